What follows belongs to an exercise in optimizing a design on an open flow for small area, a short achievable clock period and few clock cycles per item; a production flow would make more cautious choices.
Only simulation tests tie the RTL to the original design; equivalence was not proved.
Runs are listed by start time; runs that overlapped did not see each other's results, and the first one shown may already differ from the original design.
Some runs may be left out. An edit can pass the tests and still lose a function that they never use.
Power figures rest on the tool's default switching activity, not on a simulated workload.

==> design/flow/design.v <==
module press_f0_dec (
    input  wire        clk,
    input  wire        rst,
    input  wire        in_valid,
    output wire        in_ready,
    input  wire [31:0] in_data,
    input  wire        in_last,
    input  wire [31:0] in_base,
    input  wire [31:0] in_first_run,
    input  wire [13:0] in_nw,
    output wire        out_valid,
    input  wire        out_ready,
    output wire [31:0] out_data,
    output wire        out_last
);
    localparam [31:0] NO_RUN = 32'hC000_0000;
    localparam [1:0]  C_M = 2'd0, C_G = 2'd1, C_S = 2'd2, C_L = 2'd3;
    localparam [2:0] S_IDLE = 3'd0,     
                     S_DISP = 3'd1,     
                     S_RU   = 3'd2,     
                     S_RR   = 3'd3,     
                     S_RAW  = 3'd4,     
                     S_OUT  = 3'd5,     
                     S_END  = 3'd6;     
    reg [2:0]  state;
    reg [63:0] bbuf;
    reg [6:0]  cnt;
    reg        got_last;        
    reg [31:0] p, q;
    reg [19:0] ps;
    reg [10:0] need;
    reg [2:0]  body;
    reg [13:0] left;            
    reg [31:0] ctx_a [0:3];
    reg [5:0]  ctx_n [0:3];
    reg [1:0]  cur;
    reg [4:0]  k_r;
    reg [4:0]  uq;              
    reg        esc_r;
    reg [5:0]  m_left;          
    reg [5:0]  npos;            
    reg [31:0] r;
    reg [21:0] z_s;             
    reg [31:0] x;               
    reg        o_valid;
    reg [31:0] o_data;
    reg        o_last;
    assign out_valid = o_valid;
    assign out_data  = o_data;
    assign out_last  = o_last;
    function [4:0] rice_k;
        input [31:0] a;
        input [5:0]  n;
        integer i;
        reg [63:0] t;
        begin
            rice_k = 5'd31;
            for (i = 30; i >= 0; i = i - 1) begin
                t = {58'd0, n} << i;
                if (t >= {32'd0, a})
                    rice_k = i[4:0];
            end
        end
    endfunction
    function [4:0] ones24;
        input [23:0] v;
        integer i;
        reg stop;
        begin
            ones24 = 5'd0;
            stop = 1'b0;
            for (i = 0; i < 24; i = i + 1) begin
                if (!stop && v[i])
                    ones24 = ones24 + 5'd1;
                else
                    stop = 1'b1;
            end
        end
    endfunction
    wire is_value = (need != 11'd0);
    wire is_body  = !is_value && (body != 3'd0);
    wire [4:0]  k_c   = rice_k(ctx_a[cur], ctx_n[cur]);
    wire [4:0]  n_one = ones24(bbuf[23:0]);
    wire [31:0] low_k = bbuf[31:0] & ((32'd1 << k_r) - 32'd1);
    wire [31:0] u_val = esc_r ? bbuf[31:0] : (({27'd0, uq} << k_r) | low_k);
    reg  [6:0] want;
    reg  [6:0] take;
    always @(*) begin
        want = 7'd0;
        take = 7'd0;
        case (state)
            S_DISP: begin
                want = is_body ? 7'd32 : 7'd1;
                take = want;
            end
            S_RU: begin
                want = 7'd25;
                take = (n_one == 5'd24) ? 7'd24 : {2'd0, n_one} + 7'd1;
            end
            S_RR: begin
                want = esc_r ? 7'd32 : {2'd0, k_r};
                take = want;
            end
            S_RAW: begin
                want = 7'd32;
                take = 7'd32;
            end
            default: ;
        endcase
    end
    wire have = (cnt >= want) || got_last;
    wire go   = have && (state == S_DISP || state == S_RU || state == S_RR || state == S_RAW);
    wire [63:0] buf_c = go ? (bbuf >> take) : bbuf;
    wire [6:0]  cnt_c = go ? ((cnt > take) ? cnt - take : 7'd0) : cnt;
    assign in_ready = !got_last && (cnt <= 7'd32);
    wire take_in = in_valid && in_ready;
    wire signed [21:0] z_d = z_s[0] ? -$signed({1'b0, z_s[21:1]}) - 22'sd1
                                    :  $signed({1'b0, z_s[21:1]});
    wire [19:0] skip_new = ps + z_d[19:0];    
    integer c;
    always @(posedge clk) begin
        if (rst) begin
            state    <= S_IDLE;
            cnt      <= 7'd0;
            bbuf     <= 64'd0;
            got_last <= 1'b0;
            o_valid  <= 1'b0;
        end else begin
            if (out_ready)
                o_valid <= 1'b0;
            if (take_in) begin
                bbuf <= buf_c | ({32'd0, in_data} << cnt_c);
                cnt  <= cnt_c + 7'd32;
                if (in_last)
                    got_last <= 1'b1;
            end else begin
                bbuf <= buf_c;
                cnt  <= cnt_c;
            end
            if (take_in && state == S_IDLE) begin
                p    <= in_base;
                q    <= 32'd0;
                body <= 3'd0;
                left <= in_nw;
                if (in_first_run != NO_RUN) begin
                    ps   <= in_first_run[19:0];
                    need <= {1'b0, in_first_run[29:20]} + 11'd1;
                end else begin
                    ps   <= 20'd0;
                    need <= 11'd0;
                end
                for (c = 0; c < 4; c = c + 1) begin
                    ctx_a[c] <= 32'd1;
                    ctx_n[c] <= 6'd1;
                end
                state <= S_DISP;
            end
            case (state)
                S_DISP: if (go) begin
                    if (is_value) begin
                        if (bbuf[0]) begin
                            x     <= p ^ q;
                            state <= S_OUT;
                        end else begin
                            cur   <= C_M;
                            r     <= 32'd0;
                            npos  <= 6'd0;
                            state <= S_RU;
                        end
                    end else if (is_body) begin
                        x     <= bbuf[31:0];
                        state <= S_OUT;
                    end else begin
                        if (bbuf[0]) begin
                            state <= S_RAW;
                        end else begin
                            cur   <= C_S;
                            state <= S_RU;
                        end
                    end
                end
                S_RU: if (go) begin
                    k_r   <= k_c;
                    uq    <= n_one;
                    esc_r <= (n_one == 5'd24);
                    state <= S_RR;
                end
                S_RR: if (go) begin
                    if (ctx_n[cur] == 6'd31) begin
                        ctx_a[cur] <= (ctx_a[cur] + u_val) >> 1;
                        ctx_n[cur] <= 6'd16;
                    end else begin
                        ctx_a[cur] <= ctx_a[cur] + u_val;
                        ctx_n[cur] <= ctx_n[cur] + 6'd1;
                    end
                    case (cur)
                        C_M: begin
                            m_left <= u_val[5:0];
                            if (u_val[5:0] == 6'd0) begin
                                x     <= p;
                                state <= S_OUT;
                            end else begin
                                cur   <= C_G;
                                state <= S_RU;
                            end
                        end
                        C_G: begin
                            r      <= r | (32'd1 << (npos[4:0] + u_val[4:0]));
                            npos   <= npos + u_val[5:0] + 6'd1;
                            m_left <= m_left - 6'd1;
                            if (m_left == 6'd1) begin
                                x     <= p ^ (r | (32'd1 << (npos[4:0] + u_val[4:0])));
                                state <= S_OUT;
                            end else begin
                                state <= S_RU;
                            end
                        end
                        C_S: begin
                            z_s   <= u_val[21:0];
                            cur   <= C_L;
                            state <= S_RU;
                        end
                        default: begin
                            x     <= {2'b00, u_val[9:0], skip_new};
                            state <= S_OUT;
                        end
                    endcase
                end
                S_RAW: if (go) begin
                    x     <= bbuf[31:0];
                    state <= S_OUT;
                end
                S_OUT: if (!o_valid || out_ready) begin
                    o_valid <= 1'b1;
                    o_data  <= x;
                    o_last  <= (left == 14'd1);
                    left    <= left - 14'd1;
                    if (is_value) begin
                        q    <= x ^ p;
                        p    <= x;
                        need <= need - 11'd1;
                    end else if (is_body) begin
                        body <= body - 3'd1;
                    end else if (x[31:30] == 2'b00) begin
                        ps   <= x[19:0];
                        need <= {1'b0, x[29:20]} + 11'd1;
                    end else if (x[31:30] == 2'b10) begin
                        body <= 3'd5;
                    end
                    state <= (left == 14'd1) ? S_END : S_DISP;
                end
                S_END: begin
                    if (got_last) begin
                        bbuf     <= 64'd0;
                        cnt      <= 7'd0;
                        got_last <= 1'b0;
                        state    <= S_IDLE;
                    end
                end
                default: ;
            endcase
        end
    end
endmodule
==> design/flow/run.sh <==
#!/bin/bash
# synth_recipe.tcl (not shown) runs the flow's synth.tcl, then flattens the netlist and writes it again
# the make line also repeats each setting of config.mk as NAME=value (left out here)
make -C /OpenROAD-flow-scripts/flow DESIGN_CONFIG=/design/flow/config.mk WORK_HOME=/design/flow/orfs CLKGATE_MAP_FILE= SYNTH_SCRIPT=/design/flow/synth_recipe.tcl finish
==> design/flow/config.mk <==
export PLATFORM = sky130hd
export DESIGN_NAME = press_f0_dec
export DESIGN_NICKNAME = press_f0_dec
export VERILOG_FILES = /design/flow/design.v
export SDC_FILE = /design/flow/constraint.sdc
export NUM_CORES = 4
export LEC_CHECK = 0
export CAP_MARGIN = 20
export CORE_MARGIN = 2
export CORE_UTILIZATION = 40
export PLACE_DENSITY = 0.6
export SLEW_MARGIN = 20
==> design/flow/constraint.sdc <==
create_clock -name core_clock -period 22.0 [get_ports {clk}]
set_input_delay 4.4000 -clock core_clock [delete_from_list [all_inputs] [get_ports {clk}]]
set_output_delay 4.4000 -clock core_clock [all_outputs]
set_load 0.01 [all_outputs]
==> results of run 1 <==
==> cells by family (layout without fill, tap and decap cells) <==
family | Yosys count | count (layout)
buffers and inverters | 428 | 501
other | 0 | 5
multiplexers | 330 | 330
adder cells (fa/ha/maj) | 284 | 284
AND/OR/NAND/NOR | 1485 | 1485
AO/OA/AOI/OAI | 1221 | 1221
XOR/XNOR | 217 | 217
flip-flops | 484 | 484
==> Yosys cell counts, drive strengths merged, types with 91 or more instances <==
master	count	share of area, %
a21oi	297	3.8
a31oi	91	1.5
clkbuf	187	1.8
edfxtp	406	31
ha	278	8.8
inv	166	1.6
mux2i	246	6.2
nand2	482	4.6
nor2	500	4.7
nor3	91	1.2
o21ai	315	4.0
xnor2	116	2.6
xor2	94	2.1
==> metrics by stage <==
step                total power [mW]  utilization, %  cell area (sq um)  hold WS, ps  instances
finish                          4.99            45.2              44400          518       5814
global route                    5.29            45.2              44400          576       5809
CTS                             4.95            45.2              44400          524       5809
detailed placement              3.96            43.2              42500          513       5707
global placement                3.93            43.2              42500          511       5706
floorplan                       3.14               -              39600          470       4449
==> placed cells by master, fill, tap and decap left out, types with 75 or more instances in the layout <==
master           netlist  final
a21oi_1              295    295
a31oi_1               90     89
buf_4                  9     82
clkdlybuf4s50_1        0    149
dfxtp_1               78     76
edfxtp_1             406    406
ha_1                 278    278
inv_1                165    163
mux2i_1              245    245
nand2_1              482    481
nor2_1               500    495
nor2b_1               76     75
nor3_1                85     82
o21ai_0              304    298
xnor2_1              113    113
xor2_1                93     93
==> worst min-delay path, delay by kind of cell, from the launching register on <==
kind | cells | cell delay (ps)
DFF | 1 | 310
and+or+nand+nor | 1 | 90
AOI/OAI and AO/OA | 1 | 60
==> area by class of cell <==
cell class	instances	share of cell area, %
antenna	5	0.0282
clock buffer	68	3.30
clock inverter	34	0.975
inverter	167	1.42
multi-input combinational	3537	54.9
sequential	484	31.0
tap	1287	3.62
timing repair buffer	232	4.75
==> sequential cells by signal, summed over array words and instances (netlist names), 2 cells and up, named ones only <==
name	cells
p	32
o_data	32
cur	2
uq	5
z_s	21
r	32
m_left	6
bbuf	64
left	14
body	3
need	11
x	32
cnt	7
state	3
q	32
ctx_a	128
ps	20
ctx_n	24
k_r	5
npos	5
==> power breakdown <==
part           leakage [nW]  total, mW  switching (mW)  internal (mW)
sequential             4.47       1.45           0.230           1.22
clock                 0.910      0.980           0.409          0.571
combinational          12.0       2.56            1.58          0.980
total                  17.4       4.99            2.22           2.77
==> worst min path at each step <==
stage                           to  slack (ps)  cells after the start
after floorplan           got_last         470                      2
after global placement     o_valid         510                      2
after detailed placement   o_valid         510                      2
after CTS                  o_valid         520                      2
after global routing          r[0]         580                      2
final                      o_valid         520                      2
==> metal layers <==
metal  global-route usage [%]  up-vias  share of wire, %
met5                        0        -                 0
met4                     9.71        0               4.0
met3                     3.63      275               8.9
met1                     36.3    17100                43
li1                         -    16500                 -
met2                     39.5     1735                44
==> reports/metrics.csv, run 1 <==
metric,value,unit
RSZ-0062 raised after global routing,false,
Tcrit/Tclk final,76.3,%
max-cap violations,0,
main flop type after synthesis,edfxtp_1,
area grow syn2layout,12.0,%
# hold bufs at CTS,0,
Async SR Flop Fraction,0,%
# Post-CTS Setup Buffers,0,
Clock Skew,39.3,ps
Final min period,16800,ps
# DRC,0,
"CP delay by family, top",compound AO/OA/AOI/OAI gates,
total grt overflow,0,
Worst setup endpoint,bbuf[29],
final hold vios,0,
sequential area share after synthesis,34.7,%
setup slack after layout,5200,ps
clock sinks,484,
pin count of the biggest net entering global routing,105,
io pins,150,
Rows,115,
Worst-path clk slew,60,ps
Critical Path Max Stage Delay,910,ps
initial antenna violation count,4,
register area,13800,sq um
H-tree depth,2,
clk latency of the worst-skew pair,650,ps
fin nets,4875,
clk buf depth,3,
Worst Tran Pin Value,1240,ps
core box area,98300,sq um
peak supply drop,0.0690,mV
Leakage Power,17.4,nW
post-synthesis xor/xnor area fraction,5.14,%
Unique masters post-synth,101,
startpoint types,flip-flop,
setup violation total in the final timing report,0,
vias in the first global route,33500,
GR Util All Layers,25.6,%
Initial Util,40.3,%
Yosys warning count,1,
WP buf/inv,3,
CTS tree,done,
complex-gate fraction of the synthesized area,19.9,%
routed len/inst,23.0,microns
Fill cells,9456,
Die Wd,319,microns
drt pass-1 iters,6,
critical path required time,22500,ps
achievable frequency,59.5,MHz
R2R Setup Slk,5200,ps
DR vias/cell,6.12,
"EDFF count, synth",406,
routability cong.,0.955,
Reg2Reg Depth,68,
Worst Path Max Fanout,62,
main combinational cell family by area after synthesis,compound AO/OA/AOI/OAI gates,
"wirelength, routed",134000,microns
CP Capture Type,flip-flop,
Die Area,102000,sq um
adder-cell share of the synthesized area,9.05,%
CTS buffer count,55,
simple-gate share of the synthesized area,17.1,%
I/O Buffers,149,
Post-DP HPWL,96000,microns
Cells after Synth,4449,
die span in y,319,microns
Mean Syn Cell Area,8.91,sq um
Critical Path AT,17290,ps
mux share of post-synthesis cell area,9.86,%
Setup Total Neg Slack,0,ps
initial DRC count,4312,
Slew Limit Fails,0,
first-pass GRT wire length,205000,microns
multi-input logic area,24400,sq um
Post-CTS Resized,0,
Worst Setup Path Type,reg2reg,
DR vias,35600,
CP Launch Point,bbuf[0],
register bit count reported by yosys,484,
worst rel slew slack,17.0,%
post-route ant nets,0,
"Slowest-stage cell, CP",a22o_2,
most frequent CP cell,ha_1,
layout cell share with drive strength beyond 1,7.78,%
Min-Delay Path Class,reg2reg,
dpl ws,5570,ps
Worst R2R End,bbuf[29],
RR Startpoint,bbuf[0],
Syn Std Cell Area,39600,sq um
Root Buffer,clkbuf_16,
hold_sp,o_valid,
PwrDens,112,nW/um^2
outcome,"complete, no violations",
cell count along the critical path,68,
Testbench counts, summed over its fixed seeds: cycles 1,049,037, items 152,338.
==> inputs of run 2 (changes only) <==
==> design/flow/design.v (replaced) <==
module press_f0_dec (
    input  wire        clk,
    input  wire        rst,
    input  wire        in_valid,
    output wire        in_ready,
    input  wire [31:0] in_data,
    input  wire        in_last,
    input  wire [31:0] in_base,
    input  wire [31:0] in_first_run,
    input  wire [13:0] in_nw,
    output wire        out_valid,
    input  wire        out_ready,
    output wire [31:0] out_data,
    output wire        out_last
);
    localparam [31:0] NO_RUN = 32'hC000_0000;
    localparam [2:0] MD_VAL  = 3'd0,    
                     MD_GAP  = 3'd1,    
                     MD_BODY = 3'd2,    
                     MD_HEAD = 3'd3,    
                     MD_L    = 3'd4;    
    reg [31:0] w0, w1, w2;
    reg [1:0]  vc;
    reg [4:0]  o;
    reg        got_last;        
    reg        idle;            
    reg [2:0]  md;
    reg        esc;             
    reg [31:0] p, q;
    reg [19:0] ps;
    reg [10:0] need;
    reg [2:0]  body;
    reg [13:0] left;            
    reg [5:0]  mleft;           
    reg [4:0]  npos;            
    reg [10:0] a_m;  reg [4:0] n_m;
    reg [9:0]  a_g;  reg [4:0] n_g;
    reg [25:0] a_s;  reg [4:0] n_s;
    reg [14:0] a_l;  reg [4:0] n_l;
    reg        o_valid;
    reg        o_last;
    reg        o_selp;          
    reg [31:0] h;
    assign out_valid = o_valid;
    assign out_data  = o_selp ? p : h;
    assign out_last  = o_last;
    assign in_ready = !got_last && (vc != 2'd3);
    wire take_in = in_valid && in_ready;
    function [4:0] kof;
        input [25:0] a;
        input [4:0]  n;
        input [4:0]  kmax;
        integer i;
        reg [31:0] t;
        reg done;
        begin
            kof = kmax;
            done = 1'b0;
            for (i = 0; i <= 26; i = i + 1) begin
                t = {27'd0, n} << i;
                if (!done && i <= kmax && t >= {6'd0, a}) begin
                    kof = i[4:0];
                    done = 1'b1;
                end
            end
        end
    endfunction
    wire [4:0] k_m = kof({15'd0, a_m}, n_m, 5'd6);
    wire [4:0] k_g = kof({16'd0, a_g}, n_g, 5'd5);
    wire [4:0] k_s = kof(a_s,          n_s, 5'd26);
    wire [4:0] k_l = kof({11'd0, a_l}, n_l, 5'd15);
    reg [4:0] k;
    always @(*) begin
        case (md)
            MD_VAL:  k = k_m;
            MD_GAP:  k = k_g;
            MD_HEAD: k = k_s;
            default: k = k_l;
        endcase
    end
    wire [63:0] pair = {w1, w0};
    wire [32:0] win  = pair[o +: 33];
    wire has_flag = !esc && (md == MD_VAL || md == MD_HEAD);
    wire flag     = win[0];
    wire [31:0] rw = has_flag ? win[32:1] : win[31:0];
    reg [4:0] q1;
    integer i;
    always @(*) begin
        q1 = 5'd24;
        for (i = 23; i >= 0; i = i - 1)
            if (!rw[i]) q1 = i[4:0];
    end
    wire start_esc = (q1 == 5'd24);
    wire [31:0] v    = rw >> q1 >> 1;
    wire [20:0] low  = v[20:0] & ~(21'h1F_FFFF << k);
    wire [20:0] u_rc = ({16'd0, q1} << k) | low;
    wire [20:0] u    = esc ? win[20:0] : u_rc;
    wire have = (vc[1] || got_last) && !idle;
    wire run  = have && !(o_valid && !out_ready);
    wire [19:0] unz    = u[20:1] ^ {20{u[0]}};        
    wire [4:0]  gidx   = npos + u[4:0];
    wire [31:0] gbit   = 32'd1 << gidx;
    wire [31:0] raw    = win[32:1];
    wire        lit    = has_flag && flag;             
    wire        escnow = !esc && !lit && start_esc && (md != MD_BODY);
    reg  [5:0]  t;           
    reg         emit;        
    reg         emit_p;      
    reg  [31:0] hx;          
    reg  [2:0]  md_n;
    reg  [31:0] p_n, q_n;
    reg  [19:0] ps_n;
    reg  [10:0] need_n;
    reg  [2:0]  body_n;
    reg  [5:0]  mleft_n;
    reg  [4:0]  npos_n;
    reg         upd_m, upd_g, upd_s, upd_l;
    always @(*) begin
        t       = 6'd0;
        emit    = 1'b0;
        emit_p  = 1'b0;
        hx      = raw;
        md_n    = md;
        p_n     = p;
        q_n     = q;
        ps_n    = ps;
        need_n  = need;
        body_n  = body;
        mleft_n = mleft;
        npos_n  = npos;
        upd_m   = 1'b0;
        upd_g   = 1'b0;
        upd_s   = 1'b0;
        upd_l   = 1'b0;
        if (esc || md == MD_BODY)
            t = 6'd32;
        else if (lit)
            t = (md == MD_VAL) ? 6'd1 : 6'd33;
        else if (start_esc)
            t = {5'd0, has_flag} + 6'd24;
        else
            t = {5'd0, has_flag} + {1'b0, q1} + 6'd1 + {1'b0, k};
        case (md)
            MD_VAL: begin
                if (lit) begin
                    p_n    = p ^ q;
                    emit   = 1'b1;
                    emit_p = 1'b1;
                end else if (!escnow) begin
                    upd_m = 1'b1;
                    q_n   = 32'd0;
                    if (u[5:0] == 6'd0) begin
                        emit   = 1'b1;
                        emit_p = 1'b1;
                    end else begin
                        mleft_n = u[5:0];
                        npos_n  = 5'd0;
                        md_n    = MD_GAP;
                    end
                end
            end
            MD_GAP: if (!escnow) begin
                upd_g   = 1'b1;
                p_n     = p ^ gbit;
                q_n     = q | gbit;
                npos_n  = gidx + 5'd1;
                mleft_n = mleft - 6'd1;
                if (mleft == 6'd1) begin
                    emit   = 1'b1;
                    emit_p = 1'b1;
                end
            end
            MD_BODY: begin
                hx     = win[31:0];
                emit   = 1'b1;
                body_n = body - 3'd1;
                if (body == 3'd1)
                    md_n = MD_HEAD;
            end
            MD_HEAD: begin
                if (lit) begin
                    emit = 1'b1;
                    if (raw[31:30] == 2'b00) begin
                        ps_n   = raw[19:0];
                        need_n = {1'b0, raw[29:20]} + 11'd1;
                        md_n   = MD_VAL;
                    end else if (raw[31:30] == 2'b10) begin
                        body_n = 3'd5;
                        md_n   = MD_BODY;
                    end
                end else if (!escnow) begin
                    upd_s = 1'b1;
                    ps_n  = ps + unz;
                    md_n  = MD_L;
                end
            end
            default: if (!escnow) begin        
                upd_l  = 1'b1;
                hx     = {2'b00, u[9:0], ps};
                emit   = 1'b1;
                need_n = {1'b0, u[9:0]} + 11'd1;
                md_n   = MD_VAL;
            end
        endcase
        if (emit_p) begin
            need_n = need - 11'd1;
            md_n   = (need == 11'd1) ? MD_HEAD : MD_VAL;
        end
    end
    wire [6:0] opos = {2'd0, o} + {1'b0, t};
    wire [1:0] pops = run ? opos[6:5] : 2'd0;
    wire       fin  = run && emit && (left == 14'd1);    
    always @(posedge clk) begin
        case (pops)
            2'd0: begin
                if (vc == 2'd0) w0 <= in_data;
                if (vc <= 2'd1) w1 <= in_data;
                if (vc <= 2'd2) w2 <= in_data;
            end
            2'd1: begin
                w0 <= (vc <= 2'd1) ? in_data : w1;
                w1 <= (vc <= 2'd2) ? in_data : w2;
                w2 <= in_data;
            end
            default: begin
                w0 <= (vc <= 2'd2) ? in_data : w2;
                w1 <= in_data;
                w2 <= in_data;
            end
        endcase
        if (idle) begin
            p    <= in_base;
            q    <= 32'd0;
            body <= 3'd0;
            left <= in_nw;
            esc  <= 1'b0;
            if (in_first_run != NO_RUN) begin
                ps   <= in_first_run[19:0];
                need <= {1'b0, in_first_run[29:20]} + 11'd1;
                md   <= MD_VAL;
            end else begin
                ps   <= 20'd0;
                need <= 11'd0;
                md   <= MD_HEAD;
            end
            a_m <= 11'd1; n_m <= 5'd1;
            a_g <= 10'd1; n_g <= 5'd1;
            a_s <= 26'd1; n_s <= 5'd1;
            a_l <= 15'd1; n_l <= 5'd1;
        end else if (run) begin
            esc   <= escnow;
            md    <= md_n;
            p     <= p_n;
            q     <= q_n;
            ps    <= ps_n;
            need  <= need_n;
            body  <= body_n;
            mleft <= mleft_n;
            npos  <= npos_n;
            if (emit) begin
                left   <= left - 14'd1;
                o_selp <= emit_p && (left != 14'd1);
                o_last <= (left == 14'd1);
                if (!emit_p)
                    h <= hx;
                else if (left == 14'd1)
                    h <= p_n;
            end
            if (upd_m) begin
                if (n_m == 5'd31) begin
                    a_m <= (a_m + u[10:0]) >> 1;
                    n_m <= 5'd16;
                end else begin
                    a_m <= a_m + u[10:0];
                    n_m <= n_m + 5'd1;
                end
            end
            if (upd_g) begin
                if (n_g == 5'd31) begin
                    a_g <= (a_g + u[9:0]) >> 1;
                    n_g <= 5'd16;
                end else begin
                    a_g <= a_g + u[9:0];
                    n_g <= n_g + 5'd1;
                end
            end
            if (upd_s) begin
                if (n_s == 5'd31) begin
                    a_s <= (a_s + {5'd0, u}) >> 1;
                    n_s <= 5'd16;
                end else begin
                    a_s <= a_s + {5'd0, u};
                    n_s <= n_s + 5'd1;
                end
            end
            if (upd_l) begin
                if (n_l == 5'd31) begin
                    a_l <= (a_l + u[14:0]) >> 1;
                    n_l <= 5'd16;
                end else begin
                    a_l <= a_l + u[14:0];
                    n_l <= n_l + 5'd1;
                end
            end
        end
        if (rst) begin
            vc       <= 2'd0;
            o        <= 5'd0;
            got_last <= 1'b0;
            idle     <= 1'b1;
            o_valid  <= 1'b0;
        end else begin
            if (fin) begin
                vc       <= 2'd0;
                o        <= 5'd0;
                got_last <= 1'b0;
                idle     <= 1'b1;
            end else begin
                vc <= vc - pops + {1'b0, take_in};
                if (run)
                    o <= opos[4:0];
                if (take_in) begin
                    idle <= 1'b0;
                    if (in_last)
                        got_last <= 1'b1;
                end
            end
            if (run && emit)
                o_valid <= 1'b1;
            else if (out_ready)
                o_valid <= 1'b0;
        end
    end
endmodule
==> run 2 against run 1 <==
Against the previous run:
- still clean on timing, DRC and antenna
- hold slack got worse by 56 ps
- final cell count decreased by 2.2%
- non-clock buffer count increased by 6
- clock-buffer cell count decreased by 9
- fmax increased by 42%
- synthesized area decreased by 6.5%
- die area decreased by 6.5%
- sequential share of layout area decreased by 10 points
- clock skew decreased by 11 ps
- utilization decreased by 0.56 points
- combinational power decreased by 2%
- critical path type unchanged
- largest cell class unchanged
==> reports/metrics.csv, run 2 <==
metric,value,unit,change
Pwr Total,4.15,mW,-17%
simple-gate share of the synthesized area,17.4,%,+0.32 points
RSZ-0062 raised after global routing,false,,
sequential area share after synthesis,23.1,%,-12 points
complex-gate fraction of the synthesized area,24.6,%,+4.8 points
initial antenna violation count,2,,-2
routability cong.,1.05,,+10%
Antenna Cells,0,,-5
mux share of post-synthesis cell area,12.6,%,+2.7 points
Clock Skew,28.6,ps,-10.7 ps
routed len/inst,25.0,microns,+8.3%
vias in the first global route,34000,,+1.5%
worst rel slew slack,14.5,%,-2.5 points
clk latency of the worst-skew pair,620,ps,-30 ps
synth cell count leaders,"nand2_1 (461), nor2_1 (416), a21oi_1 (366)",,
Critical Path AT,12180,ps,-5110 ps
# hold bufs at CTS,0,,unchanged
I/O Buffers,149,,unchanged
CTS buffer count,42,,-24%
Post-Route Utilization,44.6,%,-0.56 points
DR vias/cell,6.36,,+4.0%
GR Util All Layers,29.0,%,+3.4 points
Worst-path clk slew,70,ps,about the same
Die Wd,308,microns,-3.3%
Tcrit/Tclk final,53.9,%,-22 points
"area leader, netlist",edfxtp_1,,
Leakage Power,15.7,nW,-9.9%
total grt overflow,0,,unchanged
Min-Delay Path Class,reg2reg,,
peak supply drop,0.0547,mV,-21%
dpl ws,10240,ps,+4670 ps
CP Capture Type,flip-flop,,
core box area,91700,sq um,-6.7%
Root Buffer,clkbuf_16,,
pin count of the biggest net entering global routing,100,,-4.8%
setup violation total in the final timing report,0,,unchanged
outcome,"complete, no violations",,
io pins,150,,unchanged
Cells after Synth,4452,,+0.067%
post-synth top area share,12.7,%,-18 points
fin nets,4950,,+1.5%
first-pass GRT wire length,214000,microns,+4.4%
Critical Path Max Stage Delay,810,ps,-100 ps
Worst Setup Path Type,reg2reg,,
max-cap violations,0,,unchanged
PwrDens,101,nW/um^2,-9.6%
Final min period,11850,ps,-4950 ps
register bit count reported by yosys,349,,-28%
"wirelength, routed",142000,microns,+6.0%
final hold vios,0,,unchanged
layout cell share with drive strength beyond 1,9.95,%,+2.2 points
post-synthesis xor/xnor area fraction,4.28,%,-0.86 points
main flop type after synthesis,dfxtp_1,,
Post-DP HPWL,106000,microns,+10%
DR vias,36200,,+1.7%
"EDFF count, synth",157,,-61%
post-route cell area,40900,sq um,-7.9%
Worst Path Max Fanout,53,,-15%
drt pass-1 iters,8,,+2
Async SR Flop Fraction,0,%,unchanged
Yosys warning count,1,,unchanged
critical path required time,22330,ps,-170 ps
top post-synthesis cells by area,"edfxtp_1 (13%), ha_1 (12%), dfxtp_1 (10%)",,
adder-cell share of the synthesized area,12.6,%,+3.5 points
"commonest non-fill, non-tap cell in the layout",nand2_1,,
Hold WS,462,ps,-56.1 ps
Post-CTS Resized,0,,unchanged
post-route ant nets,0,,unchanged
clk buf depth,3,,unchanged
multi-input logic area,26600,sq um,+8.9%
main combinational cell family by area after synthesis,compound AO/OA/AOI/OAI gates,,
die span in y,308,microns,-3.3%
Initial Util,40.4,%,+0.081 points
# Post-CTS Setup Buffers,0,,unchanged
Die Area,95100,sq um,-6.5%
setup slack after layout,10150,ps,+4950 ps
DP Area,39500,sq um,-7.1%
placed cell count,5608,,-1.7%
most numerous cell in the Yosys netlist,nand2_1,,
CTS tree,done,,
"Slowest-stage cell, CP",buf_4,,
register area,8570,sq um,-38%
startpoint types,flip-flop,,
Worst Tran Pin Value,1270,ps,+29.0 ps
# DRC,0,,unchanged
Mean Syn Cell Area,8.32,sq um,-6.6%
clock sinks,349,,-28%
Slew Limit Fails,0,,unchanged
Setup Total Neg Slack,0,ps,unchanged
Syn Std Cell Area,37100,sq um,-6.5%
achievable frequency,84.4,MHz,+42%
"commonest non-fill, non-tap cells in the layout","nand2_1 (460), nor2_1 (410), a21oi_1 (366)",,
Finished Layout Cells,5687,,-2.2%
Unique masters post-synth,110,,+8.9%
H-tree depth,2,,unchanged
Rows,111,,-3.5%
area grow syn2layout,10.4,%,
initial DRC count,3993,,-7.4%
Fill cells,9119,,-3.6%
## run 2: changes by cell type after synthesis, moves of 49 or more
cell      delta
nor2_1      -84
edfxtp_1   -249
ha_1        +82
mux2i_1     -70
mux2_2      +71
a211oi_1    +50
nand2b_1    -50
a31oi_1     -49
dfxtp_1    +114
a22o_1      -51
a21oi_1     +71
## run 2: final timing paths
path | start | to | slack (ps) | depth (start not counted)
hold reg to reg | q[19] | q[19] | 460 | 2
setup / recovery | o[1] | ps[18] | 10150 | 38
setup reg to reg | o[1] | ps[18] | 10150 | 38
hold / removal | q[19] | q[19] | 460 | 2
## run 2: metal layers
layer / vias up / wire [microns] / global-route usage [%]
met1: 17300 / 61000 / 39.8
met3: 329 / 12400 / 5.24
met5: - / 23 / 0
met2: 1670 / 62100 / 45.1
li1: 16900 / - / -
met4: 4 / 6390 / 11.5
## run 2: cell families (layout without fill, tap and decap cells)
logic type,count (synthesis),in the layout
muxes,363,363
xor gates and xnor gates,181,181
adders and majority gates,368,368
and+or+nand+nor,1387,1387
DFF,349,349
AOI/OAI and AO/OA,1354,1354
buffers and inverters,450,499
## run 2: layout make-up
type,count,share of cell area (%)
Multi-Input combinational cell,3653,65.0
Timing Repair Buffer,238,5.29
Clock inverter,19,0.434
Clock buffer,59,3.05
Sequential cell,349,21.0
Tap cell,1186,3.63
Inverter,183,1.69
## run 2: power breakdown
| part | internal [mW] | total (mW) | leakage, nW | switching, mW |
|---|---|---|---|---|
| logic | 0.905 | 2.50 | 11.9 | 1.60 |
| registers | 0.793 | 0.919 | 3.14 | 0.126 |
| clock network | 0.414 | 0.732 | 0.702 | 0.318 |
| total | 2.11 | 4.15 | 15.7 | 2.04 |
## run 2: worst max-delay path, delay by kind of cell (launching register included)
family | cells | cell delay, ps
AO/OA/AOI/OAI | 26 | 5030
flip-flops | 1 | 600
buffers and inverters | 6 | 2980
multiplexers | 1 | 660
adder cells (fa/ha/maj) | 3 | 990
AND/OR/NAND/NOR | 2 | 1260
Testbench counts for the RTL of run 2, summed over its fixed seeds: cycles 446,943, items 152,338.
==> inputs of run 3 (changes only) <==
--- a/design/flow/design.v
+++ b/design/flow/design.v
@@ -28,7 +28,7 @@
     reg        esc;             
     reg [31:0] p, q;
     reg [19:0] ps;
-    reg [10:0] need;
+    reg [9:0]  nrem;            
     reg [2:0]  body;
     reg [13:0] left;            
     reg [5:0]  mleft;           
@@ -37,6 +37,13 @@
     reg [9:0]  a_g;  reg [4:0] n_g;
     reg [25:0] a_s;  reg [4:0] n_s;
     reg [14:0] a_l;  reg [4:0] n_l;
+    reg [5:0]  pu;              
+    reg        pm, pg;          
+    reg        ph;              
+    reg [20:0] zs;              
+    reg        hs;
+    reg [9:0]  zl;              
+    reg        pl, hl;
     reg        o_valid;
     reg        o_last;
     reg        o_selp;          
@@ -65,10 +72,14 @@
             end
         end
     endfunction
-    wire [4:0] k_m = kof({15'd0, a_m}, n_m, 5'd6);
-    wire [4:0] k_g = kof({16'd0, a_g}, n_g, 5'd5);
-    wire [4:0] k_s = kof(a_s,          n_s, 5'd26);
-    wire [4:0] k_l = kof({11'd0, a_l}, n_l, 5'd15);
+    wire [10:0] am_sum = a_m + {5'd0, pu};
+    wire [9:0]  ag_sum = a_g + {4'd0, pu};
+    wire [10:0] am_eff = !pm ? a_m : ph ? {1'b0, am_sum[10:1]} : am_sum;
+    wire [9:0]  ag_eff = !pg ? a_g : ph ? {1'b0, ag_sum[9:1]}  : ag_sum;
+    wire [4:0] k_m = kof({15'd0, am_eff}, n_m, 5'd6);
+    wire [4:0] k_g = kof({16'd0, ag_eff}, n_g, 5'd5);
+    wire [4:0] k_s = kof(a_s,             n_s, 5'd26);
+    wire [4:0] k_l = kof({11'd0, a_l},    n_l, 5'd15);
     reg [4:0] k;
     always @(*) begin
         case (md)
@@ -97,34 +108,37 @@
     wire [20:0] u    = esc ? win[20:0] : u_rc;
     wire have = (vc[1] || got_last) && !idle;
     wire run  = have && !(o_valid && !out_ready);
-    wire [19:0] unz    = u[20:1] ^ {20{u[0]}};        
+    wire [19:0] ps_new = ps + (zs[20:1] ^ {20{zs[0]}});    
     wire [4:0]  gidx   = npos + u[4:0];
     wire [31:0] gbit   = 32'd1 << gidx;
     wire [31:0] raw    = win[32:1];
     wire        lit    = has_flag && flag;             
     wire        escnow = !esc && !lit && start_esc && (md != MD_BODY);
-    reg  [5:0]  t;           
+    wire        t_rc   = !esc && md != MD_BODY && !lit && !start_esc;
+    wire [6:0]  o_base = {2'd0, o} + {6'd0, has_flag}
+                       + (t_rc ? {2'd0, k} + 7'd1 : 7'd0)
+                       + ((esc || md == MD_BODY) ? 7'd32 : 7'd0)
+                       + ((lit && md == MD_HEAD) ? 7'd32 : 7'd0);
+    wire [6:0]  o_var  = start_esc ? 7'd24 : {2'd0, q1};
+    wire [6:0]  opos   = o_base + ((t_rc || escnow) ? o_var : 7'd0);
     reg         emit;        
     reg         emit_p;      
     reg  [31:0] hx;          
     reg  [2:0]  md_n;
     reg  [31:0] p_n, q_n;
-    reg  [19:0] ps_n;
-    reg  [10:0] need_n;
+    reg  [9:0]  nrem_n;
     reg  [2:0]  body_n;
     reg  [5:0]  mleft_n;
     reg  [4:0]  npos_n;
     reg         upd_m, upd_g, upd_s, upd_l;
     always @(*) begin
-        t       = 6'd0;
         emit    = 1'b0;
         emit_p  = 1'b0;
         hx      = raw;
         md_n    = md;
         p_n     = p;
         q_n     = q;
-        ps_n    = ps;
-        need_n  = need;
+        nrem_n  = nrem;
         body_n  = body;
         mleft_n = mleft;
         npos_n  = npos;
@@ -132,14 +146,6 @@
         upd_g   = 1'b0;
         upd_s   = 1'b0;
         upd_l   = 1'b0;
-        if (esc || md == MD_BODY)
-            t = 6'd32;
-        else if (lit)
-            t = (md == MD_VAL) ? 6'd1 : 6'd33;
-        else if (start_esc)
-            t = {5'd0, has_flag} + 6'd24;
-        else
-            t = {5'd0, has_flag} + {1'b0, q1} + 6'd1 + {1'b0, k};
         case (md)
             MD_VAL: begin
                 if (lit) begin
@@ -181,8 +187,7 @@
                 if (lit) begin
                     emit = 1'b1;
                     if (raw[31:30] == 2'b00) begin
-                        ps_n   = raw[19:0];
-                        need_n = {1'b0, raw[29:20]} + 11'd1;
+                        nrem_n = raw[29:20];
                         md_n   = MD_VAL;
                     end else if (raw[31:30] == 2'b10) begin
                         body_n = 3'd5;
@@ -190,24 +195,22 @@
                     end
                 end else if (!escnow) begin
                     upd_s = 1'b1;
-                    ps_n  = ps + unz;
                     md_n  = MD_L;
                 end
             end
             default: if (!escnow) begin        
                 upd_l  = 1'b1;
-                hx     = {2'b00, u[9:0], ps};
+                hx     = {2'b00, u[9:0], ps_new};
                 emit   = 1'b1;
-                need_n = {1'b0, u[9:0]} + 11'd1;
+                nrem_n = u[9:0];
                 md_n   = MD_VAL;
             end
         endcase
         if (emit_p) begin
-            need_n = need - 11'd1;
-            md_n   = (need == 11'd1) ? MD_HEAD : MD_VAL;
+            nrem_n = nrem - 10'd1;
+            md_n   = (nrem == 10'd0) ? MD_HEAD : MD_VAL;
         end
     end
-    wire [6:0] opos = {2'd0, o} + {1'b0, t};
     wire [1:0] pops = run ? opos[6:5] : 2'd0;
     wire       fin  = run && emit && (left == 14'd1);    
     always @(posedge clk) begin
@@ -228,6 +231,12 @@
                 w2 <= in_data;
             end
         endcase
+        if (pm) a_m <= am_eff;
+        if (pg) a_g <= ag_eff;
+        if (pl) a_l <= hl ? (a_l + {5'd0, zl}) >> 1 : a_l + {5'd0, zl};
+        pm <= 1'b0;
+        pg <= 1'b0;
+        pl <= 1'b0;
         if (idle) begin
             p    <= in_base;
             q    <= 32'd0;
@@ -236,11 +245,10 @@
             esc  <= 1'b0;
             if (in_first_run != NO_RUN) begin
                 ps   <= in_first_run[19:0];
-                need <= {1'b0, in_first_run[29:20]} + 11'd1;
+                nrem <= in_first_run[29:20];
                 md   <= MD_VAL;
             end else begin
                 ps   <= 20'd0;
-                need <= 11'd0;
                 md   <= MD_HEAD;
             end
             a_m <= 11'd1; n_m <= 5'd1;
@@ -252,8 +260,7 @@
             md    <= md_n;
             p     <= p_n;
             q     <= q_n;
-            ps    <= ps_n;
-            need  <= need_n;
+            nrem  <= nrem_n;
             body  <= body_n;
             mleft <= mleft_n;
             npos  <= npos_n;
@@ -266,41 +273,30 @@
                 else if (left == 14'd1)
                     h <= p_n;
             end
-            if (upd_m) begin
-                if (n_m == 5'd31) begin
-                    a_m <= (a_m + u[10:0]) >> 1;
-                    n_m <= 5'd16;
-                end else begin
-                    a_m <= a_m + u[10:0];
-                    n_m <= n_m + 5'd1;
-                end
-            end
-            if (upd_g) begin
-                if (n_g == 5'd31) begin
-                    a_g <= (a_g + u[9:0]) >> 1;
-                    n_g <= 5'd16;
-                end else begin
-                    a_g <= a_g + u[9:0];
-                    n_g <= n_g + 5'd1;
-                end
-            end
+            if (upd_m || upd_g) begin
+                pu <= u[5:0];
+                pm <= upd_m;
+                pg <= upd_g;
+                ph <= upd_m ? (n_m == 5'd31) : (n_g == 5'd31);
+            end
+            if (upd_m)
+                n_m <= (n_m == 5'd31) ? 5'd16 : n_m + 5'd1;
+            if (upd_g)
+                n_g <= (n_g == 5'd31) ? 5'd16 : n_g + 5'd1;
             if (upd_s) begin
-                if (n_s == 5'd31) begin
-                    a_s <= (a_s + {5'd0, u}) >> 1;
-                    n_s <= 5'd16;
-                end else begin
-                    a_s <= a_s + {5'd0, u};
-                    n_s <= n_s + 5'd1;
-                end
+                zs  <= u;
+                hs  <= (n_s == 5'd31);
+                n_s <= (n_s == 5'd31) ? 5'd16 : n_s + 5'd1;
             end
+            if (md == MD_HEAD && lit && raw[31:30] == 2'b00)
+                ps <= raw[19:0];
             if (upd_l) begin
-                if (n_l == 5'd31) begin
-                    a_l <= (a_l + u[14:0]) >> 1;
-                    n_l <= 5'd16;
-                end else begin
-                    a_l <= a_l + u[14:0];
-                    n_l <= n_l + 5'd1;
-                end
+                ps  <= ps_new;
+                a_s <= hs ? (a_s + {5'd0, zs}) >> 1 : a_s + {5'd0, zs};
+                zl  <= u[9:0];
+                hl  <= (n_l == 5'd31);
+                pl  <= 1'b1;
+                n_l <= (n_l == 5'd31) ? 5'd16 : n_l + 5'd1;
             end
         end
         if (rst) begin
==> run 3 against run 2 <==
Against the previous run:
- register-to-register slack improved by 1900 ps
- flip-flop and latch count increased by 42
- highest routed layer unchanged
- wire length decreased by 3.9%
- largest power group unchanged
- critical path type unchanged
- critical endpoint is now h[18]
==> reports/metrics.csv, run 3 <==
metric,value,unit,change
# hold bufs at CTS,0,,unchanged
Pint,2.59,mW,+23%
Hold WS,474,ps,+13.0 ps
Post-DP HPWL,101000,microns,-4.8%
sequential power share,20.5,%,-1.6 points
final hold vios,0,,unchanged
setup violation total in the final timing report,0,,unchanged
register bit count reported by yosys,391,,+12%
RSZ-0062 raised after global routing,false,,
Fill cells,8966,,-1.7%
post-synth top area share,15.9,%,+3.2 points
Die Wd,308,microns,about the same
Final min period,9930,ps,-1920 ps
R2R Setup Slk,12070,ps,+1920 ps
outcome,"complete, no violations",,
routed len/inst,24.2,microns,-3.1%
main combinational cell family by area after synthesis,compound AO/OA/AOI/OAI gates,,
Unique masters post-synth,103,,-6.4%
adder-cell share of the synthesized area,12.1,%,-0.51 points
PwrDens,130,nW/um^2,+28%
complex-gate fraction of the synthesized area,23.1,%,-1.5 points
Mean Syn Cell Area,8.58,sq um,+3.1%
synth cell count leaders,"nand2_1 (418), nor2_1 (378), ha_1 (337)",,
GR Util All Layers,27.9,%,-1.2 points
register area,9800,sq um,+14%
Rows,111,,unchanged
hold_sp,q[24],,
Slew Limit Fails,0,,unchanged
# Post-CTS Setup Buffers,0,,unchanged
Async SR Flop Fraction,0,%,unchanged
"Slowest-stage cell, CP",a221oi_2,,
"EDFF count, synth",196,,+25%
Leakage Power,15.7,nW,+0.22%
achievable frequency,101,MHz,+19%
worst rel slew slack,22.9,%,+8.4 points
Worst Path Max Fanout,55,,+3.8%
Net Sw Frac,52.1,%,+2.9 points
CP Capture Type,flip-flop,,
# DRC,0,,unchanged
Worst-path clk slew,60,ps,about the same
CTS buffer count,50,,+19%
clk latency of the worst-skew pair,650,ps,+30 ps
Cells after Synth,4319,,-3.0%
critical path required time,22360,ps,+30 ps
Clock power frac,15.5,%,-2.1 points
post-route ant nets,0,,unchanged
"area leader, netlist",edfxtp_1,,
"CP delay by family, top",compound AO/OA/AOI/OAI gates,,
top post-synthesis cells by area,"edfxtp_1 (16%), ha_1 (11%), dfxtp_1 (11%)",,
"commonest non-fill, non-tap cells in the layout","nand2_1 (417), nor2_1 (373), ha_1 (337)",,
I/O Buffers,149,,unchanged
sequential area share after synthesis,26.4,%,+3.3 points
setup slack after layout,12070,ps,+1920 ps
routability cong.,1.04,,-1.4%
Initial Util,40.4,%,-0.060 points
Worst Setup Path Type,reg2reg,,
sw power,2.81,mW,+38%
clk buf depth,3,,unchanged
CTS tree,done,,
first-pass GRT wire length,206000,microns,-3.6%
startpoint types,flip-flop,,
pin count of the biggest net entering global routing,177,,+77%
DR vias/cell,6.30,,-1.1%
vias in the first global route,33600,,-1.2%
crit path cell chain,"buf_4, mux2_2, mux4_2, a221oi_2, a21oi_1, o31ai_1, a211oi_2, a2111oi_4, nor2_2, buf_4, a311oi_2, a222oi_1, a32o_1, a31oi_1, inv_1, fa_1, a21o_1, a21oi_1, xnor2_1, xnor2_2, or2_0, o21ai_0, xnor2_1, a21oi_1",,
post-synthesis xor/xnor area fraction,3.56,%,-0.72 points
most frequent CP cell,a21oi_1,,
multi-input logic area,25700,sq um,-3.5%
Yosys warning count,1,,unchanged
Root Buffer,clkbuf_16,,
peak supply drop,0.0895,mV,+64%
main flop type after synthesis,edfxtp_1,,
RR Startpoint,o[1],,
Setup Total Neg Slack,0,ps,unchanged
DR vias,35500,,-1.9%
most numerous cell in the Yosys netlist,nand2_1,,
drt pass-1 iters,8,,unchanged
dpl ws,12430,ps,+2190 ps
Critical Path AT,10280,ps,-1900 ps
io pins,150,,unchanged
Die Area,95100,sq um,about the same
Tcrit/Tclk final,45.1,%,-8.7 points
Clock Skew,57.6,ps,+28.9 ps
H-tree depth,2,,unchanged
initial antenna violation count,6,,+4
clock sinks,391,,+12%
"wirelength, routed",136000,microns,-3.9%
Worst Tran Pin Value,1140,ps,-129 ps
area grow syn2layout,11.9,%,
Min-Delay Path Class,reg2reg,,
simple-gate share of the synthesized area,16.6,%,-0.85 points
layout cell share with drive strength beyond 1,10.9,%,+0.94 points
Worst R2R End,h[18],,
Syn Std Cell Area,37100,sq um,about the same
WP buf/inv,3,,-3
max-cap violations,0,,unchanged
core box area,91800,sq um,+0.15%
Post-CTS Resized,0,,unchanged
Reg2Reg Depth,24,,-37%
Worst setup endpoint,h[18],,
CP Launch Point,o[1],,
die span in y,308,microns,about the same
Critical Path Max Stage Delay,950,ps,+140 ps
mux share of post-synthesis cell area,13.6,%,+0.95 points
"commonest non-fill, non-tap cell in the layout",nand2_1,,
combinational group share of total power,64.0,%,+3.8 points
initial DRC count,4162,,+4.2%
total grt overflow,0,,unchanged
fin nets,4819,,-2.6%
cell count along the critical path,24,,-37%
## run 3: cell count changes in the layout (fill, tap and decap cells not counted), sizes merged, moves of 35 or more
cell	before	now
a21oi	367	278
o22ai	40	96
nand2	461	419
edfxtp	157	196
xnor2	133	94
nor2	416	379
mux2	117	153
o2bb2ai	41	6
## run 3: how the worst min path moves through the flow
stage | depth (start not counted) | to | slack, ps
finish | 2 | q[24] | 470
global route | 2 | q[3] | 500
CTS | 2 | body[2] | 470
detailed placement | 2 | q[4] | 460
global placement | 2 | q[17] | 450
floorplan | 2 | q[0] | 440
## run 3: cell type report
cell class              count  share of cell area [%]
multi-input cells        3516                    61.9
repair buffers            244                    5.37
clock inverters            19                   0.549
diodes                      1                 0.00604
inverters                 151                    1.37
well taps                1243                    3.75
flip-flops and latches    391                    23.6
clock buffers              75                    3.44
## run 3: power groups by stage
| stage | clock network [mW] | logic [mW] | registers (mW) |
|---|---|---|---|
| final | 0.838 | 3.46 | 1.11 |
| after global routing | 0.875 | 3.65 | 1.11 |
| after CTS | 0.850 | 3.32 | 1.10 |
| after detailed placement | 0 | 3.31 | 1.11 |
| after global placement | 0 | 3.32 | 1.11 |
| after floorplan | 0 | 2.28 | 1.02 |
## run 3: logic make-up (layout without fill, tap and decap cells)
kind of cell | Yosys count | in the layout
and+or+nand+nor | 1311 | 1311
AOI/OAI and AO/OA | 1301 | 1301
DFF | 391 | 391
muxes | 404 | 404
adders and majority gates | 350 | 350
other | 1 | 2
buffers and inverters | 412 | 489
xor gates and xnor gates | 149 | 149
## run 3: metrics by stage
stage,total power [mW],util (%),instance area [sq um],std cells
2_1_floorplan,3.30,-,37100,4319
3_5_place_dp,4.42,43.3,39800,5544
6_report,5.40,45.2,41500,5640
4_1_cts,5.27,45.1,41400,5638
5_1_grt,5.64,45.2,41500,5639
3_3_place_gp,4.43,43.3,39800,5544
## run 3: worst min-delay path: cells and delay by family (launching register included)
family	cells	cell delay, ps
AOI/OAI and AO/OA	1	40
and+or+nand+nor	1	70
DFF	1	330
## run 3: routing by layer
metal / global-route usage (%) / share of wire, %
met1: 37.0 / 42
met2: 43.6 / 44
met3: 5.68 / 9.3
met4: 12.5 / 4.9
met5: 0 / 0.023
Testbench counts for the RTL of run 3, summed over its fixed seeds: cycles 446,943, items 152,338.
==> inputs of run 4 (changes only) <==
--- a/design/flow/design.v
+++ b/design/flow/design.v
@@ -19,14 +19,17 @@
                      MD_BODY = 3'd2,    
                      MD_HEAD = 3'd3,    
                      MD_L    = 3'd4;    
-    reg [31:0] w0, w1, w2;
-    reg [1:0]  vc;
-    reg [4:0]  o;
+    reg [31:0] w0, w1, w2, w3;
+    reg [6:0]  ptr;
+    reg [1:0]  wp;
+    reg [2:0]  vc;
     reg        got_last;        
     reg        idle;            
     reg [2:0]  md;
     reg        esc;             
     reg [31:0] p, q;
+    reg [4:0]  pidx;            
+    reg        pv;
     reg [19:0] ps;
     reg [9:0]  nrem;            
     reg [2:0]  body;
@@ -48,38 +51,71 @@
     reg        o_last;
     reg        o_selp;          
     reg [31:0] h;
+    wire [31:0] pbit  = pv ? (32'd1 << pidx) : 32'd0;
+    wire [31:0] p_cur = p ^ pbit;
+    wire [31:0] q_cur = q | pbit;
     assign out_valid = o_valid;
-    assign out_data  = o_selp ? p : h;
+    assign out_data  = o_selp ? p_cur : h;
     assign out_last  = o_last;
-    assign in_ready = !got_last && (vc != 2'd3);
+    wire hold_p  = o_valid && o_selp;
+    wire load    = idle && !hold_p;
+    assign in_ready = !got_last && !vc[2] && !(idle && hold_p);
     wire take_in = in_valid && in_ready;
-    function [4:0] kof;
-        input [25:0] a;
+    function [4:0] kof_small;
+        input [10:0] a;
         input [4:0]  n;
         input [4:0]  kmax;
         integer i;
-        reg [31:0] t;
-        reg done;
+        reg hi, lo, done;
+        reg [4:0] aw;
         begin
-            kof = kmax;
+            kof_small = kmax;
             done = 1'b0;
-            for (i = 0; i <= 26; i = i + 1) begin
-                t = {27'd0, n} << i;
-                if (!done && i <= kmax && t >= {6'd0, a}) begin
-                    kof = i[4:0];
+            for (i = 0; i <= 6; i = i + 1) begin
+                hi = |(a >> (i + 5));
+                lo = |(a & ~(11'h7FF << i));
+                aw = a >> i;
+                if (!done && i < kmax && !hi && ({aw, lo} <= {n, 1'b0})) begin
+                    kof_small = i[4:0];
                     done = 1'b1;
                 end
             end
         end
     endfunction
+    function [4:0] msb26;
+        input [25:0] a;
+        integer i;
+        begin
+            msb26 = 5'd0;
+            for (i = 0; i < 26; i = i + 1)
+                if (a[i]) msb26 = i[4:0];
+        end
+    endfunction
+    function [4:0] kof_wide;
+        input [25:0] a;
+        input [4:0]  n;
+        reg [4:0]  la, ln, k0;
+        reg [25:0] nk;
+        begin
+            la = msb26(a);
+            ln = msb26({21'd0, n});
+            k0 = la - ln;
+            nk = {21'd0, n} << k0;
+            if (la < ln || a == 26'd0)
+                kof_wide = 5'd0;
+            else if (nk >= a)
+                kof_wide = k0;
+            else
+                kof_wide = k0 + 5'd1;
+        end
+    endfunction
     wire [10:0] am_sum = a_m + {5'd0, pu};
     wire [9:0]  ag_sum = a_g + {4'd0, pu};
     wire [10:0] am_eff = !pm ? a_m : ph ? {1'b0, am_sum[10:1]} : am_sum;
     wire [9:0]  ag_eff = !pg ? a_g : ph ? {1'b0, ag_sum[9:1]}  : ag_sum;
-    wire [4:0] k_m = kof({15'd0, am_eff}, n_m, 5'd6);
-    wire [4:0] k_g = kof({16'd0, ag_eff}, n_g, 5'd5);
-    wire [4:0] k_s = kof(a_s,             n_s, 5'd26);
-    wire [4:0] k_l = kof({11'd0, a_l},    n_l, 5'd15);
+    wire [4:0] k_m = kof_small(am_eff,          n_m, 5'd6);
+    wire [4:0] k_g = kof_small({1'b0, ag_eff},  n_g, 5'd5);
+    reg  [4:0] k_s, k_l;
     reg [4:0] k;
     always @(*) begin
         case (md)
@@ -89,8 +125,8 @@
             default: k = k_l;
         endcase
     end
-    wire [63:0] pair = {w1, w0};
-    wire [32:0] win  = pair[o +: 33];
+    wire [255:0] ring2 = {w3, w2, w1, w0, w3, w2, w1, w0};
+    wire [32:0]  win   = ring2[ptr +: 33];
     wire has_flag = !esc && (md == MD_VAL || md == MD_HEAD);
     wire flag     = win[0];
     wire [31:0] rw = has_flag ? win[32:1] : win[31:0];
@@ -106,21 +142,22 @@
     wire [20:0] low  = v[20:0] & ~(21'h1F_FFFF << k);
     wire [20:0] u_rc = ({16'd0, q1} << k) | low;
     wire [20:0] u    = esc ? win[20:0] : u_rc;
-    wire have = (vc[1] || got_last) && !idle;
+    wire have = (vc[2] || vc[1] || got_last) && !idle;
     wire run  = have && !(o_valid && !out_ready);
     wire [19:0] ps_new = ps + (zs[20:1] ^ {20{zs[0]}});    
     wire [4:0]  gidx   = npos + u[4:0];
-    wire [31:0] gbit   = 32'd1 << gidx;
+    wire [31:0] kmask1 = ~(32'hFFFF_FFFE << k);
+    wire        mzero  = esc ? (win[5:0] == 6'd0) : ((rw & kmask1) == 32'd0);
     wire [31:0] raw    = win[32:1];
     wire        lit    = has_flag && flag;             
     wire        escnow = !esc && !lit && start_esc && (md != MD_BODY);
-    wire        t_rc   = !esc && md != MD_BODY && !lit && !start_esc;
-    wire [6:0]  o_base = {2'd0, o} + {6'd0, has_flag}
-                       + (t_rc ? {2'd0, k} + 7'd1 : 7'd0)
-                       + ((esc || md == MD_BODY) ? 7'd32 : 7'd0)
-                       + ((lit && md == MD_HEAD) ? 7'd32 : 7'd0);
-    wire [6:0]  o_var  = start_esc ? 7'd24 : {2'd0, q1};
-    wire [6:0]  opos   = o_base + ((t_rc || escnow) ? o_var : 7'd0);
+    wire [4:0]  o      = ptr[4:0];
+    wire [6:0]  b_esc  = {2'd0, o} + {6'd0, has_flag};
+    wire [6:0]  b_rc   = b_esc + {2'd0, k} + 7'd1;
+    wire [6:0]  o_rc   = (start_esc ? b_esc : b_rc) + {2'd0, q1};
+    wire [6:0]  opos   = (esc || md == MD_BODY) ? {2'd1, o}
+                       : lit ? ((md == MD_HEAD) ? {2'd0, o} + 7'd33 : {2'd0, o} + 7'd1)
+                       : o_rc;
     reg         emit;        
     reg         emit_p;      
     reg  [31:0] hx;          
@@ -136,8 +173,8 @@
         emit_p  = 1'b0;
         hx      = raw;
         md_n    = md;
-        p_n     = p;
-        q_n     = q;
+        p_n     = p_cur;
+        q_n     = q_cur;
         nrem_n  = nrem;
         body_n  = body;
         mleft_n = mleft;
@@ -149,13 +186,13 @@
         case (md)
             MD_VAL: begin
                 if (lit) begin
-                    p_n    = p ^ q;
+                    p_n    = p_cur ^ q_cur;
                     emit   = 1'b1;
                     emit_p = 1'b1;
                 end else if (!escnow) begin
                     upd_m = 1'b1;
                     q_n   = 32'd0;
-                    if (u[5:0] == 6'd0) begin
+                    if (mzero) begin
                         emit   = 1'b1;
                         emit_p = 1'b1;
                     end else begin
@@ -167,8 +204,6 @@
             end
             MD_GAP: if (!escnow) begin
                 upd_g   = 1'b1;
-                p_n     = p ^ gbit;
-                q_n     = q | gbit;
                 npos_n  = gidx + 5'd1;
                 mleft_n = mleft - 6'd1;
                 if (mleft == 6'd1) begin
@@ -212,32 +247,30 @@
         end
     end
     wire [1:0] pops = run ? opos[6:5] : 2'd0;
+    wire       pset = run && md == MD_GAP && !escnow;
     wire       fin  = run && emit && (left == 14'd1);    
     always @(posedge clk) begin
-        case (pops)
-            2'd0: begin
-                if (vc == 2'd0) w0 <= in_data;
-                if (vc <= 2'd1) w1 <= in_data;
-                if (vc <= 2'd2) w2 <= in_data;
-            end
-            2'd1: begin
-                w0 <= (vc <= 2'd1) ? in_data : w1;
-                w1 <= (vc <= 2'd2) ? in_data : w2;
-                w2 <= in_data;
-            end
-            default: begin
-                w0 <= (vc <= 2'd2) ? in_data : w2;
-                w1 <= in_data;
-                w2 <= in_data;
-            end
-        endcase
+        if (!vc[2]) begin
+            case (wp)
+                2'd0: w0 <= in_data;
+                2'd1: w1 <= in_data;
+                2'd2: w2 <= in_data;
+                default: w3 <= in_data;
+            endcase
+        end
+        p    <= p_cur;
+        q    <= q_cur;
+        pidx <= gidx;
+        pv   <= pset;
+        k_s <= kof_wide(a_s, n_s);
+        k_l <= kof_wide({11'd0, a_l}, n_l);
         if (pm) a_m <= am_eff;
         if (pg) a_g <= ag_eff;
         if (pl) a_l <= hl ? (a_l + {5'd0, zl}) >> 1 : a_l + {5'd0, zl};
         pm <= 1'b0;
         pg <= 1'b0;
         pl <= 1'b0;
-        if (idle) begin
+        if (load) begin
             p    <= in_base;
             q    <= 32'd0;
             body <= 3'd0;
@@ -251,11 +284,13 @@
                 ps   <= 20'd0;
                 md   <= MD_HEAD;
             end
+            k_s <= 5'd0;
+            k_l <= 5'd0;
             a_m <= 11'd1; n_m <= 5'd1;
             a_g <= 10'd1; n_g <= 5'd1;
             a_s <= 26'd1; n_s <= 5'd1;
             a_l <= 15'd1; n_l <= 5'd1;
-        end else if (run) begin
+        end else if (run && !idle) begin
             esc   <= escnow;
             md    <= md_n;
             p     <= p_n;
@@ -266,12 +301,10 @@
             npos  <= npos_n;
             if (emit) begin
                 left   <= left - 14'd1;
-                o_selp <= emit_p && (left != 14'd1);
+                o_selp <= emit_p;
                 o_last <= (left == 14'd1);
                 if (!emit_p)
                     h <= hx;
-                else if (left == 14'd1)
-                    h <= p_n;
             end
             if (upd_m || upd_g) begin
                 pu <= u[5:0];
@@ -300,22 +333,25 @@
             end
         end
         if (rst) begin
-            vc       <= 2'd0;
-            o        <= 5'd0;
+            vc       <= 3'd0;
+            ptr      <= 7'd0;
+            wp       <= 2'd0;
             got_last <= 1'b0;
             idle     <= 1'b1;
             o_valid  <= 1'b0;
         end else begin
             if (fin) begin
-                vc       <= 2'd0;
-                o        <= 5'd0;
+                vc       <= 3'd0;
+                ptr      <= 7'd0;
+                wp       <= 2'd0;
                 got_last <= 1'b0;
                 idle     <= 1'b1;
             end else begin
-                vc <= vc - pops + {1'b0, take_in};
+                vc <= vc - {1'b0, pops} + {2'd0, take_in};
                 if (run)
-                    o <= opos[4:0];
+                    ptr <= {ptr[6:5] + opos[6:5], opos[4:0]};
                 if (take_in) begin
+                    wp   <= wp + 2'd1;
                     idle <= 1'b0;
                     if (in_last)
                         got_last <= 1'b1;
--- a/design/flow/config.mk
+++ b/design/flow/config.mk
@@ -5,8 +5,9 @@
 export SDC_FILE = /design/flow/constraint.sdc
 export NUM_CORES = 4
 export LEC_CHECK = 0
+export ABC_AREA = 1
 export CAP_MARGIN = 20
 export CORE_MARGIN = 2
-export CORE_UTILIZATION = 40
-export PLACE_DENSITY = 0.6
+export CORE_UTILIZATION = 65
+export PLACE_DENSITY = 0.75
 export SLEW_MARGIN = 20
==> run 4 against run 3 <==
Against the previous run:
- cell area shrank 2.1%
- synthesized cell count grew 27%
- setup slack gained 620 ps
- clock-buffer cell count shrank 17
- global-route usage grew 20 points
- die area shrank 37%
- synthesized area grew 1.3%
- critical path type unchanged
- via count grew 16%
==> reports/metrics.csv, run 4 <==
metric,value,unit,change
dpl ws,13410,ps,+982 ps
Min-Delay Path Class,reg2reg,,
initial DRC count,7078,,+70%
Worst R2R End,npos[4],,
multi-input logic area,22900,sq um,-11%
first-pass GRT wire length,220000,microns,+6.9%
Hold Path Cell Cnt,2,,unchanged
io pins,150,,unchanged
worst rel slew slack,21.6,%,-1.3 points
RSZ-0062 raised after global routing,false,,
register area,11500,sq um,+17%
sequential area share after synthesis,30.6,%,+4.2 points
"wirelength, routed",146000,microns,+7.3%
DR vias/cell,6.57,,+4.3%
Worst Setup Path Type,reg2reg,,
"commonest non-fill, non-tap cell in the layout",nand2_1,,
Fill cells,4823,,-46%
drt pass-1 iters,11,,+3
Mean Syn Cell Area,6.82,sq um,-20%
Clock Skew,30.4,ps,-27.2 ps
core box area,57400,sq um,-38%
Async SR Flop Fraction,0,%,unchanged
Root Buffer,clkbuf_16,,
H-tree depth,2,,unchanged
"Slowest-stage cell, CP",clkinv_2,,
CTS tree,done,,
Rows,88,,-21%
# Post-CTS Setup Buffers,0,,unchanged
Slew Limit Fails,0,,unchanged
outcome,"complete, no violations",,
Post-DP HPWL,108000,microns,+7.3%
Cells after Synth,5500,,+27%
Worst Path Max Fanout,67,,+22%
die span in y,244,microns,-21%
achievable frequency,107,MHz,+6.6%
# hold bufs at CTS,0,,unchanged
RR Startpoint,ptr[1],,
Tcrit/Tclk final,42.3,%,-2.8 points
"area leader, netlist",edfxtp_1,,
setup slack after layout,12690,ps,+618 ps
register bit count reported by yosys,444,,+14%
Critical Path Max Stage Delay,980,ps,+30 ps
GR Util All Layers,48.1,%,+20 points
setup violation total in the final timing report,0,,unchanged
layout cell share with drive strength beyond 1,4.22,%,-6.7 points
pin count of the biggest net entering global routing,131,,-26%
Critical Path AT,9680,ps,-600 ps
hold worst-path end,q[19],,
total grt overflow,0,,unchanged
Die Area,59700,sq um,-37%
Final min period,9310,ps,-618 ps
Syn Std Cell Area,37500,sq um,+1.3%
critical path required time,22370,ps,about the same
fin nets,5788,,+20%
Die Wd,244,microns,-21%
Worst-path clk slew,70,ps,about the same
routability cong.,1.17,,+13%
WP buf/inv,3,,unchanged
post-route ant nets,0,,unchanged
routed len/inst,23.4,microns,-3.3%
main flop type after synthesis,edfxtp_1,,
vias in the first global route,37400,,+11%
final hold vios,0,,unchanged
initial antenna violation count,10,,+4
Reg2Reg Depth,40,,+67%
post-synth top area share,20.8,%,+4.9 points
Worst Tran Pin Value,1160,ps,+23.0 ps
Unique masters post-synth,75,,-27%
most frequent CP cell,nand2_1,,
clock sinks,444,,+14%
"commonest non-fill, non-tap cells in the layout","nand2_1 (1,310), nand3_1 (1,005), nor2_1 (480)",,
most numerous cell in the Yosys netlist,nand2_1,,
R2R Setup Slk,12690,ps,+620 ps
"CP delay by family, top",simple AND/OR/NAND/NOR gates,,
DR vias,41100,,+16%
max-cap violations,0,,unchanged
Initial Util,65.4,%,+25 points
# DRC,0,,unchanged
hold_sp,q[19],,
I/O Buffers,149,,unchanged
top post-synthesis cells by area,"edfxtp_1 (21%), nand3_1 (13%), nand2_1 (13%)",,
area grow syn2layout,8.17,%,
Setup Total Neg Slack,0,ps,unchanged
Post-CTS Resized,0,,unchanged
"EDFF count, synth",260,,+33%
Yosys warning count,1,,unchanged
clk buf depth,3,,unchanged
CTS buffer count,46,,-8.0%
CP Capture Type,flip-flop,,
clk latency of the worst-skew pair,630,ps,-20 ps
synth cell count leaders,"nand2_1 (1,310), nand3_1 (1,005), nor2_1 (486)",,
startpoint types,flip-flop,,
==> run 4: worst min-delay path, cell delays in order (launching register included) <==
cell	delay (ps)
dfxtp_1	300
inv_1	60
a21oi_1	50
==> run 4: metrics by stage <==
stage | cell area, sq um | hold slack (ps) | utilization (%) | std cells
finish | 40600 | 463 | 70.8 | 6264
global route | 40600 | 481 | 70.7 | 6260
global placement | 39000 | 444 | 67.9 | 6172
CTS | 40500 | 456 | 70.6 | 6256
floorplan | 37500 | 432 | - | 5500
detailed placement | 39000 | 446 | 67.9 | 6172
==> run 4: metal layers <==
metal	vias to the layer above	track usage, %	wire [microns]
met1	18500	60.7	53100
li1	18800	-	-
met3	742	16.8	21500
met5	-	0.327	168
met4	18	30.3	12400
met2	3117	70.0	59200
==> run 4: kinds of logic (layout without fill, tap and decap cells) <==
kind of cell	after synthesis	in the layout	synth area share [%]
muxes	33	33	0.987
other	0	4	0
DFF	444	444	30.6
and+or+nand+nor	2957	2957	34.0
adders and majority gates	214	214	7.36
xor gates and xnor gates	187	187	4.36
buffers and inverters	765	760	8.50
AOI/OAI and AO/OA	900	900	14.2
==> run 4: layout make-up <==
| class | count | area share (%) |
|---|---|---|
| Inverter | 483 | 4.49 |
| Multi-Input combinational cell | 4291 | 56.4 |
| Tap cell | 765 | 2.36 |
| Clock inverter | 26 | 0.801 |
| Clock buffer | 58 | 2.97 |
| Sequential cell | 444 | 28.4 |
| Antenna cell | 4 | 0.0247 |
| Timing Repair Buffer | 193 | 4.60 |
==> run 4: worst max path at each step <==
stage | slack [ps] | to | cells after the start | startpoint
6_report | 12690 | npos[4] | 40 | ptr[1]
5_1_grt | 12340 | npos[4] | 42 | ptr[1]
4_1_cts | 13360 | npos[4] | 46 | ptr[1]
3_5_place_dp | 13410 | npos[4] | 43 | ptr[1]
3_3_place_gp | 13490 | npos[4] | 46 | ptr[1]
2_1_floorplan | 15040 | mleft[0] | 7 | out_ready
Testbench counts for the RTL of run 4, summed over its fixed seeds: cycles 447,187, items 152,338.
Power of run 4 is not shown: the default activity estimate is doubtful for this run.
==> inputs of run 5 (changes only) <==
--- a/design/flow/design.v
+++ b/design/flow/design.v
@@ -21,14 +21,17 @@
                      MD_L    = 3'd4;    
     reg [31:0] w0, w1, w2, w3;
     reg [6:0]  ptr;
+    reg [6:0]  ptr_x;           
     reg [1:0]  wp;
     reg [2:0]  vc;
     reg        got_last;        
     reg        idle;            
     reg [2:0]  md;
     reg        esc;             
+    reg        hf_a, hf_x;      
     reg [31:0] p, q;
-    reg [4:0]  pidx;            
+    reg [4:0]  plo;             
+    reg [5:0]  phi;
     reg        pv;
     reg [19:0] ps;
     reg [9:0]  nrem;            
@@ -51,7 +54,11 @@
     reg        o_last;
     reg        o_selp;          
     reg [31:0] h;
-    wire [31:0] pbit  = pv ? (32'd1 << pidx) : 32'd0;
+    reg  [31:0] pbit;
+    integer pb;
+    always @(*)
+        for (pb = 0; pb < 32; pb = pb + 1)
+            pbit[pb] = pv && (pb >= plo) && (pb < phi);
     wire [31:0] p_cur = p ^ pbit;
     wire [31:0] q_cur = q | pbit;
     assign out_valid = o_valid;
@@ -125,19 +132,65 @@
             default: k = k_l;
         endcase
     end
-    wire [255:0] ring2 = {w3, w2, w1, w0, w3, w2, w1, w0};
-    wire [32:0]  win   = ring2[ptr +: 33];
-    wire has_flag = !esc && (md == MD_VAL || md == MD_HEAD);
+    wire [6:0]  ptr_b = ~ptr_x;
+    reg  [31:0] wa_lo, wa_hi, wb_lo, wb_hi;
+    always @(*) begin
+        case (ptr[6:5])
+            2'd0: begin wa_lo = w0; wa_hi = w1; end
+            2'd1: begin wa_lo = w1; wa_hi = w2; end
+            2'd2: begin wa_lo = w2; wa_hi = w3; end
+            default: begin wa_lo = w3; wa_hi = w0; end
+        endcase
+        case (ptr_b[6:5])
+            2'd0: begin wb_lo = w0; wb_hi = w1; end
+            2'd1: begin wb_lo = w1; wb_hi = w2; end
+            2'd2: begin wb_lo = w2; wb_hi = w3; end
+            default: begin wb_lo = w3; wb_hi = w0; end
+        endcase
+    end
+    wire [63:0] s5 = {wb_hi, wb_lo[31:16], wa_lo[15:0]};
+    reg  [47:0] s4;
+    reg  [39:0] s3;
+    reg  [35:0] s2;
+    reg  [33:0] s1;
+    reg  [32:0] win;
+    integer fi;
+    always @(*) begin
+        for (fi = 0; fi < 48; fi = fi + 1)
+            s4[fi] = ((fi < 24) ? ptr[4] : ptr_b[4]) ? s5[fi + 16] : s5[fi];
+        for (fi = 0; fi < 40; fi = fi + 1)
+            s3[fi] = ((fi < 20) ? ptr[3] : ptr_b[3]) ? s4[fi + 8] : s4[fi];
+        for (fi = 0; fi < 36; fi = fi + 1)
+            s2[fi] = ((fi < 18) ? ptr[2] : ptr_b[2]) ? s3[fi + 4] : s3[fi];
+        for (fi = 0; fi < 34; fi = fi + 1)
+            s1[fi] = ((fi < 17) ? ptr[1] : ptr_b[1]) ? s2[fi + 2] : s2[fi];
+        for (fi = 0; fi < 33; fi = fi + 1)
+            win[fi] = ((fi < 17) ? ptr[0] : ptr_b[0]) ? s1[fi + 1] : s1[fi];
+    end
+    wire has_flag = hf_a;
     wire flag     = win[0];
-    wire [31:0] rw = has_flag ? win[32:1] : win[31:0];
-    reg [4:0] q1;
-    integer i;
+    reg  [31:0] rw;
+    always @(*)
+        for (fi = 0; fi < 32; fi = fi + 1)
+            rw[fi] = ((fi < 16) ? hf_a : !hf_x) ? win[fi + 1] : win[fi];
+    reg [24:0] ones;         
+    reg [23:0] fz;           
+    reg [4:0]  q1;
+    integer i, j;
     always @(*) begin
-        q1 = 5'd24;
-        for (i = 23; i >= 0; i = i - 1)
-            if (!rw[i]) q1 = i[4:0];
+        for (i = 0; i <= 24; i = i + 1)
+            ones[i] = &(rw[23:0] | (24'hFF_FFFF << i));
+        for (i = 0; i < 24; i = i + 1)
+            fz[i] = ones[i] & !rw[i];
+        for (j = 0; j < 5; j = j + 1) begin
+            q1[j] = 1'b0;
+            for (i = 0; i < 24; i = i + 1)
+                if ((i >> j) & 1) q1[j] = q1[j] | fz[i];
+        end
+        q1[4] = q1[4] | ones[24];
+        q1[3] = q1[3] | ones[24];
     end
-    wire start_esc = (q1 == 5'd24);
+    wire start_esc = ones[24];
     wire [31:0] v    = rw >> q1 >> 1;
     wire [20:0] low  = v[20:0] & ~(21'h1F_FFFF << k);
     wire [20:0] u_rc = ({16'd0, q1} << k) | low;
@@ -146,16 +199,35 @@
     wire run  = have && !(o_valid && !out_ready);
     wire [19:0] ps_new = ps + (zs[20:1] ^ {20{zs[0]}});    
     wire [4:0]  gidx   = npos + u[4:0];
+    wire        ksame1 = (kof_small({1'b0, ag_eff}, n_g + 5'd1, 5'd5) == k_g);
+    reg         z1, z2;
+    always @(*) begin
+        case (k_g[2:0])
+            3'd0:    begin z1 = !rw[0];          z2 = (rw[1:0]  == 2'd0);  end
+            3'd1:    begin z1 = (rw[1:0] == 0);  z2 = (rw[3:0]  == 4'd0);  end
+            3'd2:    begin z1 = (rw[2:0] == 0);  z2 = (rw[5:0]  == 6'd0);  end
+            3'd3:    begin z1 = (rw[3:0] == 0);  z2 = (rw[7:0]  == 8'd0);  end
+            3'd4:    begin z1 = (rw[4:0] == 0);  z2 = (rw[9:0]  == 10'd0); end
+            default: begin z1 = (rw[5:0] == 0);  z2 = (rw[11:0] == 12'd0); end
+        endcase
+    end
+    wire        zrun  = z1 && !esc;
+    wire        ztwo  = z2 && ksame1 && (mleft != 6'd1) && (n_g != 5'd31);
+    wire [3:0]  zn    = ztwo ? 4'd2 : 4'd1;
+    wire [5:0]  zbits = ztwo ? {k_g[4:0], 1'b0} + 6'd2 : {1'b0, k_g} + 6'd1;
+    wire [5:0]  zhi   = {1'b0, npos} + {2'd0, zn};
+    wire        zhalf = ({1'b0, n_g} + {2'd0, zn} == 6'd32);
     wire [31:0] kmask1 = ~(32'hFFFF_FFFE << k);
     wire        mzero  = esc ? (win[5:0] == 6'd0) : ((rw & kmask1) == 32'd0);
     wire [31:0] raw    = win[32:1];
     wire        lit    = has_flag && flag;             
-    wire        escnow = !esc && !lit && start_esc && (md != MD_BODY);
+    wire        escnow = !esc && !lit && start_esc && (md != MD_BODY) && !(md == MD_GAP && zrun);
     wire [4:0]  o      = ptr[4:0];
     wire [6:0]  b_esc  = {2'd0, o} + {6'd0, has_flag};
     wire [6:0]  b_rc   = b_esc + {2'd0, k} + 7'd1;
     wire [6:0]  o_rc   = (start_esc ? b_esc : b_rc) + {2'd0, q1};
-    wire [6:0]  opos   = (esc || md == MD_BODY) ? {2'd1, o}
+    wire [6:0]  opos   = (md == MD_GAP && zrun) ? {2'd0, o} + {1'b0, zbits}
+                       : (esc || md == MD_BODY) ? {2'd1, o}
                        : lit ? ((md == MD_HEAD) ? {2'd0, o} + 7'd33 : {2'd0, o} + 7'd1)
                        : o_rc;
     reg         emit;        
@@ -202,7 +274,14 @@
                     end
                 end
             end
-            MD_GAP: if (!escnow) begin
+            MD_GAP: if (zrun) begin
+                npos_n  = zhi[4:0];
+                mleft_n = mleft - {2'd0, zn};
+                if (mleft == {2'd0, zn}) begin
+                    emit   = 1'b1;
+                    emit_p = 1'b1;
+                end
+            end else if (!escnow) begin
                 upd_g   = 1'b1;
                 npos_n  = gidx + 5'd1;
                 mleft_n = mleft - 6'd1;
@@ -247,7 +326,13 @@
         end
     end
     wire [1:0] pops = run ? opos[6:5] : 2'd0;
-    wire       pset = run && md == MD_GAP && !escnow;
+    wire       hf_n = !escnow && (md_n == MD_VAL || md_n == MD_HEAD);
+    wire [2:0] vc_t  = vc + {2'd0, take_in};
+    wire [2:0] vc_n  = (pops == 2'd0) ? vc_t : (pops == 2'd1) ? vc_t - 3'd1 : vc_t - 3'd2;
+    wire [1:0] rp1   = ptr[6:5] + 2'd1;
+    wire [1:0] rp2   = ptr[6:5] + 2'd2;
+    wire [6:0] ptr_n = {(opos[6:5] == 2'd0) ? ptr[6:5] : (opos[6:5] == 2'd1) ? rp1 : rp2, opos[4:0]};
+    wire       pset = run && md == MD_GAP && (zrun || !escnow);
     wire       fin  = run && emit && (left == 14'd1);    
     always @(posedge clk) begin
         if (!vc[2]) begin
@@ -260,7 +345,8 @@
         end
         p    <= p_cur;
         q    <= q_cur;
-        pidx <= gidx;
+        plo  <= zrun ? npos : gidx;
+        phi  <= zrun ? zhi : {1'b0, gidx} + 6'd1;
         pv   <= pset;
         k_s <= kof_wide(a_s, n_s);
         k_l <= kof_wide({11'd0, a_l}, n_l);
@@ -276,6 +362,8 @@
             body <= 3'd0;
             left <= in_nw;
             esc  <= 1'b0;
+            hf_a <= 1'b1;
+            hf_x <= 1'b0;
             if (in_first_run != NO_RUN) begin
                 ps   <= in_first_run[19:0];
                 nrem <= in_first_run[29:20];
@@ -293,6 +381,8 @@
         end else if (run && !idle) begin
             esc   <= escnow;
             md    <= md_n;
+            hf_a  <= hf_n;
+            hf_x  <= !hf_n;
             p     <= p_n;
             q     <= q_n;
             nrem  <= nrem_n;
@@ -316,6 +406,12 @@
                 n_m <= (n_m == 5'd31) ? 5'd16 : n_m + 5'd1;
             if (upd_g)
                 n_g <= (n_g == 5'd31) ? 5'd16 : n_g + 5'd1;
+            if (md == MD_GAP && zrun) begin
+                pu  <= 6'd0;
+                pg  <= 1'b1;
+                ph  <= zhalf;
+                n_g <= zhalf ? 5'd16 : n_g + {1'b0, zn};
+            end
             if (upd_s) begin
                 zs  <= u;
                 hs  <= (n_s == 5'd31);
@@ -335,6 +431,7 @@
         if (rst) begin
             vc       <= 3'd0;
             ptr      <= 7'd0;
+            ptr_x    <= 7'h7F;
             wp       <= 2'd0;
             got_last <= 1'b0;
             idle     <= 1'b1;
@@ -343,13 +440,16 @@
             if (fin) begin
                 vc       <= 3'd0;
                 ptr      <= 7'd0;
+                ptr_x    <= 7'h7F;
                 wp       <= 2'd0;
                 got_last <= 1'b0;
                 idle     <= 1'b1;
             end else begin
-                vc <= vc - {1'b0, pops} + {2'd0, take_in};
-                if (run)
-                    ptr <= {ptr[6:5] + opos[6:5], opos[4:0]};
+                vc <= vc_n;
+                if (run) begin
+                    ptr   <= ptr_n;
+                    ptr_x <= ~ptr_n;
+                end
                 if (take_in) begin
                     wp   <= wp + 2'd1;
                     idle <= 1'b0;
==> run 5 against run 4 <==
Against the previous run:
- flip-flop and latch count up 15
- register-to-register slack better by 1000 ps
- largest cell class unchanged
- cell area down 1.9%
- hold slack worse by 7.3 ps
- highest routed layer unchanged
- synthesized cell count down 9.0%
- wire length down 17%
- still clean
- critical path type unchanged
==> reports/metrics.csv, run 5 <==
metric,value,unit,change
Yosys warning count,1,,unchanged
main flop type after synthesis,edfxtp_1,,
io pins,150,,unchanged
clock sinks,459,,+3.4%
Setup Total Neg Slack,0,ps,unchanged
routability cong.,1.10,,-6.4%
Cells after Synth,5006,,-9.0%
sequential area share after synthesis,32.3,%,+1.7 points
Die Wd,241,microns,-1.4%
Syn Std Cell Area,36500,sq um,-2.8%
Post-CTS Resized,0,,unchanged
total grt overflow,0,,unchanged
clk buf depth,3,,unchanged
Hold WS,455,ps,-7.28 ps
Slew Limit Fails,0,,unchanged
Clock Skew,22.8,ps,-7.55 ps
register bit count reported by yosys,459,,+3.4%
I/O Buffers,149,,unchanged
startpoint types,flip-flop,,
Worst Path Max Fanout,46,,-31%
Leakage Power,17.6,nW,
# Post-CTS Setup Buffers,0,,unchanged
Post-DP HPWL,90800,microns,-16%
initial DRC count,4645,,-34%
Rows,86,,-2.3%
clk latency of the worst-skew pair,610,ps,-20 ps
Min-Delay Path Class,reg2reg,,
top post-synthesis cells by area,"edfxtp_1 (21%), nand2_1 (12%), dfxtp_1 (11%)",,
achievable frequency,121,MHz,+13%
dpl ws,14220,ps,+817 ps
Worst Tran Pin Value,1040,ps,-120 ps
pin count of the biggest net entering global routing,88,,-33%
final hold vios,0,,unchanged
die span in y,241,microns,-1.4%
post-synth top area share,21.4,%,+0.59 points
vias in the first global route,33400,,-11%
Critical Path Max Stage Delay,670,ps,-310 ps
initial antenna violation count,7,,-3
post-route ant nets,0,,unchanged
Unique masters post-synth,81,,+8.0%
"EDFF count, synth",260,,unchanged
drt pass-1 iters,7,,-4
Root Buffer,clkbuf_16,,
fin nets,5422,,-6.3%
Initial Util,66.0,%,+0.55 points
# DRC,0,,unchanged
synth cell count leaders,"nand2_1 (1,134), nand3_1 (546), inv_1 (495)",,
"commonest non-fill, non-tap cell in the layout",nand2_1,,
"area leader, netlist",edfxtp_1,,
H-tree depth,2,,unchanged
Critical Path AT,8610,ps,-1070 ps
peak supply drop,0.172,mV,
Worst Setup Path Type,reg2reg,,
CTS tree,done,,
first-pass GRT wire length,186000,microns,-16%
hold_sp,q[16],,
RR Startpoint,ptr_x[6],,
GR Util All Layers,41.0,%,-7.1 points
DR vias/cell,6.30,,-4.1%
Mean Syn Cell Area,7.29,sq um,+6.8%
DR vias,36700,,-11%
layout cell share with drive strength beyond 1,6.14,%,+1.9 points
RSZ-0062 raised after global routing,false,,
CP Capture Type,flip-flop,,
Final min period,8270,ps,-1040 ps
setup violation total in the final timing report,0,,unchanged
# hold bufs at CTS,0,,unchanged
most numerous cell in the Yosys netlist,nand2_1,,
max-cap violations,0,,unchanged
Async SR Flop Fraction,0,%,unchanged
worst rel slew slack,28.7,%,+7.0 points
CP Launch Point,ptr_x[6],,
area grow syn2layout,9.12,%,
core box area,55300,sq um,-3.6%
Tcrit/Tclk final,37.6,%,-4.7 points
CTS buffer count,49,,+6.5%
Die Area,58000,sq um,-2.7%
critical path required time,22340,ps,-30 ps
PwrDens,109,nW/um^2,
outcome,"complete, no violations",,
setup slack after layout,13730,ps,+1040 ps
"commonest non-fill, non-tap cells in the layout","nand2_1 (1,134), nand3_1 (546), inv_1 (493)",,
"wirelength, routed",121000,microns,-17%
Worst-path clk slew,60,ps,about the same
routed len/inst,20.7,microns,-11%
"Slowest-stage cell, CP",dfxtp_1,,
-- run 5: logic make-up (layout without fill, tap and decap cells) --
logic type	count (synthesis)	count (layout)	share of synthesized area, %
AO/OA/AOI/OAI	952	952	15.6
XOR/XNOR	193	193	4.63
adder cells (fa/ha/maj)	263	263	9.31
buffers and inverters	741	816	8.29
flip-flops	459	459	32.3
multiplexers	38	38	1.15
other	1	5	0.0103
AND/OR/NAND/NOR	2359	2359	28.7
-- run 5: through the flow --
stage	utilization [%]	cells	instance area [sq um]	total power, mW
floorplan	-	5006	36500	2.69
global placement	69.1	5740	38200	3.37
detailed placement	69.1	5740	38200	3.39
CTS	71.9	5828	39800	4.22
global route	72.0	5833	39800	4.56
finish	72.0	5833	39800	4.34
-- run 5: per-layer routing --
metal  track usage, %  share of wire (%)  vias to the layer above
met5                0             0.0091                        -
met4             19.1                5.2                        2
met3             8.85                 12                      416
met2             62.4                 43                     2266
met1             55.8                 40                    16900
li1                 -                  -                    17200
-- run 5: area by class of cell --
| class | count | area (sq um) |
|---|---|---|
| diodes | 4 | 10.0 |
| clock buffers | 68 | 1340 |
| inverters | 545 | 2050 |
| multi-input cells | 3806 | 21700 |
| clock inverters | 20 | 236 |
| fillers | 4538 | 15500 |
| flip-flops and latches | 459 | 11800 |
| well taps | 748 | 936 |
| repair buffers | 183 | 1750 |
-- run 5: final timing paths --
path / endpoint / slack, ps / cells after the start
min: q[16] / 460 / 2
max reg2reg: npos[3] / 13730 / 33
min reg2reg: q[16] / 460 / 2
max: npos[3] / 13730 / 33
-- run 5: power breakdown --
part	switching, mW	internal (mW)	leakage (nW)
registers	0.0802	1.05	4.08
clock network	0.359	0.473	0.762
logic	1.70	0.672	12.7
-- run 5: critical path, delay by kind of cell (launching register included) --
kind | cells | cell delay, ps
buf+inv | 2 | 730
flops | 1 | 670
fa+ha+maj | 1 | 460
compound gates | 5 | 1660
xor+xnor | 1 | 330
simple gates | 24 | 4140
Testbench counts for the RTL of run 5, summed over its fixed seeds: cycles 381,304, items 152,338.
==> inputs of run 6 (changes only) <==
--- a/design/flow/design.v
+++ b/design/flow/design.v
@@ -217,9 +217,9 @@
     wire [5:0]  zbits = ztwo ? {k_g[4:0], 1'b0} + 6'd2 : {1'b0, k_g} + 6'd1;
     wire [5:0]  zhi   = {1'b0, npos} + {2'd0, zn};
     wire        zhalf = ({1'b0, n_g} + {2'd0, zn} == 6'd32);
-    wire [31:0] kmask1 = ~(32'hFFFF_FFFE << k);
-    wire        mzero  = esc ? (win[5:0] == 6'd0) : ((rw & kmask1) == 32'd0);
-    wire [31:0] raw    = win[32:1];
+    wire [6:0]  kmask1 = ~(7'h7E << k);
+    wire        mzero  = esc ? (win[5:0] == 6'd0) : ((rw[6:0] & kmask1) == 7'd0);
+    wire [31:0] raw    = rw;
     wire        lit    = has_flag && flag;             
     wire        escnow = !esc && !lit && start_esc && (md != MD_BODY) && !(md == MD_GAP && zrun);
     wire [4:0]  o      = ptr[4:0];
@@ -291,7 +291,7 @@
                 end
             end
             MD_BODY: begin
-                hx     = win[31:0];
+                hx     = rw;
                 emit   = 1'b1;
                 body_n = body - 3'd1;
                 if (body == 3'd1)
==> run 6 against run 5 <==
Against the previous run:
- critical endpoint is now out_data[21]
- setup slack improved by 350 ps
- utilization up 0.052 points
- sequential power about the same
- wire length down 1.6%
- global-route usage is 0.28 points lower
- critical path type is now reg2out
- via count down 0.94%
- critical path depth decreased by 23
- first-iteration DRC count decreased by 3.3%
- die area fell by 0.97%
==> reports/metrics.csv, run 6 <==
metric,value,unit,change
CTS buffer count,50,,+2.0%
Yosys warning count,1,,unchanged
Leakage Power,17.6,nW,+0.19%
worst rel slew slack,19.7,%,-8.9 points
Pwr Total,4.14,mW,-4.7%
Worst R2R End,h[1],,
initial DRC count,4492,,-3.3%
"EDFF count, synth",260,,unchanged
# Post-CTS Setup Buffers,0,,unchanged
Async SR Flop Fraction,0,%,unchanged
"commonest non-fill, non-tap cells in the layout","nand2_1 (1,196), nand3_1 (603), inv_1 (474)",,
Slew Limit Fails,0,,unchanged
clk latency of the worst-skew pair,650,ps,+40 ps
DR vias,36400,,-0.94%
Die Area,57500,sq um,-0.97%
RR Startpoint,pu[0],,
Mean Syn Cell Area,7.18,sq um,-1.4%
# hold bufs at CTS,0,,unchanged
Syn Std Cell Area,36100,sq um,-0.99%
Setup Total Neg Slack,0,ps,unchanged
H-tree depth,2,,unchanged
Clock Skew,53.1,ps,+30.3 ps
outcome,"complete, no violations",,
Worst Setup Path Type,reg2out,,
Final min period,7920,ps,-355 ps
most numerous cell in the Yosys netlist,nand2_1,,
Root Buffer,clkbuf_16,,
pin count of the biggest net entering global routing,145,,+65%
final hold vios,0,,unchanged
GR Util All Layers,40.7,%,-0.28 points
max-cap violations,0,,unchanged
Reg2Reg Depth,39,,+18%
io pins,150,,unchanged
startpoint types,flip-flop,,
Post-CTS Resized,0,,unchanged
Fill cells,4439,,-2.2%
register bit count reported by yosys,459,,unchanged
Worst-path clk slew,70,ps,about the same
"wirelength, routed",119000,microns,-1.6%
layout cell share with drive strength beyond 1,5.48,%,-0.67 points
clock sinks,459,,unchanged
Initial Util,65.7,%,-0.27 points
area grow syn2layout,9.64,%,
Die Wd,240,microns,-0.49%
Tcrit/Tclk final,36.0,%,-1.6 points
crit path cell chain,"inv_1, nor2_1, inv_1, nor2_1, o21ai_0, a211oi_1, xor2_1, nand2_1, nand2_1, clkdlybuf4s50_1",,
sequential area share after synthesis,32.6,%,+0.32 points
Worst Path Max Fanout,7,,-85%
Cells after Synth,5028,,+0.44%
Critical Path AT,3520,ps,-5090 ps
CP Capture Type,primary output,,
Post-Route Utilization,72.0,%,about the same
first-pass GRT wire length,183000,microns,-1.3%
R2R Setup Slk,14100,ps,+370 ps
Post-DP HPWL,89500,microns,-1.4%
WP buf/inv,3,,+1
setup violation total in the final timing report,0,,unchanged
post-route ant nets,0,,unchanged
clk buf depth,3,,unchanged
die span in y,240,microns,-0.49%
Hold WS,456,ps,+0.464 ps
Rows,86,,unchanged
routed len/inst,20.3,microns,-2.1%
initial antenna violation count,7,,unchanged
"commonest non-fill, non-tap cell in the layout",nand2_1,,
Unique masters post-synth,82,,+1.2%
fin nets,5450,,+0.52%
top post-synthesis cells by area,"edfxtp_1 (22%), nand2_1 (12%), dfxtp_1 (11%)",,
Worst Tran Pin Value,1190,ps,+148 ps
peak supply drop,0.0770,mV,-55%
Min-Delay Path Class,reg2reg,,
DR vias/cell,6.21,,-1.4%
Hold Path Cell Cnt,2,,unchanged
critical path required time,17600,ps,-4740 ps
main flop type after synthesis,edfxtp_1,,
"CP delay by family, top",buffers and inverters,,
RSZ-0062 raised after global routing,false,,
PwrDens,104,nW/um^2,-4.2%
vias in the first global route,33900,,+1.4%
I/O Buffers,149,,unchanged
"area leader, netlist",edfxtp_1,,
hold worst-path end,q[24],,
core box area,55000,sq um,-0.58%
routability cong.,1.07,,-2.3%
"Slowest-stage cell, CP",clkdlybuf4s50_1,,
hold_sp,q[24],,
achievable frequency,126,MHz,+4.5%
# DRC,0,,unchanged
CTS tree,done,,
total grt overflow,0,,unchanged
post-synth top area share,21.6,%,+0.21 points
drt pass-1 iters,9,,+2
synth cell count leaders,"nand2_1 (1,196), nand3_1 (603), inv_1 (476)",,
Critical Path Max Stage Delay,540,ps,-130 ps
[run 6: changes by cell type after synthesis, moves of 24 or more]
| cell | previous run | this run |
|---|---|---|
| mux2_2 | 32 | 0 |
| nand2_1 | 1134 | 1196 |
| nand3_1 | 546 | 603 |
| nor2_1 | 399 | 423 |
| o21ai_0 | 307 | 331 |
| o221ai_1 | 54 | 15 |
[run 6: kinds of logic after synthesis]
kind of cell    Yosys count  share of synthesized area [%]
buf+inv                 705                           8.06
mux                       3                         0.0831
flops                   459                           32.6
compound gates          912                           14.6
fa+ha+maj               263                           9.40
simple gates           2483                           30.3
other cells               1                         0.0104
xor+xnor                202                           4.90
[run 6: layer usage]
layer / vias to the layer above / track usage, % / part of all wire (%)
met1: 16700 / 53.0 / 39
met4: 2 / 21.3 / 5.9
met3: 448 / 7.02 / 11
li1: 17100 / - / -
met2: 2126 / 65.0 / 44
met5: - / 0 / 0.034
[run 6: metrics by stage]
stage	worst slack, ps	std cells	instance area (sq um)
floorplan	13770	5028	36100
global placement	14390	5768	37900
detailed placement	14270	5768	37900
CTS	14140	5862	39600
global route	13450	5862	39600
finish	14080	5863	39600
[run 6: final cells by class]
cell class                 instances  area [sq um]  share of cell area (%)
antenna                            1          2.50                 0.00632
clock buffer                      64          1340                    3.37
clock inverter                    30           357                   0.900
inverter                         512          1940                    4.90
multi-input combinational       3864         21500                    54.2
sequential                       459         11800                    29.8
tap                              748           936                    2.36
timing repair buffer             185          1770                    4.48
[run 6: report_power, final]
group	leakage, nW	total [mW]	switching [mW]	internal [mW]
clock network	0.813	0.880	0.384	0.496
logic	12.7	2.14	1.51	0.635
registers	4.08	1.12	0.0738	1.04
[run 6: worst reg2reg max path: cells and delay by family (launching register included)]
| family | cells | cell delay, ps |
|---|---|---|
| adder cells (fa/ha/maj) | 6 | 1800 |
| buffers and inverters | 6 | 1110 |
| AO/OA/AOI/OAI | 4 | 1060 |
| AND/OR/NAND/NOR | 22 | 2950 |
| flip-flops | 1 | 410 |
| XOR/XNOR | 1 | 190 |
[run 6: worst max-delay path by stage]
stage / from / end / slack (ps) / cells past startpoint
after global routing: pu[0] / vc[2] / 13450 / 44
after CTS: pv / out_data[21] / 14140 / 10
final: pv / out_data[21] / 14080 / 10
after detailed placement: pu[0] / vc[2] / 14270 / 41
after floorplan: pu[0] / h[0] / 13770 / 39
after global placement: pu[0] / vc[2] / 14390 / 43
Testbench counts for the RTL of run 6, summed over its fixed seeds: cycles 381,304, items 152,338.
==> inputs of run 7 (changes only) <==
--- a/design/flow/design.v
+++ b/design/flow/design.v
@@ -19,7 +19,7 @@
                      MD_BODY = 3'd2,    
                      MD_HEAD = 3'd3,    
                      MD_L    = 3'd4;    
-    reg [31:0] w0, w1, w2, w3;
+    reg [31:0] w0, w1, w2;
     reg [6:0]  ptr;
     reg [6:0]  ptr_x;           
     reg [1:0]  wp;
@@ -66,7 +66,7 @@
     assign out_last  = o_last;
     wire hold_p  = o_valid && o_selp;
     wire load    = idle && !hold_p;
-    assign in_ready = !got_last && !vc[2] && !(idle && hold_p);
+    assign in_ready = !got_last && (vc != 3'd3) && !(idle && hold_p);
     wire take_in = in_valid && in_ready;
     function [4:0] kof_small;
         input [10:0] a;
@@ -138,14 +138,12 @@
         case (ptr[6:5])
             2'd0: begin wa_lo = w0; wa_hi = w1; end
             2'd1: begin wa_lo = w1; wa_hi = w2; end
-            2'd2: begin wa_lo = w2; wa_hi = w3; end
-            default: begin wa_lo = w3; wa_hi = w0; end
+            default: begin wa_lo = w2; wa_hi = w0; end
         endcase
         case (ptr_b[6:5])
             2'd0: begin wb_lo = w0; wb_hi = w1; end
             2'd1: begin wb_lo = w1; wb_hi = w2; end
-            2'd2: begin wb_lo = w2; wb_hi = w3; end
-            default: begin wb_lo = w3; wb_hi = w0; end
+            default: begin wb_lo = w2; wb_hi = w0; end
         endcase
     end
     wire [63:0] s5 = {wb_hi, wb_lo[31:16], wa_lo[15:0]};
@@ -195,28 +193,42 @@
     wire [20:0] low  = v[20:0] & ~(21'h1F_FFFF << k);
     wire [20:0] u_rc = ({16'd0, q1} << k) | low;
     wire [20:0] u    = esc ? win[20:0] : u_rc;
-    wire have = (vc[2] || vc[1] || got_last) && !idle;
+    wire have = (vc[1] || got_last) && !idle;
     wire run  = have && !(o_valid && !out_ready);
     wire [19:0] ps_new = ps + (zs[20:1] ^ {20{zs[0]}});    
     wire [4:0]  gidx   = npos + u[4:0];
     wire        ksame1 = (kof_small({1'b0, ag_eff}, n_g + 5'd1, 5'd5) == k_g);
-    reg         z1, z2;
+    wire        ksame2 = (kof_small({1'b0, ag_eff}, n_g + 5'd2, 5'd5) == k_g);
+    reg         z1, z2, z3;
     always @(*) begin
         case (k_g[2:0])
-            3'd0:    begin z1 = !rw[0];          z2 = (rw[1:0]  == 2'd0);  end
-            3'd1:    begin z1 = (rw[1:0] == 0);  z2 = (rw[3:0]  == 4'd0);  end
-            3'd2:    begin z1 = (rw[2:0] == 0);  z2 = (rw[5:0]  == 6'd0);  end
-            3'd3:    begin z1 = (rw[3:0] == 0);  z2 = (rw[7:0]  == 8'd0);  end
-            3'd4:    begin z1 = (rw[4:0] == 0);  z2 = (rw[9:0]  == 10'd0); end
-            default: begin z1 = (rw[5:0] == 0);  z2 = (rw[11:0] == 12'd0); end
+            3'd0:    begin z1 = !rw[0];          z2 = (rw[1:0]  == 2'd0);  z3 = (rw[2:0]  == 3'd0);  end
+            3'd1:    begin z1 = (rw[1:0] == 0);  z2 = (rw[3:0]  == 4'd0);  z3 = (rw[5:0]  == 6'd0);  end
+            3'd2:    begin z1 = (rw[2:0] == 0);  z2 = (rw[5:0]  == 6'd0);  z3 = (rw[8:0]  == 9'd0);  end
+            3'd3:    begin z1 = (rw[3:0] == 0);  z2 = (rw[7:0]  == 8'd0);  z3 = (rw[11:0] == 12'd0); end
+            3'd4:    begin z1 = (rw[4:0] == 0);  z2 = (rw[9:0]  == 10'd0); z3 = (rw[14:0] == 15'd0); end
+            default: begin z1 = (rw[5:0] == 0);  z2 = (rw[11:0] == 12'd0); z3 = (rw[17:0] == 18'd0); end
         endcase
     end
     wire        zrun  = z1 && !esc;
     wire        ztwo  = z2 && ksame1 && (mleft != 6'd1) && (n_g != 5'd31);
-    wire [3:0]  zn    = ztwo ? 4'd2 : 4'd1;
-    wire [5:0]  zbits = ztwo ? {k_g[4:0], 1'b0} + 6'd2 : {1'b0, k_g} + 6'd1;
-    wire [5:0]  zhi   = {1'b0, npos} + {2'd0, zn};
-    wire        zhalf = ({1'b0, n_g} + {2'd0, zn} == 6'd32);
+    wire        zthr  = ztwo && z3 && ksame2 && (mleft != 6'd2) && (n_g != 5'd30);
+    wire [3:0]  zn    = zthr ? 4'd3 : ztwo ? 4'd2 : 4'd1;
+    wire        zlast = zthr ? (mleft == 6'd3) : ztwo ? (mleft == 6'd2) : (mleft == 6'd1);
+    wire [5:0]  zl1   = {1'b0, k_g} + 6'd1;          
+    wire [5:0]  zl2   = {k_g, 1'b0} + 6'd2;
+    wire [5:0]  zl3   = zl1 + zl2;
+    wire [5:0]  zhi1  = {1'b0, npos} + 6'd1;
+    wire [5:0]  zhi2  = {1'b0, npos} + 6'd2;
+    wire [5:0]  zhi3  = {1'b0, npos} + 6'd3;
+    wire [5:0]  zhi   = zthr ? zhi3 : ztwo ? zhi2 : zhi1;
+    wire [5:0]  ml1   = mleft - 6'd1;
+    wire [5:0]  ml2   = mleft - 6'd2;
+    wire [5:0]  ml3   = mleft - 6'd3;
+    wire [4:0]  ng1   = n_g + 5'd1;
+    wire [4:0]  ng2   = n_g + 5'd2;
+    wire [4:0]  ng3   = n_g + 5'd3;
+    wire        zhalf = zthr ? (n_g == 5'd29) : ztwo ? (n_g == 5'd30) : (n_g == 5'd31);
     wire [6:0]  kmask1 = ~(7'h7E << k);
     wire        mzero  = esc ? (win[5:0] == 6'd0) : ((rw[6:0] & kmask1) == 7'd0);
     wire [31:0] raw    = rw;
@@ -226,7 +238,10 @@
     wire [6:0]  b_esc  = {2'd0, o} + {6'd0, has_flag};
     wire [6:0]  b_rc   = b_esc + {2'd0, k} + 7'd1;
     wire [6:0]  o_rc   = (start_esc ? b_esc : b_rc) + {2'd0, q1};
-    wire [6:0]  opos   = (md == MD_GAP && zrun) ? {2'd0, o} + {1'b0, zbits}
+    wire [6:0]  oz1    = {2'd0, o} + {1'b0, zl1};
+    wire [6:0]  oz2    = {2'd0, o} + {1'b0, zl2};
+    wire [6:0]  oz3    = {2'd0, o} + {1'b0, zl3};
+    wire [6:0]  opos   = (md == MD_GAP && zrun) ? (zthr ? oz3 : ztwo ? oz2 : oz1)
                        : (esc || md == MD_BODY) ? {2'd1, o}
                        : lit ? ((md == MD_HEAD) ? {2'd0, o} + 7'd33 : {2'd0, o} + 7'd1)
                        : o_rc;
@@ -276,8 +291,8 @@
             end
             MD_GAP: if (zrun) begin
                 npos_n  = zhi[4:0];
-                mleft_n = mleft - {2'd0, zn};
-                if (mleft == {2'd0, zn}) begin
+                mleft_n = zthr ? ml3 : ztwo ? ml2 : ml1;
+                if (zlast) begin
                     emit   = 1'b1;
                     emit_p = 1'b1;
                 end
@@ -329,18 +344,18 @@
     wire       hf_n = !escnow && (md_n == MD_VAL || md_n == MD_HEAD);
     wire [2:0] vc_t  = vc + {2'd0, take_in};
     wire [2:0] vc_n  = (pops == 2'd0) ? vc_t : (pops == 2'd1) ? vc_t - 3'd1 : vc_t - 3'd2;
-    wire [1:0] rp1   = ptr[6:5] + 2'd1;
-    wire [1:0] rp2   = ptr[6:5] + 2'd2;
+    wire [1:0] rp1   = (ptr[6:5] == 2'd2) ? 2'd0 : ptr[6:5] + 2'd1;
+    wire [1:0] rp2   = (ptr[6:5] == 2'd0) ? 2'd2 : ptr[6:5] - 2'd1;
     wire [6:0] ptr_n = {(opos[6:5] == 2'd0) ? ptr[6:5] : (opos[6:5] == 2'd1) ? rp1 : rp2, opos[4:0]};
     wire       pset = run && md == MD_GAP && (zrun || !escnow);
     wire       fin  = run && emit && (left == 14'd1);    
     always @(posedge clk) begin
-        if (!vc[2]) begin
+        if (vc != 3'd3) begin
             case (wp)
                 2'd0: w0 <= in_data;
                 2'd1: w1 <= in_data;
                 2'd2: w2 <= in_data;
-                default: w3 <= in_data;
+                default: ;
             endcase
         end
         p    <= p_cur;
@@ -410,7 +425,7 @@
                 pu  <= 6'd0;
                 pg  <= 1'b1;
                 ph  <= zhalf;
-                n_g <= zhalf ? 5'd16 : n_g + {1'b0, zn};
+                n_g <= zhalf ? 5'd16 : zthr ? ng3 : ztwo ? ng2 : ng1;
             end
             if (upd_s) begin
                 zs  <= u;
@@ -451,7 +466,7 @@
                     ptr_x <= ~ptr_n;
                 end
                 if (take_in) begin
-                    wp   <= wp + 2'd1;
+                    wp   <= (wp == 2'd2) ? 2'd0 : wp + 2'd1;
                     idle <= 1'b0;
                     if (in_last)
                         got_last <= 1'b1;
==> run 7 against run 6 <==
Against the previous run:
- register-to-register slack got worse by 300 ps
- wire length up 6.0%
- power shrank 14%
- synthesized area is 2.3% higher
- cell area is 1.8% higher
- clock skew fell by 25 ps
- first-iteration DRC count grew 12%
- die area grew 2.3%
- hold slack worse by 2.4 ps
- flip-flop and latch count fell by 32
- clock power decreased by 5.1%
- synthesized cell count up 5.3%
- largest cell class unchanged
- largest power group unchanged
==> reports/metrics.csv, run 7 <==
metric,value,unit,change
worst rel slew slack,22.7,%,+2.9 points
synth cell count leaders,"nand2_1 (1,273), nand3_1 (561), inv_1 (551)",,
Cells after Synth,5294,,+5.3%
post-synth top area share,18.5,%,-3.1 points
DR vias/cell,6.25,,+0.71%
CP Capture Type,flip-flop,,
# hold bufs at CTS,0,,unchanged
R2R Setup Slk,13800,ps,-300 ps
"Slowest-stage cell, CP",nand2_1,,
Unique masters post-synth,87,,+6.1%
Initial Util,65.7,%,about the same
"commonest non-fill, non-tap cell in the layout",nand2_1,,
CTS tree,done,,
layout cell share with drive strength beyond 1,5.69,%,+0.21 points
Post-CTS Resized,0,,unchanged
Min-Delay Path Class,reg2reg,,
Clock power frac,23.5,%,+2.2 points
most frequent CP cell,nand2_1,,
Final min period,8210,ps,+289 ps
Rows,87,,+1.2%
# DRC,0,,unchanged
most numerous cell in the Yosys netlist,nand2_1,,
fin nets,5758,,+5.7%
I/O Buffers,149,,unchanged
Net Sw Frac,46.1,%,-1.4 points
Worst Path Max Fanout,13,,+6
Pint,1.92,mW,-12%
CTS buffer count,46,,-8.0%
sequential area share after synthesis,29.3,%,-3.3 points
Post-Route Utilization,71.7,%,-0.36 points
"commonest non-fill, non-tap cells in the layout","nand2_1 (1,272), nand3_1 (561), inv_1 (551)",,
routed len/inst,20.6,microns,+1.2%
Worst Tran Pin Value,1150,ps,-42.0 ps
Worst Setup Path Type,reg2reg,,
placed cell count,6051,,+4.9%
first-pass GRT wire length,194000,microns,+6.0%
Antenna Cells,0,,-1
max-cap violations,0,,unchanged
setup violation total in the final timing report,0,,unchanged
"wirelength, routed",126000,microns,+6.0%
clock sinks,427,,-7.0%
top post-synthesis cells by area,"edfxtp_1 (19%), nand2_1 (13%), dfxtp_1 (11%)",,
Fill cells,4665,,+5.1%
H-tree depth,2,,unchanged
# Post-CTS Setup Buffers,0,,unchanged
DR vias,38400,,+5.4%
routability cong.,1.10,,+2.7%
Die Area,58800,sq um,+2.3%
"EDFF count, synth",228,,-12%
Leakage Power,18.4,nW,+4.4%
RSZ-0062 raised after global routing,false,,
Setup Total Neg Slack,0,ps,unchanged
critical path required time,22510,ps,+4910 ps
pin count of the biggest net entering global routing,71,,-51%
Die Wd,242,microns,+1.1%
Async SR Flop Fraction,0,%,unchanged
achievable frequency,122,MHz,-3.5%
Yosys warning count,1,,unchanged
Mean Syn Cell Area,6.98,sq um,-2.8%
initial DRC count,5013,,+12%
Post-DP HPWL,96000,microns,+7.2%
Critical Path AT,8720,ps,+5200 ps
total grt overflow,0,,unchanged
startpoint types,flip-flop,,
Slew Limit Fails,0,,unchanged
main flop type after synthesis,edfxtp_1,,
post-route ant nets,0,,unchanged
Finished Layout Cells,6137,,+4.7%
WL met3,14400,microns,+11%
"area leader, netlist",edfxtp_1,,
io pins,150,,unchanged
PwrDens,88.1,nW/um^2,-16%
peak supply drop,0.0882,mV,+14%
Clock Skew,27.8,ps,-25.3 ps
clk latency of the worst-skew pair,630,ps,-20 ps
Tcrit/Tclk final,37.3,%,+1.3 points
Critical Path Max Stage Delay,500,ps,-40 ps
Metal-1 WL,49700,microns,+6.0%
Root Buffer,clkbuf_16,,
final hold vios,0,,unchanged
initial antenna violation count,3,,-4
area grow syn2layout,9.13,%,
clk buf depth,3,,unchanged
Worst-path clk slew,60,ps,about the same
combinational group share of total power,48.1,%,-3.7 points
Syn Std Cell Area,37000,sq um,+2.3%
Routed met2 length,54900,microns,+5.2%
drt pass-1 iters,7,,-2
GR Util All Layers,41.5,%,+0.82 points
Hold WS,453,ps,-2.37 ps
vias in the first global route,35600,,+5.0%
outcome,"complete, no violations",,
register bit count reported by yosys,427,,-7.0%
core box area,56300,sq um,+2.4%
sequential power share,28.4,%,+1.4 points
highest routed layer,met5,,
die span in y,242,microns,+1.1%
sw power,1.64,mW,-17%
==> run 7: cell type report <==
type | instances | area, sq um | share of cell area, %
Multi-Input combinational cell | 4084 | 22900 | 56.8
Timing Repair Buffer | 187 | 1780 | 4.41
Clock inverter | 25 | 328 | 0.813
Sequential cell | 427 | 10800 | 26.9
Tap cell | 756 | 946 | 2.35
Inverter | 597 | 2260 | 5.60
Clock buffer | 61 | 1280 | 3.18
==> run 7: path summary, 6_finish.rpt <==
check | start | cells past startpoint | to
hold reg to reg | q[10] | 2 | q[10]
hold / removal | q[10] | 2 | q[10]
setup / recovery | pu[0] | 44 | ptr_x[5]
setup reg to reg | pu[0] | 44 | ptr_x[5]
==> run 7: power by group through the flow <==
stage	logic (mW)	clock network, mW	registers, mW
2_1_floorplan	1.15	0	0.995
3_3_place_gp	1.61	0	1.02
3_5_place_dp	1.62	0	1.02
4_1_cts	1.64	0.837	1.01
5_1_grt	1.85	0.864	1.01
6_report	1.71	0.835	1.01
==> run 7: kinds of logic (layout without fill, tap and decap cells) <==
logic type	Yosys count	in the layout	synth area share [%]
and+or+nand+nor	2625	2625	31.6
muxes	8	8	0.217
DFF	427	427	29.3
AOI/OAI and AO/OA	930	930	14.4
buffers and inverters	787	870	8.86
adders and majority gates	300	300	10.4
other	1	5	0.0101
xor gates and xnor gates	216	216	5.14
==> run 7: worst max-delay path, delay by kind of cell, from the launching register on <==
family	cells	cell delay, ps
simple gates	20	2950
compound gates	10	1710
fa+ha+maj	5	1520
buf+inv	7	1170
flops	1	430
xor+xnor	2	270
==> run 7: layer usage <==
layer	vias up	track usage, %
met2	2281	65.1
met1	17700	53.5
met5	-	0
met4	2	21.4
li1	18000	-
met3	443	9.79
==> run 7: stage by stage <==
step,total power [mW],instance area [sq um],setup WS [ps]
after floorplan,2.14,37000,15080
after global placement,2.64,38700,14130
after detailed placement,2.65,38700,14030
after CTS,3.48,40300,13960
after global routing,3.72,40300,13210
final,3.56,40300,13800
Testbench counts for the RTL of run 7, summed over its fixed seeds: cycles 361,143, items 152,338.
==> inputs of run 8 (changes only) <==
--- a/design/flow/design.v
+++ b/design/flow/design.v
@@ -19,7 +19,7 @@
                      MD_BODY = 3'd2,    
                      MD_HEAD = 3'd3,    
                      MD_L    = 3'd4;    
-    reg [31:0] w0, w1, w2;
+    reg [31:0] w0, w1, w2, w3;
     reg [6:0]  ptr;
     reg [6:0]  ptr_x;           
     reg [1:0]  wp;
@@ -46,7 +46,6 @@
     reg [5:0]  pu;              
     reg        pm, pg;          
     reg        ph;              
-    reg [20:0] zs;              
     reg        hs;
     reg [9:0]  zl;              
     reg        pl, hl;
@@ -66,7 +65,7 @@
     assign out_last  = o_last;
     wire hold_p  = o_valid && o_selp;
     wire load    = idle && !hold_p;
-    assign in_ready = !got_last && (vc != 3'd3) && !(idle && hold_p);
+    assign in_ready = !got_last && !vc[2] && !(idle && hold_p);
     wire take_in = in_valid && in_ready;
     function [4:0] kof_small;
         input [10:0] a;
@@ -138,12 +137,14 @@
         case (ptr[6:5])
             2'd0: begin wa_lo = w0; wa_hi = w1; end
             2'd1: begin wa_lo = w1; wa_hi = w2; end
-            default: begin wa_lo = w2; wa_hi = w0; end
+            2'd2: begin wa_lo = w2; wa_hi = w3; end
+            default: begin wa_lo = w3; wa_hi = w0; end
         endcase
         case (ptr_b[6:5])
             2'd0: begin wb_lo = w0; wb_hi = w1; end
             2'd1: begin wb_lo = w1; wb_hi = w2; end
-            default: begin wb_lo = w2; wb_hi = w0; end
+            2'd2: begin wb_lo = w2; wb_hi = w3; end
+            default: begin wb_lo = w3; wb_hi = w0; end
         endcase
     end
     wire [63:0] s5 = {wb_hi, wb_lo[31:16], wa_lo[15:0]};
@@ -193,42 +194,29 @@
     wire [20:0] low  = v[20:0] & ~(21'h1F_FFFF << k);
     wire [20:0] u_rc = ({16'd0, q1} << k) | low;
     wire [20:0] u    = esc ? win[20:0] : u_rc;
-    wire have = (vc[1] || got_last) && !idle;
+    wire have = (vc[2] || vc[1] || got_last) && !idle;
     wire run  = have && !(o_valid && !out_ready);
+    wire [20:0] zs     = h[20:0];
     wire [19:0] ps_new = ps + (zs[20:1] ^ {20{zs[0]}});    
     wire [4:0]  gidx   = npos + u[4:0];
     wire        ksame1 = (kof_small({1'b0, ag_eff}, n_g + 5'd1, 5'd5) == k_g);
-    wire        ksame2 = (kof_small({1'b0, ag_eff}, n_g + 5'd2, 5'd5) == k_g);
-    reg         z1, z2, z3;
+    reg         z1, z2;
     always @(*) begin
         case (k_g[2:0])
-            3'd0:    begin z1 = !rw[0];          z2 = (rw[1:0]  == 2'd0);  z3 = (rw[2:0]  == 3'd0);  end
-            3'd1:    begin z1 = (rw[1:0] == 0);  z2 = (rw[3:0]  == 4'd0);  z3 = (rw[5:0]  == 6'd0);  end
-            3'd2:    begin z1 = (rw[2:0] == 0);  z2 = (rw[5:0]  == 6'd0);  z3 = (rw[8:0]  == 9'd0);  end
-            3'd3:    begin z1 = (rw[3:0] == 0);  z2 = (rw[7:0]  == 8'd0);  z3 = (rw[11:0] == 12'd0); end
-            3'd4:    begin z1 = (rw[4:0] == 0);  z2 = (rw[9:0]  == 10'd0); z3 = (rw[14:0] == 15'd0); end
-            default: begin z1 = (rw[5:0] == 0);  z2 = (rw[11:0] == 12'd0); z3 = (rw[17:0] == 18'd0); end
+            3'd0:    begin z1 = !rw[0];          z2 = (rw[1:0]  == 2'd0);  end
+            3'd1:    begin z1 = (rw[1:0] == 0);  z2 = (rw[3:0]  == 4'd0);  end
+            3'd2:    begin z1 = (rw[2:0] == 0);  z2 = (rw[5:0]  == 6'd0);  end
+            3'd3:    begin z1 = (rw[3:0] == 0);  z2 = (rw[7:0]  == 8'd0);  end
+            3'd4:    begin z1 = (rw[4:0] == 0);  z2 = (rw[9:0]  == 10'd0); end
+            default: begin z1 = (rw[5:0] == 0);  z2 = (rw[11:0] == 12'd0); end
         endcase
     end
     wire        zrun  = z1 && !esc;
     wire        ztwo  = z2 && ksame1 && (mleft != 6'd1) && (n_g != 5'd31);
-    wire        zthr  = ztwo && z3 && ksame2 && (mleft != 6'd2) && (n_g != 5'd30);
-    wire [3:0]  zn    = zthr ? 4'd3 : ztwo ? 4'd2 : 4'd1;
-    wire        zlast = zthr ? (mleft == 6'd3) : ztwo ? (mleft == 6'd2) : (mleft == 6'd1);
-    wire [5:0]  zl1   = {1'b0, k_g} + 6'd1;          
-    wire [5:0]  zl2   = {k_g, 1'b0} + 6'd2;
-    wire [5:0]  zl3   = zl1 + zl2;
-    wire [5:0]  zhi1  = {1'b0, npos} + 6'd1;
-    wire [5:0]  zhi2  = {1'b0, npos} + 6'd2;
-    wire [5:0]  zhi3  = {1'b0, npos} + 6'd3;
-    wire [5:0]  zhi   = zthr ? zhi3 : ztwo ? zhi2 : zhi1;
-    wire [5:0]  ml1   = mleft - 6'd1;
-    wire [5:0]  ml2   = mleft - 6'd2;
-    wire [5:0]  ml3   = mleft - 6'd3;
-    wire [4:0]  ng1   = n_g + 5'd1;
-    wire [4:0]  ng2   = n_g + 5'd2;
-    wire [4:0]  ng3   = n_g + 5'd3;
-    wire        zhalf = zthr ? (n_g == 5'd29) : ztwo ? (n_g == 5'd30) : (n_g == 5'd31);
+    wire [3:0]  zn    = ztwo ? 4'd2 : 4'd1;
+    wire [5:0]  zbits = ztwo ? {k_g[4:0], 1'b0} + 6'd2 : {1'b0, k_g} + 6'd1;
+    wire [5:0]  zhi   = {1'b0, npos} + {2'd0, zn};
+    wire        zhalf = ({1'b0, n_g} + {2'd0, zn} == 6'd32);
     wire [6:0]  kmask1 = ~(7'h7E << k);
     wire        mzero  = esc ? (win[5:0] == 6'd0) : ((rw[6:0] & kmask1) == 7'd0);
     wire [31:0] raw    = rw;
@@ -238,10 +226,7 @@
     wire [6:0]  b_esc  = {2'd0, o} + {6'd0, has_flag};
     wire [6:0]  b_rc   = b_esc + {2'd0, k} + 7'd1;
     wire [6:0]  o_rc   = (start_esc ? b_esc : b_rc) + {2'd0, q1};
-    wire [6:0]  oz1    = {2'd0, o} + {1'b0, zl1};
-    wire [6:0]  oz2    = {2'd0, o} + {1'b0, zl2};
-    wire [6:0]  oz3    = {2'd0, o} + {1'b0, zl3};
-    wire [6:0]  opos   = (md == MD_GAP && zrun) ? (zthr ? oz3 : ztwo ? oz2 : oz1)
+    wire [6:0]  opos   = (md == MD_GAP && zrun) ? {2'd0, o} + {1'b0, zbits}
                        : (esc || md == MD_BODY) ? {2'd1, o}
                        : lit ? ((md == MD_HEAD) ? {2'd0, o} + 7'd33 : {2'd0, o} + 7'd1)
                        : o_rc;
@@ -291,8 +276,8 @@
             end
             MD_GAP: if (zrun) begin
                 npos_n  = zhi[4:0];
-                mleft_n = zthr ? ml3 : ztwo ? ml2 : ml1;
-                if (zlast) begin
+                mleft_n = mleft - {2'd0, zn};
+                if (mleft == {2'd0, zn}) begin
                     emit   = 1'b1;
                     emit_p = 1'b1;
                 end
@@ -324,6 +309,7 @@
                     end
                 end else if (!escnow) begin
                     upd_s = 1'b1;
+                    hx    = {11'd0, u};
                     md_n  = MD_L;
                 end
             end
@@ -344,18 +330,18 @@
     wire       hf_n = !escnow && (md_n == MD_VAL || md_n == MD_HEAD);
     wire [2:0] vc_t  = vc + {2'd0, take_in};
     wire [2:0] vc_n  = (pops == 2'd0) ? vc_t : (pops == 2'd1) ? vc_t - 3'd1 : vc_t - 3'd2;
-    wire [1:0] rp1   = (ptr[6:5] == 2'd2) ? 2'd0 : ptr[6:5] + 2'd1;
-    wire [1:0] rp2   = (ptr[6:5] == 2'd0) ? 2'd2 : ptr[6:5] - 2'd1;
+    wire [1:0] rp1   = ptr[6:5] + 2'd1;
+    wire [1:0] rp2   = ptr[6:5] + 2'd2;
     wire [6:0] ptr_n = {(opos[6:5] == 2'd0) ? ptr[6:5] : (opos[6:5] == 2'd1) ? rp1 : rp2, opos[4:0]};
     wire       pset = run && md == MD_GAP && (zrun || !escnow);
     wire       fin  = run && emit && (left == 14'd1);    
     always @(posedge clk) begin
-        if (vc != 3'd3) begin
+        if (!vc[2]) begin
             case (wp)
                 2'd0: w0 <= in_data;
                 2'd1: w1 <= in_data;
                 2'd2: w2 <= in_data;
-                default: ;
+                default: w3 <= in_data;
             endcase
         end
         p    <= p_cur;
@@ -408,9 +394,8 @@
                 left   <= left - 14'd1;
                 o_selp <= emit_p;
                 o_last <= (left == 14'd1);
-                if (!emit_p)
-                    h <= hx;
             end
+            h <= hx;
             if (upd_m || upd_g) begin
                 pu <= u[5:0];
                 pm <= upd_m;
@@ -425,10 +410,9 @@
                 pu  <= 6'd0;
                 pg  <= 1'b1;
                 ph  <= zhalf;
-                n_g <= zhalf ? 5'd16 : zthr ? ng3 : ztwo ? ng2 : ng1;
+                n_g <= zhalf ? 5'd16 : n_g + {1'b0, zn};
             end
             if (upd_s) begin
-                zs  <= u;
                 hs  <= (n_s == 5'd31);
                 n_s <= (n_s == 5'd31) ? 5'd16 : n_s + 5'd1;
             end
@@ -466,7 +450,7 @@
                     ptr_x <= ~ptr_n;
                 end
                 if (take_in) begin
-                    wp   <= (wp == 2'd2) ? 2'd0 : wp + 2'd1;
+                    wp   <= wp + 2'd1;
                     idle <= 1'b0;
                     if (in_last)
                         got_last <= 1'b1;
==> run 8 against run 7 <==
Against the previous run:
- final cell count fell by 5.5%
- sequential power rose by 15%
- synthesized area fell by 2.7%
- critical path depth rose by 4
- wire length fell by 4.3%
- non-clock buffer count rose by 1
- critical path type unchanged
- clock power rose by 4.0%
- utilization barely moved
- still clean
- power rose by 55%
==> reports/metrics.csv, run 8 <==
metric,value,unit,change
outcome,"complete, no violations",,
worst rel slew slack,15.1,%,-7.6 points
Clock Skew,27.3,ps,-0.557 ps
Rows,86,,-1.1%
Slew Limit Fails,0,,unchanged
Cells after Synth,5016,,-5.3%
DR vias/cell,6.29,,+0.54%
drt pass-1 iters,6,,-1
combinational group share of total power,63.3,%,+15 points
Worst Path Max Fanout,11,,-2
layout cell share with drive strength beyond 1,6.79,%,+1.1 points
Die Wd,239,microns,-1.4%
achievable frequency,120,MHz,-1.2%
peak supply drop,0.167,mV,+90%
post-route ant nets,0,,unchanged
Setup Total Neg Slack,0,ps,unchanged
# Post-CTS Setup Buffers,0,,unchanged
sequential area share after synthesis,31.0,%,+1.7 points
main flop type after synthesis,edfxtp_1,,
Initial Util,65.5,%,-0.17 points
post-synth top area share,20.0,%,+1.4 points
"commonest non-fill, non-tap cell in the layout",nand2_1,,
final hold vios,0,,unchanged
critical path required time,22490,ps,-20 ps
Root Buffer,clkbuf_16,,
Final min period,8300,ps,+99.0 ps
"wirelength, routed",121000,microns,-4.3%
total grt overflow,0,,unchanged
Post-DP HPWL,90800,microns,-5.5%
CTS tree,done,,
"Slowest-stage cell, CP",inv_1,,
initial DRC count,4976,,-0.74%
Pwr Total,5.53,mW,+55%
sw power,2.93,mW,+79%
Syn Std Cell Area,35900,sq um,-2.7%
pin count of the biggest net entering global routing,92,,+30%
Antenna Cells,0,,unchanged
die span in y,239,microns,-1.4%
Tcrit/Tclk final,37.7,%,+0.45 points
Worst Setup Path Type,reg2reg,,
clk buf depth,3,,unchanged
Net Sw Frac,53.1,%,+7.0 points
H-tree depth,2,,unchanged
PwrDens,141,nW/um^2,+60%
Pint,2.59,mW,+35%
DP Area,37600,sq um,-2.8%
# hold bufs at CTS,0,,unchanged
clock sinks,438,,+2.6%
register bit count reported by yosys,438,,+2.6%
io pins,150,,unchanged
max-cap violations,0,,unchanged
setup slack after layout,13700,ps,-99.0 ps
Post-CTS Resized,0,,unchanged
fin nets,5434,,-5.6%
Fill cells,4634,,-0.66%
"area leader, netlist",edfxtp_1,,
first-pass GRT wire length,185000,microns,-4.9%
Worst-path clk slew,60,ps,about the same
Min-Delay Path Class,reg2reg,,
Critical Path AT,8800,ps,+80 ps
CP Capture Type,flip-flop,,
Worst Tran Pin Value,1260,ps,+111 ps
top post-synthesis cells by area,"edfxtp_1 (20%), nand2_1 (12%), dfxtp_1 (11%)",,
Critical Path Max Stage Delay,590,ps,+90 ps
Yosys warning count,1,,unchanged
most numerous cell in the Yosys netlist,nand2_1,,
initial antenna violation count,1,,-2
Leakage Power,17.5,nW,-4.8%
multi-input logic area,21900,sq um,-4.6%
core box area,54900,sq um,-2.5%
# DRC,0,,unchanged
setup violation total in the final timing report,0,,unchanged
dpl ws,13970,ps,-57.2 ps
routability cong.,1.13,,+2.9%
startpoint types,flip-flop,,
CTS buffer count,50,,+8.7%
"commonest non-fill, non-tap cells in the layout","nand2_1 (1,145), nand3_1 (561), inv_1 (457)",,
Unique masters post-synth,85,,-2.3%
Die Area,57200,sq um,-2.7%
Async SR Flop Fraction,0,%,unchanged
vias in the first global route,33700,,-5.3%
clk latency of the worst-skew pair,630,ps,about the same
RSZ-0062 raised after global routing,false,,
Mean Syn Cell Area,7.17,sq um,+2.7%
"EDFF count, synth",239,,+4.8%
most frequent CP cell,nand2_1,,
synth cell count leaders,"nand2_1 (1,146), nand3_1 (561), inv_1 (459)",,
DR vias,36500,,-5.0%
routed len/inst,20.8,microns,+1.2%
post-route cell area,39300,sq um,-2.5%
area grow syn2layout,9.35,%,
Clock power frac,15.7,%,-7.8 points
I/O Buffers,149,,unchanged
sequential power share,21.0,%,-7.4 points
GR Util All Layers,41.4,%,-0.11 points
register area,11200,sq um,+3.0%
[run 8: changes by cell type in the layout (fill, tap and decap cells not counted), moves of 24 or more]
cell	previous run	this run
inv_1	551	457
xor2_1	155	131
nor2_1	422	377
ha_1	286	249
nand3_2	15	58
nand4_1	100	60
nand2_1	1272	1145
[run 8: cell type report]
class / count / share of cell area [%]
clock inverter: 30 / 0.859
multi-input combinational: 3866 / 55.6
inverter: 512 / 4.93
sequential: 438 / 28.4
timing repair buffer: 188 / 4.54
clock buffer: 63 / 3.43
tap: 704 / 2.24
[run 8: routing by layer]
metal / global-route usage (%) / vias to the layer above / routed length, microns
met5: 0 / - / 13
met1: 54.4 / 16700 / 47500
met3: 8.05 / 438 / 13300
met4: 22.3 / 2 / 7260
li1: - / 17200 / -
met2: 64.6 / 2075 / 52700
[run 8: worst paths after layout]
kind	endpoint	slack, ps	start	depth (start not counted)
max reg2reg	vc[2]	13700	pu[2]	48
min	q[17]	450	q[17]	2
max	vc[2]	13700	pu[2]	48
min reg2reg	q[17]	450	q[17]	2
[run 8: cell families after synthesis]
| family | Yosys count | synth area share, % |
|---|---|---|
| simple gates | 2441 | 30.9 |
| compound gates | 967 | 15.6 |
| buf+inv | 712 | 8.23 |
| flops | 438 | 31.0 |
| fa+ha+maj | 263 | 9.45 |
| xor+xnor | 190 | 4.65 |
| mux | 4 | 0.111 |
| other cells | 1 | 0.0104 |
[run 8: stage by stage]
stage,utilization (%),instances,hold WS (ps)
2_1_floorplan,-,5016,432
3_3_place_gp,68.5,5708,441
3_5_place_dp,68.5,5708,446
4_1_cts,71.6,5801,455
5_1_grt,71.6,5801,474
6_report,71.6,5801,454
[run 8: critical path: cells and delay by family, from the launching register on]
family,cells,cell delay (ps)
AO/OA/AOI/OAI,10,1510
flip-flops,1,420
AND/OR/NAND/NOR,24,2810
adder cells (fa/ha/maj),5,1770
XOR/XNOR,2,380
buffers and inverters,7,1270
[run 8: power groups by stage]
stage / Combinational (mW) / Sequential, mW / Clock, mW
final: 3.50 / 1.16 / 0.868
after global routing: 3.78 / 1.17 / 0.902
after CTS: 3.36 / 1.16 / 0.870
after detailed placement: 3.33 / 1.17 / 0
after global placement: 3.31 / 1.17 / 0
after floorplan: 2.43 / 1.12 / 0
Testbench counts for the RTL of run 8, summed over its fixed seeds: cycles 381,304, items 152,338.
==> inputs of run 9 (changes only) <==
--- a/design/flow/design.v
+++ b/design/flow/design.v
@@ -19,7 +19,7 @@
                      MD_BODY = 3'd2,    
                      MD_HEAD = 3'd3,    
                      MD_L    = 3'd4;    
-    reg [31:0] w0, w1, w2, w3;
+    reg [31:0] w0, w1, w2;
     reg [6:0]  ptr;
     reg [6:0]  ptr_x;           
     reg [1:0]  wp;
@@ -65,7 +65,7 @@
     assign out_last  = o_last;
     wire hold_p  = o_valid && o_selp;
     wire load    = idle && !hold_p;
-    assign in_ready = !got_last && !vc[2] && !(idle && hold_p);
+    assign in_ready = !got_last && (vc != 3'd3) && !(idle && hold_p);
     wire take_in = in_valid && in_ready;
     function [4:0] kof_small;
         input [10:0] a;
@@ -137,14 +137,12 @@
         case (ptr[6:5])
             2'd0: begin wa_lo = w0; wa_hi = w1; end
             2'd1: begin wa_lo = w1; wa_hi = w2; end
-            2'd2: begin wa_lo = w2; wa_hi = w3; end
-            default: begin wa_lo = w3; wa_hi = w0; end
+            default: begin wa_lo = w2; wa_hi = w0; end
         endcase
         case (ptr_b[6:5])
             2'd0: begin wb_lo = w0; wb_hi = w1; end
             2'd1: begin wb_lo = w1; wb_hi = w2; end
-            2'd2: begin wb_lo = w2; wb_hi = w3; end
-            default: begin wb_lo = w3; wb_hi = w0; end
+            default: begin wb_lo = w2; wb_hi = w0; end
         endcase
     end
     wire [63:0] s5 = {wb_hi, wb_lo[31:16], wa_lo[15:0]};
@@ -194,29 +192,43 @@
     wire [20:0] low  = v[20:0] & ~(21'h1F_FFFF << k);
     wire [20:0] u_rc = ({16'd0, q1} << k) | low;
     wire [20:0] u    = esc ? win[20:0] : u_rc;
-    wire have = (vc[2] || vc[1] || got_last) && !idle;
+    wire have = (vc[1] || got_last) && !idle;
     wire run  = have && !(o_valid && !out_ready);
     wire [20:0] zs     = h[20:0];
     wire [19:0] ps_new = ps + (zs[20:1] ^ {20{zs[0]}});    
     wire [4:0]  gidx   = npos + u[4:0];
     wire        ksame1 = (kof_small({1'b0, ag_eff}, n_g + 5'd1, 5'd5) == k_g);
-    reg         z1, z2;
+    wire        ksame2 = (kof_small({1'b0, ag_eff}, n_g + 5'd2, 5'd5) == k_g);
+    reg         z1, z2, z3;
     always @(*) begin
         case (k_g[2:0])
-            3'd0:    begin z1 = !rw[0];          z2 = (rw[1:0]  == 2'd0);  end
-            3'd1:    begin z1 = (rw[1:0] == 0);  z2 = (rw[3:0]  == 4'd0);  end
-            3'd2:    begin z1 = (rw[2:0] == 0);  z2 = (rw[5:0]  == 6'd0);  end
-            3'd3:    begin z1 = (rw[3:0] == 0);  z2 = (rw[7:0]  == 8'd0);  end
-            3'd4:    begin z1 = (rw[4:0] == 0);  z2 = (rw[9:0]  == 10'd0); end
-            default: begin z1 = (rw[5:0] == 0);  z2 = (rw[11:0] == 12'd0); end
+            3'd0:    begin z1 = !rw[0];          z2 = (rw[1:0]  == 2'd0);  z3 = (rw[2:0]  == 3'd0);  end
+            3'd1:    begin z1 = (rw[1:0] == 0);  z2 = (rw[3:0]  == 4'd0);  z3 = (rw[5:0]  == 6'd0);  end
+            3'd2:    begin z1 = (rw[2:0] == 0);  z2 = (rw[5:0]  == 6'd0);  z3 = (rw[8:0]  == 9'd0);  end
+            3'd3:    begin z1 = (rw[3:0] == 0);  z2 = (rw[7:0]  == 8'd0);  z3 = (rw[11:0] == 12'd0); end
+            3'd4:    begin z1 = (rw[4:0] == 0);  z2 = (rw[9:0]  == 10'd0); z3 = (rw[14:0] == 15'd0); end
+            default: begin z1 = (rw[5:0] == 0);  z2 = (rw[11:0] == 12'd0); z3 = (rw[17:0] == 18'd0); end
         endcase
     end
     wire        zrun  = z1 && !esc;
     wire        ztwo  = z2 && ksame1 && (mleft != 6'd1) && (n_g != 5'd31);
-    wire [3:0]  zn    = ztwo ? 4'd2 : 4'd1;
-    wire [5:0]  zbits = ztwo ? {k_g[4:0], 1'b0} + 6'd2 : {1'b0, k_g} + 6'd1;
-    wire [5:0]  zhi   = {1'b0, npos} + {2'd0, zn};
-    wire        zhalf = ({1'b0, n_g} + {2'd0, zn} == 6'd32);
+    wire        zthr  = ztwo && z3 && ksame2 && (mleft != 6'd2) && (n_g != 5'd30);
+    wire [3:0]  zn    = zthr ? 4'd3 : ztwo ? 4'd2 : 4'd1;
+    wire        zlast = zthr ? (mleft == 6'd3) : ztwo ? (mleft == 6'd2) : (mleft == 6'd1);
+    wire [5:0]  zl1   = {1'b0, k_g} + 6'd1;          
+    wire [5:0]  zl2   = {k_g, 1'b0} + 6'd2;
+    wire [5:0]  zl3   = zl1 + zl2;
+    wire [5:0]  zhi1  = {1'b0, npos} + 6'd1;
+    wire [5:0]  zhi2  = {1'b0, npos} + 6'd2;
+    wire [5:0]  zhi3  = {1'b0, npos} + 6'd3;
+    wire [5:0]  zhi   = zthr ? zhi3 : ztwo ? zhi2 : zhi1;
+    wire [5:0]  ml1   = mleft - 6'd1;
+    wire [5:0]  ml2   = mleft - 6'd2;
+    wire [5:0]  ml3   = mleft - 6'd3;
+    wire [4:0]  ng1   = n_g + 5'd1;
+    wire [4:0]  ng2   = n_g + 5'd2;
+    wire [4:0]  ng3   = n_g + 5'd3;
+    wire        zhalf = zthr ? (n_g == 5'd29) : ztwo ? (n_g == 5'd30) : (n_g == 5'd31);
     wire [6:0]  kmask1 = ~(7'h7E << k);
     wire        mzero  = esc ? (win[5:0] == 6'd0) : ((rw[6:0] & kmask1) == 7'd0);
     wire [31:0] raw    = rw;
@@ -226,7 +238,10 @@
     wire [6:0]  b_esc  = {2'd0, o} + {6'd0, has_flag};
     wire [6:0]  b_rc   = b_esc + {2'd0, k} + 7'd1;
     wire [6:0]  o_rc   = (start_esc ? b_esc : b_rc) + {2'd0, q1};
-    wire [6:0]  opos   = (md == MD_GAP && zrun) ? {2'd0, o} + {1'b0, zbits}
+    wire [6:0]  oz1    = {2'd0, o} + {1'b0, zl1};
+    wire [6:0]  oz2    = {2'd0, o} + {1'b0, zl2};
+    wire [6:0]  oz3    = {2'd0, o} + {1'b0, zl3};
+    wire [6:0]  opos   = (md == MD_GAP && zrun) ? (zthr ? oz3 : ztwo ? oz2 : oz1)
                        : (esc || md == MD_BODY) ? {2'd1, o}
                        : lit ? ((md == MD_HEAD) ? {2'd0, o} + 7'd33 : {2'd0, o} + 7'd1)
                        : o_rc;
@@ -276,8 +291,8 @@
             end
             MD_GAP: if (zrun) begin
                 npos_n  = zhi[4:0];
-                mleft_n = mleft - {2'd0, zn};
-                if (mleft == {2'd0, zn}) begin
+                mleft_n = zthr ? ml3 : ztwo ? ml2 : ml1;
+                if (zlast) begin
                     emit   = 1'b1;
                     emit_p = 1'b1;
                 end
@@ -330,18 +345,18 @@
     wire       hf_n = !escnow && (md_n == MD_VAL || md_n == MD_HEAD);
     wire [2:0] vc_t  = vc + {2'd0, take_in};
     wire [2:0] vc_n  = (pops == 2'd0) ? vc_t : (pops == 2'd1) ? vc_t - 3'd1 : vc_t - 3'd2;
-    wire [1:0] rp1   = ptr[6:5] + 2'd1;
-    wire [1:0] rp2   = ptr[6:5] + 2'd2;
+    wire [1:0] rp1   = (ptr[6:5] == 2'd2) ? 2'd0 : ptr[6:5] + 2'd1;
+    wire [1:0] rp2   = (ptr[6:5] == 2'd0) ? 2'd2 : ptr[6:5] - 2'd1;
     wire [6:0] ptr_n = {(opos[6:5] == 2'd0) ? ptr[6:5] : (opos[6:5] == 2'd1) ? rp1 : rp2, opos[4:0]};
     wire       pset = run && md == MD_GAP && (zrun || !escnow);
     wire       fin  = run && emit && (left == 14'd1);    
     always @(posedge clk) begin
-        if (!vc[2]) begin
+        if (vc != 3'd3) begin
             case (wp)
                 2'd0: w0 <= in_data;
                 2'd1: w1 <= in_data;
                 2'd2: w2 <= in_data;
-                default: w3 <= in_data;
+                default: ;
             endcase
         end
         p    <= p_cur;
@@ -410,7 +425,7 @@
                 pu  <= 6'd0;
                 pg  <= 1'b1;
                 ph  <= zhalf;
-                n_g <= zhalf ? 5'd16 : n_g + {1'b0, zn};
+                n_g <= zhalf ? 5'd16 : zthr ? ng3 : ztwo ? ng2 : ng1;
             end
             if (upd_s) begin
                 hs  <= (n_s == 5'd31);
@@ -450,7 +465,7 @@
                     ptr_x <= ~ptr_n;
                 end
                 if (take_in) begin
-                    wp   <= wp + 2'd1;
+                    wp   <= (wp == 2'd2) ? 2'd0 : wp + 2'd1;
                     idle <= 1'b0;
                     if (in_last)
                         got_last <= 1'b1;
==> run 9 against run 8 <==
Against the previous run:
- highest routed layer unchanged
- via count grew 4.3%
- final cell count grew 5.6%
- sequential power shrank 16%
- critical path type unchanged
- cell area grew 0.84%
- non-clock buffer count grew 4
- largest cell class unchanged
- synthesized cell count grew 5.5%
- fmax shrank 1.9%
- hold slack is essentially flat
- clock-buffer cell count shrank 1
==> reports/metrics.csv, run 9 <==
metric,value,unit,change
CP Capture Type,flip-flop,,
top post-synthesis cells by area,"edfxtp_1 (17%), nand2_1 (13%), dfxtp_1 (11%)",,
initial DRC count,4938,,-0.76%
Worst Setup Path Type,reg2reg,,
hold worst-path end,q[19],,
R2R Setup Slk,13540,ps,-160 ps
Critical Path AT,8850,ps,+50 ps
Worst R2R End,npos[4],,
Slew Limit Fails,0,,unchanged
"area leader, netlist",edfxtp_1,,
H-tree depth,2,,unchanged
setup violation total in the final timing report,0,,unchanged
PwrDens,92.8,nW/um^2,-34%
most numerous cell in the Yosys netlist,nand2_1,,
Worst Path Max Fanout,73,,+62
Reg2Reg Depth,35,,-27%
# hold bufs at CTS,0,,unchanged
RSZ-0062 raised after global routing,false,,
area grow syn2layout,9.38,%,about the same
post-synth top area share,17.2,%,-2.8 points
outcome,"complete, no violations",,
"EDFF count, synth",207,,-13%
fin nets,5755,,+5.9%
clk latency of the worst-skew pair,640,ps,about the same
Setup Total Neg Slack,0,ps,unchanged
Die Wd,240,microns,+0.40%
CTS tree,done,,
"commonest non-fill, non-tap cell in the layout",nand2_1,,
Antenna Cells,0,,unchanged
DR vias,38000,,+4.3%
post-route cell area,39600,sq um,+0.84%
startpoint types,flip-flop,,
Final min period,8460,ps,+161 ps
clk buf depth,3,,unchanged
routability cong.,1.07,,-5.0%
clock sinks,406,,-7.3%
"commonest non-fill, non-tap cells in the layout","nand2_1 (1,257), inv_1 (564), nand3_1 (562)",,
Clock Skew,37.0,ps,+9.78 ps
achievable frequency,118,MHz,-1.9%
"wirelength, routed",122000,microns,+0.79%
Unique masters post-synth,75,,-12%
DP Area,38100,sq um,+1.2%
die span in y,240,microns,+0.40%
post-route ant nets,0,,unchanged
register bit count reported by yosys,406,,-7.3%
total grt overflow,0,,unchanged
Async SR Flop Fraction,0,%,unchanged
Cells after Synth,5294,,+5.5%
Rows,86,,unchanged
"Slowest-stage cell, CP",nor2_2,,
final hold vios,0,,unchanged
routed len/inst,19.9,microns,-4.5%
Critical Path Max Stage Delay,830,ps,+240 ps
RR Startpoint,ptr_x[6],,
Worst-path clk slew,60,ps,about the same
core box area,55100,sq um,+0.39%
Syn Std Cell Area,36200,sq um,+0.81%
Leakage Power,18.2,nW,+4.1%
first-pass GRT wire length,188000,microns,+1.8%
Mean Syn Cell Area,6.85,sq um,-4.5%
pin count of the biggest net entering global routing,74,,-20%
vias in the first global route,35200,,+4.6%
I/O Buffers,149,,unchanged
Fill cells,4693,,+1.3%
Worst Tran Pin Value,1070,ps,-195 ps
CTS buffer count,47,,-6.0%
Hold Path Cell Cnt,2,,unchanged
main flop type after synthesis,edfxtp_1,,
DR vias/cell,6.21,,-1.3%
Post-CTS Resized,0,,unchanged
max-cap violations,0,,unchanged
Min-Delay Path Class,reg2reg,,
# DRC,0,,unchanged
hold_sp,q[19],,
Tcrit/Tclk final,38.5,%,+0.73 points
critical path required time,22380,ps,-110 ps
Initial Util,65.8,%,+0.27 points
peak supply drop,0.101,mV,-40%
most frequent CP cell,nand2_1,,
sequential area share after synthesis,28.1,%,-2.9 points
worst rel slew slack,28.2,%,+13 points
Post-DP HPWL,92500,microns,+1.9%
GR Util All Layers,41.4,%,about the same
Yosys warning count,1,,unchanged
synth cell count leaders,"nand2_1 (1,258), inv_1 (565), nand3_1 (562)",,
initial antenna violation count,3,,+2
layout cell share with drive strength beyond 1,5.11,%,-1.7 points
Root Buffer,clkbuf_16,,
Die Area,57700,sq um,+0.80%
drt pass-1 iters,7,,+1
# Post-CTS Setup Buffers,0,,unchanged
io pins,150,,unchanged
[run 9: metrics by stage]
| stage | instances | power (mW) | util (%) | worst slack (ps) | hold slack, ps |
|---|---|---|---|---|---|
| after floorplan | 5298 | 2.26 | - | 15170 | 432 |
| after global placement | 6038 | 2.78 | 69.1 | 13900 | 439 |
| after detailed placement | 6039 | 2.80 | 69.1 | 13900 | 444 |
| after CTS | 6125 | 3.60 | 71.9 | 13910 | 453 |
| after global routing | 6125 | 3.88 | 71.9 | 12820 | 475 |
| final | 6125 | 3.68 | 71.9 | 13540 | 453 |
[run 9: report_power, final]
group	switching (mW)	internal [mW]	leakage, nW	total, mW
sequential	0.0698	0.911	3.60	0.980
clock	0.347	0.459	0.773	0.806
combinational	1.34	0.555	13.8	1.89
total	1.76	1.92	18.2	3.68
[run 9: logic make-up (layout without fill, tap and decap cells)]
| family | Yosys count | count (layout) | share of synthesized area (%) |
|---|---|---|---|
| and+or+nand+nor | 2565 | 2565 | 31.1 |
| AOI/OAI and AO/OA | 1004 | 1004 | 16.0 |
| buffers and inverters | 804 | 883 | 8.92 |
| DFF | 406 | 406 | 28.1 |
| adders and majority gates | 300 | 300 | 10.6 |
| xor gates and xnor gates | 209 | 209 | 5.05 |
| muxes | 5 | 5 | 0.148 |
| other | 1 | 5 | 0.0103 |
[run 9: how the worst max path moves through the flow]
stage / to / slack (ps) / startpoint / cells past startpoint
floorplan: mleft[0] / 15170 / out_ready / 8
global placement: npos[4] / 13900 / ptr_x[6] / 39
detailed placement: npos[4] / 13900 / ptr_x[6] / 42
CTS: npos[4] / 13910 / ptr_x[6] / 42
global route: npos[4] / 12820 / ptr_x[6] / 42
finish: npos[4] / 13540 / ptr_x[6] / 35
[run 9: critical path: cells and delay by family, from the launching register on]
kind	cells	cell delay, ps
XOR/XNOR	1	230
AND/OR/NAND/NOR	22	4180
adder cells (fa/ha/maj)	2	620
AO/OA/AOI/OAI	4	930
flip-flops	1	310
buffers and inverters	6	1880
[run 9: area by class of cell]
class,count,area (sq um),area share (%)
clock buffers,62,1310,3.31
inverters,605,2280,5.74
clock inverters,24,246,0.622
multi-input cells,4088,22800,57.6
flip-flops and latches,406,10200,25.7
well taps,748,936,2.36
repair buffers,192,1810,4.58
[run 9: layer usage]
layer,vias up,wire length [microns],GRT usage (%)
met2,2147,53400,65.6
met1,17400,48300,54.1
met3,482,13600,8.77
met4,6,6350,19.4
met5,-,40,0
li1,18000,-,-
Testbench counts for the RTL of run 9, summed over its fixed seeds: cycles 361,143, items 152,338.
==> inputs of run 10 (changes only) <==
--- a/design/flow/design.v
+++ b/design/flow/design.v
@@ -19,7 +19,7 @@
                      MD_BODY = 3'd2,    
                      MD_HEAD = 3'd3,    
                      MD_L    = 3'd4;    
-    reg [31:0] w0, w1, w2;
+    reg [31:0] w0, w1, w2, w3;
     reg [6:0]  ptr;
     reg [6:0]  ptr_x;           
     reg [1:0]  wp;
@@ -38,6 +38,11 @@
     reg [2:0]  body;
     reg [13:0] left;            
     reg [5:0]  mleft;           
+    reg        d_left, d_nrem;
+    reg [1:0]  d_mleft;
+    wire [13:0] left_e  = left  - {13'd0, d_left};
+    wire [9:0]  nrem_e  = nrem  - {9'd0, d_nrem};
+    wire [5:0]  mleft_e = mleft - {4'd0, d_mleft};
     reg [4:0]  npos;            
     reg [10:0] a_m;  reg [4:0] n_m;
     reg [9:0]  a_g;  reg [4:0] n_g;
@@ -65,7 +70,7 @@
     assign out_last  = o_last;
     wire hold_p  = o_valid && o_selp;
     wire load    = idle && !hold_p;
-    assign in_ready = !got_last && (vc != 3'd3) && !(idle && hold_p);
+    assign in_ready = !got_last && !vc[2] && !(idle && hold_p);
     wire take_in = in_valid && in_ready;
     function [4:0] kof_small;
         input [10:0] a;
@@ -137,12 +142,14 @@
         case (ptr[6:5])
             2'd0: begin wa_lo = w0; wa_hi = w1; end
             2'd1: begin wa_lo = w1; wa_hi = w2; end
-            default: begin wa_lo = w2; wa_hi = w0; end
+            2'd2: begin wa_lo = w2; wa_hi = w3; end
+            default: begin wa_lo = w3; wa_hi = w0; end
         endcase
         case (ptr_b[6:5])
             2'd0: begin wb_lo = w0; wb_hi = w1; end
             2'd1: begin wb_lo = w1; wb_hi = w2; end
-            default: begin wb_lo = w2; wb_hi = w0; end
+            2'd2: begin wb_lo = w2; wb_hi = w3; end
+            default: begin wb_lo = w3; wb_hi = w0; end
         endcase
     end
     wire [63:0] s5 = {wb_hi, wb_lo[31:16], wa_lo[15:0]};
@@ -192,43 +199,34 @@
     wire [20:0] low  = v[20:0] & ~(21'h1F_FFFF << k);
     wire [20:0] u_rc = ({16'd0, q1} << k) | low;
     wire [20:0] u    = esc ? win[20:0] : u_rc;
-    wire have = (vc[1] || got_last) && !idle;
+    wire have = (vc[2] || vc[1] || got_last) && !idle;
     wire run  = have && !(o_valid && !out_ready);
     wire [20:0] zs     = h[20:0];
     wire [19:0] ps_new = ps + (zs[20:1] ^ {20{zs[0]}});    
     wire [4:0]  gidx   = npos + u[4:0];
+    wire [5:0]  npos1  = {1'b0, npos} + 6'd1;
+    wire [5:0]  gidx1  = npos1 + {1'b0, u[4:0]};       
     wire        ksame1 = (kof_small({1'b0, ag_eff}, n_g + 5'd1, 5'd5) == k_g);
-    wire        ksame2 = (kof_small({1'b0, ag_eff}, n_g + 5'd2, 5'd5) == k_g);
-    reg         z1, z2, z3;
+    reg         z1, z2;
     always @(*) begin
         case (k_g[2:0])
-            3'd0:    begin z1 = !rw[0];          z2 = (rw[1:0]  == 2'd0);  z3 = (rw[2:0]  == 3'd0);  end
-            3'd1:    begin z1 = (rw[1:0] == 0);  z2 = (rw[3:0]  == 4'd0);  z3 = (rw[5:0]  == 6'd0);  end
-            3'd2:    begin z1 = (rw[2:0] == 0);  z2 = (rw[5:0]  == 6'd0);  z3 = (rw[8:0]  == 9'd0);  end
-            3'd3:    begin z1 = (rw[3:0] == 0);  z2 = (rw[7:0]  == 8'd0);  z3 = (rw[11:0] == 12'd0); end
-            3'd4:    begin z1 = (rw[4:0] == 0);  z2 = (rw[9:0]  == 10'd0); z3 = (rw[14:0] == 15'd0); end
-            default: begin z1 = (rw[5:0] == 0);  z2 = (rw[11:0] == 12'd0); z3 = (rw[17:0] == 18'd0); end
+            3'd0:    begin z1 = !rw[0];          z2 = (rw[1:0]  == 2'd0);  end
+            3'd1:    begin z1 = (rw[1:0] == 0);  z2 = (rw[3:0]  == 4'd0);  end
+            3'd2:    begin z1 = (rw[2:0] == 0);  z2 = (rw[5:0]  == 6'd0);  end
+            3'd3:    begin z1 = (rw[3:0] == 0);  z2 = (rw[7:0]  == 8'd0);  end
+            3'd4:    begin z1 = (rw[4:0] == 0);  z2 = (rw[9:0]  == 10'd0); end
+            default: begin z1 = (rw[5:0] == 0);  z2 = (rw[11:0] == 12'd0); end
         endcase
     end
     wire        zrun  = z1 && !esc;
-    wire        ztwo  = z2 && ksame1 && (mleft != 6'd1) && (n_g != 5'd31);
-    wire        zthr  = ztwo && z3 && ksame2 && (mleft != 6'd2) && (n_g != 5'd30);
-    wire [3:0]  zn    = zthr ? 4'd3 : ztwo ? 4'd2 : 4'd1;
-    wire        zlast = zthr ? (mleft == 6'd3) : ztwo ? (mleft == 6'd2) : (mleft == 6'd1);
-    wire [5:0]  zl1   = {1'b0, k_g} + 6'd1;          
-    wire [5:0]  zl2   = {k_g, 1'b0} + 6'd2;
-    wire [5:0]  zl3   = zl1 + zl2;
-    wire [5:0]  zhi1  = {1'b0, npos} + 6'd1;
+    wire        ztwo  = z2 && ksame1 && (mleft_e != 6'd1) && (n_g != 5'd31);
+    wire [3:0]  zn    = ztwo ? 4'd2 : 4'd1;
+    wire [5:0]  zhi1  = npos1;
     wire [5:0]  zhi2  = {1'b0, npos} + 6'd2;
-    wire [5:0]  zhi3  = {1'b0, npos} + 6'd3;
-    wire [5:0]  zhi   = zthr ? zhi3 : ztwo ? zhi2 : zhi1;
-    wire [5:0]  ml1   = mleft - 6'd1;
-    wire [5:0]  ml2   = mleft - 6'd2;
-    wire [5:0]  ml3   = mleft - 6'd3;
+    wire [5:0]  zhi   = ztwo ? zhi2 : zhi1;
     wire [4:0]  ng1   = n_g + 5'd1;
     wire [4:0]  ng2   = n_g + 5'd2;
-    wire [4:0]  ng3   = n_g + 5'd3;
-    wire        zhalf = zthr ? (n_g == 5'd29) : ztwo ? (n_g == 5'd30) : (n_g == 5'd31);
+    wire        zhalf = ztwo ? (n_g == 5'd30) : (n_g == 5'd31);
     wire [6:0]  kmask1 = ~(7'h7E << k);
     wire        mzero  = esc ? (win[5:0] == 6'd0) : ((rw[6:0] & kmask1) == 7'd0);
     wire [31:0] raw    = rw;
@@ -238,10 +236,9 @@
     wire [6:0]  b_esc  = {2'd0, o} + {6'd0, has_flag};
     wire [6:0]  b_rc   = b_esc + {2'd0, k} + 7'd1;
     wire [6:0]  o_rc   = (start_esc ? b_esc : b_rc) + {2'd0, q1};
-    wire [6:0]  oz1    = {2'd0, o} + {1'b0, zl1};
-    wire [6:0]  oz2    = {2'd0, o} + {1'b0, zl2};
-    wire [6:0]  oz3    = {2'd0, o} + {1'b0, zl3};
-    wire [6:0]  opos   = (md == MD_GAP && zrun) ? (zthr ? oz3 : ztwo ? oz2 : oz1)
+    wire [6:0]  oz1    = {2'd0, o} + {1'b0, k_g} + 7'd1;
+    wire [6:0]  oz2    = {2'd0, o} + {1'b0, k_g, 1'b0} + 7'd2;
+    wire [6:0]  opos   = (md == MD_GAP && zrun) ? (ztwo ? oz2 : oz1)
                        : (esc || md == MD_BODY) ? {2'd1, o}
                        : lit ? ((md == MD_HEAD) ? {2'd0, o} + 7'd33 : {2'd0, o} + 7'd1)
                        : o_rc;
@@ -262,9 +259,9 @@
         md_n    = md;
         p_n     = p_cur;
         q_n     = q_cur;
-        nrem_n  = nrem;
+        nrem_n  = nrem_e;
         body_n  = body;
-        mleft_n = mleft;
+        mleft_n = mleft_e;
         npos_n  = npos;
         upd_m   = 1'b0;
         upd_g   = 1'b0;
@@ -291,16 +288,14 @@
             end
             MD_GAP: if (zrun) begin
                 npos_n  = zhi[4:0];
-                mleft_n = zthr ? ml3 : ztwo ? ml2 : ml1;
-                if (zlast) begin
+                if (ztwo ? (mleft_e == 6'd2) : (mleft_e == 6'd1)) begin
                     emit   = 1'b1;
                     emit_p = 1'b1;
                 end
             end else if (!escnow) begin
                 upd_g   = 1'b1;
-                npos_n  = gidx + 5'd1;
-                mleft_n = mleft - 6'd1;
-                if (mleft == 6'd1) begin
+                npos_n  = gidx1[4:0];
+                if (mleft_e == 6'd1) begin
                     emit   = 1'b1;
                     emit_p = 1'b1;
                 end
@@ -337,32 +332,31 @@
             end
         endcase
         if (emit_p) begin
-            nrem_n = nrem - 10'd1;
-            md_n   = (nrem == 10'd0) ? MD_HEAD : MD_VAL;
+            md_n   = (nrem_e == 10'd0) ? MD_HEAD : MD_VAL;
         end
     end
     wire [1:0] pops = run ? opos[6:5] : 2'd0;
     wire       hf_n = !escnow && (md_n == MD_VAL || md_n == MD_HEAD);
     wire [2:0] vc_t  = vc + {2'd0, take_in};
     wire [2:0] vc_n  = (pops == 2'd0) ? vc_t : (pops == 2'd1) ? vc_t - 3'd1 : vc_t - 3'd2;
-    wire [1:0] rp1   = (ptr[6:5] == 2'd2) ? 2'd0 : ptr[6:5] + 2'd1;
-    wire [1:0] rp2   = (ptr[6:5] == 2'd0) ? 2'd2 : ptr[6:5] - 2'd1;
+    wire [1:0] rp1   = ptr[6:5] + 2'd1;
+    wire [1:0] rp2   = ptr[6:5] + 2'd2;
     wire [6:0] ptr_n = {(opos[6:5] == 2'd0) ? ptr[6:5] : (opos[6:5] == 2'd1) ? rp1 : rp2, opos[4:0]};
     wire       pset = run && md == MD_GAP && (zrun || !escnow);
-    wire       fin  = run && emit && (left == 14'd1);    
+    wire       fin  = run && emit && (left_e == 14'd1);    
     always @(posedge clk) begin
-        if (vc != 3'd3) begin
+        if (!vc[2]) begin
             case (wp)
                 2'd0: w0 <= in_data;
                 2'd1: w1 <= in_data;
                 2'd2: w2 <= in_data;
-                default: ;
+                default: w3 <= in_data;
             endcase
         end
         p    <= p_cur;
         q    <= q_cur;
         plo  <= zrun ? npos : gidx;
-        phi  <= zrun ? zhi : {1'b0, gidx} + 6'd1;
+        phi  <= zrun ? zhi : gidx1;
         pv   <= pset;
         k_s <= kof_wide(a_s, n_s);
         k_l <= kof_wide({11'd0, a_l}, n_l);
@@ -372,11 +366,20 @@
         pm <= 1'b0;
         pg <= 1'b0;
         pl <= 1'b0;
+        left    <= left_e;
+        nrem    <= nrem_e;
+        mleft   <= mleft_e;
+        d_left  <= run && emit;
+        d_nrem  <= run && emit_p;
+        d_mleft <= (run && md == MD_GAP && (zrun || !escnow)) ? (zrun ? zn[1:0] : 2'd1) : 2'd0;
         if (load) begin
             p    <= in_base;
             q    <= 32'd0;
             body <= 3'd0;
             left <= in_nw;
+            d_left  <= 1'b0;
+            d_nrem  <= 1'b0;
+            d_mleft <= 2'd0;
             esc  <= 1'b0;
             hf_a <= 1'b1;
             hf_x <= 1'b0;
@@ -406,9 +409,8 @@
             mleft <= mleft_n;
             npos  <= npos_n;
             if (emit) begin
-                left   <= left - 14'd1;
                 o_selp <= emit_p;
-                o_last <= (left == 14'd1);
+                o_last <= (left_e == 14'd1);
             end
             h <= hx;
             if (upd_m || upd_g) begin
@@ -425,7 +427,7 @@
                 pu  <= 6'd0;
                 pg  <= 1'b1;
                 ph  <= zhalf;
-                n_g <= zhalf ? 5'd16 : zthr ? ng3 : ztwo ? ng2 : ng1;
+                n_g <= zhalf ? 5'd16 : ztwo ? ng2 : ng1;
             end
             if (upd_s) begin
                 hs  <= (n_s == 5'd31);
@@ -465,7 +467,7 @@
                     ptr_x <= ~ptr_n;
                 end
                 if (take_in) begin
-                    wp   <= (wp == 2'd2) ? 2'd0 : wp + 2'd1;
+                    wp   <= wp + 2'd1;
                     idle <= 1'b0;
                     if (in_last)
                         got_last <= 1'b1;
==> run 10 against run 9 <==
Against the previous run:
- global-route usage increased by 2.0 points
- largest cell class unchanged
- utilization is 0.059 points lower
- still clean on timing, DRC and antenna
- fmax decreased by 4.3%
- cell area shrank 0.28%
- sequential share of layout area is 1.9 points higher
- synthesized cell count is 1.5% lower
- power grew 11%
- synthesized area down 0.34%
- first-iteration DRC count grew 4.1%
==> reports/metrics.csv, run 10 <==
metric,value,unit,change
outcome,"complete, no violations",,
Worst Setup Path Type,reg2reg,,
Fill cells,4561,,-2.8%
adder-cell share of the synthesized area,9.47,%,-1.2 points
post-synth top area share,17.4,%,+0.22 points
Mean Syn Cell Area,6.93,sq um,+1.2%
"Slowest-stage cell, CP",dfxtp_1,,
pin count of the biggest net entering global routing,74,,unchanged
drt pass-1 iters,12,,+5
CP Capture Type,flip-flop,,
post-route ant nets,0,,unchanged
initial antenna violation count,4,,+1
Critical Path AT,9300,ps,+450 ps
clk latency of the worst-skew pair,620,ps,-20 ps
simple-gate share of the synthesized area,32.6,%,+1.6 points
initial DRC count,5142,,+4.1%
H-tree depth,2,,unchanged
startpoint types,flip-flop,,
main combinational cell family by area after synthesis,simple AND/OR/NAND/NOR gates,,
CTS buffer count,49,,+4.3%
Rows,86,,unchanged
worst rel slew slack,19.5,%,-8.7 points
Post-CTS Resized,0,,unchanged
Critical Path Max Stage Delay,940,ps,+110 ps
# hold bufs at CTS,0,,unchanged
setup slack after layout,13160,ps,-376 ps
Syn Std Cell Area,36100,sq um,-0.34%
area grow syn2layout,9.44,%,about the same
peak supply drop,0.159,mV,+57%
Slew Limit Fails,0,,unchanged
dpl ws,13660,ps,-237 ps
Die Area,57500,sq um,-0.33%
"commonest non-fill, non-tap cell in the layout",nand2_1,,
most numerous cell in the Yosys netlist,nand2_1,,
fin nets,5629,,-2.2%
Root Buffer,clkbuf_16,,
Worst Tran Pin Value,1170,ps,+109 ps
routability cong.,1.09,,+2.0%
Initial Util,65.7,%,-0.094 points
vias in the first global route,34900,,-1.1%
routed len/inst,21.1,microns,+6.2%
Final min period,8840,ps,+376 ps
Post-DP HPWL,95800,microns,+3.6%
post-synthesis xor/xnor area fraction,4.73,%,-0.32 points
clock sinks,442,,+8.9%
DR vias,38200,,+0.39%
Tcrit/Tclk final,40.2,%,+1.7 points
critical path required time,22460,ps,+80 ps
DR vias/cell,6.32,,+1.9%
top post-synthesis cells by area,"edfxtp_1 (17%), nand2_1 (14%), dfxtp_1 (13%)",,
first-pass GRT wire length,194000,microns,+3.2%
Leakage Power,17.8,nW,-2.3%
core box area,55000,sq um,-0.20%
"area leader, netlist",edfxtp_1,,
Cells after Synth,5215,,-1.5%
# DRC,0,,unchanged
die span in y,240,microns,-0.17%
post-route cell area,39500,sq um,-0.28%
total grt overflow,0,,unchanged
sequential area share after synthesis,30.3,%,+2.1 points
main flop type after synthesis,dfxtp_1,,
Worst Path Max Fanout,33,,-55%
Async SR Flop Fraction,0,%,unchanged
max-cap violations,0,,unchanged
RSZ-0062 raised after global routing,false,,
CTS tree,done,,
layout cell share with drive strength beyond 1,5.45,%,+0.33 points
Unique masters post-synth,77,,+2.7%
clk buf depth,3,,unchanged
most frequent CP cell,nand3_1,,
WP buf/inv,4,,-2
complex-gate fraction of the synthesized area,14.4,%,-1.6 points
GR Util All Layers,43.4,%,+2.0 points
achievable frequency,113,MHz,-4.3%
"commonest non-fill, non-tap cells in the layout","nand2_1 (1,299), nand3_1 (634), inv_1 (487)",,
final hold vios,0,,unchanged
setup violation total in the final timing report,0,,unchanged
"CP delay by family, top",simple AND/OR/NAND/NOR gates,,
"EDFF count, synth",209,,+0.97%
Die Wd,240,microns,-0.17%
PwrDens,104,nW/um^2,+12%
# Post-CTS Setup Buffers,0,,unchanged
I/O Buffers,149,,unchanged
mux share of post-synthesis cell area,0.166,%,+0.018 points
synth cell count leaders,"nand2_1 (1,299), nand3_1 (634), inv_1 (487)",,
Clock Skew,27.8,ps,-9.24 ps
"wirelength, routed",127000,microns,+4.7%
Setup Total Neg Slack,0,ps,unchanged
Yosys warning count,1,,unchanged
register bit count reported by yosys,442,,+8.9%
DP Area,37900,sq um,-0.59%
io pins,150,,unchanged
Worst-path clk slew,70,ps,about the same
Min-Delay Path Class,reg2reg,,
-- run 10: cell types whose count changed after synthesis, moves of 25 or more --
cell | before | now
a21oi_1 | 307 | 240
ha_1 | 286 | 251
nor2_1 | 434 | 471
o21ai_0 | 355 | 316
nor3_1 | 73 | 46
xor2_1 | 155 | 121
buf_2 | 37 | 62
nand2_1 | 1258 | 1299
inv_1 | 565 | 487
nand3_1 | 562 | 634
dfxtp_1 | 199 | 233
-- run 10: layer usage --
layer | up-vias | track usage [%] | share of wire, %
met3 | 551 | 8.94 | 12
li1 | 17700 | - | -
met1 | 17400 | 56.4 | 38
met5 | - | 0 | 0.0079
met4 | 2 | 23.9 | 6.5
met2 | 2516 | 67.7 | 43
-- run 10: area by class of cell --
type | instances | area [sq um] | share of cell area, %
clock buffer | 65 | 1400 | 3.55
sequential | 442 | 10900 | 27.7
antenna | 2 | 5.00 | 0.0127
multi-input combinational | 4041 | 22200 | 56.2
timing repair buffer | 186 | 1770 | 4.48
inverter | 529 | 1990 | 5.03
clock inverter | 24 | 267 | 0.674
tap | 748 | 936 | 2.37
-- run 10: where the power goes --
part,internal [mW],leakage [nW],switching [mW]
Sequential,0.985,3.88,0.0887
Clock,0.498,0.819,0.364
Combinational,0.635,13.1,1.52
Total,2.12,17.8,1.98
-- run 10: logic make-up after synthesis --
group                    count (synthesis)
AND/OR/NAND/NOR                       2692
AO/OA/AOI/OAI                          883
buffers and inverters                  732
flip-flops                             442
adder cells (fa/ha/maj)                265
XOR/XNOR                               195
multiplexers                             6
-- run 10: worst register-to-register path: cells and delay by family (launching register included) --
family,cells,cell delay (ps)
AO/OA/AOI/OAI,3,380
adder cells (fa/ha/maj),2,600
AND/OR/NAND/NOR,28,5510
flip-flops,1,940
buffers and inverters,4,1290
-- run 10: path summary, 6_finish.rpt --
| kind | from | end | slack (ps) | cells after the start |
|---|---|---|---|---|
| max | ptr_x[5] | npos[4] | 13160 | 37 |
| min | q[18] | q[18] | 470 | 2 |
| max reg2reg | ptr_x[5] | npos[4] | 13160 | 37 |
| min reg2reg | q[18] | q[18] | 470 | 2 |
-- run 10: metrics by stage --
step | hold WS (ps) | power [mW] | util, % | instances
after global placement | 448 | 3.12 | 68.8 | 5946
after global routing | 491 | 4.30 | 71.9 | 6036
final | 472 | 4.10 | 71.9 | 6037
after detailed placement | 456 | 3.14 | 68.8 | 5946
after CTS | 470 | 4.00 | 71.9 | 6035
after floorplan | 440 | 2.52 | - | 5215
Testbench counts for the RTL of run 10, summed over its fixed seeds: cycles 381,304, items 152,338.
==> inputs of run 11 (changes only) <==
--- a/design/flow/design.v
+++ b/design/flow/design.v
@@ -22,6 +22,7 @@
     reg [31:0] w0, w1, w2, w3;
     reg [6:0]  ptr;
     reg [6:0]  ptr_x;           
+    reg [3:0]  rw_a, rw_x;      
     reg [1:0]  wp;
     reg [2:0]  vc;
     reg        got_last;        
@@ -137,21 +138,13 @@
         endcase
     end
     wire [6:0]  ptr_b = ~ptr_x;
-    reg  [31:0] wa_lo, wa_hi, wb_lo, wb_hi;
-    always @(*) begin
-        case (ptr[6:5])
-            2'd0: begin wa_lo = w0; wa_hi = w1; end
-            2'd1: begin wa_lo = w1; wa_hi = w2; end
-            2'd2: begin wa_lo = w2; wa_hi = w3; end
-            default: begin wa_lo = w3; wa_hi = w0; end
-        endcase
-        case (ptr_b[6:5])
-            2'd0: begin wb_lo = w0; wb_hi = w1; end
-            2'd1: begin wb_lo = w1; wb_hi = w2; end
-            2'd2: begin wb_lo = w2; wb_hi = w3; end
-            default: begin wb_lo = w3; wb_hi = w0; end
-        endcase
-    end
+    wire [3:0]  rw_b = ~rw_x;
+    wire [31:0] wa_lo = ({32{rw_a[0]}} & w0) | ({32{rw_a[1]}} & w1)
+                      | ({32{rw_a[2]}} & w2) | ({32{rw_a[3]}} & w3);
+    wire [31:0] wb_lo = ({32{rw_b[0]}} & w0) | ({32{rw_b[1]}} & w1)
+                      | ({32{rw_b[2]}} & w2) | ({32{rw_b[3]}} & w3);
+    wire [31:0] wb_hi = ({32{rw_b[0]}} & w1) | ({32{rw_b[1]}} & w2)
+                      | ({32{rw_b[2]}} & w3) | ({32{rw_b[3]}} & w0);
     wire [63:0] s5 = {wb_hi, wb_lo[31:16], wa_lo[15:0]};
     reg  [47:0] s4;
     reg  [39:0] s3;
@@ -242,6 +235,16 @@
                        : (esc || md == MD_BODY) ? {2'd1, o}
                        : lit ? ((md == MD_HEAD) ? {2'd0, o} + 7'd33 : {2'd0, o} + 7'd1)
                        : o_rc;
+    wire [6:0]  o_l1   = {2'd0, o} + 7'd1;
+    wire [6:0]  o_l33  = {2'd0, o} + 7'd33;
+    wire [6:0]  need1  = 7'd32 - b_rc;
+    wire [31:0] ones_x = {7'd0, ones};
+    wire        rc_pop = (b_rc >= 7'd32) || ones_x[need1[4:0]];
+    wire [1:0]  opops  = (md == MD_GAP && zrun) ? (ztwo ? oz2[6:5] : oz1[6:5])
+                       : (esc || md == MD_BODY) ? 2'd1
+                       : lit ? ((md == MD_HEAD) ? o_l33[6:5] : o_l1[6:5])
+                       : start_esc ? b_esc[6:5] + {1'b0, (b_esc[4:0] >= 5'd8)}
+                       : {1'b0, rc_pop};
     reg         emit;        
     reg         emit_p;      
     reg  [31:0] hx;          
@@ -335,13 +338,15 @@
             md_n   = (nrem_e == 10'd0) ? MD_HEAD : MD_VAL;
         end
     end
-    wire [1:0] pops = run ? opos[6:5] : 2'd0;
+    wire [1:0] pops = run ? opops : 2'd0;
     wire       hf_n = !escnow && (md_n == MD_VAL || md_n == MD_HEAD);
     wire [2:0] vc_t  = vc + {2'd0, take_in};
     wire [2:0] vc_n  = (pops == 2'd0) ? vc_t : (pops == 2'd1) ? vc_t - 3'd1 : vc_t - 3'd2;
     wire [1:0] rp1   = ptr[6:5] + 2'd1;
     wire [1:0] rp2   = ptr[6:5] + 2'd2;
-    wire [6:0] ptr_n = {(opos[6:5] == 2'd0) ? ptr[6:5] : (opos[6:5] == 2'd1) ? rp1 : rp2, opos[4:0]};
+    wire [6:0] ptr_n = {(opops == 2'd0) ? ptr[6:5] : (opops == 2'd1) ? rp1 : rp2, opos[4:0]};
+    wire [3:0] rw_n  = (opops == 2'd0) ? rw_a
+                     : (opops == 2'd1) ? {rw_a[2:0], rw_a[3]} : {rw_a[1:0], rw_a[3:2]};
     wire       pset = run && md == MD_GAP && (zrun || !escnow);
     wire       fin  = run && emit && (left_e == 14'd1);    
     always @(posedge clk) begin
@@ -448,6 +453,8 @@
             vc       <= 3'd0;
             ptr      <= 7'd0;
             ptr_x    <= 7'h7F;
+            rw_a     <= 4'b0001;
+            rw_x     <= 4'b1110;
             wp       <= 2'd0;
             got_last <= 1'b0;
             idle     <= 1'b1;
@@ -457,6 +464,8 @@
                 vc       <= 3'd0;
                 ptr      <= 7'd0;
                 ptr_x    <= 7'h7F;
+                rw_a     <= 4'b0001;
+                rw_x     <= 4'b1110;
                 wp       <= 2'd0;
                 got_last <= 1'b0;
                 idle     <= 1'b1;
@@ -465,6 +474,8 @@
                 if (run) begin
                     ptr   <= ptr_n;
                     ptr_x <= ~ptr_n;
+                    rw_a  <= rw_n;
+                    rw_x  <= ~rw_n;
                 end
                 if (take_in) begin
                     wp   <= wp + 2'd1;
==> run 11 against run 10 <==
Against the previous run:
- still clean
- setup slack better by 480 ps
- via count shrank 0.98%
- cell area rose by 1.5%
- wire length decreased by 4.1%
- non-clock buffer count down 7
- power grew 47%
- synthesized cell count rose by 1.8%
- critical endpoint is now npos[1]
- largest cell class unchanged
- highest routed layer is now met4
==> reports/metrics.csv, run 11 <==
metric,value,unit,change
outcome,"complete, no violations",,
clk latency of the worst-skew pair,620,ps,about the same
multi-input logic area,22600,sq um,+1.9%
DR vias,37800,,-0.98%
die span in y,241,microns,+0.69%
Final min period,8360,ps,-484 ps
Die Wd,241,microns,+0.69%
Pwr Total,6.02,mW,+47%
Unique masters post-synth,75,,-2.6%
placed cell count,6047,,+1.7%
first-pass GRT wire length,187000,microns,-3.8%
vias in the first global route,34600,,-0.80%
post-synth top area share,17.1,%,-0.24 points
setup violation total in the final timing report,0,,unchanged
GR Layer Usage met3,8.97,%,+0.024 points
met2 usage,65.5,%,-2.2 points
Fill cells,4726,,+3.6%
CTS buffer count,49,,unchanged
PwrDens,150,nW/um^2,+45%
most numerous cell in the Yosys netlist,nand2_1,,
io pins,150,,unchanged
routed len/inst,19.9,microns,-5.7%
sequential area share after synthesis,30.1,%,-0.20 points
core box area,56100,sq um,+2.0%
Tcrit/Tclk final,38.0,%,-2.2 points
# DRC,0,,unchanged
critical path required time,22250,ps,-210 ps
post-route ant nets,0,,unchanged
CTS tree,done,,
CP Capture Type,flip-flop,,
I/O Buffers,149,,unchanged
Finished Layout Cells,6144,,+1.8%
pin count of the biggest net entering global routing,163,,+120%
startpoint types,primary input,,
register area,11000,sq um,+0.72%
routability cong.,1.06,,-3.6%
# hold bufs at CTS,0,,unchanged
Leakage Power,18.2,nW,+2.4%
Mean Syn Cell Area,6.90,sq um,-0.35%
DP Area,38300,sq um,+1.2%
synth cell count leaders,"nand2_1 (1,422), nand3_1 (587), inv_1 (486)",,
post-route cell area,40100,sq um,+1.5%
Worst Tran Pin Value,1200,ps,+25.7 ps
RSZ-0062 raised after global routing,false,,
Root Buffer,clkbuf_16,,
Setup Total Neg Slack,0,ps,unchanged
Worst Path Max Fanout,61,,+85%
Slew Limit Fails,0,,unchanged
layout cell share with drive strength beyond 1,5.89,%,+0.44 points
Rows,87,,+1.2%
"commonest non-fill, non-tap cell in the layout",nand2_1,,
met1 Resource Use GR,52.6,%,-3.8 points
Post-CTS Resized,0,,unchanged
Initial Util,65.3,%,-0.35 points
H-tree depth,2,,unchanged
GR Util All Layers,41.1,%,-2.3 points
register bit count reported by yosys,446,,+0.90%
Hold WS,454,ps,-18.4 ps
final hold vios,0,,unchanged
global route hottest layer,met2,,
Cells after Synth,5307,,+1.8%
fin nets,5722,,+1.7%
drt pass-1 iters,7,,-5
achievable frequency,120,MHz,+5.8%
"wirelength, routed",122000,microns,-4.1%
Syn Std Cell Area,36600,sq um,+1.4%
Yosys warning count,1,,unchanged
max-cap violations,0,,unchanged
initial DRC count,4145,,-19%
Die Area,58300,sq um,+1.4%
Post-DP HPWL,91000,microns,-5.0%
main flop type after synthesis,dfxtp_1,,
worst rel slew slack,19.2,%,-0.32 points
clk buf depth,3,,unchanged
top post-synthesis cells by area,"edfxtp_1 (17%), nand2_1 (15%), dfxtp_1 (13%)",,
"commonest non-fill, non-tap cells in the layout","nand2_1 (1,422), nand3_1 (587), inv_1 (484)",,
Min-Delay Path Class,reg2reg,,
# Post-CTS Setup Buffers,0,,unchanged
area grow syn2layout,9.56,%,
DR vias/cell,6.15,,-2.7%
"area leader, netlist",edfxtp_1,,
Critical Path AT,8600,ps,-700 ps
Clock Skew,32.4,ps,+4.56 ps
Worst-path clk slew,70,ps,about the same
peak supply drop,0.239,mV,+50%
initial antenna violation count,1,,-3
Worst Setup Path Type,in2reg,,
total grt overflow,0,,unchanged
"EDFF count, synth",209,,unchanged
Async SR Flop Fraction,0,%,unchanged
clock sinks,446,,+0.90%
[run 11: worst max-delay path: stages]
cell and delay, ps:
clkdlybuf4s50_1 460, inv_1 70, nand2_1 110, nand2_1 100, nor2_4 100, buf_4 570
inv_2 470, buf_4 360, nor3_1 520, inv_1 290, nand2_1 320, a21boi_0 760
[run 11: layout make-up]
class	count	area share, %
multi-input cells	4136	56.4
repair buffers	179	4.42
flip-flops and latches	446	27.5
clock buffers	67	3.56
well taps	756	2.36
inverters	533	4.99
diodes	2	0.0125
clock inverters	25	0.776
[run 11: per-stage QoR]
stage / setup slack, ps / util, %
finish: 13640 / 71.6
global route: 13180 / 71.6
CTS: 13710 / 71.4
detailed placement: 13120 / 68.3
global placement: 13270 / 68.3
floorplan: 15320 / -
[run 11: worst paths after layout]
path                                start  slack [ps]  depth (start not counted)      end
worst max-delay path            out_ready       13640                         12  npos[1]
worst min-delay path                q[26]         450                          2    q[26]
worst max register to register      pu[0]       13830                         41    vc[1]
worst min register to register      q[26]         450                          2    q[26]
[run 11: power breakdown]
part	switching (mW)	internal, mW
Combinational	2.78	1.16
Sequential	0.129	1.06
Clock	0.369	0.519
[run 11: logic make-up (layout without fill, tap and decap cells)]
kind of cell | Yosys count | count (layout) | synth area share [%]
AO/OA/AOI/OAI | 901 | 901 | 14.5
XOR/XNOR | 187 | 187 | 4.47
adder cells (fa/ha/maj) | 262 | 262 | 9.24
buffers and inverters | 725 | 804 | 8.22
flip-flops | 446 | 446 | 30.1
multiplexers | 2 | 2 | 0.0888
other | 0 | 2 | 0
AND/OR/NAND/NOR | 2784 | 2784 | 33.4
[run 11: per-layer routing]
layer	part of all wire [%]	vias up	wire length, microns
met5	0	-	0
met3	11	421	13200
met1	39	17300	48000
met4	5.5	0	6710
li1	-	18000	-
met2	44	2049	54300
Testbench counts for the RTL of run 11, summed over its fixed seeds: cycles 381,304, items 152,338.
==> inputs of run 12 (changes only) <==
--- a/design/flow/design.v
+++ b/design/flow/design.v
@@ -67,7 +67,7 @@
     wire [31:0] p_cur = p ^ pbit;
     wire [31:0] q_cur = q | pbit;
     assign out_valid = o_valid;
-    assign out_data  = o_selp ? p_cur : h;
+    assign out_data  = (o_selp ? p : h) ^ pbit;
     assign out_last  = o_last;
     wire hold_p  = o_valid && o_selp;
     wire load    = idle && !hold_p;
@@ -237,9 +237,10 @@
                        : o_rc;
     wire [6:0]  o_l1   = {2'd0, o} + 7'd1;
     wire [6:0]  o_l33  = {2'd0, o} + 7'd33;
-    wire [6:0]  need1  = 7'd32 - b_rc;
+    wire [6:0]  need0  = 7'd31 - {2'd0, o} - {6'd0, has_flag};
+    wire [6:0]  need1  = need0 - {2'd0, k};           
     wire [31:0] ones_x = {7'd0, ones};
-    wire        rc_pop = (b_rc >= 7'd32) || ones_x[need1[4:0]];
+    wire        rc_pop = need1[6] || ones_x[need1[4:0]];
     wire [1:0]  opops  = (md == MD_GAP && zrun) ? (ztwo ? oz2[6:5] : oz1[6:5])
                        : (esc || md == MD_BODY) ? 2'd1
                        : lit ? ((md == MD_HEAD) ? o_l33[6:5] : o_l1[6:5])
==> run 12 against run 11 <==
Against the previous run:
- synthesized area down 0.37%
- non-clock buffer count up 1
- cell area down 1.0%
- register-to-register slack better by 320 ps
- first-iteration DRC count down 4.1%
- wire length down 1.9%
- via count down 0.82%
- utilization up 0.25 points
- fmax up 5.7%
- final cell count down 0.62%
==> reports/metrics.csv, run 12 <==
metric,value,unit,change
Critical Path Max Stage Delay,810,ps,+50 ps
routability cong.,1.04,,-1.1%
# DRC,0,,unchanged
Root Buffer,clkbuf_16,,
Worst setup endpoint,out_data[5],,
achievable frequency,126,MHz,+5.7%
Worst R2R End,npos[4],,
dpl ws,13750,ps,+636 ps
Tcrit/Tclk final,35.9,%,-2.1 points
Syn Std Cell Area,36500,sq um,-0.37%
placed cell count,6012,,-0.58%
Rows,86,,-1.1%
Worst Tran Pin Value,1230,ps,+31.1 ps
Leakage Power,18.1,nW,-0.47%
vias in the first global route,34500,,-0.40%
post-synthesis xor/xnor area fraction,5.42,%,+0.95 points
Worst Path Max Fanout,4,,-93%
post-route ant nets,0,,unchanged
register bit count reported by yosys,446,,unchanged
setup violation total in the final timing report,0,,unchanged
first-pass GRT wire length,185000,microns,-0.95%
die span in y,241,microns,-0.18%
CTS buffer count,51,,+4.1%
simple-gate share of the synthesized area,30.9,%,-2.6 points
outcome,"complete, no violations",,
post-synth top area share,17.2,%,+0.063 points
PwrDens,110,nW/um^2,-27%
sequential area share after synthesis,30.2,%,+0.11 points
RSZ-0062 raised after global routing,false,,
peak supply drop,0.179,mV,-25%
DR vias,37500,,-0.82%
Slew Limit Fails,0,,unchanged
max-cap violations,0,,unchanged
complex-gate fraction of the synthesized area,14.9,%,+0.45 points
routed len/inst,19.6,microns,-1.3%
Yosys warning count,1,,unchanged
most frequent CP cell,inv_1,,
Final min period,7910,ps,-451 ps
final hold vios,0,,unchanged
drt pass-1 iters,8,,+1
clk latency of the worst-skew pair,620,ps,about the same
layout cell share with drive strength beyond 1,4.41,%,-1.5 points
pin count of the biggest net entering global routing,85,,-48%
Worst-path clk slew,60,ps,about the same
synth cell count leaders,"nand2_1 (1,375), nand3_1 (554), inv_1 (512)",,
mux share of post-synthesis cell area,0.466,%,+0.38 points
io pins,150,,unchanged
Die Area,58000,sq um,-0.36%
fin nets,5703,,-0.33%
"commonest non-fill, non-tap cell in the layout",nand2_1,,
area grow syn2layout,8.86,%,
Finished Layout Cells,6106,,-0.62%
most numerous cell in the Yosys netlist,nand2_1,,
post-route cell area,39700,sq um,-1.0%
adder-cell share of the synthesized area,9.64,%,+0.40 points
initial DRC count,3975,,-4.1%
Post-CTS Resized,0,,unchanged
CP Launch Point,pv,,
startpoint types,flip-flop,,
clock sinks,446,,unchanged
CTS tree,done,,
Critical Path AT,3510,ps,-5090 ps
Reg2Reg Depth,42,,+2.4%
Clock Skew,30.8,ps,-1.57 ps
core box area,55300,sq um,-1.3%
CP Capture Type,primary output,,
worst rel slew slack,17.1,%,-2.1 points
Initial Util,66.0,%,+0.65 points
initial antenna violation count,4,,+3
Async SR Flop Fraction,0,%,unchanged
R2R Setup Slk,14150,ps,+320 ps
total grt overflow,0,,unchanged
setup slack after layout,14090,ps,+451 ps
main combinational cell family by area after synthesis,simple AND/OR/NAND/NOR gates,,
DP Area,38200,sq um,-0.39%
"commonest non-fill, non-tap cells in the layout","nand2_1 (1,375), nand3_1 (554), inv_1 (512)",,
Unique masters post-synth,75,,unchanged
H-tree depth,2,,unchanged
DR vias/cell,6.14,,-0.20%
"EDFF count, synth",209,,unchanged
main flop type after synthesis,dfxtp_1,,
Cells after Synth,5279,,-0.53%
GR Util All Layers,40.6,%,-0.47 points
RR Startpoint,pu[0],,
I/O Buffers,149,,unchanged
Die Wd,241,microns,-0.18%
"area leader, netlist",edfxtp_1,,
Mean Syn Cell Area,6.91,sq um,+0.16%
"Slowest-stage cell, CP",a311oi_1,,
"wirelength, routed",120000,microns,-1.9%
Fill cells,4827,,+2.1%
Worst Setup Path Type,reg2out,,
crit path cell chain,"inv_1, nor2_1, inv_1, nor2_1, inv_1, nor2_1, inv_1, a311oi_1, xnor2_1, clkdlybuf4s50_1",,
Post-DP HPWL,89600,microns,-1.6%
Min-Delay Path Class,reg2reg,,
# Post-CTS Setup Buffers,0,,unchanged
clk buf depth,3,,unchanged
# hold bufs at CTS,0,,unchanged
top post-synthesis cells by area,"edfxtp_1 (17%), nand2_1 (14%), dfxtp_1 (13%)",,
critical path required time,17600,ps,-4650 ps
Setup Total Neg Slack,0,ps,unchanged
==> run 12: changes by cell type in the layout (fill, tap and decap cells not counted), moves of 27 or more <==
cell,change
a21oi_1,+28
inv_1,+28
nand2_1,-47
nand3_1,-33
nand3_2,-27
o21ai_0,+48
xor2_1,+39
==> run 12: how the worst min path moves through the flow <==
stage	from	endpoint	slack, ps	depth (start not counted)
global route	q[26]	q[26]	470	2
finish	q[26]	q[26]	460	2
floorplan	q[10]	q[10]	430	2
detailed placement	q[26]	q[26]	440	2
CTS	q[26]	q[26]	450	2
global placement	q[26]	q[26]	440	2
==> run 12: metal layers <==
layer | vias to the layer above | global-route usage (%) | part of all wire [%]
met1 | 17300 | 53.2 | 40
met5 | - | 0.337 | 0.0058
met4 | 2 | 19.4 | 5.0
li1 | 17800 | - | -
met3 | 408 | 7.34 | 11
met2 | 1974 | 65.1 | 45
==> run 12: cell type report <==
type / count / area [sq um] / share of cell area (%)
multi-input combinational: 4087 / 22400 / 56.4
inverter: 551 / 2070 / 5.22
timing repair buffer: 180 / 1720 / 4.34
sequential: 446 / 11000 / 27.7
clock buffer: 67 / 1380 / 3.46
antenna: 1 / 2.50 / 0.00630
tap: 748 / 936 / 2.36
clock inverter: 26 / 180 / 0.454
==> run 12: report_power, final <==
group	total (mW)	internal, mW	switching (mW)
Combinational	2.46	0.722	1.73
Clock	0.812	0.454	0.359
Sequential	1.10	1.00	0.0921
Total	4.36	2.18	2.18
==> run 12: critical path, delay by kind of cell, from the launching register on <==
family | cells | cell delay [ps]
AOI/OAI and AO/OA | 1 | 810
xor gates and xnor gates | 1 | 220
buffers and inverters | 5 | 1010
DFF | 1 | 420
and+or+nand+nor | 3 | 430
==> run 12: cell families (layout without fill, tap and decap cells) <==
group / count (synthesis) / in the layout
compound gates: 940 / 940
xor+xnor: 226 / 226
fa+ha+maj: 271 / 271
buf+inv: 746 / 824
flops: 446 / 446
mux: 17 / 17
other cells: 0 / 1
simple gates: 2633 / 2633
==> run 12: per-stage QoR <==
stage                     utilization [%]  hold slack [ps]  total power, mW
after floorplan                         -              432             2.75
after global placement               69.0              440             3.42
after detailed placement             69.0              444             3.45
after CTS                            71.8              453             4.27
after global routing                 71.8              473             4.62
final                                71.8              458             4.36
Testbench counts for the RTL of run 12, summed over its fixed seeds: cycles 381,304, items 152,338.

==> port drivers added, routing unchanged <==
The results above use ideal ports. As a check the final layouts listed here were re-extracted and re-timed, cells and wires unchanged. Step 1 assumes that a clkbuf_16 drives the clock port and a buf_2 every other input. Step 2 moves the port delays by t, midway between the first and last clock arrival at a register: inputs arrive t later, outputs are due t later. That takes back most of the time a late clock gives input paths. Three values: no drivers, after step 1, after step 2; two values: the first two.
| run | shift t [ns] | slack for setup (ns) | hold WS [ns] | worst slew at a driven data input, ns |
|---|---|---|---|---|
| run 1 | 0.705 | 5.204 / 5.204 / 5.204 | 0.518 / 0.518 / 0.518 | 0.05 |
| run 2 | 0.670 | 10.153 / 10.153 / 10.153 | 0.462 / 0.462 / 0.462 | 0.06 |
| run 3 | 0.694 | 12.075 / 12.075 / 12.075 | 0.474 / 0.474 / 0.474 | 0.06 |
| run 4 | 0.685 | 12.693 / 12.693 / 12.693 | 0.463 / 0.463 / 0.463 | 0.12 |
| run 5 | 0.659 | 13.729 / 13.685 / 13.729 | 0.455 / 0.455 / 0.455 | 0.13 |
| run 6 | 0.690 | 14.084 / 14.014 / 14.103 | 0.456 / 0.456 / 0.456 | 0.09 |
| run 7 | 0.681 | 13.795 / 13.795 / 13.795 | 0.453 / 0.453 / 0.453 | 0.07 |
| run 8 | 0.681 | 13.696 / 13.696 / 13.696 | 0.454 / 0.454 / 0.454 | 0.05 |
| run 9 | 0.685 | 13.535 / 13.535 / 13.535 | 0.453 / 0.453 / 0.453 | 0.09 |
| run 10 | 0.673 | 13.159 / 13.159 / 13.159 | 0.472 / 0.472 / 0.472 | 0.15 |
| run 11 | 0.674 | 13.643 / 13.677 / 13.002 | 0.454 / 0.454 / 0.454 | 0.08 |
| run 12 | 0.680 | 14.094 / 14.023 / 13.592 | 0.458 / 0.458 / 0.458 | 0.09 |
After both steps setup and hold are still met in every run listed. The setup slack of run 11, which loses most, moves by +0.034 ns with the drivers and by -0.641 ns with both steps.
